Background: an optimization exercise with open tools, aiming at small area, a short achievable clock period and few clock cycles per item. Do not read the settings as production practice.
RTL that was checked went through simulation tests only; none was proved equivalent to the original.
Runs are listed by start time; runs that overlapped did not see each other's results, and the first one shown may already differ from the original design.
The series may have gaps, and a smaller design here may also do less where the tests do not look.
The RTL of runs 2 and 3 was laid out without a check of its function.
No activity file was given, so power comes from the tool's default toggle rates.

<file path="config.mk">
export PLATFORM = sky130hd
export DESIGN_NAME = ckv_crc
export DESIGN_NICKNAME = ckv_crc
export VERILOG_FILES = /design/flow/design.v
export SDC_FILE = /design/flow/constraint.sdc
export NUM_CORES = 4
export LEC_CHECK = 0
export CAP_MARGIN = 20
export CORE_MARGIN = 2
export CORE_UTILIZATION = 25
export GPL_ROUTABILITY_DRIVEN = 1
export PLACE_DENSITY = 0.5
export SLEW_MARGIN = 20
</file>
<file path="constraint.sdc">
create_clock -name core_clock -period 5.0 [get_ports {clk}]
set_input_delay 1.0000 -clock core_clock [delete_from_list [all_inputs] [get_ports {clk}]]
set_output_delay 1.0000 -clock core_clock [all_outputs]
set_load 0.01 [all_outputs]
</file>
<file path="design.v">
module ckv_crc (
    input  wire        clk,
    input  wire        rst,
    input  wire        in_valid,
    output wire        in_ready,
    input  wire [1:0]  in_op,
    input  wire [1:0]  in_algo,
    input  wire [2:0]  in_len,
    input  wire [63:0] in_data,
    output wire        busy,
    output wire [63:0] value,
    output wire [63:0] result
);
    localparam [1:0] OP_FEED      = 2'd0;
    localparam [1:0] OP_INIT      = 2'd1;
    localparam [1:0] OP_LOAD      = 2'd2;
    localparam [1:0] OP_INIT_FEED = 2'd3;
    localparam [1:0] ALGO_CRC32C = 2'd0;
    localparam [1:0] ALGO_CRC32  = 2'd1;
    localparam [1:0] ALGO_CRC16  = 2'd2;
    localparam [1:0] ALGO_CRC64  = 2'd3;
    localparam [31:0] POLY32C_R = 32'h82F63B78;
    localparam [31:0] POLY32_R  = 32'hEDB88320;
    localparam [15:0] POLY16    = 16'h1021;
    localparam [63:0] POLY64    = 64'h42F0E1EBA9EA3693;
    reg [63:0] value_q;      
    reg [1:0]  algo_q;       
    reg [55:0] bytes_q;      
    reg [2:0]  remain_q;     
    function [63:0] init_of(input [1:0] a);
        case (a)
            ALGO_CRC32C, ALGO_CRC32: init_of = 64'h0000_0000_FFFF_FFFF;
            ALGO_CRC16:              init_of = 64'h0000_0000_0000_FFFF;
            default:                 init_of = 64'h0;
        endcase
    endfunction
    function [63:0] mask_of(input [1:0] a);
        case (a)
            ALGO_CRC32C, ALGO_CRC32: mask_of = 64'h0000_0000_FFFF_FFFF;
            ALGO_CRC16:              mask_of = 64'h0000_0000_0000_FFFF;
            default:                 mask_of = 64'hFFFF_FFFF_FFFF_FFFF;
        endcase
    endfunction
    function [63:0] xorout_of(input [1:0] a);
        case (a)
            ALGO_CRC32C, ALGO_CRC32: xorout_of = 64'h0000_0000_FFFF_FFFF;
            default:                 xorout_of = 64'h0;
        endcase
    endfunction
    function [63:0] crc_byte(input [1:0] a, input [63:0] s, input [7:0] d);
        reg [31:0] c32;
        reg [15:0] c16;
        reg [63:0] c64;
        reg        fb;
        integer    i;
        begin
            case (a)
                ALGO_CRC32C, ALGO_CRC32: begin
                    c32 = s[31:0];
                    for (i = 0; i < 8; i = i + 1) begin
                        fb  = c32[0] ^ d[i];
                        c32 = c32 >> 1;
                        if (fb)
                            c32 = c32 ^ ((a == ALGO_CRC32C) ? POLY32C_R : POLY32_R);
                    end
                    crc_byte = {32'h0, c32};
                end
                ALGO_CRC16: begin
                    c16 = s[15:0];
                    for (i = 7; i >= 0; i = i - 1) begin
                        fb  = c16[15] ^ d[i];
                        c16 = c16 << 1;
                        if (fb)
                            c16 = c16 ^ POLY16;
                    end
                    crc_byte = {48'h0, c16};
                end
                default: begin
                    c64 = s;
                    for (i = 7; i >= 0; i = i - 1) begin
                        fb  = c64[63] ^ d[i];
                        c64 = c64 << 1;
                        if (fb)
                            c64 = c64 ^ POLY64;
                    end
                    crc_byte = c64;
                end
            endcase
        end
    endfunction
    wire accept = in_valid && in_ready;
    assign busy     = (remain_q != 3'd0);
    assign in_ready = !busy;
    wire [1:0]  step_algo = busy ? algo_q : in_algo;
    wire [63:0] step_in   = busy ? value_q :
                            (in_op == OP_INIT_FEED) ? init_of(in_algo) :
                            (value_q & mask_of(in_algo));
    wire [7:0]  step_byte = busy ? bytes_q[7:0] : in_data[7:0];
    wire [63:0] step_out  = crc_byte(step_algo, step_in, step_byte);
    always @(posedge clk) begin
        if (rst) begin
            value_q  <= 64'h0;
            algo_q   <= ALGO_CRC32C;
            bytes_q  <= 56'h0;
            remain_q <= 3'd0;
        end else if (busy) begin
            value_q  <= step_out;
            bytes_q  <= bytes_q >> 8;
            remain_q <= remain_q - 3'd1;
        end else if (accept) begin
            algo_q <= in_algo;
            case (in_op)
                OP_INIT: value_q <= init_of(in_algo);
                OP_LOAD: value_q <= in_data & mask_of(in_algo);
                default: begin
                    value_q  <= step_out;
                    bytes_q  <= in_data[63:8];
                    remain_q <= in_len;
                end
            endcase
        end
    end
    assign value  = value_q;
    assign result = value_q ^ xorout_of(algo_q);
endmodule
</file>
<file path="run.sh">
#!/bin/bash
# synth_recipe.tcl (not shown) runs the flow's synth.tcl, then flattens the netlist and writes it again
# the make line also repeats each setting of config.mk as NAME=value (left out here)
make -C /OpenROAD-flow-scripts/flow DESIGN_CONFIG=/design/flow/config.mk WORK_HOME=/design/flow/orfs CLKGATE_MAP_FILE= SYNTH_SCRIPT=/design/flow/synth_recipe.tcl finish
</file>
==> flow_metrics.env, run 1 <==
export IMPL_status="complete, no violations"
export IMPL_cp_required_ns=5.31
export IMPL_portBuffers=203
export IMPL_r2r_start="remain_q[0]$_SDFFE_PP0P_"
export IMPL_worstSetupStartpointType="flip-flop"
export IMPL_routed_via_count=10600
export IMPL_slowest_delay_ns=0.40
export IMPL_grt_pass1_vias=10400
export IMPL_max_cap_violations=0
export IMPL_clock_path_buffers=2
export IMPL_fin_nets=1573
export IMPL_ant_nets=0
export IMPL_hold_path_class="flip-flop to flip-flop"
export IMPL_antenna_found_initial=0
export IMPL_grtUsageMet1_pct=31.0
export IMPL_async_flop_share_pct=0
export IMPL_cts_buffers=17
export IMPL_fp_row_count=75
export IMPL_drt_pass1_iterations=6
export IMPL_synth_seq_area_share_pct=23.8
export IMPL_globalplace_congestion=0.966
export IMPL_routed_via_density=5.19
export IMPL_n_antenna_cell=0
export IMPL_detailed_place_hpwl_mm=37.5
export IMPL_worstMarginPinSlew_ns=1.09
export IMPL_netlist_area_mm2=0.0105
export IMPL_period_minus_slack_ns=4.45
export IMPL_crit_chain="inv_1, ha_1, nand2b_2, inv_8, buf_4, or3_1, o31a_1, buf_4, o21ai_1, and3_1, or2_0, xnor2_1, xnor2_1, a21oi_1, a2111oi_0"
export IMPL_wl_per_cell_um=24.0
export IMPL_crit_type="flip-flop to flip-flop"
export IMPL_final_area_mm2=0.0138
export IMPL_yosysUniqueCellTypes=60
export IMPL_initial_core_util_pct=25.2
export IMPL_max_clock_freq_mhz=225
export IMPL_place_worst_setup_slack_ns=0.157
export IMPL_ys_flop_type="dfxtp_1"
export IMPL_area_growth_synth_to_final_pct=31.0
export IMPL_syn_avg_cell_area_um2=7.91
export IMPL_grt_usage_pct=22.2
export IMPL_multi_input_area_mm2=0.00733
export IMPL_die_area_mm2=0.0438
export IMPL_cts_tree="done"
export IMPL_critPathLaunch="remain_q[0]$_SDFFE_PP0P_"
export IMPL_clk_latency_ns=0.45
export IMPL_slowest_stage="buf_4"
export IMPL_grt_pass1_wl_mm=71.7
export IMPL_drive_gt1_share_pct=10.2
export IMPL_hold_viol_final=0
export IMPL_arrival_ns=4.76
export IMPL_cts_sinks=125
export IMPL_worstHoldStart="remain_q[1]$_SDFFE_PP0P_"
export IMPL_wl_mm=49.1
export IMPL_cts_setup_buffers=0
export IMPL_synth_edf_count=0
export IMPL_synthCells=1332
export IMPL_ys_ff_latch=125
export IMPL_fp_dieW_um=209
export IMPL_whs_ns=0.454
export IMPL_grt_busiest_layer="met2"
export IMPL_skew_ns=0.0248
export IMPL_yosys_warnings=1
export IMPL_rsz0062_at_grt="no"
export IMPL_overflow=0
export IMPL_ioPinCount=204
export IMPL_finalSetupViolCount=0
export IMPL_drv_slew=0
export IMPL_dpl_instance_area_mm2=0.0132
export IMPL_cp_top_family="buffers and inverters"
export IMPL_syn_nets=1411
export IMPL_critPathCaptureType="flip-flop"
export IMPL_fillers=4412
export IMPL_grt_util_met2_pct=34.6
export IMPL_drt_iter0_drc=879
export IMPL_core_area_mm2=0.0418
export IMPL_regArea_mm2=0.00250
export IMPL_met3_usage_pct=3.85
export IMPL_root_buffer="clkbuf_16"
export IMPL_fin_crit_sh_pct=89.1
export IMPL_cts_htree_levels=4
export IMPL_worstPathBufferInverterCount=4
export IMPL_finalSetupTns_ns=0
export IMPL_setup_slack_ns=0.546
export IMPL_cts_hold_buffers_added=0
export IMPL_die_h_um=209
export IMPL_grt_max_degree=83
export IMPL_critPathMaxFanout=30
export IMPL_cts_resized=0
export IMPL_drc=0
export IMPL_clk_pin_slew_ns=0.07
export IMPL_maxSlewHeadroom_pct=27.0
==> kinds of logic (layout without fill, tap and decap cells) <==
kind of cell / count (synthesis) / count (layout) / synth area share [%]
buf+inv: 154 / 329 / 7.02
compound gates: 301 / 301 / 19.5
flops: 125 / 125 / 23.8
xor+xnor: 334 / 334 / 31.4
simple gates: 394 / 394 / 15.2
mux: 19 / 19 / 2.48
fa+ha+maj: 5 / 5 / 0.594
==> area by class of cell <==
| class | count | area share [%] |
|---|---|---|
| Clock buffer | 19 | 3.21 |
| Clock inverter | 13 | 0.916 |
| Timing Repair Buffer | 288 | 19.4 |
| Inverter | 9 | 0.299 |
| Tap cell | 539 | 4.89 |
| Sequential cell | 125 | 18.1 |
| Multi-Input combinational cell | 1053 | 53.1 |
==> registers in the layout, summed over array words and instances, names as in the netlist <==
register / count
algo_q: 2
bytes_q: 56
remain_q: 3
value_q: 64
==> metal layers <==
| layer | vias up | part of all wire (%) |
|---|---|---|
| met5 | - | 0 |
| met4 | 0 | 3.2 |
| met3 | 72 | 7.2 |
| met2 | 568 | 44 |
| met1 | 5091 | 46 |
| li1 | 4881 | - |
==> synthesized netlist by cell type, types with 3 or more instances <==
| master | count | area, um^2 |
|---|---|---|
| xor2_2 | 4 | 65.1 |
| o211ai_1 | 5 | 37.5 |
| a311oi_1 | 49 | 429 |
| a221oi_1 | 39 | 342 |
| xor2_1 | 90 | 788 |
| xnor3_1 | 14 | 315 |
| nor3_1 | 38 | 190 |
| ha_1 | 5 | 62.6 |
| xnor2_4 | 3 | 82.6 |
| dfxtp_1 | 125 | 2500 |
| o31ai_1 | 9 | 67.6 |
| o21ai_1 | 6 | 30.0 |
| nand3_1 | 14 | 70.1 |
| buf_2 | 12 | 60.1 |
| a21oi_1 | 76 | 380 |
| buf_1 | 14 | 52.6 |
| nand2b_1 | 5 | 31.3 |
| and3b_1 | 3 | 26.3 |
| inv_1 | 8 | 30.0 |
| buf_4 | 33 | 248 |
| clkbuf_1 | 84 | 315 |
| a2111oi_0 | 13 | 114 |
| a211oi_1 | 17 | 128 |
| nor2_1 | 141 | 529 |
| mux2i_4 | 5 | 113 |
| o22ai_1 | 3 | 18.8 |
| mux2i_1 | 11 | 110 |
| o21ai_0 | 61 | 305 |
| xnor2_1 | 214 | 1870 |
| o221ai_1 | 3 | 26.3 |
| nand2_1 | 183 | 687 |
| xnor2_2 | 5 | 81.3 |
==> tightest hold or removal path, stage by stage, from the launching register on <==
cell,delay (ns)
dfxtp_1,0.31
nand2_1,0.05
a21oi_1,0.05
==> worst paths after layout <==
| kind | to | slack [ns] | cells past startpoint |
|---|---|---|---|
| min reg2reg | remain_q[1]$_SDFFE_PP0P_ | 0.45 | 2 |
| min | remain_q[1]$_SDFFE_PP0P_ | 0.45 | 2 |
| max reg2reg | value_q[5]$_SDFFE_PP0P_ | 0.55 | 15 |
| max | value_q[5]$_SDFFE_PP0P_ | 0.55 | 15 |
==> stage by stage <==
stage,util [%],cells
after global routing,33.0,2046
after CTS,33.0,2046
after floorplan,-,1332
after detailed placement,31.7,2014
after global placement,31.7,2014
final,33.0,2046
==> cells in the final DEF, fill, tap and decap left out, types with 39 or more instances in the layout <==
master,synthesis,final
xnor2_1,214,214
dfxtp_1,125,124
a311oi_1,49,49
nor2_1,141,137
buf_4,33,85
a221oi_1,39,39
a21oi_1,76,76
o21ai_0,61,61
clkdlybuf4s50_1,0,202
nand2_1,183,183
xor2_1,90,90
Testbench counts, summed over its fixed seeds: cycles 102,347, bytes 102,258.
Power of run 1 is not shown: default switching activity piles up to over one toggle a cycle in this logic, so the estimate is an artifact.
==> run 2: changes to the inputs <==
==> design.v (replaced) <==
module ckv_crc (
    input  wire        clk,
    input  wire        rst,
    input  wire        in_valid,
    output wire        in_ready,
    input  wire [1:0]  in_op,
    input  wire [1:0]  in_algo,
    input  wire [2:0]  in_len,
    input  wire [63:0] in_data,
    output wire        busy,
    output wire [63:0] value,
    output wire [63:0] result
);
    localparam [1:0] OP_FEED      = 2'd0;
    localparam [1:0] OP_INIT      = 2'd1;
    localparam [1:0] OP_LOAD      = 2'd2;
    localparam [1:0] OP_INIT_FEED = 2'd3;
    reg [63:0] value_q;    
    reg [63:0] d_q;        
    reg [1:0]  algo_q;     
    reg [1:0]  op_q;
    reg [2:0]  len_q;
    reg        v_q;        
    reg        part_q;     
    reg        c_rot;      
    reg        c_load, c_init, c_hold;
    reg [3:0]  c_e;        
    reg        c_v32, c_v16, c_v64;    
    reg        c_i32, c_i16;           
    reg        c_dg;       
    reg [7:0]  c_pl;       
    reg [3:0]  c_h32;      
    reg [1:0]  c_h16;
    reg [7:0]  c_h64;
    reg [7:0]  c_j;        
    assign in_ready = !c_rot;
    assign busy     = v_q;
    wire accept = in_valid && in_ready;
    wire       n_v    = rst ? 1'b0 : (in_ready ? in_valid : v_q);
    wire [1:0] n_op   = accept ? in_op   : op_q;
    wire [1:0] n_algo = rst ? 2'd0 : (accept ? in_algo : algo_q);
    wire [2:0] n_len  = accept ? in_len  : len_q;
    wire       n_part = !rst && c_rot;
    wire n_feedish = (n_op == OP_FEED) || (n_op == OP_INIT_FEED);
    wire n_full    = (n_len == 3'd7);
    wire n_a32     = !n_algo[1];
    wire n_a16     = (n_algo == 2'd2);
    wire n_a64     = (n_algo == 2'd3);
    wire n_first   = n_v && !n_part;
    wire [2:0] n_j = 3'd7 - n_len;
    always @(posedge clk) begin
        d_q     <= in_data;
        v_q     <= n_v;
        op_q    <= n_op;
        algo_q  <= n_algo;
        len_q   <= n_len;
        part_q  <= n_part;
        c_rot   <= n_first && n_feedish && !n_full;
        c_load  <= n_v && (n_op == OP_LOAD);
        c_init  <= n_v && (n_op == OP_INIT);
        c_hold  <= !n_v;
        c_e[0]  <= n_v && n_feedish && (n_full || n_part) && (n_algo == 2'd0);
        c_e[1]  <= n_v && n_feedish && (n_full || n_part) && (n_algo == 2'd1);
        c_e[2]  <= n_v && n_feedish && (n_full || n_part) && (n_algo == 2'd2);
        c_e[3]  <= n_v && n_feedish && (n_full || n_part) && (n_algo == 2'd3);
        c_v32   <= n_first && (n_op == OP_FEED) && n_a32;
        c_v16   <= n_first && (n_op == OP_FEED) && n_a16;
        c_v64   <= n_first && (n_op == OP_FEED) && n_a64;
        c_i32   <= n_first && (n_op == OP_INIT_FEED) && n_a32;
        c_i16   <= n_first && (n_op == OP_INIT_FEED) && (n_a32 || n_a16);
        c_dg    <= !n_part;
        c_j     <= 8'd1 << n_j;
    end
    always @(posedge clk) begin
        c_pl[0]  <= n_part && (0 >= n_j);
        c_pl[1]  <= n_part && (1 >= n_j);
        c_pl[2]  <= n_part && (2 >= n_j);
        c_pl[3]  <= n_part && (3 >= n_j);
        c_pl[4]  <= n_part && (4 >= n_j);
        c_pl[5]  <= n_part && (5 >= n_j);
        c_pl[6]  <= n_part && (6 >= n_j);
        c_pl[7]  <= n_part && (7 >= n_j);
        c_h32[0] <= n_part && n_a32 && (0 < n_j);
        c_h32[1] <= n_part && n_a32 && (1 < n_j);
        c_h32[2] <= n_part && n_a32 && (2 < n_j);
        c_h32[3] <= n_part && n_a32 && (3 < n_j);
        c_h16[0] <= n_part && n_a16 && (0 < n_j);
        c_h16[1] <= n_part && n_a16 && (1 < n_j);
        c_h64[0] <= n_part && n_a64 && (0 < n_j);
        c_h64[1] <= n_part && n_a64 && (1 < n_j);
        c_h64[2] <= n_part && n_a64 && (2 < n_j);
        c_h64[3] <= n_part && n_a64 && (3 < n_j);
        c_h64[4] <= n_part && n_a64 && (4 < n_j);
        c_h64[5] <= n_part && n_a64 && (5 < n_j);
        c_h64[6] <= n_part && n_a64 && (6 < n_j);
        c_h64[7] <= n_part && n_a64 && (7 < n_j);
    end
    wire [63:0] tsel, ts;
    assign ts[0] = (c_v32 & value_q[0]) | (c_v16 & value_q[8]) | (c_v64 & value_q[56]) | c_i16;
    assign tsel[0] = ts[0] | (c_pl[0] & value_q[0]);
    assign ts[1] = (c_v32 & value_q[1]) | (c_v16 & value_q[9]) | (c_v64 & value_q[57]) | c_i16;
    assign tsel[1] = ts[1] | (c_pl[0] & value_q[1]);
    assign ts[2] = (c_v32 & value_q[2]) | (c_v16 & value_q[10]) | (c_v64 & value_q[58]) | c_i16;
    assign tsel[2] = ts[2] | (c_pl[0] & value_q[2]);
    assign ts[3] = (c_v32 & value_q[3]) | (c_v16 & value_q[11]) | (c_v64 & value_q[59]) | c_i16;
    assign tsel[3] = ts[3] | (c_pl[0] & value_q[3]);
    assign ts[4] = (c_v32 & value_q[4]) | (c_v16 & value_q[12]) | (c_v64 & value_q[60]) | c_i16;
    assign tsel[4] = ts[4] | (c_pl[0] & value_q[4]);
    assign ts[5] = (c_v32 & value_q[5]) | (c_v16 & value_q[13]) | (c_v64 & value_q[61]) | c_i16;
    assign tsel[5] = ts[5] | (c_pl[0] & value_q[5]);
    assign ts[6] = (c_v32 & value_q[6]) | (c_v16 & value_q[14]) | (c_v64 & value_q[62]) | c_i16;
    assign tsel[6] = ts[6] | (c_pl[0] & value_q[6]);
    assign ts[7] = (c_v32 & value_q[7]) | (c_v16 & value_q[15]) | (c_v64 & value_q[63]) | c_i16;
    assign tsel[7] = ts[7] | (c_pl[0] & value_q[7]);
    assign ts[8] = (c_v32 & value_q[8]) | (c_v16 & value_q[0]) | (c_v64 & value_q[48]) | c_i16;
    assign tsel[8] = ts[8] | (c_pl[1] & value_q[8]);
    assign ts[9] = (c_v32 & value_q[9]) | (c_v16 & value_q[1]) | (c_v64 & value_q[49]) | c_i16;
    assign tsel[9] = ts[9] | (c_pl[1] & value_q[9]);
    assign ts[10] = (c_v32 & value_q[10]) | (c_v16 & value_q[2]) | (c_v64 & value_q[50]) | c_i16;
    assign tsel[10] = ts[10] | (c_pl[1] & value_q[10]);
    assign ts[11] = (c_v32 & value_q[11]) | (c_v16 & value_q[3]) | (c_v64 & value_q[51]) | c_i16;
    assign tsel[11] = ts[11] | (c_pl[1] & value_q[11]);
    assign ts[12] = (c_v32 & value_q[12]) | (c_v16 & value_q[4]) | (c_v64 & value_q[52]) | c_i16;
    assign tsel[12] = ts[12] | (c_pl[1] & value_q[12]);
    assign ts[13] = (c_v32 & value_q[13]) | (c_v16 & value_q[5]) | (c_v64 & value_q[53]) | c_i16;
    assign tsel[13] = ts[13] | (c_pl[1] & value_q[13]);
    assign ts[14] = (c_v32 & value_q[14]) | (c_v16 & value_q[6]) | (c_v64 & value_q[54]) | c_i16;
    assign tsel[14] = ts[14] | (c_pl[1] & value_q[14]);
    assign ts[15] = (c_v32 & value_q[15]) | (c_v16 & value_q[7]) | (c_v64 & value_q[55]) | c_i16;
    assign tsel[15] = ts[15] | (c_pl[1] & value_q[15]);
    assign ts[16] = (c_v32 & value_q[16]) | (c_v64 & value_q[40]) | c_i32;
    assign tsel[16] = ts[16] | (c_pl[2] & value_q[16]);
    assign ts[17] = (c_v32 & value_q[17]) | (c_v64 & value_q[41]) | c_i32;
    assign tsel[17] = ts[17] | (c_pl[2] & value_q[17]);
    assign ts[18] = (c_v32 & value_q[18]) | (c_v64 & value_q[42]) | c_i32;
    assign tsel[18] = ts[18] | (c_pl[2] & value_q[18]);
    assign ts[19] = (c_v32 & value_q[19]) | (c_v64 & value_q[43]) | c_i32;
    assign tsel[19] = ts[19] | (c_pl[2] & value_q[19]);
    assign ts[20] = (c_v32 & value_q[20]) | (c_v64 & value_q[44]) | c_i32;
    assign tsel[20] = ts[20] | (c_pl[2] & value_q[20]);
    assign ts[21] = (c_v32 & value_q[21]) | (c_v64 & value_q[45]) | c_i32;
    assign tsel[21] = ts[21] | (c_pl[2] & value_q[21]);
    assign ts[22] = (c_v32 & value_q[22]) | (c_v64 & value_q[46]) | c_i32;
    assign tsel[22] = ts[22] | (c_pl[2] & value_q[22]);
    assign ts[23] = (c_v32 & value_q[23]) | (c_v64 & value_q[47]) | c_i32;
    assign tsel[23] = ts[23] | (c_pl[2] & value_q[23]);
    assign ts[24] = (c_v32 & value_q[24]) | (c_v64 & value_q[32]) | c_i32;
    assign tsel[24] = ts[24] | (c_pl[3] & value_q[24]);
    assign ts[25] = (c_v32 & value_q[25]) | (c_v64 & value_q[33]) | c_i32;
    assign tsel[25] = ts[25] | (c_pl[3] & value_q[25]);
    assign ts[26] = (c_v32 & value_q[26]) | (c_v64 & value_q[34]) | c_i32;
    assign tsel[26] = ts[26] | (c_pl[3] & value_q[26]);
    assign ts[27] = (c_v32 & value_q[27]) | (c_v64 & value_q[35]) | c_i32;
    assign tsel[27] = ts[27] | (c_pl[3] & value_q[27]);
    assign ts[28] = (c_v32 & value_q[28]) | (c_v64 & value_q[36]) | c_i32;
    assign tsel[28] = ts[28] | (c_pl[3] & value_q[28]);
    assign ts[29] = (c_v32 & value_q[29]) | (c_v64 & value_q[37]) | c_i32;
    assign tsel[29] = ts[29] | (c_pl[3] & value_q[29]);
    assign ts[30] = (c_v32 & value_q[30]) | (c_v64 & value_q[38]) | c_i32;
    assign tsel[30] = ts[30] | (c_pl[3] & value_q[30]);
    assign ts[31] = (c_v32 & value_q[31]) | (c_v64 & value_q[39]) | c_i32;
    assign tsel[31] = ts[31] | (c_pl[3] & value_q[31]);
    assign ts[32] = (c_v64 & value_q[24]);
    assign tsel[32] = ts[32] | (c_pl[4] & value_q[32]);
    assign ts[33] = (c_v64 & value_q[25]);
    assign tsel[33] = ts[33] | (c_pl[4] & value_q[33]);
    assign ts[34] = (c_v64 & value_q[26]);
    assign tsel[34] = ts[34] | (c_pl[4] & value_q[34]);
    assign ts[35] = (c_v64 & value_q[27]);
    assign tsel[35] = ts[35] | (c_pl[4] & value_q[35]);
    assign ts[36] = (c_v64 & value_q[28]);
    assign tsel[36] = ts[36] | (c_pl[4] & value_q[36]);
    assign ts[37] = (c_v64 & value_q[29]);
    assign tsel[37] = ts[37] | (c_pl[4] & value_q[37]);
    assign ts[38] = (c_v64 & value_q[30]);
    assign tsel[38] = ts[38] | (c_pl[4] & value_q[38]);
    assign ts[39] = (c_v64 & value_q[31]);
    assign tsel[39] = ts[39] | (c_pl[4] & value_q[39]);
    assign ts[40] = (c_v64 & value_q[16]);
    assign tsel[40] = ts[40] | (c_pl[5] & value_q[40]);
    assign ts[41] = (c_v64 & value_q[17]);
    assign tsel[41] = ts[41] | (c_pl[5] & value_q[41]);
    assign ts[42] = (c_v64 & value_q[18]);
    assign tsel[42] = ts[42] | (c_pl[5] & value_q[42]);
    assign ts[43] = (c_v64 & value_q[19]);
    assign tsel[43] = ts[43] | (c_pl[5] & value_q[43]);
    assign ts[44] = (c_v64 & value_q[20]);
    assign tsel[44] = ts[44] | (c_pl[5] & value_q[44]);
    assign ts[45] = (c_v64 & value_q[21]);
    assign tsel[45] = ts[45] | (c_pl[5] & value_q[45]);
    assign ts[46] = (c_v64 & value_q[22]);
    assign tsel[46] = ts[46] | (c_pl[5] & value_q[46]);
    assign ts[47] = (c_v64 & value_q[23]);
    assign tsel[47] = ts[47] | (c_pl[5] & value_q[47]);
    assign ts[48] = (c_v64 & value_q[8]);
    assign tsel[48] = ts[48] | (c_pl[6] & value_q[48]);
    assign ts[49] = (c_v64 & value_q[9]);
    assign tsel[49] = ts[49] | (c_pl[6] & value_q[49]);
    assign ts[50] = (c_v64 & value_q[10]);
    assign tsel[50] = ts[50] | (c_pl[6] & value_q[50]);
    assign ts[51] = (c_v64 & value_q[11]);
    assign tsel[51] = ts[51] | (c_pl[6] & value_q[51]);
    assign ts[52] = (c_v64 & value_q[12]);
    assign tsel[52] = ts[52] | (c_pl[6] & value_q[52]);
    assign ts[53] = (c_v64 & value_q[13]);
    assign tsel[53] = ts[53] | (c_pl[6] & value_q[53]);
    assign ts[54] = (c_v64 & value_q[14]);
    assign tsel[54] = ts[54] | (c_pl[6] & value_q[54]);
    assign ts[55] = (c_v64 & value_q[15]);
    assign tsel[55] = ts[55] | (c_pl[6] & value_q[55]);
    assign ts[56] = (c_v64 & value_q[0]);
    assign tsel[56] = ts[56] | (c_pl[7] & value_q[56]);
    assign ts[57] = (c_v64 & value_q[1]);
    assign tsel[57] = ts[57] | (c_pl[7] & value_q[57]);
    assign ts[58] = (c_v64 & value_q[2]);
    assign tsel[58] = ts[58] | (c_pl[7] & value_q[58]);
    assign ts[59] = (c_v64 & value_q[3]);
    assign tsel[59] = ts[59] | (c_pl[7] & value_q[59]);
    assign ts[60] = (c_v64 & value_q[4]);
    assign tsel[60] = ts[60] | (c_pl[7] & value_q[60]);
    assign ts[61] = (c_v64 & value_q[5]);
    assign tsel[61] = ts[61] | (c_pl[7] & value_q[61]);
    assign ts[62] = (c_v64 & value_q[6]);
    assign tsel[62] = ts[62] | (c_pl[7] & value_q[62]);
    assign ts[63] = (c_v64 & value_q[7]);
    assign tsel[63] = ts[63] | (c_pl[7] & value_q[63]);
    wire [63:0] u = tsel ^ (d_q & {64{c_dg}});
    wire [31:0] e0;
    assign e0[0] = ^(u & 64'h1F91CAF6386F2C25);
    assign e0[1] = ^(u & 64'h3F2395EC70DE584B);
    assign e0[2] = ^(u & 64'h7E472BD8E1BCB097);
    assign e0[3] = ^(u & 64'hFC8E57B1C379612E);
    assign e0[4] = ^(u & 64'hE68D6595BE9DEE78);
    assign e0[5] = ^(u & 64'hD28B01DD4554F0D5);
    assign e0[6] = ^(u & 64'hBA87C94CB2C6CD8E);
    assign e0[7] = ^(u & 64'h6A9E586F5DE2B738);
    assign e0[8] = ^(u & 64'hD53CB0DEBBC56E71);
    assign e0[9] = ^(u & 64'hB5E8AB4B4FE5F0C6);
    assign e0[10] = ^(u & 64'h74409C60A7A4CDA9);
    assign e0[11] = ^(u & 64'hE88138C14F499B53);
    assign e0[12] = ^(u & 64'hCE93BB74A6FC1A83);
    assign e0[13] = ^(u & 64'h82B6BC1F75971923);
    assign e0[14] = ^(u & 64'h1AFCB2C8D3411E63);
    assign e0[15] = ^(u & 64'h35F96591A6823CC6);
    assign e0[16] = ^(u & 64'h6BF2CB234D04798C);
    assign e0[17] = ^(u & 64'hD7E596469A08F318);
    assign e0[18] = ^(u & 64'hB05AE67B0C7ECA15);
    assign e0[19] = ^(u & 64'h7F2406002092B80F);
    assign e0[20] = ^(u & 64'hFE480C004125701F);
    assign e0[21] = ^(u & 64'hE301D2F6BA25CC1B);
    assign e0[22] = ^(u & 64'hD9926F1B4C24B412);
    assign e0[23] = ^(u & 64'hACB514C0A0264400);
    assign e0[24] = ^(u & 64'h46FBE3777823A425);
    assign e0[25] = ^(u & 64'h8DF7C6EEF047484A);
    assign e0[26] = ^(u & 64'h047E472BD8E1BCB0);
    assign e0[27] = ^(u & 64'h08FC8E57B1C37961);
    assign e0[28] = ^(u & 64'h11F91CAF6386F2C2);
    assign e0[29] = ^(u & 64'h23F2395EC70DE584);
    assign e0[30] = ^(u & 64'h47E472BD8E1BCB09);
    assign e0[31] = ^(u & 64'h8FC8E57B1C379612);
    wire [31:0] e1;
    assign e1[0] = ^(u & 64'h04D101DF481B4E5A);
    assign e1[1] = ^(u & 64'h09A203BE90369CB5);
    assign e1[2] = ^(u & 64'h1344077D206D396B);
    assign e1[3] = ^(u & 64'h26880EFA40DA72D7);
    assign e1[4] = ^(u & 64'h4D101DF481B4E5AF);
    assign e1[5] = ^(u & 64'h9A203BE90369CB5E);
    assign e1[6] = ^(u & 64'h3091760D4EC8D8E6);
    assign e1[7] = ^(u & 64'h6122EC1A9D91B1CD);
    assign e1[8] = ^(u & 64'hC245D8353B23639A);
    assign e1[9] = ^(u & 64'h805AB1B53E5D896E);
    assign e1[10] = ^(u & 64'h046462B534A05C86);
    assign e1[11] = ^(u & 64'h08C8C56A6940B90C);
    assign e1[12] = ^(u & 64'h11918AD4D2817218);
    assign e1[13] = ^(u & 64'h232315A9A502E430);
    assign e1[14] = ^(u & 64'h46462B534A05C860);
    assign e1[15] = ^(u & 64'h8C8C56A6940B90C0);
    assign e1[16] = ^(u & 64'h1DC9AC92600C6FDA);
    assign e1[17] = ^(u & 64'h3B935924C018DFB5);
    assign e1[18] = ^(u & 64'h7726B2498031BF6A);
    assign e1[19] = ^(u & 64'hEE4D649300637ED5);
    assign e1[20] = ^(u & 64'hD84BC8F948DDB3F0);
    assign e1[21] = ^(u & 64'hB446902DD9A029BB);
    assign e1[22] = ^(u & 64'h6C5C2184FB5B1D2C);
    assign e1[23] = ^(u & 64'hD8B84309F6B63A59);
    assign e1[24] = ^(u & 64'hB5A187CCA5773AE8);
    assign e1[25] = ^(u & 64'h6F920E4602F53B8A);
    assign e1[26] = ^(u & 64'hDF241C8C05EA7715);
    assign e1[27] = ^(u & 64'hBA9938C743CFA071);
    assign e1[28] = ^(u & 64'h71E37051CF840EB8);
    assign e1[29] = ^(u & 64'hE3C6E0A39F081D70);
    assign e1[30] = ^(u & 64'hC35CC098760B74BB);
    assign e1[31] = ^(u & 64'h826880EFA40DA72D);
    wire [15:0] e2;
    assign e2[0] = ^(u & 64'h1119581C0B049B85);
    assign e2[1] = ^(u & 64'h2232B0381608360B);
    assign e2[2] = ^(u & 64'h446460712C106C16);
    assign e2[3] = ^(u & 64'h88C8C0E25820D82C);
    assign e2[4] = ^(u & 64'h109181C5B140B059);
    assign e2[5] = ^(u & 64'h313B5B976885FB36);
    assign e2[6] = ^(u & 64'h6276B62ED10AF76D);
    assign e2[7] = ^(u & 64'hC4EC6C5DA215EEDB);
    assign e2[8] = ^(u & 64'h88D9D9BA442BDCB7);
    assign e2[9] = ^(u & 64'h10B3B3758956B86F);
    assign e2[10] = ^(u & 64'h206667EB12AD70DF);
    assign e2[11] = ^(u & 64'h40CCCED6255AE1BE);
    assign e2[12] = ^(u & 64'h9181C5B140B059F8);
    assign e2[13] = ^(u & 64'h22038B638160B3F0);
    assign e2[14] = ^(u & 64'h440616C702C166E1);
    assign e2[15] = ^(u & 64'h880C2C8E0582CDC2);
    wire [63:0] e3;
    assign e3[0] = ^(u & 64'hD56329176C463E9C);
    assign e3[1] = ^(u & 64'h7FA47B39B4CA42A4);
    assign e3[2] = ^(u & 64'hFE48F77268958548);
    assign e3[3] = ^(u & 64'hFC91EEE5D02A0B91);
    assign e3[4] = ^(u & 64'h2D40F4DCCD1328BE);
    assign e3[5] = ^(u & 64'h5A80E8B99B27507C);
    assign e3[6] = ^(u & 64'hB400D173374FA0F8);
    assign e3[7] = ^(u & 64'hBD628BF002D87E6D);
    assign e3[8] = ^(u & 64'h7AC516E105B0FDDA);
    assign e3[9] = ^(u & 64'h21E904D56726C529);
    assign e3[10] = ^(u & 64'h97B120BDA30AB4CF);
    assign e3[11] = ^(u & 64'h2E63417A4715689F);
    assign e3[12] = ^(u & 64'h89A5ABE3E26CEEA2);
    assign e3[13] = ^(u & 64'hC7287ED0A99FE2D9);
    assign e3[14] = ^(u & 64'h8E51FCA0533FC5B3);
    assign e3[15] = ^(u & 64'h1CA3F841A77E8A67);
    assign e3[16] = ^(u & 64'h3846F1834EFD14CF);
    assign e3[17] = ^(u & 64'hA5EFCB10F1BC1702);
    assign e3[18] = ^(u & 64'h4ADF9721E2792F04);
    assign e3[19] = ^(u & 64'h41DD0654A8B56094);
    assign e3[20] = ^(u & 64'h82BA0DA8506BC128);
    assign e3[21] = ^(u & 64'hD1163247CD90BCCD);
    assign e3[22] = ^(u & 64'h774E4D99F6674707);
    assign e3[23] = ^(u & 64'h3BFFB3258189B092);
    assign e3[24] = ^(u & 64'hA39D4E5C6E555FB9);
    assign e3[25] = ^(u & 64'h463B9DB8DCAABE72);
    assign e3[26] = ^(u & 64'h8C763A71B9557DE5);
    assign e3[27] = ^(u & 64'hCD8E5DF51EEDC456);
    assign e3[28] = ^(u & 64'h9A1DBBEA3DDA89AD);
    assign e3[29] = ^(u & 64'hE1585FC217F22DC7);
    assign e3[30] = ^(u & 64'hC2B1BE842FE45B8E);
    assign e3[31] = ^(u & 64'h5100541E338E8980);
    assign e3[32] = ^(u & 64'h7763812B0A5A2D9D);
    assign e3[33] = ^(u & 64'h3BA52B4078F264A6);
    assign e3[34] = ^(u & 64'h764A5780F0E4C94C);
    assign e3[35] = ^(u & 64'h39F787178D8FAD05);
    assign e3[36] = ^(u & 64'h72EE0F2F1A1F5B0B);
    assign e3[37] = ^(u & 64'h31BF36495878888A);
    assign e3[38] = ^(u & 64'hB71D4485DCB62E89);
    assign e3[39] = ^(u & 64'hBB58A11DD52B638E);
    assign e3[40] = ^(u & 64'hA3D26B2CC611F880);
    assign e3[41] = ^(u & 64'h46A5D7588C23F001);
    assign e3[42] = ^(u & 64'h8C4AAFB11847E003);
    assign e3[43] = ^(u & 64'h18955E63318EC007);
    assign e3[44] = ^(u & 64'h302ABDC6621C810F);
    assign e3[45] = ^(u & 64'hB537539AA97E3C83);
    assign e3[46] = ^(u & 64'hBF0C8F233FBB469A);
    assign e3[47] = ^(u & 64'hAB7A37501230B3A8);
    assign e3[48] = ^(u & 64'h56F56EA024606651);
    assign e3[49] = ^(u & 64'hACEADD4049C0CCA2);
    assign e3[50] = ^(u & 64'h58D5BB8192809945);
    assign e3[51] = ^(u & 64'hB0AA77032501338B);
    assign e3[52] = ^(u & 64'hB536C6112644588A);
    assign e3[53] = ^(u & 64'hBF0EA53420CE8E88);
    assign e3[54] = ^(u & 64'hAB7E637E2CDA238D);
    assign e3[55] = ^(u & 64'h839EEFEB34F27986);
    assign e3[56] = ^(u & 64'h063DDFD769E4F30C);
    assign e3[57] = ^(u & 64'hD91997B8BF8ED985);
    assign e3[58] = ^(u & 64'hB2332E717F1DB30B);
    assign e3[59] = ^(u & 64'h64675CE2FE3A6617);
    assign e3[60] = ^(u & 64'hC8CEB8C4FD75CC2E);
    assign e3[61] = ^(u & 64'h909D7189FBEB985D);
    assign e3[62] = ^(u & 64'hF558CA059B910F27);
    assign e3[63] = ^(u & 64'hEAB1940B36231F4E);
    wire [63:0] eo;
    assign eo[0] = ((c_e[0] & e0[0]) | (c_e[1] & e1[0]) | (c_e[2] & e2[0]) | (c_e[3] & e3[0])) ^ ((c_h32[0] & value_q[0]) | (c_h16[1] & value_q[8]) | (c_h64[7] & value_q[56]));
    assign eo[1] = ((c_e[0] & e0[1]) | (c_e[1] & e1[1]) | (c_e[2] & e2[1]) | (c_e[3] & e3[1])) ^ ((c_h32[0] & value_q[1]) | (c_h16[1] & value_q[9]) | (c_h64[7] & value_q[57]));
    assign eo[2] = ((c_e[0] & e0[2]) | (c_e[1] & e1[2]) | (c_e[2] & e2[2]) | (c_e[3] & e3[2])) ^ ((c_h32[0] & value_q[2]) | (c_h16[1] & value_q[10]) | (c_h64[7] & value_q[58]));
    assign eo[3] = ((c_e[0] & e0[3]) | (c_e[1] & e1[3]) | (c_e[2] & e2[3]) | (c_e[3] & e3[3])) ^ ((c_h32[0] & value_q[3]) | (c_h16[1] & value_q[11]) | (c_h64[7] & value_q[59]));
    assign eo[4] = ((c_e[0] & e0[4]) | (c_e[1] & e1[4]) | (c_e[2] & e2[4]) | (c_e[3] & e3[4])) ^ ((c_h32[0] & value_q[4]) | (c_h16[1] & value_q[12]) | (c_h64[7] & value_q[60]));
    assign eo[5] = ((c_e[0] & e0[5]) | (c_e[1] & e1[5]) | (c_e[2] & e2[5]) | (c_e[3] & e3[5])) ^ ((c_h32[0] & value_q[5]) | (c_h16[1] & value_q[13]) | (c_h64[7] & value_q[61]));
    assign eo[6] = ((c_e[0] & e0[6]) | (c_e[1] & e1[6]) | (c_e[2] & e2[6]) | (c_e[3] & e3[6])) ^ ((c_h32[0] & value_q[6]) | (c_h16[1] & value_q[14]) | (c_h64[7] & value_q[62]));
    assign eo[7] = ((c_e[0] & e0[7]) | (c_e[1] & e1[7]) | (c_e[2] & e2[7]) | (c_e[3] & e3[7])) ^ ((c_h32[0] & value_q[7]) | (c_h16[1] & value_q[15]) | (c_h64[7] & value_q[63]));
    assign eo[8] = ((c_e[0] & e0[8]) | (c_e[1] & e1[8]) | (c_e[2] & e2[8]) | (c_e[3] & e3[8])) ^ ((c_h32[1] & value_q[8]) | (c_h16[0] & value_q[0]) | (c_h64[6] & value_q[48]));
    assign eo[9] = ((c_e[0] & e0[9]) | (c_e[1] & e1[9]) | (c_e[2] & e2[9]) | (c_e[3] & e3[9])) ^ ((c_h32[1] & value_q[9]) | (c_h16[0] & value_q[1]) | (c_h64[6] & value_q[49]));
    assign eo[10] = ((c_e[0] & e0[10]) | (c_e[1] & e1[10]) | (c_e[2] & e2[10]) | (c_e[3] & e3[10])) ^ ((c_h32[1] & value_q[10]) | (c_h16[0] & value_q[2]) | (c_h64[6] & value_q[50]));
    assign eo[11] = ((c_e[0] & e0[11]) | (c_e[1] & e1[11]) | (c_e[2] & e2[11]) | (c_e[3] & e3[11])) ^ ((c_h32[1] & value_q[11]) | (c_h16[0] & value_q[3]) | (c_h64[6] & value_q[51]));
    assign eo[12] = ((c_e[0] & e0[12]) | (c_e[1] & e1[12]) | (c_e[2] & e2[12]) | (c_e[3] & e3[12])) ^ ((c_h32[1] & value_q[12]) | (c_h16[0] & value_q[4]) | (c_h64[6] & value_q[52]));
    assign eo[13] = ((c_e[0] & e0[13]) | (c_e[1] & e1[13]) | (c_e[2] & e2[13]) | (c_e[3] & e3[13])) ^ ((c_h32[1] & value_q[13]) | (c_h16[0] & value_q[5]) | (c_h64[6] & value_q[53]));
    assign eo[14] = ((c_e[0] & e0[14]) | (c_e[1] & e1[14]) | (c_e[2] & e2[14]) | (c_e[3] & e3[14])) ^ ((c_h32[1] & value_q[14]) | (c_h16[0] & value_q[6]) | (c_h64[6] & value_q[54]));
    assign eo[15] = ((c_e[0] & e0[15]) | (c_e[1] & e1[15]) | (c_e[2] & e2[15]) | (c_e[3] & e3[15])) ^ ((c_h32[1] & value_q[15]) | (c_h16[0] & value_q[7]) | (c_h64[6] & value_q[55]));
    assign eo[16] = ((c_e[0] & e0[16]) | (c_e[1] & e1[16]) | (c_e[3] & e3[16])) ^ ((c_h32[2] & value_q[16]) | (c_h64[5] & value_q[40]));
    assign eo[17] = ((c_e[0] & e0[17]) | (c_e[1] & e1[17]) | (c_e[3] & e3[17])) ^ ((c_h32[2] & value_q[17]) | (c_h64[5] & value_q[41]));
    assign eo[18] = ((c_e[0] & e0[18]) | (c_e[1] & e1[18]) | (c_e[3] & e3[18])) ^ ((c_h32[2] & value_q[18]) | (c_h64[5] & value_q[42]));
    assign eo[19] = ((c_e[0] & e0[19]) | (c_e[1] & e1[19]) | (c_e[3] & e3[19])) ^ ((c_h32[2] & value_q[19]) | (c_h64[5] & value_q[43]));
    assign eo[20] = ((c_e[0] & e0[20]) | (c_e[1] & e1[20]) | (c_e[3] & e3[20])) ^ ((c_h32[2] & value_q[20]) | (c_h64[5] & value_q[44]));
    assign eo[21] = ((c_e[0] & e0[21]) | (c_e[1] & e1[21]) | (c_e[3] & e3[21])) ^ ((c_h32[2] & value_q[21]) | (c_h64[5] & value_q[45]));
    assign eo[22] = ((c_e[0] & e0[22]) | (c_e[1] & e1[22]) | (c_e[3] & e3[22])) ^ ((c_h32[2] & value_q[22]) | (c_h64[5] & value_q[46]));
    assign eo[23] = ((c_e[0] & e0[23]) | (c_e[1] & e1[23]) | (c_e[3] & e3[23])) ^ ((c_h32[2] & value_q[23]) | (c_h64[5] & value_q[47]));
    assign eo[24] = ((c_e[0] & e0[24]) | (c_e[1] & e1[24]) | (c_e[3] & e3[24])) ^ ((c_h32[3] & value_q[24]) | (c_h64[4] & value_q[32]));
    assign eo[25] = ((c_e[0] & e0[25]) | (c_e[1] & e1[25]) | (c_e[3] & e3[25])) ^ ((c_h32[3] & value_q[25]) | (c_h64[4] & value_q[33]));
    assign eo[26] = ((c_e[0] & e0[26]) | (c_e[1] & e1[26]) | (c_e[3] & e3[26])) ^ ((c_h32[3] & value_q[26]) | (c_h64[4] & value_q[34]));
    assign eo[27] = ((c_e[0] & e0[27]) | (c_e[1] & e1[27]) | (c_e[3] & e3[27])) ^ ((c_h32[3] & value_q[27]) | (c_h64[4] & value_q[35]));
    assign eo[28] = ((c_e[0] & e0[28]) | (c_e[1] & e1[28]) | (c_e[3] & e3[28])) ^ ((c_h32[3] & value_q[28]) | (c_h64[4] & value_q[36]));
    assign eo[29] = ((c_e[0] & e0[29]) | (c_e[1] & e1[29]) | (c_e[3] & e3[29])) ^ ((c_h32[3] & value_q[29]) | (c_h64[4] & value_q[37]));
    assign eo[30] = ((c_e[0] & e0[30]) | (c_e[1] & e1[30]) | (c_e[3] & e3[30])) ^ ((c_h32[3] & value_q[30]) | (c_h64[4] & value_q[38]));
    assign eo[31] = ((c_e[0] & e0[31]) | (c_e[1] & e1[31]) | (c_e[3] & e3[31])) ^ ((c_h32[3] & value_q[31]) | (c_h64[4] & value_q[39]));
    assign eo[32] = ((c_e[3] & e3[32])) ^ ((c_h64[3] & value_q[24]));
    assign eo[33] = ((c_e[3] & e3[33])) ^ ((c_h64[3] & value_q[25]));
    assign eo[34] = ((c_e[3] & e3[34])) ^ ((c_h64[3] & value_q[26]));
    assign eo[35] = ((c_e[3] & e3[35])) ^ ((c_h64[3] & value_q[27]));
    assign eo[36] = ((c_e[3] & e3[36])) ^ ((c_h64[3] & value_q[28]));
    assign eo[37] = ((c_e[3] & e3[37])) ^ ((c_h64[3] & value_q[29]));
    assign eo[38] = ((c_e[3] & e3[38])) ^ ((c_h64[3] & value_q[30]));
    assign eo[39] = ((c_e[3] & e3[39])) ^ ((c_h64[3] & value_q[31]));
    assign eo[40] = ((c_e[3] & e3[40])) ^ ((c_h64[2] & value_q[16]));
    assign eo[41] = ((c_e[3] & e3[41])) ^ ((c_h64[2] & value_q[17]));
    assign eo[42] = ((c_e[3] & e3[42])) ^ ((c_h64[2] & value_q[18]));
    assign eo[43] = ((c_e[3] & e3[43])) ^ ((c_h64[2] & value_q[19]));
    assign eo[44] = ((c_e[3] & e3[44])) ^ ((c_h64[2] & value_q[20]));
    assign eo[45] = ((c_e[3] & e3[45])) ^ ((c_h64[2] & value_q[21]));
    assign eo[46] = ((c_e[3] & e3[46])) ^ ((c_h64[2] & value_q[22]));
    assign eo[47] = ((c_e[3] & e3[47])) ^ ((c_h64[2] & value_q[23]));
    assign eo[48] = ((c_e[3] & e3[48])) ^ ((c_h64[1] & value_q[8]));
    assign eo[49] = ((c_e[3] & e3[49])) ^ ((c_h64[1] & value_q[9]));
    assign eo[50] = ((c_e[3] & e3[50])) ^ ((c_h64[1] & value_q[10]));
    assign eo[51] = ((c_e[3] & e3[51])) ^ ((c_h64[1] & value_q[11]));
    assign eo[52] = ((c_e[3] & e3[52])) ^ ((c_h64[1] & value_q[12]));
    assign eo[53] = ((c_e[3] & e3[53])) ^ ((c_h64[1] & value_q[13]));
    assign eo[54] = ((c_e[3] & e3[54])) ^ ((c_h64[1] & value_q[14]));
    assign eo[55] = ((c_e[3] & e3[55])) ^ ((c_h64[1] & value_q[15]));
    assign eo[56] = ((c_e[3] & e3[56])) ^ ((c_h64[0] & value_q[0]));
    assign eo[57] = ((c_e[3] & e3[57])) ^ ((c_h64[0] & value_q[1]));
    assign eo[58] = ((c_e[3] & e3[58])) ^ ((c_h64[0] & value_q[2]));
    assign eo[59] = ((c_e[3] & e3[59])) ^ ((c_h64[0] & value_q[3]));
    assign eo[60] = ((c_e[3] & e3[60])) ^ ((c_h64[0] & value_q[4]));
    assign eo[61] = ((c_e[3] & e3[61])) ^ ((c_h64[0] & value_q[5]));
    assign eo[62] = ((c_e[3] & e3[62])) ^ ((c_h64[0] & value_q[6]));
    assign eo[63] = ((c_e[3] & e3[63])) ^ ((c_h64[0] & value_q[7]));
    wire [63:0] rotv;
    assign rotv[7:0] = ({8{c_j[0]}} & u[7:0]) | ({8{c_j[1]}} & ts[63:56]) | ({8{c_j[2]}} & ts[55:48]) | ({8{c_j[3]}} & ts[47:40]) | ({8{c_j[4]}} & ts[39:32]) | ({8{c_j[5]}} & ts[31:24]) | ({8{c_j[6]}} & ts[23:16]) | ({8{c_j[7]}} & ts[15:8]);
    assign rotv[15:8] = ({8{c_j[0]}} & u[15:8]) | ({8{c_j[1]}} & u[7:0]) | ({8{c_j[2]}} & ts[63:56]) | ({8{c_j[3]}} & ts[55:48]) | ({8{c_j[4]}} & ts[47:40]) | ({8{c_j[5]}} & ts[39:32]) | ({8{c_j[6]}} & ts[31:24]) | ({8{c_j[7]}} & ts[23:16]);
    assign rotv[23:16] = ({8{c_j[0]}} & u[23:16]) | ({8{c_j[1]}} & u[15:8]) | ({8{c_j[2]}} & u[7:0]) | ({8{c_j[3]}} & ts[63:56]) | ({8{c_j[4]}} & ts[55:48]) | ({8{c_j[5]}} & ts[47:40]) | ({8{c_j[6]}} & ts[39:32]) | ({8{c_j[7]}} & ts[31:24]);
    assign rotv[31:24] = ({8{c_j[0]}} & u[31:24]) | ({8{c_j[1]}} & u[23:16]) | ({8{c_j[2]}} & u[15:8]) | ({8{c_j[3]}} & u[7:0]) | ({8{c_j[4]}} & ts[63:56]) | ({8{c_j[5]}} & ts[55:48]) | ({8{c_j[6]}} & ts[47:40]) | ({8{c_j[7]}} & ts[39:32]);
    assign rotv[39:32] = ({8{c_j[0]}} & u[39:32]) | ({8{c_j[1]}} & u[31:24]) | ({8{c_j[2]}} & u[23:16]) | ({8{c_j[3]}} & u[15:8]) | ({8{c_j[4]}} & u[7:0]) | ({8{c_j[5]}} & ts[63:56]) | ({8{c_j[6]}} & ts[55:48]) | ({8{c_j[7]}} & ts[47:40]);
    assign rotv[47:40] = ({8{c_j[0]}} & u[47:40]) | ({8{c_j[1]}} & u[39:32]) | ({8{c_j[2]}} & u[31:24]) | ({8{c_j[3]}} & u[23:16]) | ({8{c_j[4]}} & u[15:8]) | ({8{c_j[5]}} & u[7:0]) | ({8{c_j[6]}} & ts[63:56]) | ({8{c_j[7]}} & ts[55:48]);
    assign rotv[55:48] = ({8{c_j[0]}} & u[55:48]) | ({8{c_j[1]}} & u[47:40]) | ({8{c_j[2]}} & u[39:32]) | ({8{c_j[3]}} & u[31:24]) | ({8{c_j[4]}} & u[23:16]) | ({8{c_j[5]}} & u[15:8]) | ({8{c_j[6]}} & u[7:0]) | ({8{c_j[7]}} & ts[63:56]);
    assign rotv[63:56] = ({8{c_j[0]}} & u[63:56]) | ({8{c_j[1]}} & u[55:48]) | ({8{c_j[2]}} & u[47:40]) | ({8{c_j[3]}} & u[39:32]) | ({8{c_j[4]}} & u[31:24]) | ({8{c_j[5]}} & u[23:16]) | ({8{c_j[6]}} & u[15:8]) | ({8{c_j[7]}} & u[7:0]);
    wire a32 = !algo_q[1];
    wire a16 = (algo_q == 2'd2);
    wire a64 = (algo_q == 2'd3);
    wire [63:0] maskw = {{32{a64}}, {16{!a16}}, 16'hFFFF};
    wire [63:0] initv = {32'h0, {16{a32}}, {16{!a64}}};
    wire [63:0] value_d = rst ? 64'h0 :
                          (eo |
                           ({64{c_rot}}  & rotv) |
                           ({64{c_load}} & d_q & maskw) |
                           ({64{c_init}} & initv) |
                           ({64{c_hold}} & value_q));
    always @(posedge clk) value_q <= value_d;
    assign value  = value_q;
    assign result = value_q ^ {32'h0, {32{a32}}};
endmodule
==> run 2 against run 1 <==
The layout now fails its checks (negative setup slack). Flip-flop and latch count grew 54. Worst setup slack lost 0.70 ns. Utilization grew 0.79 points. Final cell count grew to 2.8 times the previous value. Via count grew to 3.1 times the previous value. Count of clock-buffer cells in the layout grew 1. Non-clock buffer count grew 757. Maximum frequency shrank 14%. Wire length grew to 5.9 times the previous value. Synthesized cell count grew 140%.
==> flow_metrics.env, run 2 <==
export IMPL_p_int_uw=17600
export IMPL_final_cell_mix="xnor2_1, buf_4, xnor3_1, nand2_1, a22oi_1"
export IMPL_clk_latency_ns=0.52
export IMPL_die_area_mm2=0.133
export IMPL_drt_pass1_iterations=10
export IMPL_yosysMostFrequentCell="xnor2_1"
export IMPL_ys_flop_type="dfxtp_1"
export IMPL_syn_avg_cell_area_um2=10.3
export IMPL_met3WireLength_mm=26.2
export IMPL_yosys_warnings=1
export IMPL_grt_pass1_wl_mm=361
export IMPL_drive_gt1_share_pct=25.9
export IMPL_synth_top_area_cell="xnor3_1"
export IMPL_fp_dieW_um=365
export IMPL_grt_max_degree=66
export IMPL_cp_required_ns=5.37
export IMPL_critPathCaptureType="flip-flop"
export IMPL_grt_pass1_vias=31000
export IMPL_clockPowerShare_pct=4.0
export IMPL_drt_iter0_drc=5550
export IMPL_setup_slack_ns=-0.152
export IMPL_critPathMaxFanout=16
export IMPL_hold_viol_final=0
export IMPL_max_clock_freq_mhz=194
export IMPL_antenna_found_initial=7
export IMPL_root_buffer="clkbuf_16"
export IMPL_switching_share_pct=52.9
export IMPL_clk_pin_slew_ns=0.08
export IMPL_cts_htree_levels=4
export IMPL_fin_nets=4015
export IMPL_synth_seq_area_share_pct=11.0
export IMPL_fin_crit_sh_pct=103
export IMPL_die_h_um=365
export IMPL_ys_top_cells_by_count="xnor2_1, xnor3_1, nand2_1"
export IMPL_max_cap_violations=0
export IMPL_fp_row_count=132
export IMPL_yosysUniqueCellTypes=56
export IMPL_initial_core_util_pct=25.2
export IMPL_globalplace_congestion=1.07
export IMPL_area_growth_synth_to_final_pct=34.2
export IMPL_final_common_cell="xnor2_1"
export IMPL_period_minus_slack_ns=5.15
export IMPL_reg_largest_list="d_q (64), value_q (64)"
export IMPL_rsz0062_at_grt="yes"
export IMPL_arrival_ns=5.52
export IMPL_worstMarginPinSlew_ns=1.30
export IMPL_async_flop_share_pct=0
export IMPL_dr_wl_met2_mm=122
export IMPL_violations="negative setup slack"
export IMPL_drc=0
export IMPL_synth_edf_count=0
export IMPL_maxSlewHeadroom_pct=13.5
export IMPL_synth_top_cell_area_share_pct=27.3
export IMPL_synthCells=3160
export IMPL_routedLengthMet1_mm=115
export IMPL_placedCellCount=5654
export IMPL_place_worst_setup_slack_ns=-0.118
export IMPL_pwr_share_comb_pct=91.0
export IMPL_wl_per_cell_um=51.2
export IMPL_fillers=13400
export IMPL_routed_via_density=5.75
export IMPL_ant_nets=0
export IMPL_grt_usage_pct=43.0
export IMPL_core_area_mm2=0.129
export IMPL_status="complete, but fails checks"
export IMPL_hold_path_class="flip-flop to flip-flop"
export IMPL_p_per_area_mw_per_mm2=854
export IMPL_netlist_area_mm2=0.0326
export IMPL_p_seq_share_pct=5.0
export IMPL_skew_ns=0.0376
export IMPL_overflow=0
export IMPL_cts_buffers=17
export IMPL_p_switching_uw=19800
export IMPL_portBuffers=203
export IMPL_detailed_place_hpwl_mm=236
export IMPL_finalSetupViolCount=3
export IMPL_ioPinCount=204
export IMPL_clock_path_buffers=2
export IMPL_ys_ff_latch=179
export IMPL_worstSetupStartpointType="flip-flop"
export IMPL_ir_drop_uv=376
export IMPL_cts_setup_buffers=0
export IMPL_synth_area_leaders="xnor3_1, xnor2_1, dfxtp_1, xor2_1, a22oi_1"
export IMPL_crit_type="flip-flop to flip-flop"
export IMPL_drv_slew=0
export IMPL_syn_nets=3238
export IMPL_cts_tree="done"
export IMPL_routed_via_count=32700
export IMPL_leakagePower_uw=0.0192
export IMPL_layout_cells_non_filler=5692
export IMPL_dr_max_layer_used="met4"
export IMPL_cts_sinks=179
export IMPL_wl_mm=291
[run 2: cell families after synthesis]
kind of cell | Yosys count | synth area share [%]
and+or+nand+nor | 388 | 5.00
adders and majority gates | 4 | 0.153
AOI/OAI and AO/OA | 592 | 14.9
DFF | 179 | 11.0
buffers and inverters | 314 | 4.38
xor gates and xnor gates | 1675 | 64.4
muxes | 8 | 0.245
[run 2: stage by stage]
| step | total power, uW | setup TNS, ns | area [um^2] | util, % | hold slack [ns] |
|---|---|---|---|---|---|
| 3_3_place_gp | 35100 | -0.203 | 43100 | 33.3 | 0.547 |
| 6_report | 37400 | -0.247 | 43800 | 33.8 | 0.570 |
| 5_1_grt | 37300 | -0.0573 | 43800 | 33.8 | 0.594 |
| 2_1_floorplan | 17600 | 0 | 32600 | - | 0.489 |
| 3_5_place_dp | 34600 | -0.146 | 43100 | 33.3 | 0.557 |
| 4_1_cts | 36400 | 0 | 43800 | 33.8 | 0.573 |
[run 2: area by class of cell]
type	instances	area (um^2)	area share (%)
clock inverters	9	121	0.277
clock buffers	20	478	1.09
inverters	27	101	0.231
multi-input cells	2667	28100	64.2
well taps	1742	2180	4.98
repair buffers	1045	9200	21.0
flip-flops and latches	179	3610	8.23
diodes	3	7.51	0.0171
[run 2: final timing paths]
path / from / to / slack [ns] / cells past startpoint
max: c_v16$_DFF_P_ / value_q[27]$_SDFF_PP0_ / -0.15 / 11
min: d_q[50]$_DFF_P_ / value_q[50]$_SDFF_PP0_ / 0.57 / 2
max reg2reg: c_v16$_DFF_P_ / value_q[27]$_SDFF_PP0_ / -0.15 / 11
min reg2reg: d_q[50]$_DFF_P_ / value_q[50]$_SDFF_PP0_ / 0.57 / 2
[run 2: worst max-delay path: stages, from the launching register on]
cell and delay [ns]:
dfxtp_1 0.54, a221oi_1 0.36, nand2_1 0.18, xnor2_4 0.99
xnor3_1 0.56, xnor2_1 0.35, xnor2_1 0.23, xnor3_1 0.49
a222oi_1 0.76, buf_4 0.29, xnor2_1 0.12, a31oi_1 0.09
[run 2: power groups by stage]
stage               Clock, uW  Sequential, uW  Combinational [uW]
finish                   1500            1850               34100
global route             1550            1850               33900
CTS                      1510            1840               33000
detailed placement          0            1870               32800
global placement            0            1870               33300
floorplan                   0            1690               15900
[run 2: timing repair]
action	in CTS	in global routing
hold buffers	0	0
pin swaps	0	1
resized for setup	2	3
setup endpoints to repair	3	4
[run 2: layer usage]
layer / vias up / global-route usage [%]
met1: 16700 / 54.0
met4: 0 / 33.8
met2: 2609 / 63.8
li1: 12700 / -
met5: - / 0
met3: 677 / 9.22
==> run 3: changes to the inputs <==
--- a/config.mk
+++ b/config.mk
@@ -7,7 +7,7 @@
 export LEC_CHECK = 0
 export CAP_MARGIN = 20
 export CORE_MARGIN = 2
-export CORE_UTILIZATION = 25
+export CORE_UTILIZATION = 55
 export GPL_ROUTABILITY_DRIVEN = 1
-export PLACE_DENSITY = 0.5
+export PLACE_DENSITY = 0.7
 export SLEW_MARGIN = 20
==> run 3 against run 2 <==
The flow now stops in 5_1_grt. Synthesized area unchanged. Synthesized cell count did not move.
==> flow_metrics.env, run 3 <==
export IMPL_clock_path_buffers=2
export IMPL_detailed_place_hpwl_mm=163
export IMPL_yosys_warnings=1
export IMPL_syn_avg_cell_area_um2=10.3
export IMPL_root_buffer="clkbuf_16"
export IMPL_ioPinCount=204
export IMPL_netlist_area_mm2=0.0326
export IMPL_cts_sinks=179
export IMPL_yosysMostFrequentCell="xnor2_1"
export IMPL_async_flop_share_pct=0
export IMPL_synth_edf_count=0
export IMPL_grt_usage_pct=75.2
export IMPL_grt_pass1_vias=35500
export IMPL_portBuffers=203
export IMPL_error_line="[ERROR GRT-0116] Global routing finished with congestion. Check the congestion regions in the DRC Viewer."
export IMPL_synth_area_leaders="xnor3_1, xnor2_1, dfxtp_1, xor2_1, a22oi_1"
export IMPL_fp_row_count=89
export IMPL_globalplace_congestion=1.42
export IMPL_ys_flop_type="dfxtp_1"
export IMPL_initial_core_util_pct=55.5
export IMPL_stop_stage="5_1_grt"
export IMPL_synthCells=3160
export IMPL_synth_simple_gate_area_share_pct=5.00
export IMPL_overflow=233
export IMPL_ys_top_cells_by_count="xnor2_1, xnor3_1, nand2_1"
export IMPL_synth_comb_area_leader="XOR/XNOR gates"
export IMPL_die_h_um=248
export IMPL_synth_mux_area_share_pct=0.245
export IMPL_cts_setup_buffers=0
export IMPL_yosysUniqueCellTypes=56
export IMPL_grt_pass1_wl_mm=315
export IMPL_cts_hold_buffers_added=0
export IMPL_synthXorXnorAreaFrac_pct=64.4
export IMPL_ys_ff_latch=179
export IMPL_syn_nets=3238
export IMPL_synth_top_area_cell="xnor3_1"
export IMPL_cts_htree_levels=4
export IMPL_synth_compound_area_share_pct=14.9
export IMPL_synth_seq_area_share_pct=11.0
export IMPL_synth_top_cell_area_share_pct=27.3
export IMPL_synth_adder_area_share_pct=0.153
export IMPL_grt_max_degree=67
export IMPL_cts_buffers=17
export IMPL_fp_dieW_um=248
export IMPL_status="aborted with a tool error"
run 3: cell counts after synthesis:
No cell type changed its count.
run 3: repair_timing:
action,CTS
setup endpoints to repair,4
gates resized for setup,4
pin swaps,1
run 3: kinds of logic after synthesis:
logic type,Yosys count
AO/OA/AOI/OAI,592
XOR/XNOR,1675
adder cells (fa/ha/maj),4
buffers and inverters,314
flip-flops,179
multiplexers,8
AND/OR/NAND/NOR,388
run 3: routing by layer:
metal  track usage, %  overflow
met5             29.8         0
met4             69.8       124
met3             64.4         2
met2             87.7       107
met1             77.7         0
run 3: stage by stage:
stage               cell area [um^2]  instances  setup slack (ns)  TNS (ns)
floorplan                      32600       3160              1.24         0
global placement               38700       4356            -0.208    -0.653
detailed placement             38700       4359            -0.186    -0.545
CTS                            39300       4391            0.0315         0
run 3: how the worst max path moves through the flow:
stage	slack, ns	end	from	cells after the start
floorplan	1.24	value_q[7]$_SDFF_PP0_	c_v64$_DFF_P_	12
global placement	-0.21	value_q[28]$_SDFF_PP0_	c_v64$_DFF_P_	11
detailed placement	-0.19	value_q[28]$_SDFF_PP0_	c_v64$_DFF_P_	11
CTS	0.03	value_q[28]$_SDFF_PP0_	c_v64$_DFF_P_	11
==> run 4: changes to the inputs <==
==> design.v (replaced) <==
module ckv_crc (
    input  wire        clk,
    input  wire        rst,
    input  wire        in_valid,
    output wire        in_ready,
    input  wire [1:0]  in_op,
    input  wire [1:0]  in_algo,
    input  wire [2:0]  in_len,
    input  wire [63:0] in_data,
    output wire        busy,
    output wire [63:0] value,
    output wire [63:0] result
);
    localparam [1:0] OP_FEED      = 2'd0;
    localparam [1:0] OP_INIT      = 2'd1;
    localparam [1:0] OP_LOAD      = 2'd2;
    localparam [1:0] OP_INIT_FEED = 2'd3;
    reg [63:0] u_q;        
    reg [1:0]  salg_q;     
    reg [63:0] d_q;        
    reg [1:0]  algo_q;     
    reg [1:0]  op_q;
    reg [2:0]  len_q;
    reg        v_q;        
    reg        part_q;     
    reg        z_q;        
    reg        c_rot;      
    reg        c_remap;    
    reg        c_load, c_init, c_hold;
    reg [7:0]  c_m;        
    reg [7:0]  c_h;        
    reg [7:0]  c_e0, c_e1, c_e2, c_e3;    
    reg [3:0]  c_i;        
    reg [7:0]  c_j;        
    assign in_ready = !(c_rot || c_remap);
    assign busy     = v_q;
    wire accept = in_valid && in_ready;
    wire       n_v    = rst ? 1'b0 : (in_ready ? in_valid : v_q);
    wire [1:0] n_op   = accept ? in_op   : op_q;
    wire [1:0] n_algo = rst ? 2'd0 : (accept ? in_algo : algo_q);
    wire [2:0] n_len  = accept ? in_len  : len_q;
    wire       n_part = !rst && c_rot;
    wire [1:0] n_salg = rst ? 2'd0 : (c_hold ? salg_q : algo_q);
    wire       n_z    = rst || (c_hold && z_q);
    wire n_feedish = (n_op == OP_FEED) || (n_op == OP_INIT_FEED);
    wire n_full    = (n_len == 3'd7);
    wire n_a32     = !n_algo[1];
    wire n_a16     = (n_algo == 2'd2);
    wire n_first   = n_v && !n_part;
    wire n_remap   = n_first && (n_op == OP_FEED) && (n_algo != n_salg);
    wire n_go      = n_first && !n_remap;        
    wire [2:0] n_j = 3'd7 - n_len;
    wire n_e       = n_v && n_feedish && ((n_full && n_go) || n_part);
    always @(posedge clk) begin
        if (!c_remap) d_q <= c_rot ? 64'h0 : in_data;
        v_q     <= n_v;
        op_q    <= n_op;
        algo_q  <= n_algo;
        len_q   <= n_len;
        part_q  <= n_part;
        salg_q  <= n_salg;
        z_q     <= n_z;
        c_rot   <= n_go && n_feedish && !n_full;
        c_remap <= n_remap;
        c_load  <= n_v && (n_op == OP_LOAD);
        c_init  <= n_v && (n_op == OP_INIT);
        c_hold  <= !n_v;
        c_i[0]  <= n_go && (n_op == OP_INIT_FEED) && (n_a32 || n_a16);
        c_i[1]  <= n_go && (n_op == OP_INIT_FEED) && (n_a32 || n_a16);
        c_i[2]  <= n_go && (n_op == OP_INIT_FEED) && n_a32;
        c_i[3]  <= n_go && (n_op == OP_INIT_FEED) && n_a32;
        c_j     <= 8'd1 << n_j;
    end
    always @(posedge clk) begin
        c_m[0]  <= (n_go && (n_op == OP_FEED) && !n_z) || (n_part && (0 >= n_j));
        c_h[0]  <= n_part && (0 < n_j);
        c_e0[0] <= n_e && (n_algo == 2'd0);
        c_e1[0] <= n_e && (n_algo == 2'd1);
        c_e2[0] <= n_e && (n_algo == 2'd2);
        c_e3[0] <= n_e && (n_algo == 2'd3);
        c_m[1]  <= (n_go && (n_op == OP_FEED) && !n_z) || (n_part && (1 >= n_j));
        c_h[1]  <= n_part && (1 < n_j);
        c_e0[1] <= n_e && (n_algo == 2'd0);
        c_e1[1] <= n_e && (n_algo == 2'd1);
        c_e2[1] <= n_e && (n_algo == 2'd2);
        c_e3[1] <= n_e && (n_algo == 2'd3);
        c_m[2]  <= (n_go && (n_op == OP_FEED) && !n_z) || (n_part && (2 >= n_j));
        c_h[2]  <= n_part && (2 < n_j);
        c_e0[2] <= n_e && (n_algo == 2'd0);
        c_e1[2] <= n_e && (n_algo == 2'd1);
        c_e2[2] <= n_e && (n_algo == 2'd2);
        c_e3[2] <= n_e && (n_algo == 2'd3);
        c_m[3]  <= (n_go && (n_op == OP_FEED) && !n_z) || (n_part && (3 >= n_j));
        c_h[3]  <= n_part && (3 < n_j);
        c_e0[3] <= n_e && (n_algo == 2'd0);
        c_e1[3] <= n_e && (n_algo == 2'd1);
        c_e2[3] <= n_e && (n_algo == 2'd2);
        c_e3[3] <= n_e && (n_algo == 2'd3);
        c_m[4]  <= (n_go && (n_op == OP_FEED) && !n_z) || (n_part && (4 >= n_j));
        c_h[4]  <= n_part && (4 < n_j);
        c_e0[4] <= n_e && (n_algo == 2'd0);
        c_e1[4] <= n_e && (n_algo == 2'd1);
        c_e2[4] <= n_e && (n_algo == 2'd2);
        c_e3[4] <= n_e && (n_algo == 2'd3);
        c_m[5]  <= (n_go && (n_op == OP_FEED) && !n_z) || (n_part && (5 >= n_j));
        c_h[5]  <= n_part && (5 < n_j);
        c_e0[5] <= n_e && (n_algo == 2'd0);
        c_e1[5] <= n_e && (n_algo == 2'd1);
        c_e2[5] <= n_e && (n_algo == 2'd2);
        c_e3[5] <= n_e && (n_algo == 2'd3);
        c_m[6]  <= (n_go && (n_op == OP_FEED) && !n_z) || (n_part && (6 >= n_j));
        c_h[6]  <= n_part && (6 < n_j);
        c_e0[6] <= n_e && (n_algo == 2'd0);
        c_e1[6] <= n_e && (n_algo == 2'd1);
        c_e2[6] <= n_e && (n_algo == 2'd2);
        c_e3[6] <= n_e && (n_algo == 2'd3);
        c_m[7]  <= (n_go && (n_op == OP_FEED) && !n_z) || (n_part && (7 >= n_j));
        c_h[7]  <= n_part && (7 < n_j);
        c_e0[7] <= n_e && (n_algo == 2'd0);
        c_e1[7] <= n_e && (n_algo == 2'd1);
        c_e2[7] <= n_e && (n_algo == 2'd2);
        c_e3[7] <= n_e && (n_algo == 2'd3);
    end
    wire [63:0] ts, u, hw;
    assign ts[0] = (c_m[0] & u_q[0]) | c_i[0];
    assign u[0]  = ts[0] ^ d_q[0];
    assign hw[0] = c_h[0] & u_q[0];
    assign ts[1] = (c_m[0] & u_q[1]) | c_i[0];
    assign u[1]  = ts[1] ^ d_q[1];
    assign hw[1] = c_h[0] & u_q[1];
    assign ts[2] = (c_m[0] & u_q[2]) | c_i[0];
    assign u[2]  = ts[2] ^ d_q[2];
    assign hw[2] = c_h[0] & u_q[2];
    assign ts[3] = (c_m[0] & u_q[3]) | c_i[0];
    assign u[3]  = ts[3] ^ d_q[3];
    assign hw[3] = c_h[0] & u_q[3];
    assign ts[4] = (c_m[0] & u_q[4]) | c_i[0];
    assign u[4]  = ts[4] ^ d_q[4];
    assign hw[4] = c_h[0] & u_q[4];
    assign ts[5] = (c_m[0] & u_q[5]) | c_i[0];
    assign u[5]  = ts[5] ^ d_q[5];
    assign hw[5] = c_h[0] & u_q[5];
    assign ts[6] = (c_m[0] & u_q[6]) | c_i[0];
    assign u[6]  = ts[6] ^ d_q[6];
    assign hw[6] = c_h[0] & u_q[6];
    assign ts[7] = (c_m[0] & u_q[7]) | c_i[0];
    assign u[7]  = ts[7] ^ d_q[7];
    assign hw[7] = c_h[0] & u_q[7];
    assign ts[8] = (c_m[1] & u_q[8]) | c_i[1];
    assign u[8]  = ts[8] ^ d_q[8];
    assign hw[8] = c_h[1] & u_q[8];
    assign ts[9] = (c_m[1] & u_q[9]) | c_i[1];
    assign u[9]  = ts[9] ^ d_q[9];
    assign hw[9] = c_h[1] & u_q[9];
    assign ts[10] = (c_m[1] & u_q[10]) | c_i[1];
    assign u[10]  = ts[10] ^ d_q[10];
    assign hw[10] = c_h[1] & u_q[10];
    assign ts[11] = (c_m[1] & u_q[11]) | c_i[1];
    assign u[11]  = ts[11] ^ d_q[11];
    assign hw[11] = c_h[1] & u_q[11];
    assign ts[12] = (c_m[1] & u_q[12]) | c_i[1];
    assign u[12]  = ts[12] ^ d_q[12];
    assign hw[12] = c_h[1] & u_q[12];
    assign ts[13] = (c_m[1] & u_q[13]) | c_i[1];
    assign u[13]  = ts[13] ^ d_q[13];
    assign hw[13] = c_h[1] & u_q[13];
    assign ts[14] = (c_m[1] & u_q[14]) | c_i[1];
    assign u[14]  = ts[14] ^ d_q[14];
    assign hw[14] = c_h[1] & u_q[14];
    assign ts[15] = (c_m[1] & u_q[15]) | c_i[1];
    assign u[15]  = ts[15] ^ d_q[15];
    assign hw[15] = c_h[1] & u_q[15];
    assign ts[16] = (c_m[2] & u_q[16]) | c_i[2];
    assign u[16]  = ts[16] ^ d_q[16];
    assign hw[16] = c_h[2] & u_q[16];
    assign ts[17] = (c_m[2] & u_q[17]) | c_i[2];
    assign u[17]  = ts[17] ^ d_q[17];
    assign hw[17] = c_h[2] & u_q[17];
    assign ts[18] = (c_m[2] & u_q[18]) | c_i[2];
    assign u[18]  = ts[18] ^ d_q[18];
    assign hw[18] = c_h[2] & u_q[18];
    assign ts[19] = (c_m[2] & u_q[19]) | c_i[2];
    assign u[19]  = ts[19] ^ d_q[19];
    assign hw[19] = c_h[2] & u_q[19];
    assign ts[20] = (c_m[2] & u_q[20]) | c_i[2];
    assign u[20]  = ts[20] ^ d_q[20];
    assign hw[20] = c_h[2] & u_q[20];
    assign ts[21] = (c_m[2] & u_q[21]) | c_i[2];
    assign u[21]  = ts[21] ^ d_q[21];
    assign hw[21] = c_h[2] & u_q[21];
    assign ts[22] = (c_m[2] & u_q[22]) | c_i[2];
    assign u[22]  = ts[22] ^ d_q[22];
    assign hw[22] = c_h[2] & u_q[22];
    assign ts[23] = (c_m[2] & u_q[23]) | c_i[2];
    assign u[23]  = ts[23] ^ d_q[23];
    assign hw[23] = c_h[2] & u_q[23];
    assign ts[24] = (c_m[3] & u_q[24]) | c_i[3];
    assign u[24]  = ts[24] ^ d_q[24];
    assign hw[24] = c_h[3] & u_q[24];
    assign ts[25] = (c_m[3] & u_q[25]) | c_i[3];
    assign u[25]  = ts[25] ^ d_q[25];
    assign hw[25] = c_h[3] & u_q[25];
    assign ts[26] = (c_m[3] & u_q[26]) | c_i[3];
    assign u[26]  = ts[26] ^ d_q[26];
    assign hw[26] = c_h[3] & u_q[26];
    assign ts[27] = (c_m[3] & u_q[27]) | c_i[3];
    assign u[27]  = ts[27] ^ d_q[27];
    assign hw[27] = c_h[3] & u_q[27];
    assign ts[28] = (c_m[3] & u_q[28]) | c_i[3];
    assign u[28]  = ts[28] ^ d_q[28];
    assign hw[28] = c_h[3] & u_q[28];
    assign ts[29] = (c_m[3] & u_q[29]) | c_i[3];
    assign u[29]  = ts[29] ^ d_q[29];
    assign hw[29] = c_h[3] & u_q[29];
    assign ts[30] = (c_m[3] & u_q[30]) | c_i[3];
    assign u[30]  = ts[30] ^ d_q[30];
    assign hw[30] = c_h[3] & u_q[30];
    assign ts[31] = (c_m[3] & u_q[31]) | c_i[3];
    assign u[31]  = ts[31] ^ d_q[31];
    assign hw[31] = c_h[3] & u_q[31];
    assign ts[32] = (c_m[4] & u_q[32]);
    assign u[32]  = ts[32] ^ d_q[32];
    assign hw[32] = c_h[4] & u_q[32];
    assign ts[33] = (c_m[4] & u_q[33]);
    assign u[33]  = ts[33] ^ d_q[33];
    assign hw[33] = c_h[4] & u_q[33];
    assign ts[34] = (c_m[4] & u_q[34]);
    assign u[34]  = ts[34] ^ d_q[34];
    assign hw[34] = c_h[4] & u_q[34];
    assign ts[35] = (c_m[4] & u_q[35]);
    assign u[35]  = ts[35] ^ d_q[35];
    assign hw[35] = c_h[4] & u_q[35];
    assign ts[36] = (c_m[4] & u_q[36]);
    assign u[36]  = ts[36] ^ d_q[36];
    assign hw[36] = c_h[4] & u_q[36];
    assign ts[37] = (c_m[4] & u_q[37]);
    assign u[37]  = ts[37] ^ d_q[37];
    assign hw[37] = c_h[4] & u_q[37];
    assign ts[38] = (c_m[4] & u_q[38]);
    assign u[38]  = ts[38] ^ d_q[38];
    assign hw[38] = c_h[4] & u_q[38];
    assign ts[39] = (c_m[4] & u_q[39]);
    assign u[39]  = ts[39] ^ d_q[39];
    assign hw[39] = c_h[4] & u_q[39];
    assign ts[40] = (c_m[5] & u_q[40]);
    assign u[40]  = ts[40] ^ d_q[40];
    assign hw[40] = c_h[5] & u_q[40];
    assign ts[41] = (c_m[5] & u_q[41]);
    assign u[41]  = ts[41] ^ d_q[41];
    assign hw[41] = c_h[5] & u_q[41];
    assign ts[42] = (c_m[5] & u_q[42]);
    assign u[42]  = ts[42] ^ d_q[42];
    assign hw[42] = c_h[5] & u_q[42];
    assign ts[43] = (c_m[5] & u_q[43]);
    assign u[43]  = ts[43] ^ d_q[43];
    assign hw[43] = c_h[5] & u_q[43];
    assign ts[44] = (c_m[5] & u_q[44]);
    assign u[44]  = ts[44] ^ d_q[44];
    assign hw[44] = c_h[5] & u_q[44];
    assign ts[45] = (c_m[5] & u_q[45]);
    assign u[45]  = ts[45] ^ d_q[45];
    assign hw[45] = c_h[5] & u_q[45];
    assign ts[46] = (c_m[5] & u_q[46]);
    assign u[46]  = ts[46] ^ d_q[46];
    assign hw[46] = c_h[5] & u_q[46];
    assign ts[47] = (c_m[5] & u_q[47]);
    assign u[47]  = ts[47] ^ d_q[47];
    assign hw[47] = c_h[5] & u_q[47];
    assign ts[48] = (c_m[6] & u_q[48]);
    assign u[48]  = ts[48] ^ d_q[48];
    assign hw[48] = c_h[6] & u_q[48];
    assign ts[49] = (c_m[6] & u_q[49]);
    assign u[49]  = ts[49] ^ d_q[49];
    assign hw[49] = c_h[6] & u_q[49];
    assign ts[50] = (c_m[6] & u_q[50]);
    assign u[50]  = ts[50] ^ d_q[50];
    assign hw[50] = c_h[6] & u_q[50];
    assign ts[51] = (c_m[6] & u_q[51]);
    assign u[51]  = ts[51] ^ d_q[51];
    assign hw[51] = c_h[6] & u_q[51];
    assign ts[52] = (c_m[6] & u_q[52]);
    assign u[52]  = ts[52] ^ d_q[52];
    assign hw[52] = c_h[6] & u_q[52];
    assign ts[53] = (c_m[6] & u_q[53]);
    assign u[53]  = ts[53] ^ d_q[53];
    assign hw[53] = c_h[6] & u_q[53];
    assign ts[54] = (c_m[6] & u_q[54]);
    assign u[54]  = ts[54] ^ d_q[54];
    assign hw[54] = c_h[6] & u_q[54];
    assign ts[55] = (c_m[6] & u_q[55]);
    assign u[55]  = ts[55] ^ d_q[55];
    assign hw[55] = c_h[6] & u_q[55];
    assign ts[56] = (c_m[7] & u_q[56]);
    assign u[56]  = ts[56] ^ d_q[56];
    assign hw[56] = c_h[7] & u_q[56];
    assign ts[57] = (c_m[7] & u_q[57]);
    assign u[57]  = ts[57] ^ d_q[57];
    assign hw[57] = c_h[7] & u_q[57];
    assign ts[58] = (c_m[7] & u_q[58]);
    assign u[58]  = ts[58] ^ d_q[58];
    assign hw[58] = c_h[7] & u_q[58];
    assign ts[59] = (c_m[7] & u_q[59]);
    assign u[59]  = ts[59] ^ d_q[59];
    assign hw[59] = c_h[7] & u_q[59];
    assign ts[60] = (c_m[7] & u_q[60]);
    assign u[60]  = ts[60] ^ d_q[60];
    assign hw[60] = c_h[7] & u_q[60];
    assign ts[61] = (c_m[7] & u_q[61]);
    assign u[61]  = ts[61] ^ d_q[61];
    assign hw[61] = c_h[7] & u_q[61];
    assign ts[62] = (c_m[7] & u_q[62]);
    assign u[62]  = ts[62] ^ d_q[62];
    assign hw[62] = c_h[7] & u_q[62];
    assign ts[63] = (c_m[7] & u_q[63]);
    assign u[63]  = ts[63] ^ d_q[63];
    assign hw[63] = c_h[7] & u_q[63];
    wire x64 = u[12] ^ u[13];
    wire x65 = u[14] ^ u[39];
    wire x66 = u[11] ^ u[32];
    wire x67 = u[15] ^ u[38];
    wire x68 = u[18] ^ u[36];
    wire x69 = u[40] ^ u[49];
    wire x70 = u[48] ^ u[55];
    wire x71 = u[3] ^ u[61];
    wire x72 = u[41] ^ u[42];
    wire x73 = u[7] ^ u[56];
    wire x74 = u[51] ^ u[63];
    wire x75 = u[0] ^ u[60];
    wire x76 = u[1] ^ u[43];
    wire x77 = u[19] ^ u[37];
    wire x78 = u[24] ^ u[44];
    wire x79 = u[16] ^ u[54];
    wire x80 = u[10] ^ u[58];
    wire x81 = u[17] ^ u[28];
    wire x82 = u[29] ^ u[50];
    wire x83 = u[26] ^ u[46];
    wire x84 = u[34] ^ u[52];
    wire x85 = u[2] ^ u[59];
    wire x86 = u[8] ^ u[47];
    wire x87 = u[9] ^ u[57];
    wire x88 = u[45] ^ u[53];
    wire x89 = u[27] ^ u[62];
    wire x90 = u[21] ^ u[22];
    wire x91 = u[30] ^ u[35];
    wire x92 = u[5] ^ u[31];
    wire x93 = u[6] ^ u[23];
    wire x94 = u[4] ^ u[33];
    wire x95 = u[20] ^ u[25];
    wire x96 = x68 ^ x69;
    wire x97 = x70 ^ x84;
    wire x98 = u[42] ^ x80;
    wire x99 = x64 ^ x72;
    wire x100 = x65 ^ x76;
    wire x101 = x67 ^ x78;
    wire x102 = u[1] ^ x71;
    wire x103 = u[60] ^ x73;
    wire x104 = u[11] ^ u[47];
    wire x105 = u[23] ^ x82;
    wire x106 = x66 ^ x86;
    wire x107 = x77 ^ x81;
    wire x108 = u[41] ^ x64;
    wire x109 = u[45] ^ x74;
    wire x110 = u[2] ^ x88;
    wire x111 = u[39] ^ x75;
    wire x112 = u[55] ^ x83;
    wire x113 = x79 ^ x91;
    wire x114 = u[21] ^ u[37];
    wire x115 = u[25] ^ u[63];
    wire x116 = u[30] ^ u[46];
    wire x117 = u[20] ^ u[27];
    wire x118 = u[26] ^ u[29];
    wire x119 = u[31] ^ u[61];
    wire x120 = u[8] ^ x87;
    wire x121 = u[0] ^ u[13];
    wire x122 = u[3] ^ u[4];
    wire x123 = u[5] ^ u[22];
    wire x124 = u[17] ^ u[35];
    wire x125 = u[18] ^ u[33];
    wire x126 = u[53] ^ u[56];
    wire x127 = u[25] ^ x93;
    wire x128 = u[32] ^ x67;
    wire x129 = u[40] ^ x85;
    wire x130 = u[57] ^ x69;
    wire x131 = x71 ^ x95;
    wire x132 = u[7] ^ u[34];
    wire x133 = u[14] ^ u[43];
    wire x134 = u[15] ^ u[44];
    wire x135 = u[6] ^ x66;
    wire x136 = u[10] ^ x92;
    wire x137 = u[14] ^ x76;
    wire x138 = u[16] ^ x68;
    wire x139 = u[52] ^ x70;
    wire x140 = u[62] ^ x90;
    wire x141 = x79 ^ x89;
    wire x142 = u[0] ^ u[36];
    wire x143 = u[9] ^ u[38];
    wire x144 = u[28] ^ u[50];
    wire x145 = u[11] ^ x73;
    wire x146 = u[15] ^ x78;
    wire x147 = u[20] ^ x93;
    wire x148 = u[54] ^ x83;
    wire x149 = x89 ^ x94;
    wire x150 = u[2] ^ u[51];
    wire x151 = u[12] ^ u[45];
    wire x152 = u[31] ^ u[58];
    wire x153 = u[3] ^ x86;
    wire x154 = u[7] ^ x94;
    wire x155 = u[13] ^ x82;
    wire x156 = u[43] ^ x65;
    wire x157 = u[44] ^ x67;
    wire x158 = u[49] ^ x88;
    wire x159 = x75 ^ x85;
    wire x160 = u[5] ^ u[57];
    wire x161 = u[6] ^ u[24];
    wire x162 = u[21] ^ u[59];
    wire x163 = u[22] ^ u[38];
    wire x164 = u[33] ^ u[50];
    wire x165 = u[40] ^ u[47];
    wire x166 = u[52] ^ u[53];
    wire x167 = u[4] ^ x89;
    wire x168 = u[33] ^ x81;
    wire x169 = u[41] ^ x88;
    wire x170 = x72 ^ x74;
    wire x171 = u[58] ^ x102;
    wire x172 = u[1] ^ u[3];
    wire x173 = u[9] ^ u[29];
    wire x174 = u[10] ^ u[26];
    wire x175 = u[12] ^ u[35];
    wire x176 = u[17] ^ u[19];
    wire x177 = u[20] ^ u[62];
    wire x178 = u[24] ^ u[54];
    wire x179 = u[46] ^ u[48];
    wire x180 = u[8] ^ x68;
    wire x181 = u[18] ^ x71;
    wire x182 = u[23] ^ x84;
    wire x183 = u[27] ^ x90;
    wire x184 = u[28] ^ x65;
    wire x185 = u[30] ^ x70;
    wire x186 = u[32] ^ x81;
    wire x187 = u[34] ^ x104;
    wire x188 = u[36] ^ x80;
    wire x189 = x69 ^ x77;
    wire x190 = x80 ^ x92;
    wire x191 = u[48] ^ x107;
    wire x192 = u[59] ^ x109;
    wire x193 = x72 ^ x97;
    wire x194 = x87 ^ x98;
    wire x195 = x90 ^ x100;
    wire x196 = x96 ^ x119;
    wire x197 = u[8] ^ u[16];
    wire x198 = u[19] ^ u[34];
    wire x199 = u[23] ^ u[25];
    wire x200 = u[35] ^ u[46];
    wire x201 = u[45] ^ u[63];
    wire x202 = u[51] ^ u[59];
    wire x203 = u[2] ^ x75;
    wire x204 = u[6] ^ x87;
    wire x205 = u[13] ^ x73;
    wire x206 = u[31] ^ x122;
    wire x207 = u[42] ^ x91;
    wire x208 = u[55] ^ x74;
    wire x209 = u[63] ^ x78;
    wire x210 = x79 ^ x95;
    wire x211 = u[22] ^ x96;
    wire x212 = u[37] ^ x108;
    wire x213 = u[43] ^ x111;
    wire x214 = u[56] ^ x112;
    wire x215 = x66 ^ x103;
    wire x216 = x83 ^ x113;
    wire x217 = x98 ^ x100;
    wire x218 = x120 ^ x131;
    wire x219 = u[4] ^ u[7];
    wire x220 = u[13] ^ u[32];
    wire x221 = u[28] ^ u[52];
    wire x222 = u[29] ^ u[51];
    wire x223 = u[54] ^ u[62];
    wire x224 = u[5] ^ x116;
    wire x225 = u[7] ^ x123;
    wire x226 = u[10] ^ x85;
    wire x227 = u[17] ^ x64;
    wire x228 = u[19] ^ x82;
    wire x229 = u[21] ^ x74;
    wire x230 = u[31] ^ x86;
    wire x231 = u[34] ^ x77;
    wire x232 = u[36] ^ x92;
    wire x233 = u[41] ^ x114;
    wire x234 = u[44] ^ x87;
    wire x235 = u[49] ^ x82;
    wire x236 = u[50] ^ x65;
    wire x237 = u[55] ^ x85;
    wire x238 = u[57] ^ x161;
    wire x239 = u[60] ^ x115;
    wire x240 = u[63] ^ x118;
    wire x241 = x65 ^ x126;
    wire x242 = x73 ^ x89;
    wire x243 = x76 ^ x95;
    wire x244 = x90 ^ x117;
    wire x245 = x92 ^ x114;
    wire x246 = u[11] ^ x153;
    wire x247 = u[16] ^ x127;
    wire x248 = u[20] ^ x105;
    wire x249 = u[21] ^ x102;
    wire x250 = u[29] ^ x138;
    wire x251 = u[32] ^ x99;
    wire x252 = u[32] ^ x103;
    wire x253 = u[47] ^ x97;
    wire x254 = u[54] ^ x149;
    wire x255 = u[57] ^ x101;
    wire x256 = x70 ^ x99;
    wire x257 = x72 ^ x139;
    wire x258 = x74 ^ x128;
    wire x259 = x101 ^ x135;
    wire x260 = x105 ^ x137;
    wire x261 = x106 ^ x168;
    wire x262 = x110 ^ x188;
    wire x263 = x126 ^ x159;
    wire x264 = u[0] ^ u[10];
    wire x265 = u[2] ^ u[39];
    wire x266 = u[3] ^ u[30];
    wire x267 = u[4] ^ u[23];
    wire x268 = u[4] ^ u[38];
    wire x269 = u[8] ^ u[11];
    wire x270 = u[9] ^ u[43];
    wire x271 = u[9] ^ u[61];
    wire x272 = u[10] ^ u[52];
    wire x273 = u[15] ^ u[24];
    wire x274 = u[16] ^ u[35];
    wire x275 = u[16] ^ u[53];
    wire x276 = u[24] ^ u[26];
    wire x277 = u[24] ^ u[30];
    wire x278 = u[25] ^ u[47];
    wire x279 = u[27] ^ u[54];
    wire x280 = u[37] ^ u[38];
    wire x281 = u[37] ^ u[46];
    wire x282 = u[39] ^ u[59];
    wire x283 = u[42] ^ u[62];
    wire x284 = u[48] ^ u[53];
    wire x285 = u[48] ^ u[61];
    wire x286 = u[58] ^ u[61];
    wire x287 = u[1] ^ x66;
    wire x288 = u[12] ^ x104;
    wire x289 = u[14] ^ x68;
    wire x290 = u[17] ^ x77;
    wire x291 = u[18] ^ x162;
    wire x292 = u[19] ^ x76;
    wire x293 = u[26] ^ x64;
    wire x294 = u[27] ^ x134;
    wire x295 = u[30] ^ x125;
    wire x296 = u[33] ^ x71;
    wire x297 = u[38] ^ x160;
    wire x298 = u[40] ^ x66;
    wire x299 = u[47] ^ x72;
    wire x300 = u[49] ^ x64;
    wire x301 = u[49] ^ x164;
    wire x302 = u[50] ^ x83;
    wire x303 = u[51] ^ x69;
    wire x304 = u[53] ^ x125;
    wire x305 = u[55] ^ x84;
    wire x306 = u[56] ^ x75;
    wire x307 = u[59] ^ x104;
    wire x308 = u[60] ^ x116;
    wire x309 = x67 ^ x132;
    wire x310 = x73 ^ x74;
    wire x311 = x75 ^ x175;
    wire x312 = x77 ^ x115;
    wire x313 = x79 ^ x82;
    wire x314 = x85 ^ x117;
    wire x315 = x90 ^ x92;
    wire x316 = x94 ^ x176;
    wire x317 = x134 ^ x152;
    wire x318 = u[13] ^ x103;
    wire x319 = u[20] ^ x136;
    wire x320 = u[22] ^ x129;
    wire x321 = u[38] ^ x140;
    wire x322 = u[52] ^ x109;
    wire x323 = u[57] ^ x157;
    wire x324 = u[60] ^ x108;
    wire x325 = x81 ^ x228;
    wire x326 = x87 ^ x153;
    wire x327 = x100 ^ x150;
    wire x328 = x106 ^ x144;
    wire x329 = x110 ^ x127;
    wire x330 = x112 ^ x130;
    wire x331 = x120 ^ x124;
    wire x332 = x121 ^ x148;
    wire x333 = x128 ^ x165;
    wire x334 = x133 ^ x145;
    wire x335 = x137 ^ x208;
    wire x336 = x142 ^ x154;
    wire x337 = x147 ^ x242;
    wire x338 = x158 ^ x221;
    wire x339 = u[41] ^ x213;
    wire x340 = x99 ^ x218;
    wire x341 = u[0] ^ u[7];
    wire x342 = u[0] ^ u[26];
    wire x343 = u[4] ^ u[37];
    wire x344 = u[5] ^ u[10];
    wire x345 = u[11] ^ u[57];
    wire x346 = u[12] ^ u[18];
    wire x347 = u[14] ^ u[19];
    wire x348 = u[17] ^ u[42];
    wire x349 = u[28] ^ u[41];
    wire x350 = u[30] ^ u[31];
    wire x351 = u[32] ^ u[44];
    wire x352 = u[36] ^ u[40];
    wire x353 = u[40] ^ u[58];
    wire x354 = u[44] ^ u[53];
    wire x355 = u[45] ^ u[58];
    wire x356 = u[46] ^ u[56];
    wire x357 = u[0] ^ x86;
    wire x358 = u[1] ^ x79;
    wire x359 = u[2] ^ x91;
    wire x360 = u[6] ^ x123;
    wire x361 = u[7] ^ x69;
    wire x362 = u[7] ^ x118;
    wire x363 = u[8] ^ x174;
    wire x364 = u[11] ^ x199;
    wire x365 = u[12] ^ x70;
    wire x366 = u[12] ^ x83;
    wire x367 = u[12] ^ x132;
    wire x368 = u[14] ^ x152;
    wire x369 = u[14] ^ x280;
    wire x370 = u[15] ^ x166;
    wire x371 = u[15] ^ x201;
    wire x372 = u[21] ^ x91;
    wire x373 = u[22] ^ x115;
    wire x374 = u[25] ^ x133;
    wire x375 = u[25] ^ x150;
    wire x376 = u[27] ^ x79;
    wire x377 = u[29] ^ x64;
    wire x378 = u[29] ^ x72;
    wire x379 = u[30] ^ x143;
    wire x380 = u[33] ^ x67;
    wire x381 = u[33] ^ x80;
    wire x382 = u[36] ^ x84;
    wire x383 = u[38] ^ x65;
    wire x384 = u[39] ^ x151;
    wire x385 = u[40] ^ x172;
    wire x386 = u[42] ^ x124;
    wire x387 = u[50] ^ x202;
    wire x388 = u[54] ^ x93;
    wire x389 = u[54] ^ x173;
    wire x390 = u[55] ^ x163;
    wire x391 = u[58] ^ x83;
    wire x392 = u[59] ^ x66;
    wire x393 = u[60] ^ x151;
    wire x394 = u[61] ^ x116;
    wire x395 = u[62] ^ x65;
    wire x396 = x64 ^ x142;
    wire x397 = x66 ^ x94;
    wire x398 = x67 ^ x355;
    wire x399 = x68 ^ x86;
    wire x400 = x68 ^ x94;
    wire x401 = x68 ^ x199;
    wire x402 = x69 ^ x86;
    wire x403 = x71 ^ x91;
    wire x404 = x71 ^ x178;
    wire x405 = x72 ^ x123;
    wire x406 = x74 ^ x75;
    wire x407 = x77 ^ x124;
    wire x408 = x78 ^ x87;
    wire x409 = x78 ^ x88;
    wire x410 = x81 ^ x117;
    wire x411 = x87 ^ x276;
    wire x412 = x88 ^ x121;
    wire x413 = x91 ^ x132;
    wire x414 = x92 ^ x93;
    wire x415 = x93 ^ x166;
    wire x416 = x95 ^ x119;
    wire x417 = x104 ^ x143;
    wire x418 = x114 ^ x122;
    wire x419 = x115 ^ x179;
    wire x420 = x116 ^ x201;
    wire x421 = x118 ^ x265;
    wire x422 = x122 ^ x278;
    wire x423 = x124 ^ x275;
    wire x424 = x133 ^ x163;
    wire x425 = x164 ^ x174;
    wire x426 = x173 ^ x197;
    wire x427 = x177 ^ x178;
    wire x428 = x179 ^ x270;
    wire x429 = u[1] ^ x111;
    wire x430 = u[3] ^ x208;
    wire x431 = u[4] ^ x159;
    wire x432 = u[15] ^ x105;
    wire x433 = u[16] ^ x107;
    wire x434 = u[19] ^ x102;
    wire x435 = u[22] ^ x130;
    wire x436 = u[23] ^ x307;
    wire x437 = u[27] ^ x138;
    wire x438 = u[28] ^ x109;
    wire x439 = u[28] ^ x206;
    wire x440 = u[33] ^ x105;
    wire x441 = u[35] ^ x99;
    wire x442 = u[35] ^ x234;
    wire x443 = u[36] ^ x155;
    wire x444 = u[37] ^ x100;
    wire x445 = u[39] ^ x187;
    wire x446 = u[41] ^ x96;
    wire x447 = u[42] ^ x110;
    wire x448 = u[43] ^ x300;
    wire x449 = u[46] ^ x101;
    wire x450 = u[48] ^ x111;
    wire x451 = u[48] ^ x240;
    wire x452 = u[52] ^ x146;
    wire x453 = u[60] ^ x147;
    wire x454 = u[62] ^ x107;
    wire x455 = u[62] ^ x206;
    wire x456 = x66 ^ x141;
    wire x457 = x73 ^ x312;
    wire x458 = x74 ^ x190;
    wire x459 = x75 ^ x245;
    wire x460 = x78 ^ x136;
    wire x461 = x78 ^ x170;
    wire x462 = x80 ^ x131;
    wire x463 = x82 ^ x98;
    wire x464 = x84 ^ x101;
    wire x465 = x84 ^ x146;
    wire x466 = x85 ^ x96;
    wire x467 = x95 ^ x236;
    wire x468 = x96 ^ x294;
    wire x469 = x97 ^ x111;
    wire x470 = x97 ^ x123;
    wire x471 = x98 ^ x101;
    wire x472 = x101 ^ x182;
    wire x473 = x105 ^ x169;
    wire x474 = x106 ^ x203;
    wire x475 = x106 ^ x210;
    wire x476 = x109 ^ x298;
    wire x477 = x111 ^ x183;
    wire x478 = x112 ^ x406;
    wire x479 = x113 ^ x125;
    wire x480 = x113 ^ x144;
    wire x481 = x118 ^ x241;
    wire x482 = x119 ^ x139;
    wire x483 = x120 ^ x186;
    wire x484 = x129 ^ x134;
    wire x485 = x129 ^ x169;
    wire x486 = x129 ^ x230;
    wire x487 = x130 ^ x146;
    wire x488 = x130 ^ x207;
    wire x489 = x131 ^ x198;
    wire x490 = x135 ^ x180;
    wire x491 = x138 ^ x155;
    wire x492 = x140 ^ x155;
    wire x493 = x140 ^ x308;
    wire x494 = x144 ^ x157;
    wire x495 = x145 ^ x311;
    wire x496 = x148 ^ x167;
    wire x497 = x149 ^ x184;
    wire x498 = x161 ^ x315;
    wire x499 = x163 ^ x241;
    wire x500 = x167 ^ x282;
    wire x501 = x181 ^ x229;
    wire x502 = x200 ^ x309;
    wire x503 = x205 ^ x268;
    wire x504 = x209 ^ x267;
    wire x505 = x219 ^ x420;
    wire x506 = x273 ^ x425;
    wire x507 = x289 ^ x299;
    wire x508 = x313 ^ x424;
    wire x509 = u[23] ^ x193;
    wire x510 = u[49] ^ x328;
    wire x511 = u[51] ^ x257;
    wire x512 = u[56] ^ x324;
    wire x513 = x77 ^ x338;
    wire x514 = x81 ^ x260;
    wire x515 = x107 ^ x250;
    wire x516 = x108 ^ x196;
    wire x517 = x110 ^ x211;
    wire x518 = x139 ^ x484;
    wire x519 = x145 ^ x321;
    wire x520 = x156 ^ x263;
    wire x521 = x158 ^ x215;
    wire x522 = x167 ^ x194;
    wire x523 = x170 ^ x433;
    wire x524 = x171 ^ x216;
    wire x525 = x185 ^ x318;
    wire x526 = x191 ^ x217;
    wire x527 = x192 ^ x194;
    wire x528 = x204 ^ x249;
    wire x529 = x212 ^ x330;
    wire x530 = x214 ^ x231;
    wire x531 = x215 ^ x227;
    wire x532 = x233 ^ x262;
    wire x533 = x237 ^ x319;
    wire x534 = x248 ^ x261;
    wire x535 = x255 ^ x363;
    wire x536 = x256 ^ x368;
    wire x537 = x290 ^ x336;
    wire x538 = x377 ^ x469;
    wire x539 = x76 ^ x340;
    wire [63:0] e0;
    assign e0[0] = hw[0] ^ u[13] ^ x85 ^ x104 ^ x356 ^ x97 ^ x183 ^ x297 ^ x381 ^ x339 ^ x515;
    assign e0[1] = hw[1] ^ u[29] ^ u[44] ^ u[59] ^ x75 ^ x346 ^ x147 ^ x187 ^ x171 ^ x191 ^ x488 ^ x499;
    assign e0[2] = hw[2] ^ u[57] ^ x85 ^ x219 ^ x105 ^ x292 ^ x372 ^ x398 ^ x427 ^ x450 ^ x516;
    assign e0[3] = hw[3] ^ x197 ^ x220 ^ x189 ^ x232 ^ x237 ^ x171 ^ x461 ^ x467 ^ x493;
    assign e0[4] = hw[4] ^ u[15] ^ x70 ^ x83 ^ x184 ^ x414 ^ x476 ^ x489 ^ x491 ^ x522;
    assign e0[5] = hw[5] ^ u[4] ^ x65 ^ x70 ^ x177 ^ x203 ^ x238 ^ x293 ^ x413 ^ x211 ^ x258;
    assign e0[6] = hw[6] ^ u[11] ^ x70 ^ x181 ^ x226 ^ x230 ^ x239 ^ x435 ^ x502 ^ x514;
    assign e0[7] = hw[7] ^ u[37] ^ x90 ^ x344 ^ x112 ^ x149 ^ x387 ^ x403 ^ x448 ^ x472 ^ x483;
    assign e0[8] = hw[8] ^ u[22] ^ u[35] ^ x84 ^ x127 ^ x306 ^ x409 ^ x417 ^ x458 ^ x491 ^ x497;
    assign e0[9] = hw[9] ^ x276 ^ x286 ^ x103 ^ x108 ^ x183 ^ x329 ^ x333 ^ x335 ^ x479;
    assign e0[10] = hw[10] ^ x86 ^ x133 ^ x223 ^ x181 ^ x362 ^ x364 ^ x459 ^ x471;
    assign e0[11] = hw[11] ^ x151 ^ x197 ^ x271 ^ x342 ^ x185 ^ x292 ^ x373 ^ x259 ^ x500;
    assign e0[12] = hw[12] ^ x77 ^ x151 ^ x152 ^ x341 ^ x97 ^ x234 ^ x240 ^ x243 ^ x321 ^ x436 ^ x446;
    assign e0[13] = hw[13] ^ u[12] ^ x76 ^ x160 ^ x342 ^ x138 ^ x158 ^ x207 ^ x209 ^ x305 ^ x534;
    assign e0[14] = hw[14] ^ u[25] ^ u[52] ^ x202 ^ x169 ^ x204 ^ x288 ^ x390 ^ x429 ^ x460 ^ x480;
    assign e0[15] = hw[15] ^ u[1] ^ u[39] ^ x222 ^ x352 ^ x98 ^ x148 ^ x329 ^ x482 ^ x531;
    assign e0[16] = hw[16] ^ x85 ^ x133 ^ x166 ^ x106 ^ x242 ^ x295 ^ x404 ^ x529;
    assign e0[17] = hw[17] ^ x126 ^ x198 ^ x239 ^ x254 ^ x326 ^ x494 ^ x536;
    assign e0[18] = hw[18] ^ u[49] ^ x67 ^ x271 ^ x148 ^ x203 ^ x244 ^ x397 ^ x407 ^ x322 ^ x507;
    assign e0[19] = hw[19] ^ u[17] ^ x177 ^ x345 ^ x99 ^ x171 ^ x263 ^ x432;
    assign e0[20] = hw[20] ^ u[57] ^ u[58] ^ x64 ^ x79 ^ x277 ^ x283 ^ x137 ^ x431 ^ x501;
    assign e0[21] = hw[21] ^ u[31] ^ u[56] ^ x264 ^ x102 ^ x187 ^ x233 ^ x419 ^ x250 ^ x323 ^ x497;
    assign e0[22] = hw[22] ^ u[60] ^ x76 ^ x91 ^ x162 ^ x272 ^ x96 ^ x149 ^ x371 ^ x214 ^ x251;
    assign e0[23] = hw[23] ^ u[17] ^ u[63] ^ x354 ^ x291 ^ x383 ^ x463 ^ x482;
    assign e0[24] = hw[24] ^ x121 ^ x222 ^ x128 ^ x130 ^ x141 ^ x168 ^ x224 ^ x253 ^ x532;
    assign e0[25] = hw[25] ^ u[6] ^ u[63] ^ x81 ^ x152 ^ x172 ^ x281 ^ x235 ^ x307 ^ x193 ^ x479 ^ x499;
    assign e0[26] = hw[26] ^ u[23] ^ x66 ^ x281 ^ x99 ^ x154 ^ x183 ^ x190 ^ x303 ^ x370 ^ x480;
    assign e0[27] = hw[27] ^ u[24] ^ u[53] ^ x142 ^ x202 ^ x99 ^ x305 ^ x414 ^ x261 ^ x508;
    assign e0[28] = hw[28] ^ u[51] ^ x97 ^ x127 ^ x146 ^ x207 ^ x227 ^ x304 ^ x389 ^ x252 ^ x444;
    assign e0[29] = hw[29] ^ u[19] ^ u[33] ^ x110 ^ x113 ^ x205 ^ x305 ^ x374 ^ x196 ^ x535;
    assign e0[30] = hw[30] ^ u[3] ^ x142 ^ x169 ^ x317 ^ x331 ^ x456 ^ x467 ^ x530;
    assign e0[31] = hw[31] ^ x114 ^ x175 ^ x358 ^ x400 ^ x410 ^ x214 ^ x333 ^ x527;
    assign e0[32] = 1'b0;
    assign e0[33] = 1'b0;
    assign e0[34] = 1'b0;
    assign e0[35] = 1'b0;
    assign e0[36] = 1'b0;
    assign e0[37] = 1'b0;
    assign e0[38] = 1'b0;
    assign e0[39] = 1'b0;
    assign e0[40] = 1'b0;
    assign e0[41] = 1'b0;
    assign e0[42] = 1'b0;
    assign e0[43] = 1'b0;
    assign e0[44] = 1'b0;
    assign e0[45] = 1'b0;
    assign e0[46] = 1'b0;
    assign e0[47] = 1'b0;
    assign e0[48] = 1'b0;
    assign e0[49] = 1'b0;
    assign e0[50] = 1'b0;
    assign e0[51] = 1'b0;
    assign e0[52] = 1'b0;
    assign e0[53] = 1'b0;
    assign e0[54] = 1'b0;
    assign e0[55] = 1'b0;
    assign e0[56] = 1'b0;
    assign e0[57] = 1'b0;
    assign e0[58] = 1'b0;
    assign e0[59] = 1'b0;
    assign e0[60] = 1'b0;
    assign e0[61] = 1'b0;
    assign e0[62] = 1'b0;
    assign e0[63] = 1'b0;
    wire [63:0] e1;
    assign e1[0] = hw[0] ^ x65 ^ x117 ^ x143 ^ x97 ^ x113 ^ x135 ^ x188 ^ x316 ^ x385;
    assign e1[1] = hw[1] ^ u[0] ^ u[15] ^ u[34] ^ u[39] ^ u[53] ^ x81 ^ x94 ^ x175 ^ x96 ^ x145 ^ x233 ^ x533;
    assign e1[2] = hw[2] ^ x90 ^ x231 ^ x297 ^ x306 ^ x313 ^ x385 ^ x441 ^ x490;
    assign e1[3] = hw[3] ^ x87 ^ x91 ^ x286 ^ x99 ^ x147 ^ x390 ^ x327 ^ x537;
    assign e1[4] = hw[4] ^ u[3] ^ x73 ^ x121 ^ x177 ^ x129 ^ x180 ^ x245 ^ x217 ^ x472;
    assign e1[5] = hw[5] ^ x77 ^ x122 ^ x274 ^ x120 ^ x239 ^ x195 ^ x259 ^ x485;
    assign e1[6] = hw[6] ^ u[61] ^ x83 ^ x347 ^ x127 ^ x225 ^ x287 ^ x294 ^ x359 ^ x393 ^ x193;
    assign e1[7] = hw[7] ^ u[28] ^ x83 ^ x142 ^ x273 ^ x274 ^ x230 ^ x296 ^ x337 ^ x447 ^ x448;
    assign e1[8] = hw[8] ^ x86 ^ x132 ^ x137 ^ x141 ^ x186 ^ x408 ^ x418 ^ x419 ^ x443;
    assign e1[9] = hw[9] ^ x77 ^ x84 ^ x172 ^ x360 ^ x421 ^ x438 ^ x468 ^ x475;
    assign e1[10] = hw[10] ^ x105 ^ x148 ^ x184 ^ x287 ^ x367 ^ x532;
    assign e1[11] = hw[11] ^ u[27] ^ u[55] ^ x64 ^ x178 ^ x222 ^ x281 ^ x207 ^ x380 ^ x246 ^ x320;
    assign e1[12] = hw[12] ^ u[16] ^ u[36] ^ x199 ^ x156 ^ x379 ^ x253 ^ x439 ^ x512;
    assign e1[13] = hw[13] ^ x220 ^ x285 ^ x343 ^ x136 ^ x386 ^ x481 ^ x487;
    assign e1[14] = hw[14] ^ u[30] ^ x160 ^ x164 ^ x135 ^ x141 ^ x374 ^ x398 ^ x446;
    assign e1[15] = hw[15] ^ u[6] ^ x164 ^ x282 ^ x112 ^ x317 ^ x367 ^ x523;
    assign e1[16] = hw[16] ^ u[6] ^ u[19] ^ u[45] ^ x202 ^ x389 ^ x400 ^ x217 ^ x246 ^ x525;
    assign e1[17] = hw[17] ^ u[12] ^ x134 ^ x97 ^ x120 ^ x189 ^ x394 ^ x319 ^ x334 ^ x431;
    assign e1[18] = hw[18] ^ u[50] ^ x177 ^ x274 ^ x106 ^ x157 ^ x158 ^ x190 ^ x512 ^ x528;
    assign e1[19] = hw[19] ^ u[61] ^ x79 ^ x85 ^ x179 ^ x109 ^ x135 ^ x140 ^ x227 ^ x236 ^ x194 ^ x336;
    assign e1[20] = hw[20] ^ x77 ^ x113 ^ x225 ^ x300 ^ x399 ^ x428 ^ x258 ^ x453 ^ x500;
    assign e1[21] = hw[21] ^ u[13] ^ x279 ^ x413 ^ x171 ^ x459 ^ x504 ^ x510;
    assign e1[22] = hw[22] ^ u[51] ^ x84 ^ x269 ^ x277 ^ x131 ^ x141 ^ x190 ^ x384 ^ x320 ^ x325;
    assign e1[23] = hw[23] ^ x81 ^ x91 ^ x95 ^ x173 ^ x108 ^ x291 ^ x298 ^ x415 ^ x455 ^ x478;
    assign e1[24] = hw[24] ^ u[20] ^ x143 ^ x353 ^ x103 ^ x181 ^ x240 ^ x423 ^ x256 ^ x445 ^ x498;
    assign e1[25] = hw[25] ^ u[16] ^ u[49] ^ u[55] ^ u[58] ^ u[59] ^ x125 ^ x182 ^ x519 ^ x539;
    assign e1[26] = hw[26] ^ u[50] ^ x198 ^ x98 ^ x140 ^ x293 ^ x331 ^ x504 ^ x520;
    assign e1[27] = hw[27] ^ u[18] ^ u[30] ^ u[61] ^ x220 ^ x316 ^ x192 ^ x213 ^ x247 ^ x255 ^ x470;
    assign e1[28] = hw[28] ^ x71 ^ x143 ^ x185 ^ x401 ^ x460 ^ x496 ^ x521;
    assign e1[29] = hw[29] ^ u[61] ^ x136 ^ x238 ^ x312 ^ x384 ^ x214 ^ x254 ^ x510;
    assign e1[30] = hw[30] ^ u[1] ^ x160 ^ x272 ^ x310 ^ x395 ^ x396 ^ x422 ^ x216 ^ x325;
    assign e1[31] = hw[31] ^ u[35] ^ x79 ^ x121 ^ x136 ^ x231 ^ x304 ^ x421 ^ x258 ^ x326;
    assign e1[32] = 1'b0;
    assign e1[33] = 1'b0;
    assign e1[34] = 1'b0;
    assign e1[35] = 1'b0;
    assign e1[36] = 1'b0;
    assign e1[37] = 1'b0;
    assign e1[38] = 1'b0;
    assign e1[39] = 1'b0;
    assign e1[40] = 1'b0;
    assign e1[41] = 1'b0;
    assign e1[42] = 1'b0;
    assign e1[43] = 1'b0;
    assign e1[44] = 1'b0;
    assign e1[45] = 1'b0;
    assign e1[46] = 1'b0;
    assign e1[47] = 1'b0;
    assign e1[48] = 1'b0;
    assign e1[49] = 1'b0;
    assign e1[50] = 1'b0;
    assign e1[51] = 1'b0;
    assign e1[52] = 1'b0;
    assign e1[53] = 1'b0;
    assign e1[54] = 1'b0;
    assign e1[55] = 1'b0;
    assign e1[56] = 1'b0;
    assign e1[57] = 1'b0;
    assign e1[58] = 1'b0;
    assign e1[59] = 1'b0;
    assign e1[60] = 1'b0;
    assign e1[61] = 1'b0;
    assign e1[62] = 1'b0;
    assign e1[63] = 1'b0;
    wire [63:0] e2;
    assign e2[0] = hw[0] ^ x344 ^ x100 ^ x229 ^ x288 ^ x216 ^ x518 ^ x537;
    assign e2[1] = hw[1] ^ u[17] ^ x75 ^ x92 ^ x117 ^ x172 ^ x212 ^ x253 ^ x259 ^ x517;
    assign e2[2] = hw[2] ^ u[0] ^ u[18] ^ x79 ^ x144 ^ x200 ^ x154 ^ x189 ^ x383 ^ x249 ^ x251 ^ x329;
    assign e2[3] = hw[3] ^ x112 ^ x153 ^ x309 ^ x316 ^ x405 ^ x427 ^ x327 ^ x443;
    assign e2[4] = hw[4] ^ u[42] ^ u[63] ^ x65 ^ x352 ^ x103 ^ x106 ^ x147 ^ x224 ^ x365 ^ x418;
    assign e2[5] = hw[5] ^ u[43] ^ x87 ^ x285 ^ x128 ^ x154 ^ x402 ^ x212 ^ x498;
    assign e2[6] = hw[6] ^ x80 ^ x121 ^ x132 ^ x143 ^ x351 ^ x301 ^ x395 ^ x405 ^ x247;
    assign e2[7] = hw[7] ^ x93 ^ x132 ^ x269 ^ x100 ^ x386 ^ x192 ^ x506;
    assign e2[8] = hw[8] ^ u[27] ^ x180 ^ x375 ^ x428 ^ x465 ^ x495;
    assign e2[9] = hw[9] ^ x174 ^ x278 ^ x102 ^ x396 ^ x442 ^ x513;
    assign e2[10] = hw[10] ^ u[20] ^ x155 ^ x287 ^ x369 ^ x262 ^ x496;
    assign e2[11] = hw[11] ^ x85 ^ x114 ^ x279 ^ x184 ^ x224 ^ x288 ^ x380 ^ x430;
    assign e2[12] = hw[12] ^ u[22] ^ x161 ^ x333 ^ x439 ^ x538;
    assign e2[13] = hw[13] ^ x126 ^ x285 ^ x182 ^ x224 ^ x397 ^ x426 ^ x324 ^ x327 ^ x468;
    assign e2[14] = hw[14] ^ u[14] ^ x223 ^ x99 ^ x107 ^ x110 ^ x136 ^ x204 ^ x301 ^ x357 ^ x403 ^ x465;
    assign e2[15] = hw[15] ^ u[9] ^ x68 ^ x135 ^ x210 ^ x412 ^ x335 ^ x455 ^ x463 ^ x502;
    assign e2[16] = 1'b0;
    assign e2[17] = 1'b0;
    assign e2[18] = 1'b0;
    assign e2[19] = 1'b0;
    assign e2[20] = 1'b0;
    assign e2[21] = 1'b0;
    assign e2[22] = 1'b0;
    assign e2[23] = 1'b0;
    assign e2[24] = 1'b0;
    assign e2[25] = 1'b0;
    assign e2[26] = 1'b0;
    assign e2[27] = 1'b0;
    assign e2[28] = 1'b0;
    assign e2[29] = 1'b0;
    assign e2[30] = 1'b0;
    assign e2[31] = 1'b0;
    assign e2[32] = 1'b0;
    assign e2[33] = 1'b0;
    assign e2[34] = 1'b0;
    assign e2[35] = 1'b0;
    assign e2[36] = 1'b0;
    assign e2[37] = 1'b0;
    assign e2[38] = 1'b0;
    assign e2[39] = 1'b0;
    assign e2[40] = 1'b0;
    assign e2[41] = 1'b0;
    assign e2[42] = 1'b0;
    assign e2[43] = 1'b0;
    assign e2[44] = 1'b0;
    assign e2[45] = 1'b0;
    assign e2[46] = 1'b0;
    assign e2[47] = 1'b0;
    assign e2[48] = 1'b0;
    assign e2[49] = 1'b0;
    assign e2[50] = 1'b0;
    assign e2[51] = 1'b0;
    assign e2[52] = 1'b0;
    assign e2[53] = 1'b0;
    assign e2[54] = 1'b0;
    assign e2[55] = 1'b0;
    assign e2[56] = 1'b0;
    assign e2[57] = 1'b0;
    assign e2[58] = 1'b0;
    assign e2[59] = 1'b0;
    assign e2[60] = 1'b0;
    assign e2[61] = 1'b0;
    assign e2[62] = 1'b0;
    assign e2[63] = 1'b0;
    wire [63:0] e3;
    assign e3[0] = hw[0] ^ x68 ^ x116 ^ x150 ^ x284 ^ x353 ^ x156 ^ x183 ^ x251 ^ x326 ^ x440 ^ x464;
    assign e3[1] = hw[1] ^ x65 ^ x89 ^ x118 ^ x170 ^ x401 ^ x191 ^ x452 ^ x486 ^ x495;
    assign e3[2] = hw[2] ^ x75 ^ x277 ^ x128 ^ x437 ^ x451 ^ x513 ^ x539;
    assign e3[3] = hw[3] ^ u[2] ^ u[21] ^ x354 ^ x149 ^ x235 ^ x379 ^ x416 ^ x332 ^ x526;
    assign e3[4] = hw[4] ^ u[18] ^ u[26] ^ x266 ^ x101 ^ x141 ^ x187 ^ x235 ^ x195 ^ x438 ^ x533;
    assign e3[5] = hw[5] ^ u[12] ^ u[46] ^ x139 ^ x146 ^ x206 ^ x359 ^ x247 ^ x325 ^ x476 ^ x477;
    assign e3[6] = hw[6] ^ u[24] ^ x271 ^ x349 ^ x356 ^ x141 ^ x182 ^ x243 ^ x458 ^ x474;
    assign e3[7] = hw[7] ^ u[44] ^ x115 ^ x118 ^ x175 ^ x275 ^ x283 ^ x139 ^ x226 ^ x261 ^ x528;
    assign e3[8] = hw[8] ^ x75 ^ x80 ^ x88 ^ x343 ^ x148 ^ x156 ^ x204 ^ x257 ^ x492;
    assign e3[9] = hw[9] ^ u[53] ^ x69 ^ x279 ^ x225 ^ x394 ^ x335 ^ x436 ^ x471;
    assign e3[10] = hw[10] ^ u[31] ^ x151 ^ x223 ^ x127 ^ x328 ^ x339 ^ x518;
    assign e3[11] = hw[11] ^ u[33] ^ x102 ^ x361 ^ x409 ^ x426 ^ x251 ^ x478;
    assign e3[12] = hw[12] ^ x166 ^ x235 ^ x366 ^ x373 ^ x171 ^ x215 ^ x507;
    assign e3[13] = hw[13] ^ x71 ^ x103 ^ x187 ^ x290 ^ x211 ^ x432 ^ x527;
    assign e3[14] = hw[14] ^ x163 ^ x189 ^ x296 ^ x310 ^ x314 ^ x382 ^ x331 ^ x332 ^ x473;
    assign e3[15] = hw[15] ^ u[2] ^ x73 ^ x280 ^ x195 ^ x322 ^ x330 ^ x441 ^ x534;
    assign e3[16] = hw[16] ^ x84 ^ x113 ^ x371 ^ x416 ^ x334 ^ x529;
    assign e3[17] = hw[17] ^ u[21] ^ x89 ^ x142 ^ x165 ^ x302 ^ x423 ^ x323 ^ x536;
    assign e3[18] = hw[18] ^ u[15] ^ u[58] ^ x121 ^ x186 ^ x299 ^ x376 ^ x192 ^ x211 ^ x444;
    assign e3[19] = hw[19] ^ u[32] ^ x125 ^ x107 ^ x159 ^ x257 ^ x260 ^ x449;
    assign e3[20] = hw[20] ^ x76 ^ x222 ^ x111 ^ x157 ^ x295 ^ x402 ^ x447 ^ x489;
    assign e3[21] = hw[21] ^ x124 ^ x166 ^ x179 ^ x145 ^ x209 ^ x228 ^ x244 ^ x381 ^ x429 ^ x516;
    assign e3[22] = hw[22] ^ u[27] ^ x94 ^ x162 ^ x165 ^ x411 ^ x252 ^ x260 ^ x462 ^ x523;
    assign e3[23] = hw[23] ^ u[5] ^ u[36] ^ u[54] ^ x69 ^ x88 ^ x162 ^ x221 ^ x157 ^ x310 ^ x340;
    assign e3[24] = hw[24] ^ x284 ^ x205 ^ x407 ^ x254 ^ x435 ^ x462 ^ x474;
    assign e3[25] = hw[25] ^ u[10] ^ u[61] ^ x244 ^ x297 ^ x485 ^ x514 ^ x525;
    assign e3[26] = hw[26] ^ x150 ^ x269 ^ x130 ^ x181 ^ x184 ^ x317 ^ x378 ^ x388 ^ x493;
    assign e3[27] = hw[27] ^ u[13] ^ x176 ^ x106 ^ x376 ^ x196 ^ x263 ^ x506 ^ x509;
    assign e3[28] = hw[28] ^ u[34] ^ u[50] ^ u[55] ^ x72 ^ x107 ^ x137 ^ x303 ^ x304 ^ x311 ^ x218 ^ x456;
    assign e3[29] = hw[29] ^ x91 ^ x244 ^ x434 ^ x494 ^ x511 ^ x521;
    assign e3[30] = hw[30] ^ x66 ^ x350 ^ x182 ^ x205 ^ x302 ^ x410 ^ x194 ^ x450 ^ x501;
    assign e3[31] = hw[31] ^ x347 ^ x109 ^ x113 ^ x186 ^ x382 ^ x411 ^ x249 ^ x318 ^ x486;
    assign e3[32] = hw[32] ^ x82 ^ x91 ^ x264 ^ x268 ^ x170 ^ x366 ^ x218 ^ x334 ^ x437 ^ x470;
    assign e3[33] = hw[33] ^ u[39] ^ x76 ^ x104 ^ x134 ^ x232 ^ x293 ^ x303 ^ x372 ^ x415 ^ x191 ^ x522;
    assign e3[34] = hw[34] ^ x341 ^ x190 ^ x209 ^ x314 ^ x212 ^ x338 ^ x490 ^ x508;
    assign e3[35] = hw[35] ^ u[44] ^ x144 ^ x98 ^ x167 ^ x195 ^ x247 ^ x258 ^ x466 ^ x530;
    assign e3[36] = hw[36] ^ u[26] ^ u[35] ^ x117 ^ x129 ^ x225 ^ x191 ^ x246 ^ x255 ^ x322 ^ x440 ^ x339;
    assign e3[37] = hw[37] ^ u[8] ^ u[40] ^ u[61] ^ x93 ^ x265 ^ x272 ^ x168 ^ x243 ^ x332 ^ x461 ^ x519;
    assign e3[38] = hw[38] ^ x89 ^ x115 ^ x346 ^ x110 ^ x362 ^ x408 ^ x195 ^ x246 ^ x509;
    assign e3[39] = hw[39] ^ u[29] ^ x198 ^ x200 ^ x283 ^ x103 ^ x146 ^ x168 ^ x180 ^ x364;
    assign e3[40] = hw[40] ^ u[47] ^ x93 ^ x151 ^ x351 ^ x210 ^ x226 ^ x295 ^ x302 ^ x361 ^ x434 ^ x477;
    assign e3[41] = hw[41] ^ u[9] ^ x80 ^ x86 ^ x116 ^ x126 ^ x178 ^ x349 ^ x229 ^ x292 ^ x365 ^ x196 ^ x248;
    assign e3[42] = hw[42] ^ x350 ^ x189 ^ x226 ^ x234 ^ x475 ^ x492 ^ x511;
    assign e3[43] = hw[43] ^ u[21] ^ u[31] ^ x150 ^ x141 ^ x289 ^ x193 ^ x248 ^ x503;
    assign e3[44] = hw[44] ^ u[5] ^ x90 ^ x197 ^ x107 ^ x156 ^ x370 ^ x430 ^ x488;
    assign e3[45] = hw[45] ^ u[31] ^ x66 ^ x174 ^ x201 ^ x266 ^ x108 ^ x203 ^ x301 ^ x337 ^ x464;
    assign e3[46] = hw[46] ^ x82 ^ x140 ^ x306 ^ x375 ^ x196 ^ x216 ^ x217 ^ x483;
    assign e3[47] = hw[47] ^ x77 ^ x88 ^ x119 ^ x267 ^ x108 ^ x358 ^ x387 ^ x252 ^ x253 ^ x487;
    assign e3[48] = hw[48] ^ x114 ^ x219 ^ x223 ^ x102 ^ x236 ^ x392 ^ x256 ^ x453 ^ x535;
    assign e3[49] = hw[49] ^ u[5] ^ u[21] ^ u[25] ^ u[34] ^ u[51] ^ x264 ^ x348 ^ x128 ^ x180 ^ x185 ^ x404 ^ x481;
    assign e3[50] = hw[50] ^ u[15] ^ u[31] ^ u[32] ^ x124 ^ x172 ^ x238 ^ x262 ^ x457 ^ x538;
    assign e3[51] = hw[51] ^ u[24] ^ x95 ^ x121 ^ x284 ^ x345 ^ x154 ^ x369 ^ x466 ^ x524;
    assign e3[52] = hw[52] ^ u[9] ^ x67 ^ x125 ^ x165 ^ x136 ^ x155 ^ x169 ^ x185 ^ x392 ^ x195 ^ x457;
    assign e3[53] = hw[53] ^ x87 ^ x122 ^ x152 ^ x176 ^ x156 ^ x170 ^ x412 ^ x250 ^ x337 ^ x449;
    assign e3[54] = hw[54] ^ x160 ^ x210 ^ x291 ^ x357 ^ x452 ^ x505 ^ x526;
    assign e3[55] = hw[55] ^ u[18] ^ u[47] ^ x70 ^ x173 ^ x176 ^ x158 ^ x159 ^ x243 ^ x315 ^ x391 ^ x259;
    assign e3[56] = hw[56] ^ u[34] ^ x80 ^ x266 ^ x270 ^ x254 ^ x451 ^ x517 ^ x531;
    assign e3[57] = hw[57] ^ x133 ^ x286 ^ x112 ^ x232 ^ x252 ^ x320 ^ x442 ^ x454 ^ x473;
    assign e3[58] = hw[58] ^ u[37] ^ u[40] ^ x80 ^ x141 ^ x147 ^ x296 ^ x308 ^ x378 ^ x399 ^ x192 ^ x323;
    assign e3[59] = hw[59] ^ u[58] ^ x119 ^ x143 ^ x162 ^ x106 ^ x193 ^ x213 ^ x454 ^ x505;
    assign e3[60] = hw[60] ^ u[45] ^ x78 ^ x348 ^ x232 ^ x314 ^ x445 ^ x503 ^ x524;
    assign e3[61] = hw[61] ^ x89 ^ x200 ^ x138 ^ x156 ^ x186 ^ x237 ^ x238 ^ x245 ^ x393 ^ x422;
    assign e3[62] = hw[62] ^ x71 ^ x165 ^ x220 ^ x101 ^ x154 ^ x239 ^ x360 ^ x391 ^ x515;
    assign e3[63] = hw[63] ^ u[63] ^ x123 ^ x108 ^ x131 ^ x188 ^ x189 ^ x388 ^ x417 ^ x520;
    wire [63:0] rotv;
    assign rotv[7:0] = ({8{c_j[0]}} & u[7:0]) | ({8{c_j[1]}} & ts[63:56]) | ({8{c_j[2]}} & ts[55:48]) | ({8{c_j[3]}} & ts[47:40]) | ({8{c_j[4]}} & ts[39:32]) | ({8{c_j[5]}} & ts[31:24]) | ({8{c_j[6]}} & ts[23:16]) | ({8{c_j[7]}} & ts[15:8]);
    assign rotv[15:8] = ({8{c_j[0]}} & u[15:8]) | ({8{c_j[1]}} & u[7:0]) | ({8{c_j[2]}} & ts[63:56]) | ({8{c_j[3]}} & ts[55:48]) | ({8{c_j[4]}} & ts[47:40]) | ({8{c_j[5]}} & ts[39:32]) | ({8{c_j[6]}} & ts[31:24]) | ({8{c_j[7]}} & ts[23:16]);
    assign rotv[23:16] = ({8{c_j[0]}} & u[23:16]) | ({8{c_j[1]}} & u[15:8]) | ({8{c_j[2]}} & u[7:0]) | ({8{c_j[3]}} & ts[63:56]) | ({8{c_j[4]}} & ts[55:48]) | ({8{c_j[5]}} & ts[47:40]) | ({8{c_j[6]}} & ts[39:32]) | ({8{c_j[7]}} & ts[31:24]);
    assign rotv[31:24] = ({8{c_j[0]}} & u[31:24]) | ({8{c_j[1]}} & u[23:16]) | ({8{c_j[2]}} & u[15:8]) | ({8{c_j[3]}} & u[7:0]) | ({8{c_j[4]}} & ts[63:56]) | ({8{c_j[5]}} & ts[55:48]) | ({8{c_j[6]}} & ts[47:40]) | ({8{c_j[7]}} & ts[39:32]);
    assign rotv[39:32] = ({8{c_j[0]}} & u[39:32]) | ({8{c_j[1]}} & u[31:24]) | ({8{c_j[2]}} & u[23:16]) | ({8{c_j[3]}} & u[15:8]) | ({8{c_j[4]}} & u[7:0]) | ({8{c_j[5]}} & ts[63:56]) | ({8{c_j[6]}} & ts[55:48]) | ({8{c_j[7]}} & ts[47:40]);
    assign rotv[47:40] = ({8{c_j[0]}} & u[47:40]) | ({8{c_j[1]}} & u[39:32]) | ({8{c_j[2]}} & u[31:24]) | ({8{c_j[3]}} & u[23:16]) | ({8{c_j[4]}} & u[15:8]) | ({8{c_j[5]}} & u[7:0]) | ({8{c_j[6]}} & ts[63:56]) | ({8{c_j[7]}} & ts[55:48]);
    assign rotv[55:48] = ({8{c_j[0]}} & u[55:48]) | ({8{c_j[1]}} & u[47:40]) | ({8{c_j[2]}} & u[39:32]) | ({8{c_j[3]}} & u[31:24]) | ({8{c_j[4]}} & u[23:16]) | ({8{c_j[5]}} & u[15:8]) | ({8{c_j[6]}} & u[7:0]) | ({8{c_j[7]}} & ts[63:56]);
    assign rotv[63:56] = ({8{c_j[0]}} & u[63:56]) | ({8{c_j[1]}} & u[55:48]) | ({8{c_j[2]}} & u[47:40]) | ({8{c_j[3]}} & u[39:32]) | ({8{c_j[4]}} & u[31:24]) | ({8{c_j[5]}} & u[23:16]) | ({8{c_j[6]}} & u[15:8]) | ({8{c_j[7]}} & u[7:0]);
    wire s32 = !z_q && !salg_q[1];
    wire s16 = !z_q && (salg_q == 2'd2);
    wire s64 = !z_q && (salg_q == 2'd3);
    wire [63:0] vout;
    assign vout[0] = (s32 & u_q[0]) | (s16 & u_q[8]) | (s64 & u_q[56]);
    assign vout[1] = (s32 & u_q[1]) | (s16 & u_q[9]) | (s64 & u_q[57]);
    assign vout[2] = (s32 & u_q[2]) | (s16 & u_q[10]) | (s64 & u_q[58]);
    assign vout[3] = (s32 & u_q[3]) | (s16 & u_q[11]) | (s64 & u_q[59]);
    assign vout[4] = (s32 & u_q[4]) | (s16 & u_q[12]) | (s64 & u_q[60]);
    assign vout[5] = (s32 & u_q[5]) | (s16 & u_q[13]) | (s64 & u_q[61]);
    assign vout[6] = (s32 & u_q[6]) | (s16 & u_q[14]) | (s64 & u_q[62]);
    assign vout[7] = (s32 & u_q[7]) | (s16 & u_q[15]) | (s64 & u_q[63]);
    assign vout[8] = (s32 & u_q[8]) | (s16 & u_q[0]) | (s64 & u_q[48]);
    assign vout[9] = (s32 & u_q[9]) | (s16 & u_q[1]) | (s64 & u_q[49]);
    assign vout[10] = (s32 & u_q[10]) | (s16 & u_q[2]) | (s64 & u_q[50]);
    assign vout[11] = (s32 & u_q[11]) | (s16 & u_q[3]) | (s64 & u_q[51]);
    assign vout[12] = (s32 & u_q[12]) | (s16 & u_q[4]) | (s64 & u_q[52]);
    assign vout[13] = (s32 & u_q[13]) | (s16 & u_q[5]) | (s64 & u_q[53]);
    assign vout[14] = (s32 & u_q[14]) | (s16 & u_q[6]) | (s64 & u_q[54]);
    assign vout[15] = (s32 & u_q[15]) | (s16 & u_q[7]) | (s64 & u_q[55]);
    assign vout[16] = (s32 & u_q[16]) | (s64 & u_q[40]);
    assign vout[17] = (s32 & u_q[17]) | (s64 & u_q[41]);
    assign vout[18] = (s32 & u_q[18]) | (s64 & u_q[42]);
    assign vout[19] = (s32 & u_q[19]) | (s64 & u_q[43]);
    assign vout[20] = (s32 & u_q[20]) | (s64 & u_q[44]);
    assign vout[21] = (s32 & u_q[21]) | (s64 & u_q[45]);
    assign vout[22] = (s32 & u_q[22]) | (s64 & u_q[46]);
    assign vout[23] = (s32 & u_q[23]) | (s64 & u_q[47]);
    assign vout[24] = (s32 & u_q[24]) | (s64 & u_q[32]);
    assign vout[25] = (s32 & u_q[25]) | (s64 & u_q[33]);
    assign vout[26] = (s32 & u_q[26]) | (s64 & u_q[34]);
    assign vout[27] = (s32 & u_q[27]) | (s64 & u_q[35]);
    assign vout[28] = (s32 & u_q[28]) | (s64 & u_q[36]);
    assign vout[29] = (s32 & u_q[29]) | (s64 & u_q[37]);
    assign vout[30] = (s32 & u_q[30]) | (s64 & u_q[38]);
    assign vout[31] = (s32 & u_q[31]) | (s64 & u_q[39]);
    assign vout[32] = (s64 & u_q[24]);
    assign vout[33] = (s64 & u_q[25]);
    assign vout[34] = (s64 & u_q[26]);
    assign vout[35] = (s64 & u_q[27]);
    assign vout[36] = (s64 & u_q[28]);
    assign vout[37] = (s64 & u_q[29]);
    assign vout[38] = (s64 & u_q[30]);
    assign vout[39] = (s64 & u_q[31]);
    assign vout[40] = (s64 & u_q[16]);
    assign vout[41] = (s64 & u_q[17]);
    assign vout[42] = (s64 & u_q[18]);
    assign vout[43] = (s64 & u_q[19]);
    assign vout[44] = (s64 & u_q[20]);
    assign vout[45] = (s64 & u_q[21]);
    assign vout[46] = (s64 & u_q[22]);
    assign vout[47] = (s64 & u_q[23]);
    assign vout[48] = (s64 & u_q[8]);
    assign vout[49] = (s64 & u_q[9]);
    assign vout[50] = (s64 & u_q[10]);
    assign vout[51] = (s64 & u_q[11]);
    assign vout[52] = (s64 & u_q[12]);
    assign vout[53] = (s64 & u_q[13]);
    assign vout[54] = (s64 & u_q[14]);
    assign vout[55] = (s64 & u_q[15]);
    assign vout[56] = (s64 & u_q[0]);
    assign vout[57] = (s64 & u_q[1]);
    assign vout[58] = (s64 & u_q[2]);
    assign vout[59] = (s64 & u_q[3]);
    assign vout[60] = (s64 & u_q[4]);
    assign vout[61] = (s64 & u_q[5]);
    assign vout[62] = (s64 & u_q[6]);
    assign vout[63] = (s64 & u_q[7]);
    wire a32 = !algo_q[1];
    wire a16 = (algo_q == 2'd2);
    wire a64 = (algo_q == 2'd3);
    wire [63:0] x = c_load ? d_q : vout;
    wire [63:0] tx;
    assign tx[0] = (a32 & x[0]) | (a16 & x[8]) | (a64 & x[56]);
    assign tx[1] = (a32 & x[1]) | (a16 & x[9]) | (a64 & x[57]);
    assign tx[2] = (a32 & x[2]) | (a16 & x[10]) | (a64 & x[58]);
    assign tx[3] = (a32 & x[3]) | (a16 & x[11]) | (a64 & x[59]);
    assign tx[4] = (a32 & x[4]) | (a16 & x[12]) | (a64 & x[60]);
    assign tx[5] = (a32 & x[5]) | (a16 & x[13]) | (a64 & x[61]);
    assign tx[6] = (a32 & x[6]) | (a16 & x[14]) | (a64 & x[62]);
    assign tx[7] = (a32 & x[7]) | (a16 & x[15]) | (a64 & x[63]);
    assign tx[8] = (a32 & x[8]) | (a16 & x[0]) | (a64 & x[48]);
    assign tx[9] = (a32 & x[9]) | (a16 & x[1]) | (a64 & x[49]);
    assign tx[10] = (a32 & x[10]) | (a16 & x[2]) | (a64 & x[50]);
    assign tx[11] = (a32 & x[11]) | (a16 & x[3]) | (a64 & x[51]);
    assign tx[12] = (a32 & x[12]) | (a16 & x[4]) | (a64 & x[52]);
    assign tx[13] = (a32 & x[13]) | (a16 & x[5]) | (a64 & x[53]);
    assign tx[14] = (a32 & x[14]) | (a16 & x[6]) | (a64 & x[54]);
    assign tx[15] = (a32 & x[15]) | (a16 & x[7]) | (a64 & x[55]);
    assign tx[16] = (a32 & x[16]) | (a64 & x[40]);
    assign tx[17] = (a32 & x[17]) | (a64 & x[41]);
    assign tx[18] = (a32 & x[18]) | (a64 & x[42]);
    assign tx[19] = (a32 & x[19]) | (a64 & x[43]);
    assign tx[20] = (a32 & x[20]) | (a64 & x[44]);
    assign tx[21] = (a32 & x[21]) | (a64 & x[45]);
    assign tx[22] = (a32 & x[22]) | (a64 & x[46]);
    assign tx[23] = (a32 & x[23]) | (a64 & x[47]);
    assign tx[24] = (a32 & x[24]) | (a64 & x[32]);
    assign tx[25] = (a32 & x[25]) | (a64 & x[33]);
    assign tx[26] = (a32 & x[26]) | (a64 & x[34]);
    assign tx[27] = (a32 & x[27]) | (a64 & x[35]);
    assign tx[28] = (a32 & x[28]) | (a64 & x[36]);
    assign tx[29] = (a32 & x[29]) | (a64 & x[37]);
    assign tx[30] = (a32 & x[30]) | (a64 & x[38]);
    assign tx[31] = (a32 & x[31]) | (a64 & x[39]);
    assign tx[32] = (a64 & x[24]);
    assign tx[33] = (a64 & x[25]);
    assign tx[34] = (a64 & x[26]);
    assign tx[35] = (a64 & x[27]);
    assign tx[36] = (a64 & x[28]);
    assign tx[37] = (a64 & x[29]);
    assign tx[38] = (a64 & x[30]);
    assign tx[39] = (a64 & x[31]);
    assign tx[40] = (a64 & x[16]);
    assign tx[41] = (a64 & x[17]);
    assign tx[42] = (a64 & x[18]);
    assign tx[43] = (a64 & x[19]);
    assign tx[44] = (a64 & x[20]);
    assign tx[45] = (a64 & x[21]);
    assign tx[46] = (a64 & x[22]);
    assign tx[47] = (a64 & x[23]);
    assign tx[48] = (a64 & x[8]);
    assign tx[49] = (a64 & x[9]);
    assign tx[50] = (a64 & x[10]);
    assign tx[51] = (a64 & x[11]);
    assign tx[52] = (a64 & x[12]);
    assign tx[53] = (a64 & x[13]);
    assign tx[54] = (a64 & x[14]);
    assign tx[55] = (a64 & x[15]);
    assign tx[56] = (a64 & x[0]);
    assign tx[57] = (a64 & x[1]);
    assign tx[58] = (a64 & x[2]);
    assign tx[59] = (a64 & x[3]);
    assign tx[60] = (a64 & x[4]);
    assign tx[61] = (a64 & x[5]);
    assign tx[62] = (a64 & x[6]);
    assign tx[63] = (a64 & x[7]);
    wire [63:0] initu = {32'h0, {16{a32}}, {16{!a64}}};
    wire [63:0] ce0, ce1, ce2, ce3;
    assign ce0 = {{8{c_e0[7]}}, {8{c_e0[6]}}, {8{c_e0[5]}}, {8{c_e0[4]}}, {8{c_e0[3]}}, {8{c_e0[2]}}, {8{c_e0[1]}}, {8{c_e0[0]}}};
    assign ce1 = {{8{c_e1[7]}}, {8{c_e1[6]}}, {8{c_e1[5]}}, {8{c_e1[4]}}, {8{c_e1[3]}}, {8{c_e1[2]}}, {8{c_e1[1]}}, {8{c_e1[0]}}};
    assign ce2 = {{8{c_e2[7]}}, {8{c_e2[6]}}, {8{c_e2[5]}}, {8{c_e2[4]}}, {8{c_e2[3]}}, {8{c_e2[2]}}, {8{c_e2[1]}}, {8{c_e2[0]}}};
    assign ce3 = {{8{c_e3[7]}}, {8{c_e3[6]}}, {8{c_e3[5]}}, {8{c_e3[4]}}, {8{c_e3[3]}}, {8{c_e3[2]}}, {8{c_e3[1]}}, {8{c_e3[0]}}};
    wire [63:0] u_d = (ce0 & e0) | (ce1 & e1) | (ce2 & e2) | (ce3 & e3) |
                      ({64{c_rot}}  & rotv) |
                      ({64{c_load | c_remap}} & tx) |
                      ({64{c_init}} & initu) |
                      ({64{c_hold}} & u_q);
    always @(posedge clk) u_q <= u_d;
    assign value  = vout;
    assign result = vout ^ {32'h0, {32{!algo_q[1]}}};
endmodule
--- a/config.mk
+++ b/config.mk
@@ -7,7 +7,8 @@
 export LEC_CHECK = 0
 export CAP_MARGIN = 20
 export CORE_MARGIN = 2
-export CORE_UTILIZATION = 55
+export CORE_UTILIZATION = 30
 export GPL_ROUTABILITY_DRIVEN = 1
-export PLACE_DENSITY = 0.7
+export PLACE_DENSITY = 0.5
+export SETUP_SLACK_MARGIN = 1.0
 export SLEW_MARGIN = 20
==> run 4 against run 3 <==
Now clean on timing, DRC and antenna. Synthesized cell count up 3.9%. Synthesized area rose by 2.0%.
==> flow_metrics.env, run 4 <==
export IMPL_hold_path_class="flip-flop to flip-flop"
export IMPL_portBuffers=203
export IMPL_cts_buffers=17
export IMPL_synthCells=3284
export IMPL_rsz0062_at_grt="yes"
export IMPL_core_area_mm2=0.110
export IMPL_synth_mux_area_share_pct=1.90
export IMPL_globalplace_congestion=1.14
export IMPL_yosys_warnings=1
export IMPL_antenna_found_initial=17
export IMPL_fin_crit_sh_pct=86.2
export IMPL_drive_gt1_share_pct=23.0
export IMPL_period_minus_slack_ns=4.31
export IMPL_clock_path_buffers=2
export IMPL_ys_top_cells_by_count="xnor2_1, xnor3_1, xor2_1"
export IMPL_fillers=11200
export IMPL_drt_iter0_drc=6371
export IMPL_synth_seq_area_share_pct=12.3
export IMPL_fp_dieW_um=337
export IMPL_critPathMaxFanout=7
export IMPL_finalSetupTns_ns=0
export IMPL_syn_avg_cell_area_um2=10.1
export IMPL_routed_via_density=6.26
export IMPL_skew_ns=0.0329
export IMPL_max_cap_violations=0
export IMPL_cts_hold_buffers_added=0
export IMPL_drt_pass1_iterations=7
export IMPL_clk_pin_slew_ns=0.11
export IMPL_initial_core_util_pct=30.2
export IMPL_reg_largest_list="d_q (64), u_q (64)"
export IMPL_crit_type="flip-flop to flip-flop"
export IMPL_max_clock_freq_mhz=232
export IMPL_ys_flop_type="dfxtp_1"
export IMPL_routed_via_count=33300
export IMPL_die_h_um=337
export IMPL_drc=0
export IMPL_ant_nets=0
export IMPL_area_growth_synth_to_final_pct=27.4
export IMPL_worstMarginPinSlew_ns=1.21
export IMPL_cts_htree_levels=4
export IMPL_grt_pass1_vias=31000
export IMPL_cts_sinks=173
export IMPL_synth_top_cell_area_share_pct=25.1
export IMPL_ioPinCount=204
export IMPL_synth_edf_count=64
export IMPL_grt_pass1_wl_mm=351
export IMPL_ys_ff_latch=173
export IMPL_grt_usage_pct=48.9
export IMPL_wl_mm=283
export IMPL_synth_compound_area_share_pct=13.3
export IMPL_netlist_area_mm2=0.0333
export IMPL_final_common_cell="xnor2_1"
export IMPL_yosysMostFrequentCell="xnor2_1"
export IMPL_status="complete, no violations"
export IMPL_worstSetupStartpointType="flip-flop"
export IMPL_hold_viol_final=0
export IMPL_synthXorXnorAreaFrac_pct=61.0
export IMPL_cp_required_ns=5.40
export IMPL_synth_simple_gate_area_share_pct=6.91
export IMPL_final_cell_mix="xnor2_1, buf_4, xnor3_1, xor2_1, clkdlybuf4s50_1"
export IMPL_synth_adder_area_share_pct=0.150
export IMPL_maxSlewHeadroom_pct=18.7
export IMPL_critPathCaptureType="flip-flop"
export IMPL_synth_area_leaders="xnor2_1, xnor3_1, xor2_1, dfxtp_1, edfxtp_1"
export IMPL_drv_slew=0
export IMPL_fp_row_count=122
export IMPL_async_flop_share_pct=0
export IMPL_overflow=0
export IMPL_clk_latency_ns=0.57
export IMPL_cts_tree="done"
export IMPL_synth_comb_area_leader="XOR/XNOR gates"
export IMPL_yosysUniqueCellTypes=71
export IMPL_fin_nets=3891
export IMPL_die_area_mm2=0.114
export IMPL_detailed_place_hpwl_mm=229
export IMPL_synth_top_area_cell="xnor2_1"
export IMPL_grt_max_degree=65
export IMPL_syn_nets=3362
export IMPL_arrival_ns=4.71
export IMPL_root_buffer="clkbuf_16"
export IMPL_wl_per_cell_um=53.1
export IMPL_finalSetupViolCount=0
## run 4: worst paths after layout
kind | startpoint | depth (start not counted) | slack [ns] | end
min reg2reg | u_q[60]$_DFF_P_ | 2 | 0.53 | u_q[60]$_DFF_P_
max reg2reg | u_q[1]$_DFF_P_ | 9 | 0.69 | u_q[15]$_DFF_P_
min | u_q[60]$_DFF_P_ | 2 | 0.53 | u_q[60]$_DFF_P_
max | u_q[1]$_DFF_P_ | 9 | 0.69 | u_q[15]$_DFF_P_
## run 4: layout make-up
| type | count | area [um^2] | area share (%) |
|---|---|---|---|
| multi-input combinational | 2785 | 28800 | 67.9 |
| clock buffer | 17 | 425 | 1.00 |
| sequential | 173 | 4140 | 9.76 |
| clock inverter | 15 | 236 | 0.557 |
| antenna | 12 | 30.0 | 0.0708 |
| timing repair buffer | 808 | 6840 | 16.1 |
| inverter | 28 | 105 | 0.248 |
| tap | 1488 | 1860 | 4.39 |
## run 4: stage by stage
step                std cells  hold WS [ns]  worst slack [ns]  util [%]  area (um^2)
floorplan                3284         0.470              1.74         -        33300
global placement         5247         0.518            -0.149      37.0        40800
detailed placement       5250         0.508            -0.145      37.0        40900
CTS                      5299         0.530             0.992      38.1        42000
global route             5314         0.584             0.875      38.4        42400
finish                   5326         0.535             0.689      38.5        42400
## run 4: metal layers
metal	vias up	wire length [um]	track usage, %
met3	957	36600	19.8
met2	3131	112000	68.3
met5	-	45	0
li1	12500	-	-
met1	16800	103000	57.8
met4	8	30900	42.5
## run 4: kinds of logic (layout without fill, tap and decap cells)
group / Yosys count / after routing
xor+xnor: 1661 / 1661
compound gates: 582 / 582
simple gates: 474 / 475
buf+inv: 327 / 868
flops: 173 / 173
mux: 63 / 63
fa+ha+maj: 4 / 4
other cells: 0 / 12
## run 4: repair_timing
action                                 4_1_cts  5_1_grt
endpoints found under the hold margin        0        0
setup endpoints to repair                  118       40
gates resized for setup                     68       38
cloned                                       1        0
setup buffers                               16       11
pin swaps                                    5        2
## run 4: critical path, stage by stage, from the launching register on
cell and delay, ns:
dfxtp_1 0.70, a21oi_1 0.26, xnor2_2 0.53, xnor3_2 0.79
xnor2_2 0.33, buf_4 0.18, xnor3_1 0.41, xnor3_1 0.40
a22oi_1 0.28, o211ai_1 0.21
Testbench counts for the RTL of run 4, summed over its fixed seeds: cycles 13,400, bytes 102,258.
Power of run 4 is not shown: the default activity estimate is doubtful for this run.
==> run 5: changes to the inputs <==
==> flow/run.sh (new file) <==
#!/bin/bash
# The standard layout (standard.sh) with two changes to its settings:
# - the three-input XOR/XNOR cells are kept out of synthesis and repair: ABC's
#   choice of them makes the CRC xor network larger and slower than two-input
#   cells do;
# - the port buffers that placement inserts on every input and output are
#   plain buf_1 cells rather than the delay buffers it picks by default.
# Everything else (synthesis script, floorplan, power grid, placement, CTS,
# routing) is standard.sh's. make's full output goes to standard_flow.log.
set -euo pipefail
cat >> config.mk <<'EOT'
export DONT_USE_CELLS = sky130_fd_sc_hd__xor3_1 sky130_fd_sc_hd__xor3_2 sky130_fd_sc_hd__xor3_4 sky130_fd_sc_hd__xnor3_1 sky130_fd_sc_hd__xnor3_2 sky130_fd_sc_hd__xnor3_4
export BUFFER_PORTS_ARGS = -buffer_cell sky130_fd_sc_hd__buf_1
EOT
bash standard.sh finish > standard_flow.log 2>&1
==> standard.sh (new file) <==
#!/bin/bash
# synth_recipe.tcl (not shown) runs the flow's synth.tcl, then flattens the netlist and writes it again
# the make line also repeats each setting of config.mk as NAME=value (left out here)
make -C /OpenROAD-flow-scripts/flow DESIGN_CONFIG=/design/flow/config.mk WORK_HOME=/design/flow/orfs CLKGATE_MAP_FILE= SYNTH_SCRIPT=/design/flow/synth_recipe.tcl "${@:-finish}"
--- a/config.mk
+++ b/config.mk
@@ -7,8 +7,12 @@
 export LEC_CHECK = 0
 export CAP_MARGIN = 20
 export CORE_MARGIN = 2
-export CORE_UTILIZATION = 30
+export CORE_UTILIZATION = 28
+export CTS_CLUSTER_DIAMETER = 60
+export CTS_CLUSTER_SIZE = 10
 export GPL_ROUTABILITY_DRIVEN = 1
-export PLACE_DENSITY = 0.5
+export PLACE_DENSITY = 0.45
 export SETUP_SLACK_MARGIN = 1.0
 export SLEW_MARGIN = 20
+export DONT_USE_CELLS = sky130_fd_sc_hd__xor3_1 sky130_fd_sc_hd__xor3_2 sky130_fd_sc_hd__xor3_4 sky130_fd_sc_hd__xnor3_1 sky130_fd_sc_hd__xnor3_2 sky130_fd_sc_hd__xnor3_4
+export BUFFER_PORTS_ARGS = -buffer_cell sky130_fd_sc_hd__buf_1
removed: run.sh
==> run 5 against run 4 <==
Synthesized cell count is 5.2% higher. Count of clock-buffer cells in the layout unchanged. Sequential share of layout area increased by 0.93 points. Worst setup slack better by 0.14 ns. Non-clock buffer count is 72 higher.
==> flow_metrics.env, run 5 <==
export IMPL_reg_largest_list="d_q (64), u_q (64)"
export IMPL_syn_nets=3534
export IMPL_max_cap_violations=0
export IMPL_ys_flop_type="dfxtp_1"
export IMPL_slowest_delay_ns=0.66
export IMPL_synth_edf_count=64
export IMPL_portBuffers=203
export IMPL_core_area_mm2=0.107
export IMPL_worstMarginPinSlew_ns=1.30
export IMPL_critPathCaptureType="flip-flop"
export IMPL_final_common_cell="xnor2_1"
export IMPL_ioPinCount=204
export IMPL_drt_pass1_iterations=10
export IMPL_rr_worst_depth=12
export IMPL_status="complete, no violations"
export IMPL_fin_nets=4160
export IMPL_crit_chain="and2_2, xnor2_4, buf_4, xnor2_2, buf_4, xnor2_2, xnor2_1, xnor2_1, xnor2_1, xnor2_1, a221oi_1, o21ai_0"
export IMPL_synthCells=3456
export IMPL_skew_ns=0.0264
export IMPL_fp_dieW_um=333
export IMPL_max_clock_freq_mhz=240
export IMPL_whs_path_depth=2
export IMPL_critPathMaxFanout=8
export IMPL_synth_top_area_cell="xnor2_1"
export IMPL_synth_compound_area_share_pct=14.1
export IMPL_cp_required_ns=5.33
export IMPL_yosysUniqueCellTypes=52
export IMPL_fp_row_count=120
export IMPL_die_h_um=333
export IMPL_drv_slew=0
export IMPL_clk_latency_ns=0.56
export IMPL_wl_per_cell_um=46.9
export IMPL_root_buffer="clkbuf_16"
export IMPL_netlist_area_mm2=0.0304
export IMPL_synth_area_leaders="xnor2_1, dfxtp_1, xor2_1, edfxtp_1, xnor2_2"
export IMPL_grt_usage_pct=45.3
export IMPL_period_minus_slack_ns=4.17
export IMPL_synthXorXnorAreaFrac_pct=58.3
export IMPL_crit_type="flip-flop to flip-flop"
export IMPL_crit_path_frequent_cell="xnor2_1"
export IMPL_routed_via_density=5.91
export IMPL_cts_sinks=173
export IMPL_routed_via_count=32500
export IMPL_ys_top_cells_by_count="xnor2_1, xor2_1, nand2_1"
export IMPL_synth_top_cell_area_share_pct=43.2
export IMPL_slowest_stage="xnor2_4"
export IMPL_finalSetupTns_ns=0
export IMPL_grt_pass1_vias=30600
export IMPL_synth_comb_area_leader="XOR/XNOR gates"
export IMPL_drc=0
export IMPL_globalplace_congestion=1.12
export IMPL_cts_buffers=17
export IMPL_detailed_place_hpwl_mm=209
export IMPL_finalSetupViolCount=0
export IMPL_cts_htree_levels=4
export IMPL_hold_viol_final=0
export IMPL_rsz0062_at_grt="yes"
export IMPL_yosysMostFrequentCell="xnor2_1"
export IMPL_ant_nets=0
export IMPL_die_area_mm2=0.111
export IMPL_synth_simple_gate_area_share_pct=7.20
export IMPL_worstSetupStartpointType="flip-flop"
export IMPL_fin_crit_sh_pct=83.4
export IMPL_maxSlewHeadroom_pct=12.9
export IMPL_final_cell_mix="xnor2_1, buf_4, xor2_1, nand2_1, buf_1"
export IMPL_wl_mm=258
export IMPL_async_flop_share_pct=0
export IMPL_placedCellCount=5413
export IMPL_yosys_warnings=1
export IMPL_drive_gt1_share_pct=23.1
export IMPL_hold_path_class="flip-flop to flip-flop"
export IMPL_synth_mux_area_share_pct=2.18
export IMPL_overflow=0
export IMPL_area_growth_synth_to_final_pct=27.5
export IMPL_arrival_ns=4.51
export IMPL_ys_ff_latch=173
export IMPL_clock_path_buffers=2
export IMPL_clk_pin_slew_ns=0.11
export IMPL_grt_pass1_wl_mm=325
export IMPL_initial_core_util_pct=28.3
export IMPL_synth_adder_area_share_pct=0.165
export IMPL_syn_avg_cell_area_um2=8.78
export IMPL_cts_tree="done"
export IMPL_drt_iter0_drc=5941
export IMPL_antenna_found_initial=10
export IMPL_grt_max_degree=135
export IMPL_synth_seq_area_share_pct=13.5
export IMPL_layout_cells_non_filler=5502
run 5: changes by cell type after synthesis, moves of 11 or more:
cell | before | now
xnor2_1 | 954 | 1498
xnor3_1 | 339 | 0
nand2_1 | 171 | 213
o21ai_0 | 50 | 90
and2_1 | 78 | 45
a21oi_1 | 67 | 35
xnor2_4 | 8 | 31
clkbuf_1 | 182 | 163
o21ai_1 | 19 | 2
xor2_1 | 265 | 249
xor3_1 | 16 | 0
xnor2_2 | 51 | 66
a32oi_1 | 11 | 23
a22oi_1 | 93 | 104
run 5: critical path, delay by kind of cell (launching register included):
kind                   cells  cell delay [ns]
AO/OA/AOI/OAI              2             0.61
XOR/XNOR                   7             2.08
AND/OR/NAND/NOR            1             0.33
flip-flops                 1             0.38
buffers and inverters      2             0.53
run 5: worst paths after layout:
| kind | slack, ns | endpoint | startpoint |
|---|---|---|---|
| max | 0.83 | u_q[25]$_DFF_P_ | c_m[7]$_DFF_P_ |
| max reg2reg | 0.83 | u_q[25]$_DFF_P_ | c_m[7]$_DFF_P_ |
| min | 0.56 | u_q[59]$_DFF_P_ | u_q[59]$_DFF_P_ |
| min reg2reg | 0.56 | u_q[59]$_DFF_P_ | u_q[59]$_DFF_P_ |
run 5: cell type report:
class	count	area (um^2)
Tap cell	1403	1760
Inverter	34	128
Antenna cell	4	10.0
Clock inverter	15	184
Sequential cell	173	4140
Fill cell	11300	68700
Clock buffer	17	425
Timing Repair Buffer	880	6230
Multi-Input combinational cell	2976	25800
run 5: kinds of logic after synthesis:
family,after synthesis
buffers and inverters,307
AND/OR/NAND/NOR,473
AO/OA/AOI/OAI,567
adder cells (fa/ha/maj),4
flip-flops,173
XOR/XNOR,1867
multiplexers,65
run 5: per-stage QoR:
stage	cell area [um^2]	hold slack (ns)	setup slack (ns)	utilization, %
after floorplan	30400	0.470	1.96	-
after global placement	36900	0.506	0.313	34.4
after detailed placement	37000	0.516	0.365	34.4
after CTS	38200	0.544	1.00	35.6
after global routing	38700	0.565	0.853	36.0
final	38700	0.563	0.828	36.0
run 5: metal layers:
| layer | vias to the layer above | share of wire (%) | global-route usage (%) |
|---|---|---|---|
| met2 | 2835 | 41 | 65.6 |
| met4 | 4 | 11 | 38.1 |
| met1 | 16000 | 37 | 54.9 |
| met5 | - | 0.0066 | 0 |
| li1 | 12900 | - | - |
| met3 | 834 | 11 | 13.1 |
run 5: what timing repair did:
item                       4_1_cts  5_1_grt
hold buffers                     0        0
setup endpoints to repair       55       30
setup buffers                   30       22
pin swaps                        9        8
gates resized for setup         43       35
Power of run 5 is left out: the tool's default activity adds up to more than one toggle a clock period on the data nets, which glitch-free logic cannot reach.
==> run 6: changes to the inputs <==
--- a/design.v
+++ b/design.v
@@ -25,34 +25,34 @@
     reg        part_q;     
     reg        z_q;        
     reg        c_rot;      
-    reg        c_remap;    
     reg        c_load, c_init, c_hold;
     reg [7:0]  c_m;        
     reg [7:0]  c_h;        
     reg [7:0]  c_e0, c_e1, c_e2, c_e3;    
     reg [3:0]  c_i;        
     reg [7:0]  c_j;        
-    assign in_ready = !(c_rot || c_remap);
+    wire remap_wait = v_q && (in_op == OP_FEED) && (in_algo != algo_q);
+    assign in_ready = !c_rot && !remap_wait;
     assign busy     = v_q;
     wire accept = in_valid && in_ready;
-    wire       n_v    = rst ? 1'b0 : (in_ready ? in_valid : v_q);
+    wire       n_v    = rst ? 1'b0 : (accept || c_rot);
+    wire       remap  = c_hold && accept && (in_op == OP_FEED) && (in_algo != salg_q);
     wire [1:0] n_op   = accept ? in_op   : op_q;
     wire [1:0] n_algo = rst ? 2'd0 : (accept ? in_algo : algo_q);
     wire [2:0] n_len  = accept ? in_len  : len_q;
     wire       n_part = !rst && c_rot;
-    wire [1:0] n_salg = rst ? 2'd0 : (c_hold ? salg_q : algo_q);
+    wire [1:0] n_salg = rst ? 2'd0 : remap ? in_algo : (c_hold ? salg_q : algo_q);
     wire       n_z    = rst || (c_hold && z_q);
     wire n_feedish = (n_op == OP_FEED) || (n_op == OP_INIT_FEED);
     wire n_full    = (n_len == 3'd7);
     wire n_a32     = !n_algo[1];
     wire n_a16     = (n_algo == 2'd2);
     wire n_first   = n_v && !n_part;
-    wire n_remap   = n_first && (n_op == OP_FEED) && (n_algo != n_salg);
-    wire n_go      = n_first && !n_remap;        
+    wire n_go      = n_first;
     wire [2:0] n_j = 3'd7 - n_len;
     wire n_e       = n_v && n_feedish && ((n_full && n_go) || n_part);
     always @(posedge clk) begin
-        if (!c_remap) d_q <= c_rot ? 64'h0 : in_data;
+        d_q     <= c_rot ? 64'h0 : in_data;
         v_q     <= n_v;
         op_q    <= n_op;
         algo_q  <= n_algo;
@@ -61,7 +61,6 @@
         salg_q  <= n_salg;
         z_q     <= n_z;
         c_rot   <= n_go && n_feedish && !n_full;
-        c_remap <= n_remap;
         c_load  <= n_v && (n_op == OP_LOAD);
         c_init  <= n_v && (n_op == OP_INIT);
         c_hold  <= !n_v;
@@ -1130,72 +1129,139 @@
     wire a32 = !algo_q[1];
     wire a16 = (algo_q == 2'd2);
     wire a64 = (algo_q == 2'd3);
-    wire [63:0] x = c_load ? d_q : vout;
     wire [63:0] tx;
-    assign tx[0] = (a32 & x[0]) | (a16 & x[8]) | (a64 & x[56]);
-    assign tx[1] = (a32 & x[1]) | (a16 & x[9]) | (a64 & x[57]);
-    assign tx[2] = (a32 & x[2]) | (a16 & x[10]) | (a64 & x[58]);
-    assign tx[3] = (a32 & x[3]) | (a16 & x[11]) | (a64 & x[59]);
-    assign tx[4] = (a32 & x[4]) | (a16 & x[12]) | (a64 & x[60]);
-    assign tx[5] = (a32 & x[5]) | (a16 & x[13]) | (a64 & x[61]);
-    assign tx[6] = (a32 & x[6]) | (a16 & x[14]) | (a64 & x[62]);
-    assign tx[7] = (a32 & x[7]) | (a16 & x[15]) | (a64 & x[63]);
-    assign tx[8] = (a32 & x[8]) | (a16 & x[0]) | (a64 & x[48]);
-    assign tx[9] = (a32 & x[9]) | (a16 & x[1]) | (a64 & x[49]);
-    assign tx[10] = (a32 & x[10]) | (a16 & x[2]) | (a64 & x[50]);
-    assign tx[11] = (a32 & x[11]) | (a16 & x[3]) | (a64 & x[51]);
-    assign tx[12] = (a32 & x[12]) | (a16 & x[4]) | (a64 & x[52]);
-    assign tx[13] = (a32 & x[13]) | (a16 & x[5]) | (a64 & x[53]);
-    assign tx[14] = (a32 & x[14]) | (a16 & x[6]) | (a64 & x[54]);
-    assign tx[15] = (a32 & x[15]) | (a16 & x[7]) | (a64 & x[55]);
-    assign tx[16] = (a32 & x[16]) | (a64 & x[40]);
-    assign tx[17] = (a32 & x[17]) | (a64 & x[41]);
-    assign tx[18] = (a32 & x[18]) | (a64 & x[42]);
-    assign tx[19] = (a32 & x[19]) | (a64 & x[43]);
-    assign tx[20] = (a32 & x[20]) | (a64 & x[44]);
-    assign tx[21] = (a32 & x[21]) | (a64 & x[45]);
-    assign tx[22] = (a32 & x[22]) | (a64 & x[46]);
-    assign tx[23] = (a32 & x[23]) | (a64 & x[47]);
-    assign tx[24] = (a32 & x[24]) | (a64 & x[32]);
-    assign tx[25] = (a32 & x[25]) | (a64 & x[33]);
-    assign tx[26] = (a32 & x[26]) | (a64 & x[34]);
-    assign tx[27] = (a32 & x[27]) | (a64 & x[35]);
-    assign tx[28] = (a32 & x[28]) | (a64 & x[36]);
-    assign tx[29] = (a32 & x[29]) | (a64 & x[37]);
-    assign tx[30] = (a32 & x[30]) | (a64 & x[38]);
-    assign tx[31] = (a32 & x[31]) | (a64 & x[39]);
-    assign tx[32] = (a64 & x[24]);
-    assign tx[33] = (a64 & x[25]);
-    assign tx[34] = (a64 & x[26]);
-    assign tx[35] = (a64 & x[27]);
-    assign tx[36] = (a64 & x[28]);
-    assign tx[37] = (a64 & x[29]);
-    assign tx[38] = (a64 & x[30]);
-    assign tx[39] = (a64 & x[31]);
-    assign tx[40] = (a64 & x[16]);
-    assign tx[41] = (a64 & x[17]);
-    assign tx[42] = (a64 & x[18]);
-    assign tx[43] = (a64 & x[19]);
-    assign tx[44] = (a64 & x[20]);
-    assign tx[45] = (a64 & x[21]);
-    assign tx[46] = (a64 & x[22]);
-    assign tx[47] = (a64 & x[23]);
-    assign tx[48] = (a64 & x[8]);
-    assign tx[49] = (a64 & x[9]);
-    assign tx[50] = (a64 & x[10]);
-    assign tx[51] = (a64 & x[11]);
-    assign tx[52] = (a64 & x[12]);
-    assign tx[53] = (a64 & x[13]);
-    assign tx[54] = (a64 & x[14]);
-    assign tx[55] = (a64 & x[15]);
-    assign tx[56] = (a64 & x[0]);
-    assign tx[57] = (a64 & x[1]);
-    assign tx[58] = (a64 & x[2]);
-    assign tx[59] = (a64 & x[3]);
-    assign tx[60] = (a64 & x[4]);
-    assign tx[61] = (a64 & x[5]);
-    assign tx[62] = (a64 & x[6]);
-    assign tx[63] = (a64 & x[7]);
+    assign tx[0] = (a32 & d_q[0]) | (a16 & d_q[8]) | (a64 & d_q[56]);
+    assign tx[1] = (a32 & d_q[1]) | (a16 & d_q[9]) | (a64 & d_q[57]);
+    assign tx[2] = (a32 & d_q[2]) | (a16 & d_q[10]) | (a64 & d_q[58]);
+    assign tx[3] = (a32 & d_q[3]) | (a16 & d_q[11]) | (a64 & d_q[59]);
+    assign tx[4] = (a32 & d_q[4]) | (a16 & d_q[12]) | (a64 & d_q[60]);
+    assign tx[5] = (a32 & d_q[5]) | (a16 & d_q[13]) | (a64 & d_q[61]);
+    assign tx[6] = (a32 & d_q[6]) | (a16 & d_q[14]) | (a64 & d_q[62]);
+    assign tx[7] = (a32 & d_q[7]) | (a16 & d_q[15]) | (a64 & d_q[63]);
+    assign tx[8] = (a32 & d_q[8]) | (a16 & d_q[0]) | (a64 & d_q[48]);
+    assign tx[9] = (a32 & d_q[9]) | (a16 & d_q[1]) | (a64 & d_q[49]);
+    assign tx[10] = (a32 & d_q[10]) | (a16 & d_q[2]) | (a64 & d_q[50]);
+    assign tx[11] = (a32 & d_q[11]) | (a16 & d_q[3]) | (a64 & d_q[51]);
+    assign tx[12] = (a32 & d_q[12]) | (a16 & d_q[4]) | (a64 & d_q[52]);
+    assign tx[13] = (a32 & d_q[13]) | (a16 & d_q[5]) | (a64 & d_q[53]);
+    assign tx[14] = (a32 & d_q[14]) | (a16 & d_q[6]) | (a64 & d_q[54]);
+    assign tx[15] = (a32 & d_q[15]) | (a16 & d_q[7]) | (a64 & d_q[55]);
+    assign tx[16] = (a32 & d_q[16]) | (a64 & d_q[40]);
+    assign tx[17] = (a32 & d_q[17]) | (a64 & d_q[41]);
+    assign tx[18] = (a32 & d_q[18]) | (a64 & d_q[42]);
+    assign tx[19] = (a32 & d_q[19]) | (a64 & d_q[43]);
+    assign tx[20] = (a32 & d_q[20]) | (a64 & d_q[44]);
+    assign tx[21] = (a32 & d_q[21]) | (a64 & d_q[45]);
+    assign tx[22] = (a32 & d_q[22]) | (a64 & d_q[46]);
+    assign tx[23] = (a32 & d_q[23]) | (a64 & d_q[47]);
+    assign tx[24] = (a32 & d_q[24]) | (a64 & d_q[32]);
+    assign tx[25] = (a32 & d_q[25]) | (a64 & d_q[33]);
+    assign tx[26] = (a32 & d_q[26]) | (a64 & d_q[34]);
+    assign tx[27] = (a32 & d_q[27]) | (a64 & d_q[35]);
+    assign tx[28] = (a32 & d_q[28]) | (a64 & d_q[36]);
+    assign tx[29] = (a32 & d_q[29]) | (a64 & d_q[37]);
+    assign tx[30] = (a32 & d_q[30]) | (a64 & d_q[38]);
+    assign tx[31] = (a32 & d_q[31]) | (a64 & d_q[39]);
+    assign tx[32] = (a64 & d_q[24]);
+    assign tx[33] = (a64 & d_q[25]);
+    assign tx[34] = (a64 & d_q[26]);
+    assign tx[35] = (a64 & d_q[27]);
+    assign tx[36] = (a64 & d_q[28]);
+    assign tx[37] = (a64 & d_q[29]);
+    assign tx[38] = (a64 & d_q[30]);
+    assign tx[39] = (a64 & d_q[31]);
+    assign tx[40] = (a64 & d_q[16]);
+    assign tx[41] = (a64 & d_q[17]);
+    assign tx[42] = (a64 & d_q[18]);
+    assign tx[43] = (a64 & d_q[19]);
+    assign tx[44] = (a64 & d_q[20]);
+    assign tx[45] = (a64 & d_q[21]);
+    assign tx[46] = (a64 & d_q[22]);
+    assign tx[47] = (a64 & d_q[23]);
+    assign tx[48] = (a64 & d_q[8]);
+    assign tx[49] = (a64 & d_q[9]);
+    assign tx[50] = (a64 & d_q[10]);
+    assign tx[51] = (a64 & d_q[11]);
+    assign tx[52] = (a64 & d_q[12]);
+    assign tx[53] = (a64 & d_q[13]);
+    assign tx[54] = (a64 & d_q[14]);
+    assign tx[55] = (a64 & d_q[15]);
+    assign tx[56] = (a64 & d_q[0]);
+    assign tx[57] = (a64 & d_q[1]);
+    assign tx[58] = (a64 & d_q[2]);
+    assign tx[59] = (a64 & d_q[3]);
+    assign tx[60] = (a64 & d_q[4]);
+    assign tx[61] = (a64 & d_q[5]);
+    assign tx[62] = (a64 & d_q[6]);
+    assign tx[63] = (a64 & d_q[7]);
+    wire r32 = !in_algo[1];
+    wire r16 = (in_algo == 2'd2);
+    wire r64 = (in_algo == 2'd3);
+    wire [63:0] rx;
+    assign rx[0] = (r32 & vout[0]) | (r16 & vout[8]) | (r64 & vout[56]);
+    assign rx[1] = (r32 & vout[1]) | (r16 & vout[9]) | (r64 & vout[57]);
+    assign rx[2] = (r32 & vout[2]) | (r16 & vout[10]) | (r64 & vout[58]);
+    assign rx[3] = (r32 & vout[3]) | (r16 & vout[11]) | (r64 & vout[59]);
+    assign rx[4] = (r32 & vout[4]) | (r16 & vout[12]) | (r64 & vout[60]);
+    assign rx[5] = (r32 & vout[5]) | (r16 & vout[13]) | (r64 & vout[61]);
+    assign rx[6] = (r32 & vout[6]) | (r16 & vout[14]) | (r64 & vout[62]);
+    assign rx[7] = (r32 & vout[7]) | (r16 & vout[15]) | (r64 & vout[63]);
+    assign rx[8] = (r32 & vout[8]) | (r16 & vout[0]) | (r64 & vout[48]);
+    assign rx[9] = (r32 & vout[9]) | (r16 & vout[1]) | (r64 & vout[49]);
+    assign rx[10] = (r32 & vout[10]) | (r16 & vout[2]) | (r64 & vout[50]);
+    assign rx[11] = (r32 & vout[11]) | (r16 & vout[3]) | (r64 & vout[51]);
+    assign rx[12] = (r32 & vout[12]) | (r16 & vout[4]) | (r64 & vout[52]);
+    assign rx[13] = (r32 & vout[13]) | (r16 & vout[5]) | (r64 & vout[53]);
+    assign rx[14] = (r32 & vout[14]) | (r16 & vout[6]) | (r64 & vout[54]);
+    assign rx[15] = (r32 & vout[15]) | (r16 & vout[7]) | (r64 & vout[55]);
+    assign rx[16] = (r32 & vout[16]) | (r64 & vout[40]);
+    assign rx[17] = (r32 & vout[17]) | (r64 & vout[41]);
+    assign rx[18] = (r32 & vout[18]) | (r64 & vout[42]);
+    assign rx[19] = (r32 & vout[19]) | (r64 & vout[43]);
+    assign rx[20] = (r32 & vout[20]) | (r64 & vout[44]);
+    assign rx[21] = (r32 & vout[21]) | (r64 & vout[45]);
+    assign rx[22] = (r32 & vout[22]) | (r64 & vout[46]);
+    assign rx[23] = (r32 & vout[23]) | (r64 & vout[47]);
+    assign rx[24] = (r32 & vout[24]) | (r64 & vout[32]);
+    assign rx[25] = (r32 & vout[25]) | (r64 & vout[33]);
+    assign rx[26] = (r32 & vout[26]) | (r64 & vout[34]);
+    assign rx[27] = (r32 & vout[27]) | (r64 & vout[35]);
+    assign rx[28] = (r32 & vout[28]) | (r64 & vout[36]);
+    assign rx[29] = (r32 & vout[29]) | (r64 & vout[37]);
+    assign rx[30] = (r32 & vout[30]) | (r64 & vout[38]);
+    assign rx[31] = (r32 & vout[31]) | (r64 & vout[39]);
+    assign rx[32] = (r64 & vout[24]);
+    assign rx[33] = (r64 & vout[25]);
+    assign rx[34] = (r64 & vout[26]);
+    assign rx[35] = (r64 & vout[27]);
+    assign rx[36] = (r64 & vout[28]);
+    assign rx[37] = (r64 & vout[29]);
+    assign rx[38] = (r64 & vout[30]);
+    assign rx[39] = (r64 & vout[31]);
+    assign rx[40] = (r64 & vout[16]);
+    assign rx[41] = (r64 & vout[17]);
+    assign rx[42] = (r64 & vout[18]);
+    assign rx[43] = (r64 & vout[19]);
+    assign rx[44] = (r64 & vout[20]);
+    assign rx[45] = (r64 & vout[21]);
+    assign rx[46] = (r64 & vout[22]);
+    assign rx[47] = (r64 & vout[23]);
+    assign rx[48] = (r64 & vout[8]);
+    assign rx[49] = (r64 & vout[9]);
+    assign rx[50] = (r64 & vout[10]);
+    assign rx[51] = (r64 & vout[11]);
+    assign rx[52] = (r64 & vout[12]);
+    assign rx[53] = (r64 & vout[13]);
+    assign rx[54] = (r64 & vout[14]);
+    assign rx[55] = (r64 & vout[15]);
+    assign rx[56] = (r64 & vout[0]);
+    assign rx[57] = (r64 & vout[1]);
+    assign rx[58] = (r64 & vout[2]);
+    assign rx[59] = (r64 & vout[3]);
+    assign rx[60] = (r64 & vout[4]);
+    assign rx[61] = (r64 & vout[5]);
+    assign rx[62] = (r64 & vout[6]);
+    assign rx[63] = (r64 & vout[7]);
     wire [63:0] initu = {32'h0, {16{a32}}, {16{!a64}}};
     wire [63:0] ce0, ce1, ce2, ce3;
     assign ce0 = {{8{c_e0[7]}}, {8{c_e0[6]}}, {8{c_e0[5]}}, {8{c_e0[4]}}, {8{c_e0[3]}}, {8{c_e0[2]}}, {8{c_e0[1]}}, {8{c_e0[0]}}};
@@ -1204,9 +1270,10 @@
     assign ce3 = {{8{c_e3[7]}}, {8{c_e3[6]}}, {8{c_e3[5]}}, {8{c_e3[4]}}, {8{c_e3[3]}}, {8{c_e3[2]}}, {8{c_e3[1]}}, {8{c_e3[0]}}};
     wire [63:0] u_d = (ce0 & e0) | (ce1 & e1) | (ce2 & e2) | (ce3 & e3) |
                       ({64{c_rot}}  & rotv) |
-                      ({64{c_load | c_remap}} & tx) |
+                      ({64{c_load}} & tx) |
                       ({64{c_init}} & initu) |
-                      ({64{c_hold}} & u_q);
+                      ({64{c_hold && !remap}} & u_q) |
+                      ({64{remap}} & rx);
     always @(posedge clk) u_q <= u_d;
     assign value  = vout;
     assign result = vout ^ {32'h0, {32{!algo_q[1]}}};
==> config.mk (replaced) <==
export PLATFORM = sky130hd
export DESIGN_NAME = ckv_crc
export DESIGN_NICKNAME = ckv_crc
export VERILOG_FILES = /design/flow/design.v
export SDC_FILE = /design/flow/constraint.sdc
export NUM_CORES = 4
export LEC_CHECK = 0
export CAP_MARGIN = 10
export CORE_MARGIN = 2
export CORE_UTILIZATION = 28
export CTS_CLUSTER_DIAMETER = 60
export CTS_CLUSTER_SIZE = 10
export GPL_ROUTABILITY_DRIVEN = 1
export PLACE_DENSITY = 0.45
export SETUP_SLACK_MARGIN = 1.5
export SLEW_MARGIN = 10
export DONT_USE_CELLS = sky130_fd_sc_hd__xor3_1 sky130_fd_sc_hd__xor3_2 sky130_fd_sc_hd__xor3_4 sky130_fd_sc_hd__xnor3_1 sky130_fd_sc_hd__xnor3_2 sky130_fd_sc_hd__xnor3_4
export BUFFER_PORTS_ARGS = -buffer_cell sky130_fd_sc_hd__buf_1
==> run 6 against run 5 <==
Synthesized cell count up 0.49%. Global-route usage up 0.36 points. Still clean on timing, DRC and antenna. Register-to-register slack better by 0.50 ns. Count of clock-buffer cells in the layout unchanged. Highest routed layer unchanged. Critical path type unchanged. Critical path depth up 3. Worst hold slack better by 0.016 ns. Via count up 2.3%. Die area up 0.31%. Maximum frequency up 14%.
==> flow_metrics.env, run 6 <==
export IMPL_grt_pass1_vias=31000
export IMPL_finalSetupTns_ns=0
export IMPL_crit_path_frequent_cell="buf_4"
export IMPL_cts_tree="done"
export IMPL_finalSetupViolCount=0
export IMPL_overflow=0
export IMPL_routed_via_density=5.92
export IMPL_synth_compound_area_share_pct=15.2
export IMPL_cts_buffers=17
export IMPL_fin_crit_sh_pct=73.4
export IMPL_drv_slew=0
export IMPL_hold_viol_final=0
export IMPL_ys_flop_type="dfxtp_1"
export IMPL_final_common_cell="xnor2_1"
export IMPL_core_area_mm2=0.108
export IMPL_wl_mm=262
export IMPL_initial_core_util_pct=28.3
export IMPL_ys_top_cells_by_count="xnor2_1, xor2_1, nand2_1"
export IMPL_synth_area_leaders="xnor2_1, dfxtp_1, xor2_1, xnor2_4, xnor2_2"
export IMPL_cts_hold_buffers_added=0
export IMPL_slowest_stage="dfxtp_2"
export IMPL_yosys_warnings=1
export IMPL_drt_iter0_drc=6352
export IMPL_async_flop_share_pct=0
export IMPL_utilization_pct=38.4
export IMPL_synth_top_area_cell="xnor2_1"
export IMPL_synth_adder_area_share_pct=0.164
export IMPL_yosysMostFrequentCell="xnor2_1"
export IMPL_fin_nets=4270
export IMPL_final_cell_mix="xnor2_1, buf_4, xor2_1, buf_1, nand2_1"
export IMPL_synth_comb_area_leader="XOR/XNOR gates"
export IMPL_grt_pass1_wl_mm=329
export IMPL_worstMarginPinSlew_ns=1.32
export IMPL_reg_largest_list="d_q (64), u_q (64)"
export IMPL_slowest_delay_ns=0.57
export IMPL_drt_pass1_iterations=11
export IMPL_cts_htree_levels=4
export IMPL_clock_path_buffers=2
export IMPL_portBuffers=203
export IMPL_synth_mux_area_share_pct=1.12
export IMPL_max_clock_freq_mhz=273
export IMPL_grt_max_degree=79
export IMPL_worstPathBufferInverterCount=6
export IMPL_synthXorXnorAreaFrac_pct=60.1
export IMPL_grt_usage_pct=45.6
export IMPL_syn_nets=3551
export IMPL_yosysUniqueCellTypes=59
export IMPL_arrival_ns=4.07
export IMPL_synth_seq_area_share_pct=11.3
export IMPL_drc=0
export IMPL_rsz0062_at_grt="yes"
export IMPL_max_cap_violations=0
export IMPL_clk_pin_slew_ns=0.12
export IMPL_clk_latency_ns=0.57
export IMPL_routed_via_count=33200
export IMPL_crit_chain="xnor2_1, nor3b_2, xnor2_2, buf_4, buf_6, xnor2_2, buf_4, xor2_1, buf_4, xnor2_1, xnor2_2, buf_4, xor2_1, buf_4, o211ai_1"
export IMPL_ioPinCount=204
export IMPL_fp_dieW_um=334
export IMPL_critPathCaptureType="flip-flop"
export IMPL_ant_nets=0
export IMPL_synth_edf_count=0
export IMPL_worstSetupStartpointType="flip-flop"
export IMPL_maxSlewHeadroom_pct=11.3
export IMPL_area_growth_synth_to_final_pct=35.8
export IMPL_synth_simple_gate_area_share_pct=7.59
export IMPL_root_buffer="clkbuf_16"
export IMPL_drive_gt1_share_pct=29.7
export IMPL_status="complete, no violations"
export IMPL_globalplace_congestion=1.16
export IMPL_cts_sinks=172
export IMPL_synthCells=3473
export IMPL_die_h_um=334
export IMPL_wl_per_cell_um=46.6
export IMPL_critPathMaxFanout=7
export IMPL_detailed_place_hpwl_mm=210
export IMPL_synth_top_cell_area_share_pct=42.1
export IMPL_fp_row_count=120
export IMPL_ys_ff_latch=172
export IMPL_hold_path_class="flip-flop to flip-flop"
export IMPL_antenna_found_initial=11
export IMPL_die_area_mm2=0.111
export IMPL_period_minus_slack_ns=3.67
export IMPL_cp_required_ns=5.40
export IMPL_crit_type="flip-flop to flip-flop"
export IMPL_syn_avg_cell_area_um2=8.77
export IMPL_cp_top_family="XOR/XNOR gates"
export IMPL_netlist_area_mm2=0.0304
export IMPL_skew_ns=0.0444
==> run 6: changes by cell type in the layout (fill, tap and decap cells not counted), sizes merged, moves of 11 or more <==
cell    change
buf        +98
edfxtp     -64
dfxtp      +63
a21oi      +40
mux2i      -23
o21ai      -19
a22o       +17
inv        -15
and2       +13
nand3      +11
==> run 6: worst paths after layout <==
| path | start | to | slack [ns] | cells after the start |
|---|---|---|---|---|
| worst min-delay path | op_q[1]$_DFF_P_ | op_q[1]$_DFF_P_ | 0.58 | 2 |
| worst min register to register | op_q[1]$_DFF_P_ | op_q[1]$_DFF_P_ | 0.58 | 2 |
| worst max-delay path | u_q[13]$_DFF_P_ | u_q[45]$_DFF_P_ | 1.33 | 15 |
| worst max register to register | u_q[13]$_DFF_P_ | u_q[45]$_DFF_P_ | 1.33 | 15 |
==> run 6: through the flow <==
step                      cell area (um^2)  hold WS, ns  setup WS, ns  cells
after detailed placement             36500        0.553         0.255   5387
after global routing                 41300        0.596          1.39   5611
after floorplan                      30500        0.467          1.55   3473
after global placement               36500        0.536         0.273   5387
after CTS                            40000        0.574          1.34   5548
final                                41300        0.579          1.33   5614
==> run 6: cell type report <==
| class | count | area, um^2 |
|---|---|---|
| well taps | 1403 | 1760 |
| clock buffers | 17 | 425 |
| inverters | 19 | 71.3 |
| multi-input cells | 3004 | 27800 |
| repair buffers | 978 | 7550 |
| flip-flops and latches | 172 | 3510 |
| fillers | 11100 | 66200 |
| clock inverters | 14 | 170 |
| diodes | 7 | 17.5 |
==> run 6: per-layer routing <==
metal / part of all wire [%] / global-route usage, % / vias to the layer above
li1: - / - / 13100
met1: 37 / 55.4 / 16200
met2: 40 / 64.5 / 2991
met3: 12 / 14.7 / 934
met4: 11 / 39.6 / 6
met5: 0.014 / 0 / -
==> run 6: worst min-delay path, cell delays in order, from the launching register on <==
cell and delay, ns:
dfxtp_1 0.31, mux2i_1 0.11, inv_1 0.12
==> run 6: repair_timing <==
item / 4_1_cts / 5_1_grt
gates cloned: 1 / 0
pin swaps: 57 / 32
gates resized for setup: 226 / 127
setup endpoints to repair: 139 / 75
setup buffers: 129 / 59
==> run 6: cell families after synthesis <==
kind of cell | Yosys count
AOI/OAI and AO/OA | 611
xor gates and xnor gates | 1865
adders and majority gates | 4
buffers and inverters | 298
DFF | 172
muxes | 34
and+or+nand+nor | 489
Testbench counts for the RTL of run 6, summed over its fixed seeds: cycles 13,400, bytes 102,258.
Power of run 6 is not shown: the default activity estimate is doubtful for this run.
==> run 7: changes to the inputs <==
--- a/config.mk
+++ b/config.mk
@@ -14,5 +14,6 @@
 export PLACE_DENSITY = 0.45
 export SETUP_SLACK_MARGIN = 1.5
 export SLEW_MARGIN = 10
+export TNS_END_PERCENT = 10
 export DONT_USE_CELLS = sky130_fd_sc_hd__xor3_1 sky130_fd_sc_hd__xor3_2 sky130_fd_sc_hd__xor3_4 sky130_fd_sc_hd__xnor3_1 sky130_fd_sc_hd__xnor3_2 sky130_fd_sc_hd__xnor3_4
 export BUFFER_PORTS_ARGS = -buffer_cell sky130_fd_sc_hd__buf_1
==> run 7 against run 6 <==
Design area down 1.7%. Maximum frequency down 1.4%. Critical path depth unchanged. First-iteration DRC count down 0.90%. Synthesized cell count unchanged. Worst setup slack worse by 0.052 ns. Sequential share of layout area up 0.12 points. Count of clock-buffer cells in the layout unchanged. Critical endpoint is now u_q[14]$_DFF_P_. Still clean. Die area unchanged. Final cell count down 0.34%.
==> flow_metrics.env, run 7 <==
export IMPL_status="complete, no violations"
export IMPL_cts_htree_levels=4
export IMPL_setup_slack_ns=1.28
export IMPL_cts_sinks=172
export IMPL_grt_max_degree=79
export IMPL_syn_nets=3551
export IMPL_cts_buffers=17
export IMPL_ioPinCount=204
export IMPL_reg2reg_to="u_q[14]$_DFF_P_"
export IMPL_hold_path_class="flip-flop to flip-flop"
export IMPL_maxSlewHeadroom_pct=17.5
export IMPL_worstMarginPinSlew_ns=1.23
export IMPL_hold_end="op_q[1]$_DFF_P_"
export IMPL_initial_core_util_pct=28.3
export IMPL_detailed_place_hpwl_mm=210
export IMPL_fin_crit_sh_pct=74.4
export IMPL_ys_top_cells_by_count="xnor2_1, xor2_1, nand2_1"
export IMPL_clk_latency_ns=0.56
export IMPL_yosysUniqueCellTypes=59
export IMPL_overflow=0
export IMPL_synthCells=3473
export IMPL_drt_iter0_drc=6295
export IMPL_root_buffer="clkbuf_16"
export IMPL_ant_nets=0
export IMPL_fp_dieW_um=334
export IMPL_utilization_pct=37.8
export IMPL_arrival_ns=4.16
export IMPL_fin_nets=4247
export IMPL_yosys_warnings=1
export IMPL_cts_tree="done"
export IMPL_place_worst_setup_slack_ns=0.255
export IMPL_drt_pass1_iterations=10
export IMPL_synth_seq_area_share_pct=11.3
export IMPL_die_area_mm2=0.111
export IMPL_drv_slew=0
export IMPL_worstSetupStartpointType="flip-flop"
export IMPL_whs_path_depth=2
export IMPL_yosysMostFrequentCell="xnor2_1"
export IMPL_period_minus_slack_ns=3.72
export IMPL_reg_largest_list="d_q (64), u_q (64)"
export IMPL_finalSetupViolCount=0
export IMPL_ys_ff_latch=172
export IMPL_die_h_um=334
export IMPL_routed_via_density=5.93
export IMPL_grt_pass1_wl_mm=327
export IMPL_core_area_mm2=0.108
export IMPL_critPathCaptureType="flip-flop"
export IMPL_ys_flop_type="dfxtp_1"
export IMPL_fillers=11100
export IMPL_synth_area_leaders="xnor2_1, dfxtp_1, xor2_1, xnor2_4, xnor2_2"
export IMPL_max_cap_violations=0
export IMPL_fp_row_count=120
export IMPL_wl_mm=260
export IMPL_syn_avg_cell_area_um2=8.77
export IMPL_rsz0062_at_grt="yes"
export IMPL_max_clock_freq_mhz=269
export IMPL_crit_type="flip-flop to flip-flop"
export IMPL_reg2reg_slack_ns=1.28
export IMPL_worstHoldStart="op_q[1]$_DFF_P_"
export IMPL_routed_via_count=33200
export IMPL_area_growth_synth_to_final_pct=33.5
export IMPL_cp_required_ns=5.44
export IMPL_globalplace_congestion=1.16
export IMPL_drive_gt1_share_pct=28.2
export IMPL_antenna_found_initial=13
export IMPL_async_flop_share_pct=0
export IMPL_skew_ns=0.0400
export IMPL_critPathMaxFanout=11
export IMPL_hold_viol_final=0
export IMPL_portBuffers=203
export IMPL_r2r_start="c_m[7]$_DFF_P_"
export IMPL_clock_path_buffers=2
export IMPL_clk_pin_slew_ns=0.11
export IMPL_synth_top_cell_area_share_pct=42.1
export IMPL_final_common_cell="xnor2_1"
export IMPL_finalSetupTns_ns=0
export IMPL_rr_worst_depth=15
export IMPL_grt_usage_pct=45.4
export IMPL_synth_top_area_cell="xnor2_1"
export IMPL_netlist_area_mm2=0.0304
export IMPL_drc=0
export IMPL_wl_per_cell_um=46.5
export IMPL_final_cell_mix="xnor2_1, buf_4, xor2_1, buf_1, nand2_1"
export IMPL_grt_pass1_vias=30900
export IMPL_synth_edf_count=0
[run 7: cell counts after synthesis]
No cell type changed its count.
[run 7: final cells by class]
| type | count | area, um^2 | area share (%) |
|---|---|---|---|
| multi-input combinational | 3004 | 27500 | 67.5 |
| antenna | 11 | 27.5 | 0.0677 |
| timing repair buffer | 955 | 7250 | 17.8 |
| clock buffer | 17 | 425 | 1.05 |
| clock inverter | 14 | 170 | 0.419 |
| tap | 1403 | 1760 | 4.32 |
| inverter | 19 | 71.3 | 0.175 |
| sequential | 172 | 3490 | 8.60 |
[run 7: critical path: stages, from the launching register on]
cell	delay [ns]
dfxtp_1	0.34
buf_4	0.24
and2_2	0.25
xnor2_4	0.15
buf_12	0.16
buf_4	0.19
xnor2_4	0.09
buf_4	0.19
buf_4	0.16
xnor2_1	0.44
xnor2_1	0.17
xnor2_1	0.17
xnor2_1	0.33
xnor2_1	0.20
a222oi_1	0.41
nand2_1	0.11
[run 7: worst max path at each step]
stage	slack, ns	cells after the start	from	end
final	1.28	15	c_m[7]$_DFF_P_	u_q[14]$_DFF_P_
after global routing	1.34	12	c_i[2]$_DFF_P_	u_q[0]$_DFF_P_
after global placement	0.27	12	c_m[6]$_DFF_P_	u_q[7]$_DFF_P_
after CTS	1.21	8	salg_q[0]$_SDFFE_PP0P_	result[29]
after detailed placement	0.26	12	c_m[6]$_DFF_P_	u_q[7]$_DFF_P_
after floorplan	1.55	12	in_algo[1]	u_q[63]$_DFF_P_
[run 7: routing by layer]
metal  global-route usage [%]  vias up  part of all wire (%)
li1                         -    13100                     -
met1                     55.2    16200                    37
met2                     63.8     2986                    40
met3                     14.2      944                    12
met4                     40.3        8                    11
met5                    0.434        -                 0.037
[run 7: logic make-up (layout without fill, tap and decap cells)]
family / Yosys count / after routing / share of synthesized area (%)
buffers and inverters: 298 / 1005 / 4.53
flip-flops: 172 / 172 / 11.3
adder cells (fa/ha/maj): 4 / 4 / 0.164
XOR/XNOR: 1865 / 1865 / 60.1
other: 0 / 11 / 0
AND/OR/NAND/NOR: 489 / 490 / 7.59
multiplexers: 34 / 34 / 1.12
AO/OA/AOI/OAI: 611 / 611 / 15.2
[run 7: metrics by stage]
| step | instance area, um^2 | instances | hold slack (ns) |
|---|---|---|---|
| 6_report | 40700 | 5595 | 0.576 |
| 5_1_grt | 40600 | 5586 | 0.596 |
| 4_1_cts | 39300 | 5522 | 0.574 |
| 3_5_place_dp | 36500 | 5387 | 0.553 |
| 3_3_place_gp | 36500 | 5387 | 0.536 |
| 2_1_floorplan | 30500 | 3473 | 0.467 |
[run 7: timing repair]
action,CTS,global route
pin swaps,42,30
setup endpoints to repair,139,134
hold buffers,0,0
hold endpoints to repair,0,0
setup buffers,103,61
gates cloned,1,0
resized for setup,152,111
Power of run 7 is not shown: the default activity estimate is doubtful for this run.
==> run 8: changes to the inputs <==
--- a/config.mk
+++ b/config.mk
@@ -12,8 +12,7 @@
 export CTS_CLUSTER_SIZE = 10
 export GPL_ROUTABILITY_DRIVEN = 1
 export PLACE_DENSITY = 0.45
-export SETUP_SLACK_MARGIN = 1.5
+export SETUP_SLACK_MARGIN = 1.3
 export SLEW_MARGIN = 10
-export TNS_END_PERCENT = 10
 export DONT_USE_CELLS = sky130_fd_sc_hd__xor3_1 sky130_fd_sc_hd__xor3_2 sky130_fd_sc_hd__xor3_4 sky130_fd_sc_hd__xnor3_1 sky130_fd_sc_hd__xnor3_2 sky130_fd_sc_hd__xnor3_4
 export BUFFER_PORTS_ARGS = -buffer_cell sky130_fd_sc_hd__buf_1
==> run 8 against run 7 <==
Still clean. Critical path type unchanged. Synthesized cell count unchanged. Synthesized area is the same. Design area shrank 2.2%. Global-route usage hardly changed.
==> flow_metrics.env, run 8 <==
export IMPL_ys_top_cells_by_count="xnor2_1, xor2_1, nand2_1"
export IMPL_overflow=0
export IMPL_grt_util_met2_pct=65.2
export IMPL_initial_core_util_pct=28.3
export IMPL_met3_usage_pct=13.7
export IMPL_routed_via_count=32800
export IMPL_grt_pass1_vias=30600
export IMPL_fillers=11200
export IMPL_fp_row_count=120
export IMPL_routed_via_density=5.93
export IMPL_wl_mm=259
export IMPL_status="complete, no violations"
export IMPL_crit_type="flip-flop to flip-flop"
export IMPL_skew_ns=0.0546
export IMPL_final_common_cell="xnor2_1"
export IMPL_clock_path_buffers=2
export IMPL_clk_pin_slew_ns=0.09
export IMPL_ioPinCount=204
export IMPL_syn_avg_cell_area_um2=8.77
export IMPL_die_h_um=334
export IMPL_netlist_area_mm2=0.0304
export IMPL_cts_sinks=172
export IMPL_clk_latency_ns=0.58
export IMPL_worstMarginPinSlew_ns=1.29
export IMPL_grt_max_degree=63
export IMPL_yosysMostFrequentCell="xnor2_1"
export IMPL_finalSetupViolCount=0
export IMPL_grt_busiest_layer="met2"
export IMPL_synthCells=3473
export IMPL_drv_slew=0
export IMPL_max_cap_violations=0
export IMPL_hold_path_class="flip-flop to flip-flop"
export IMPL_drc=0
export IMPL_ant_nets=0
export IMPL_async_flop_share_pct=0
export IMPL_grt_usage_pct=45.3
export IMPL_cts_buffers=17
export IMPL_worstSetupStartpointType="flip-flop"
export IMPL_dpl_instance_area_mm2=0.0363
export IMPL_cts_htree_levels=4
export IMPL_period_minus_slack_ns=3.84
export IMPL_finalSetupTns_ns=0
export IMPL_rsz0062_at_grt="yes"
export IMPL_area_growth_synth_to_final_pct=30.5
export IMPL_fp_dieW_um=334
export IMPL_maxSlewHeadroom_pct=13.7
export IMPL_multi_input_area_mm2=0.0271
export IMPL_arrival_ns=4.31
export IMPL_synth_top_area_cell="xnor2_1"
export IMPL_ys_flop_type="dfxtp_1"
export IMPL_cts_tree="done"
export IMPL_final_area_mm2=0.0397
export IMPL_regArea_mm2=0.00349
export IMPL_max_clock_freq_mhz=260
export IMPL_portBuffers=203
export IMPL_wl_per_cell_um=46.8
export IMPL_critPathCaptureType="flip-flop"
export IMPL_die_area_mm2=0.111
export IMPL_detailed_place_hpwl_mm=208
export IMPL_yosys_warnings=1
export IMPL_syn_nets=3551
export IMPL_root_buffer="clkbuf_16"
export IMPL_antenna_found_initial=14
export IMPL_yosysUniqueCellTypes=59
export IMPL_reg_largest_list="d_q (64), u_q (64)"
export IMPL_drt_pass1_iterations=7
export IMPL_critPathMaxFanout=11
export IMPL_drive_gt1_share_pct=26.3
export IMPL_ys_ff_latch=172
export IMPL_final_cell_mix="xnor2_1, buf_4, xor2_1, nand2_1, buf_1"
export IMPL_grt_pass1_wl_mm=326
export IMPL_drt_iter0_drc=5656
export IMPL_grtUsageMet1_pct=55.0
export IMPL_synth_area_leaders="xnor2_1, dfxtp_1, xor2_1, xnor2_4, xnor2_2"
export IMPL_core_area_mm2=0.108
export IMPL_synth_edf_count=0
export IMPL_synth_top_cell_area_share_pct=42.1
export IMPL_fin_nets=4195
export IMPL_fin_crit_sh_pct=76.9
export IMPL_globalplace_congestion=1.13
export IMPL_cp_required_ns=5.47
export IMPL_synth_seq_area_share_pct=11.3
export IMPL_hold_viol_final=0
==> run 8: cell types whose count changed in the layout (fill, tap and decap cells not counted), sizes merged <==
| cell | previous run | this run |
|---|---|---|
| diode | 11 | 8 |
| bufinv | 1 | 2 |
| clkbuf | 18 | 19 |
| nor2 | 70 | 69 |
| inv | 26 | 25 |
| clkinvlp | 0 | 1 |
| buf | 954 | 902 |
==> run 8: logic make-up (layout without fill, tap and decap cells) <==
| family | after synthesis | after routing | synth area share (%) |
|---|---|---|---|
| fa+ha+maj | 4 | 4 | 0.164 |
| xor+xnor | 1865 | 1865 | 60.1 |
| simple gates | 489 | 489 | 7.59 |
| compound gates | 611 | 611 | 15.2 |
| buf+inv | 298 | 955 | 4.53 |
| mux | 34 | 34 | 1.12 |
| flops | 172 | 172 | 11.3 |
| other cells | 0 | 8 | 0 |
==> run 8: per-stage QoR <==
step,hold WS [ns],setup WS (ns),std cells,utilization (%)
after floorplan,0.467,1.33,3473,-
after global placement,0.543,0.0286,5370,33.8
after detailed placement,0.543,0.348,5372,33.8
after CTS,0.563,1.21,5496,36.1
after global routing,0.587,1.26,5533,37.0
final,0.554,1.16,5541,37.0
==> run 8: worst max-delay path, stage by stage (launching register included) <==
cell and delay, ns:
dfxtp_2 0.53, nand2_1 0.26, xor2_2 0.26, xnor2_4 0.56, xnor2_2 0.19, buf_4 0.32, xnor2_1 0.11, buf_4 0.17
xnor2_1 0.12, buf_4 0.16, xnor2_1 0.38, xnor2_1 0.26, nand2_1 0.21, nand3_1 0.18
==> run 8: worst paths after layout <==
kind | end | startpoint | slack [ns] | cells after the start
setup reg to reg | u_q[50]$_DFF_P_ | c_m[6]$_DFF_P_ | 1.16 | 13
setup / recovery | u_q[50]$_DFF_P_ | c_m[6]$_DFF_P_ | 1.16 | 13
hold reg to reg | op_q[0]$_DFF_P_ | op_q[0]$_DFF_P_ | 0.55 | 2
hold / removal | op_q[0]$_DFF_P_ | op_q[0]$_DFF_P_ | 0.55 | 2
==> run 8: cell type report <==
type | count | area share [%]
clock inverters | 15 | 0.541
multi-input cells | 3003 | 68.1
diodes | 8 | 0.0504
flip-flops and latches | 172 | 8.77
repair buffers | 904 | 16.9
well taps | 1403 | 4.42
clock buffers | 17 | 1.07
inverters | 19 | 0.179
==> run 8: routing by layer <==
layer  share of wire [%]  wire length [um]
met1                  38             97700
met2                  40            104000
met3                  11             29200
met4                  11             28000
met5               0.030                77
==> run 8: what timing repair did <==
| action | in CTS | in global routing |
|---|---|---|
| pin swaps | 33 | 20 |
| gates cloned | 0 | 0 |
| resized for setup | 122 | 73 |
| setup buffers | 92 | 36 |
| hold buffers | 0 | 0 |
| endpoints found under the setup margin | 105 | 59 |
| endpoints found under the hold margin | 0 | 0 |
Power of run 8 is not shown: the default activity estimate is doubtful for this run.

## afterwards: timing with drivers on the ports
The results above use ideal ports. As a check the final layouts listed here were re-extracted and re-timed, cells and wires unchanged. Step 1: set_driving_cell puts a clkbuf_16 on clk and a buf_2 on each other input, an assumption about the parent block. Step 2, shift: input delay + t, output delay - t, t = (earliest + latest rising clock arrival at the registers) / 2. This alone moves slack from input paths to output paths. a / b / c = ideal / step 1 / step 2; a / b = the first two.
| run | t (ns) | setup slack, ns | worst hold slack (ns) | worst setup path at the end |
|---|---|---|---|---|
| run 1 | 0.487 | 0.546 / 0.546 / 0.127 | 0.454 / 0.454 / 0.454 | input to register |
| run 2 | 0.564 | -0.152 / -0.152 / -0.152 | 0.570 / 0.570 / 0.570 | register to register |
| run 4 | 0.635 | 0.689 / 0.689 / 0.689 | 0.535 / 0.535 / 0.535 | register to register |
| run 5 | 0.627 | 0.828 / 0.828 / 0.828 | 0.563 / 0.563 / 0.563 | register to register |
| run 6 | 0.615 | 1.331 / 1.331 / 1.153 | 0.579 / 0.579 / 0.579 | input to register |
| run 7 | 0.608 | 1.279 / 1.211 / 0.979 | 0.576 / 0.576 / 0.576 | input to register |
| run 8 | 0.622 | 1.156 / 1.156 / 0.938 | 0.554 / 0.554 / 0.554 | input to register |
For run 1, which loses most, drivers alone change the setup slack by 0.000 ns; drivers and shift together by -0.419 ns.
